Source: an optimization exercise on an open RTL-to-GDS flow (aim: small area, a short achievable clock period and few clock cycles). Production flows keep margins and buffers that such runs may drop. Only simulation tests tie the RTL to the original design; equivalence was not proved. Order is by start time. A run may have started before the one above it ended, and the first run may already hold edits. Not every run is shown, and edits may drop behaviour that the tests do not exercise. Power is estimated from default activity; no workload was simulated.

==> flow/design.v <==
module lane_core (
    input  wire        clk,
    input  wire        rst,           
    input  wire        start,         
    input  wire [11:0] entry,
    input  wire [31:0] arg0,
    output reg         busy,
    output reg         done,          
    output wire [11:0] imem_addr,
    input  wire [31:0] imem_data,
    output wire [14:0] dmem_addr,
    input  wire [15:0] dmem_rdata,
    output wire [13:0] cmem_addr,
    input  wire [15:0] cmem_rdata,
    output reg         mem_we,
    output reg         mem_wsel,      
    output reg  [14:0] mem_waddr,
    output reg  [15:0] mem_wdata,
    output reg         put_valid,
    output reg  [13:0] put_sig,
    output reg  [31:0] put_data,
    output reg         evt_valid,
    output reg         evt_class,
    output reg  [15:0] evt_code,
    output reg         inh
);
    localparam [5:0] OP_NOP = 6'h00, OP_END = 6'h01, OP_JMP = 6'h02, OP_BR = 6'h03,
                     OP_CALL = 6'h04, OP_RET = 6'h05, OP_LOOP = 6'h06, OP_WAITS = 6'h07,
                     OP_INH = 6'h08, OP_EVT = 6'h09, OP_LDI = 6'h0A, OP_LDP = 6'h0B,
                     OP_LDM = 6'h0C, OP_LDZ = 6'h0D, OP_MOVX = 6'h0E, OP_SETM = 6'h0F,
                     OP_LD = 6'h10, OP_ST = 6'h11, OP_LD2 = 6'h12, OP_LIM = 6'h13,
                     OP_GET = 6'h14, OP_GETW = 6'h15, OP_PUT = 6'h16, OP_PUTW = 6'h17,
                     OP_FLD = 6'h18, OP_FST = 6'h19, OP_POP = 6'h1A,
                     OP_MPY_RR = 6'h1B, OP_MPY_RM = 6'h1C, OP_MPY_MM = 6'h1D,
                     OP_MAC_RR = 6'h1E, OP_MAC_RM = 6'h1F, OP_MAC_MM = 6'h20,
                     OP_MSU_RR = 6'h21, OP_MSU_RM = 6'h22, OP_MSU_MM = 6'h23,
                     OP_MPYU = 6'h24, OP_ADD = 6'h25, OP_SUB = 6'h26, OP_MINMAX = 6'h27,
                     OP_LOG = 6'h28, OP_SHD = 6'h29, OP_CMP = 6'h2A, OP_ACC = 6'h2B,
                     OP_SHA = 6'h2C, OP_MVA = 6'h2D, OP_MVD = 6'h2E, OP_NORM = 6'h2F;
    reg        [15:0] D [0:15];
    reg signed [39:0] A [0:1];
    reg        [15:0] P [0:7];
    reg        [15:0] M [0:7];
    reg        [3:0]  Z [0:7];
    reg        [12:0] LC0, LC1;
    reg        [24:0] FB;
    reg               f_n, f_z, f_v, f_sv, f_rnd, f_sat;
    reg        [4:0]  f_msh;
    reg        [11:0] pc;
    reg        [11:0] cstk [0:7];
    reg        [3:0]  csp;              
    reg        [1:0]  ldepth;           
    reg        [11:0] lstart0, llast0, lstart1, llast1;
    integer i;
    wire [31:0] ins = imem_data;
    wire [5:0]  op  = ins[31:26];
    wire [3:0]  fd  = ins[25:22];
    wire [3:0]  fs  = ins[21:18];
    wire [3:0]  ft  = ins[17:14];
    wire        fa  = ins[25];
    wire [11:0] tgt = ins[11:0];
    assign imem_addr = pc;
    wire [15:0] Dd = D[fd];
    wire [15:0] Ds = D[fs];
    wire [15:0] Dt = D[ft];
    wire [15:0] Ds_st = D[fd];          
    wire signed [39:0] Aa = A[fa];
    wire signed [39:0] Ab = A[~fa];
    reg  [2:0] pa_sel, pb_sel;    
    reg  [1:0] pa_mode, pb_mode;
    reg        pa_use, pb_use;    
    reg  [2:0] pw_sel;            
    reg  [1:0] pw_mode;
    reg        pw_use;
    always @(*) begin
        pa_sel = 3'd0; pa_mode = 2'd0; pa_use = 1'b0;
        pb_sel = 3'd4; pb_mode = 2'd0; pb_use = 1'b0;
        pw_sel = 3'd0; pw_mode = 2'd0; pw_use = 1'b0;
        case (op)
            OP_LD, OP_ST: begin
                pw_sel = ins[21:19]; pw_mode = ins[18:17]; pw_use = 1'b1;
            end
            OP_MPY_RM, OP_MAC_RM, OP_MSU_RM: begin
                pw_sel = ins[17:15]; pw_mode = ins[14:13]; pw_use = 1'b1;
            end
            OP_LD2: begin
                pa_sel = {1'b0, ins[21:20]}; pa_mode = ins[19:18]; pa_use = 1'b1;
                pb_sel = {1'b1, ins[17:16]}; pb_mode = ins[15:14]; pb_use = 1'b1;
            end
            OP_MPY_MM, OP_MAC_MM, OP_MSU_MM: begin
                pa_sel = {1'b0, ins[24:23]}; pa_mode = ins[22:21]; pa_use = 1'b1;
                pb_sel = {1'b1, ins[20:19]}; pb_mode = ins[18:17]; pb_use = 1'b1;
            end
            default: ;
        endcase
        if (pw_use) begin
            if (pw_sel[2]) begin
                pb_sel = pw_sel; pb_mode = pw_mode; pb_use = 1'b1;
            end else begin
                pa_sel = pw_sel; pa_mode = pw_mode; pa_use = 1'b1;
            end
        end
    end
    wire [15:0] pa_val = P[pa_sel];
    wire [15:0] pb_val = P[pb_sel];
    assign dmem_addr = pa_val[14:0];
    assign cmem_addr = pb_val[13:0];
    function [15:0] post_mod(input [15:0] p, input [1:0] mode, input [15:0] m, input [3:0] z);
        reg [15:0] step, sum, mask;
        begin
            case (mode)
                2'b00: step = 16'd0;
                2'b01: step = 16'd1;
                2'b10: step = 16'hFFFF;
                default: step = m;
            endcase
            sum  = p + step;
            mask = (16'd1 << z) - 16'd1;
            if (z == 4'd0)
                post_mod = sum;
            else
                post_mod = (p & ~mask) | (sum & mask);
        end
    endfunction
    wire [15:0] pa_next = post_mod(pa_val, pa_mode, M[pa_sel], Z[pa_sel]);
    wire [15:0] pb_next = post_mod(pb_val, pb_mode, M[pb_sel], Z[pb_sel]);
    wire [15:0] mem_rd1 = pw_sel[2] ? cmem_rdata : dmem_rdata;
    reg  [15:0] mul_a, mul_b;
    reg         mul_a_uns;
    always @(*) begin
        mul_a = Ds; mul_b = Dt; mul_a_uns = 1'b0;
        case (op)
            OP_MPY_RM, OP_MAC_RM, OP_MSU_RM: begin mul_a = Ds; mul_b = mem_rd1; end
            OP_MPY_MM, OP_MAC_MM, OP_MSU_MM: begin mul_a = dmem_rdata; mul_b = cmem_rdata; end
            OP_MPYU: mul_a_uns = 1'b1;
            default: ;
        endcase
    end
    wire signed [16:0] mul_a_ext = {mul_a_uns ? 1'b0 : mul_a[15], mul_a};
    wire signed [33:0] product   = mul_a_ext * $signed(mul_b);
    wire signed [39:0] prod40    = {{6{product[33]}}, product};
    wire signed [40:0] mac_sum  = {Aa[39], Aa} + {prod40[39], prod40};
    wire signed [40:0] msu_sum  = {Aa[39], Aa} - {prod40[39], prod40};
    function [15:0] sat16(input signed [17:0] v);
        begin
            if (v > 18'sd32767)       sat16 = 16'h7FFF;
            else if (v < -18'sd32768) sat16 = 16'h8000;
            else                      sat16 = v[15:0];
        end
    endfunction
    function ovf40(input signed [40:0] v);
        ovf40 = (v[40] != v[39]);
    endfunction
    function [40:0] shl40(input signed [39:0] v, input [5:0] n);
        reg signed [87:0] w;
        reg               ov;
        begin
            w  = {{48{v[39]}}, v} <<< n;
            ov = (w[87:39] != {49{w[39]}});
            shl40 = {ov, w[39:0]};
        end
    endfunction
    wire [4:0]  mva_sh  = ins[6] ? ins[4:0] : f_msh;
    wire        mva_r   = f_rnd | ins[7];
    wire signed [40:0] mva_t0  = {Aa[39], Aa} +
                                 ((mva_r && mva_sh != 5'd0) ? (41'sd1 <<< (mva_sh - 5'd1)) : 41'sd0);
    wire signed [40:0] mva_t   = mva_t0 >>> mva_sh;
    wire        mva_big = (mva_t > 41'sd32767) || (mva_t < -41'sd32768);
    wire [15:0] mva_res = f_sat ? (mva_big ? (mva_t[40] ? 16'h8000 : 16'h7FFF) : mva_t[15:0])
                                : mva_t[15:0];
    wire [4:0]  mvd_sh  = ins[6] ? ins[4:0] : f_msh;
    wire [40:0] mvd_w   = shl40({{24{Ds[15]}}, Ds}, {1'b0, mvd_sh});
    wire signed [5:0] sha_n = ins[6] ? $signed(D[ins[11:8]][5:0]) : $signed(ins[5:0]);
    wire [5:0]  sha_neg = -sha_n;
    wire [40:0] sha_l   = shl40(Aa, sha_n[5:0]);
    wire signed [39:0] sha_r = Aa >>> sha_neg;
    reg  [5:0] norm_e;
    integer j;
    always @(*) begin
        norm_e = 6'd39;
        for (j = 0; j <= 38; j = j + 1)
            if (Aa[j] != Aa[39]) norm_e = 6'd38 - j[5:0];
    end
    wire signed [6:0] norm_n = $signed({1'b0, norm_e}) - 7'sd8;
    wire signed [39:0] norm_a = norm_n[6] ? (Aa >>> (-norm_n)) : (Aa <<< norm_n[5:0]);
    wire [2:0] acc_f = ins[2:0];
    wire signed [40:0] acc_add = {Aa[39], Aa} + {Ab[39], Ab};
    wire signed [40:0] acc_sub = {Aa[39], Aa} - {Ab[39], Ab};
    wire signed [40:0] acc_neg = -{Aa[39], Aa};
    wire signed [40:0] acc_abs = Aa[39] ? acc_neg : {Aa[39], Aa};
    wire        acc_sat_hi = Aa > 40'sh00_7FFF_FFFF;
    wire        acc_sat_lo = Aa < -40'sh00_8000_0000;
    wire signed [39:0] acc_satv = acc_sat_hi ? 40'sh00_7FFF_FFFF :
                                  acc_sat_lo ? 40'shFF_8000_0000 : Aa;
    wire        shd_k = ins[5];
    wire signed [4:0] shd_n = $signed(ins[4:0]);
    wire [4:0]  shd_neg = -shd_n;
    wire signed [31:0] shd_lw = $signed({{16{Ds[15]}}, Ds}) <<< shd_n[3:0];
    wire        shd_big = (shd_lw > 32'sd32767) || (shd_lw < -32'sd32768);
    reg  [15:0] shd_res;
    reg         shd_satd;
    always @(*) begin
        shd_satd = 1'b0;
        if (!shd_n[4]) begin
            if (shd_k) shd_res = Ds << shd_n[3:0];
            else begin
                shd_satd = shd_big;
                shd_res  = shd_big ? (Ds[15] ? 16'h8000 : 16'h7FFF) : shd_lw[15:0];
            end
        end else begin
            if (shd_k) shd_res = Ds >> shd_neg;
            else       shd_res = $signed(Ds) >>> shd_neg;
        end
    end
    wire signed [17:0] add_x = $signed({{2{Ds[15]}}, Ds}) + $signed({{2{Dt[15]}}, Dt});
    wire signed [17:0] sub_x = $signed({{2{Ds[15]}}, Ds}) - $signed({{2{Dt[15]}}, Dt});
    wire [15:0] lim_lo  = ($signed(Dd) < $signed(Ds)) ? Ds : Dd;
    wire [15:0] lim_res = ($signed(lim_lo) > $signed(Dt)) ? Dt : lim_lo;
    reg cc_ok;
    always @(*) begin
        case (ins[25:22])
            4'd0: cc_ok = f_z;
            4'd1: cc_ok = !f_z;
            4'd2: cc_ok = f_n;
            4'd3: cc_ok = !f_n;
            4'd4: cc_ok = !f_n && !f_z;
            4'd5: cc_ok = f_n || f_z;
            4'd6: cc_ok = f_v;
            4'd7: cc_ok = f_sv;
            default: cc_ok = 1'b0;
        endcase
    end
    wire [4:0] sp = ins[21:17];
    reg [15:0] special;
    always @(*) begin
        case (sp[4:3])
            2'b00: special = P[sp[2:0]];
            2'b01: special = M[sp[2:0]];
            2'b10: special = {12'd0, Z[sp[2:0]]};
            default: case (sp[2:0])
                3'd0: special = {1'b0, f_msh, f_sat, f_rnd, 4'd0, f_sv, f_v, f_z, f_n};
                3'd1: special = {3'd0, LC0};
                3'd2: special = {3'd0, LC1};
                3'd3: special = FB[15:0];
                3'd4: special = {7'd0, FB[24:16]};
                default: special = 16'd0;
            endcase
        endcase
    end
    wire [12:0] loop_cnt = ins[25] ? ins[24:12] : D[ins[15:12]][12:0];
    wire [11:0] pc1 = pc + 12'd1;
    reg  [11:0] pc_seq;          
    reg         l0_end, l1_end;  
    always @(*) begin
        pc_seq = pc1;
        l0_end = 1'b0;
        l1_end = 1'b0;
        if (ldepth == 2'd2 && pc == llast1) begin
            if (LC1 > 13'd1) pc_seq = lstart1;
            else begin
                l1_end = 1'b1;
                if (pc == llast0) begin
                    if (LC0 > 13'd1) pc_seq = lstart0;
                    else l0_end = 1'b1;
                end
            end
        end else if (ldepth != 2'd0 && pc == llast0) begin
            if (LC0 > 13'd1) pc_seq = lstart0;
            else l0_end = 1'b1;
        end
    end
    always @(posedge clk) begin
        if (rst) begin
            busy      <= 1'b0;
            done      <= 1'b0;
            put_valid <= 1'b0;
            evt_valid <= 1'b0;
            inh       <= 1'b0;
            pc        <= 12'd0;
            for (i = 0; i < 8; i = i + 1) P[i] <= 16'd0;
        end else begin
            done      <= 1'b0;
            put_valid <= 1'b0;
            evt_valid <= 1'b0;
            if (!busy) begin
                if (start) begin
                    busy <= 1'b1;
                    pc   <= entry;
                    for (i = 0; i < 16; i = i + 1) D[i] <= 16'd0;
                    D[0] <= arg0[15:0];
                    D[1] <= arg0[31:16];
                    A[0] <= 40'sd0; A[1] <= 40'sd0;
                    for (i = 0; i < 8; i = i + 1) begin
                        P[i] <= 16'd0; M[i] <= 16'd0; Z[i] <= 4'd0; cstk[i] <= 12'd0;
                    end
                    LC0 <= 13'd0; LC1 <= 13'd0; FB <= 25'd0;
                    f_n <= 1'b0; f_z <= 1'b0; f_v <= 1'b0; f_sv <= 1'b0;
                    f_rnd <= 1'b0; f_sat <= 1'b1; f_msh <= 5'd15;
                    csp <= 4'd0; ldepth <= 2'd0;
                    lstart0 <= 12'd0; llast0 <= 12'd0; lstart1 <= 12'd0; llast1 <= 12'd0;
                end
            end else begin
                pc <= pc_seq;
                if (l1_end) begin
                    LC1 <= 13'd0;
                    ldepth <= l0_end ? 2'd0 : 2'd1;
                    if (l0_end) LC0 <= 13'd0;
                    else if (pc == llast0) LC0 <= LC0 - 13'd1;
                end else if (l0_end) begin
                    LC0 <= 13'd0;
                    ldepth <= 2'd0;
                end else if (ldepth == 2'd2 && pc == llast1) begin
                    LC1 <= LC1 - 13'd1;
                end else if (ldepth != 2'd0 && pc == llast0) begin
                    LC0 <= LC0 - 13'd1;
                end
                if (pa_use) P[pa_sel] <= pa_next;
                if (pb_use) P[pb_sel] <= pb_next;
                case (op)
                    OP_END: begin
                        busy <= 1'b0;
                        done <= 1'b1;
                    end
                    OP_JMP: pc <= tgt;
                    OP_BR:  if (cc_ok) pc <= tgt;
                    OP_CALL: begin
                        cstk[csp[2:0]] <= pc1;
                        csp <= csp + 4'd1;
                        pc  <= tgt;
                    end
                    OP_RET: begin
                        csp <= csp - 4'd1;
                        pc  <= cstk[csp[2:0] - 3'd1];
                    end
                    OP_LOOP: begin
                        if (loop_cnt == 13'd0) begin
                            pc <= tgt + 12'd1;
                        end else if (ldepth == 2'd0) begin
                            LC0 <= loop_cnt; lstart0 <= pc1; llast0 <= tgt; ldepth <= 2'd1;
                        end else begin
                            LC1 <= loop_cnt; lstart1 <= pc1; llast1 <= tgt; ldepth <= 2'd2;
                        end
                    end
                    OP_INH: inh <= ins[0];
                    OP_EVT: begin
                        evt_valid <= 1'b1;
                        evt_class <= ins[16];
                        evt_code  <= ins[15:0];
                    end
                    OP_LDI: D[fd] <= ins[15:0];
                    OP_LDP: P[ins[24:22]] <= ins[15:0];
                    OP_LDM: M[ins[24:22]] <= ins[15:0];
                    OP_LDZ: Z[ins[24:22]] <= ins[3:0];
                    OP_MOVX: begin
                        if (!ins[16]) D[fd] <= special;
                        else case (sp[4:3])
                            2'b00: P[sp[2:0]] <= Dd;
                            2'b01: M[sp[2:0]] <= Dd;
                            2'b10: Z[sp[2:0]] <= Dd[3:0];
                            default: case (sp[2:0])
                                3'd0: begin
                                    f_n <= Dd[0]; f_z <= Dd[1]; f_v <= Dd[2]; f_sv <= Dd[3];
                                    f_rnd <= Dd[8]; f_sat <= Dd[9]; f_msh <= Dd[14:10];
                                end
                                3'd1: LC0 <= Dd[12:0];
                                3'd2: LC1 <= Dd[12:0];
                                3'd3: FB[15:0] <= {Dd[15:2], 2'b00};
                                3'd4: FB[24:16] <= Dd[8:0];
                                default: ;
                            endcase
                        endcase
                    end
                    OP_SETM: begin
                        f_sat <= ins[9]; f_rnd <= ins[8]; f_msh <= ins[4:0];
                    end
                    OP_LD:  D[fd] <= mem_rd1;
                    OP_LD2: begin
                        D[{fd[3:1], 1'b0}] <= dmem_rdata;
                        D[{fd[3:1], 1'b1}] <= cmem_rdata;
                    end
                    OP_LIM: begin
                        D[fd] <= lim_res;
                        f_n <= lim_res[15]; f_z <= (lim_res == 16'd0);
                    end
                    OP_PUT: begin
                        put_valid <= 1'b1;
                        put_sig   <= ins[14] ? D[ins[3:0]][13:0] : ins[13:0];
                        put_data  <= {{16{Ds_st[15]}}, Ds_st};
                    end
                    OP_PUTW: begin
                        put_valid <= 1'b1;
                        put_sig   <= ins[14] ? D[ins[3:0]][13:0] : ins[13:0];
                        put_data  <= {D[{fd[3:1], 1'b1}], D[{fd[3:1], 1'b0}]};
                    end
                    OP_MPY_RR, OP_MPY_RM, OP_MPY_MM, OP_MPYU:
                        A[fa] <= prod40;
                    OP_MAC_RR, OP_MAC_RM, OP_MAC_MM: begin
                        A[fa] <= mac_sum[39:0];
                        if (ovf40(mac_sum)) f_v <= 1'b1;
                    end
                    OP_MSU_RR, OP_MSU_RM, OP_MSU_MM: begin
                        A[fa] <= msu_sum[39:0];
                        if (ovf40(msu_sum)) f_v <= 1'b1;
                    end
                    OP_ADD: begin
                        D[fd] <= sat16(add_x);
                        f_n <= add_x[17]; f_z <= (sat16(add_x) == 16'd0);
                        if (add_x > 18'sd32767 || add_x < -18'sd32768) f_sv <= 1'b1;
                    end
                    OP_SUB: begin
                        D[fd] <= sat16(sub_x);
                        f_n <= sub_x[17]; f_z <= (sat16(sub_x) == 16'd0);
                        if (sub_x > 18'sd32767 || sub_x < -18'sd32768) f_sv <= 1'b1;
                    end
                    OP_MINMAX: begin
                        if (ins[0] ? ($signed(Ds) > $signed(Dt)) : ($signed(Ds) < $signed(Dt))) begin
                            D[fd] <= Ds; f_n <= Ds[15]; f_z <= (Ds == 16'd0);
                        end else begin
                            D[fd] <= Dt; f_n <= Dt[15]; f_z <= (Dt == 16'd0);
                        end
                    end
                    OP_LOG: begin
                        case (ins[1:0])
                            2'd0: begin D[fd] <= Ds & Dt;  f_n <= Ds[15] & Dt[15];  f_z <= ((Ds & Dt) == 16'd0); end
                            2'd1: begin D[fd] <= Ds | Dt;  f_n <= Ds[15] | Dt[15];  f_z <= ((Ds | Dt) == 16'd0); end
                            2'd2: begin D[fd] <= Ds ^ Dt;  f_n <= Ds[15] ^ Dt[15];  f_z <= ((Ds ^ Dt) == 16'd0); end
                            default: begin D[fd] <= Ds & ~Dt; f_n <= Ds[15] & ~Dt[15]; f_z <= ((Ds & ~Dt) == 16'd0); end
                        endcase
                    end
                    OP_SHD: begin
                        D[fd] <= shd_res;
                        f_n <= shd_res[15]; f_z <= (shd_res == 16'd0);
                        if (shd_satd) f_sv <= 1'b1;
                    end
                    OP_CMP: begin
                        f_n <= sub_x[17];
                        f_z <= (Ds == Dt);
                    end
                    OP_ACC: begin
                        case (acc_f)
                            3'd0: A[fa] <= 40'sd0;
                            3'd1: begin A[fa] <= acc_add[39:0]; if (ovf40(acc_add)) f_v <= 1'b1; end
                            3'd2: begin A[fa] <= acc_sub[39:0]; if (ovf40(acc_sub)) f_v <= 1'b1; end
                            3'd3: begin A[fa] <= acc_neg[39:0]; if (ovf40(acc_neg)) f_v <= 1'b1; end
                            3'd4: begin A[fa] <= acc_abs[39:0]; if (ovf40(acc_abs)) f_v <= 1'b1; end
                            3'd5: begin A[fa] <= acc_satv; if (acc_sat_hi || acc_sat_lo) f_sv <= 1'b1; end
                            3'd6: A[fa] <= Ab;
                            default: begin
                                f_n <= acc_sub[40];
                                f_z <= (Aa == Ab);
                            end
                        endcase
                    end
                    OP_SHA: begin
                        if (!sha_n[5]) begin
                            A[fa] <= sha_l[39:0];
                            if (sha_l[40]) f_v <= 1'b1;
                        end else begin
                            A[fa] <= sha_r;
                        end
                    end
                    OP_MVA: begin
                        D[fs] <= mva_res;
                        f_n <= mva_res[15]; f_z <= (mva_res == 16'd0);
                        if (f_sat && mva_big) f_sv <= 1'b1;
                    end
                    OP_MVD: begin
                        A[fa] <= mvd_w[39:0];
                        if (mvd_w[40]) f_v <= 1'b1;
                    end
                    OP_NORM: begin
                        D[fs] <= {{9{norm_n[6]}}, norm_n};
                        if (!ins[0]) A[fa] <= norm_a;
                    end
                    default: ;    
                endcase
            end
        end
    end
    always @(*) begin
        mem_we    = busy && (op == OP_ST);
        mem_wsel  = pw_sel[2];
        mem_waddr = pw_sel[2] ? {1'b0, pb_val[13:0]} : pa_val[14:0];
        mem_wdata = Ds_st;
    end
endmodule
==> flow/run.sh <==
#!/bin/bash
# synth_recipe.tcl (not shown) runs the flow's synth.tcl, then flattens the netlist and writes it again
# the make line also repeats each setting of config.mk as NAME=value (left out here)
make -C /OpenROAD-flow-scripts/flow DESIGN_CONFIG=/design/flow/config.mk WORK_HOME=/design/flow/orfs CLKGATE_MAP_FILE= SYNTH_SCRIPT=/design/flow/synth_recipe.tcl finish
==> flow/config.mk <==
export PLATFORM = sky130hd
export DESIGN_NAME = lane_core
export DESIGN_NICKNAME = lane_core
export VERILOG_FILES = /design/flow/design.v
export SDC_FILE = /design/flow/constraint.sdc
export NUM_CORES = 8
export LEC_CHECK = 0
export CAP_MARGIN = 20
export CORE_MARGIN = 2
export CORE_UTILIZATION = 30
export SLEW_MARGIN = 20
==> flow/constraint.sdc <==
create_clock -name core_clock -period 25.0 [get_ports {clk}]
set_input_delay 5.0000 -clock core_clock [delete_from_list [all_inputs] [get_ports {clk}]]
set_output_delay 5.0000 -clock core_clock [all_outputs]
set_load 0.01 [all_outputs]
==> results.yml, run 1 <==
cells_and_area:
  drive_above_1_share_pct: 13.1
  regArea_um2: 27200
  fin_util_pct: 33.5
  mostFrequentLayoutCells: "nor2_1, nand2_1, a21oi_1"
  finalNetCount: 13100
  final_common_cell: "nor2_1"
  n_fill_cell: 37300
  fin_area_um2: 120000
  area_growth_pct: 11.3
  multi_input_area_um2: 74900
sta:
  max_freq_mhz: 51.4
  fin_skew_ns: 0.107
  period_share_pct: 77.8
  hold_viol: 0
  worst_slew_pin_slew_ns: 1.41
  fin_tns_setup_ns: 0
  fin_crit_ns: 19.44
  setup_violations: 0
  max_slew_margin_pct: 5.36
  finalMaxSlewViolations: 0
  grt_setup_unrepaired: "no"
synthesis:
  synth_flop_cell: "edfxtp_1"
  synthArstFlopShare_pct: 0
  synth_cells: 12500
  ys_warn_count: 1
  ys_ff_latch: 913
  seq_area_frac_synth_pct: 25.2
  synth-edff-count: 896
  synth_area_um2: 108000
  syn_area_per_cell_um2: 8.65
  synth.distinct_cells: 114
  syn-num-nets: 13300
die:
  start_util_pct: 30.1
  pin_count: 253
  die_area_um2: 365000
  num_rows: 220
  fp.dieW_um: 604
  core_area_um2: 359000
  die_height_um: 604
hold_path:
  hp-class: "flop to flop"
  hold_start: "inh"
  whs_path_depth: 2
  min_to: "inh"
critical_path:
  cp_num_buf_inv: 6
  cp_slowest_stage_delay_ns: 1.06
  ff2ff_path_depth: 40
  path_delay_family: "compound AO/OA/AOI/OAI gates"
  crit_arrival_ns: 19.87
  rr_startpoint: "D[1][9]"
  critPathSlowestCell: "o31ai_1"
  critPathKind: "input port to flop"
  crit_fanout: 71
  start_kind: "input port"
  r2r-end: "f_v"
  worst-r2r-setup-slack_ns: 10.14
  critPathMostFrequentCell: "fa_1"
  cp.required_ns: 25.43
  end_kind: "flop"
routing:
  postRouteAntennaNets: 0
  drtPass1Iterations: 10
  drt_iter0_markers: 20200
  viasPerCell: 6.64
  finalWirelength_mm: 626
  detail_route.wl_per_cell_um: 36.3
  num_vias: 115000
  drc: 0
placement:
  gp_congestion: 1.11
  place_area_um2: 117000
  dp_hpwl_mm: 469
  io_buffers: 252
clock_tree:
  htreeDepth: 3
  cts_hold_buf: 0
  path_clk_slew_ns: 0.06
  root_buffer: "clkbuf_16"
  clk_latency_ns: 0.83
  cts_buffers: 105
  cts_resized: 0
  cts.sinks: 913
  postCtsSetupBuffers: 0
  cts_tree: "built"
  clockBufferDepth: 3
grt:
  grt.overflow.total: 0
  antenna_found_initial: 88
  grt_pass1_vias: 105000
  grt_max_degree: 81
  grt_pass1_wl_mm: 855
  grt_use_total_pct: 32.9
status:
  outcome: "complete, no violations"
job:
  drv_cap: 0
==> area by class of cell <==
class	instances	share of cell area (%)
inverters	647	2.02
flip-flops and latches	913	22.6
diodes	64	0.133
repair buffers	742	5.10
multi-input cells	9917	62.3
clock buffers	135	2.30
well taps	4773	4.96
clock inverters	57	0.557
==> logic make-up after synthesis <==
kind of cell             synth area share [%]
AND/OR/NAND/NOR                          16.1
AO/OA/AOI/OAI                            22.7
buffers and inverters                    6.12
multiplexers                             17.4
flip-flops                               25.2
adder cells (fa/ha/maj)                  10.2
XOR/XNOR                                 2.28
==> flip-flops by register name, indices dropped and copies added (netlist names), 14 cells and up <==
register	count
cstk	96
evt_code	16
put_sig	14
A	80
Z	32
put_data	32
M	128
FB	23
D	256
P	128
==> routing by layer <==
| layer | GRT usage, % | vias up | share of wire (%) |
|---|---|---|---|
| met4 | 21.2 | 48 | 8.0 |
| met3 | 14.6 | 2230 | 15 |
| met2 | 45.7 | 9711 | 39 |
| li1 | - | 46500 | - |
| met5 | 0.222 | - | 0.10 |
| met1 | 41.1 | 56100 | 37 |
==> cells in the mapped netlist (all sizes together) (40+ instances only) <==
library cell  instances  share of area [%]
nor2               1566                5.5
nand2              1322                4.6
a21oi               985                4.6
edfxtp              896                 25
o21ai               844                4.0
clkbuf              764                2.7
inv                 625                2.2
mux4                540                 11
mux2i               488                4.5
ha                  420                4.9
fa                  286                5.3
nor3                268                1.3
buf                 260                1.2
xnor2               216                1.8
nand3               210               0.98
a211oi              186                1.3
o22ai               184                1.1
mux2                156                1.6
a22oi               154                1.1
o211ai              154                1.1
a22o                138                1.1
a31oi               129               0.75
a221oi              122                1.0
a21o                106               0.74
nand4                87               0.50
nor4                 85               0.49
and2                 81               0.47
o221ai               80               0.65
o31ai                75               0.52
nand2b               73               0.42
and3                 72               0.42
o21bai               72               0.50
nor2b                69               0.40
o21a                 69               0.48
a221o                64               0.59
xor2                 64               0.52
or3                  45               0.27
a2111oi              40               0.34
==> tightest hold or removal path, delay by kind of cell (launching register included) <==
family	cells	cell delay, ns
AO/OA/AOI/OAI	1	0.07
flip-flops	1	0.34
AND/OR/NAND/NOR	1	0.07
==> through the flow <==
| step | cells | worst slack, ns | hold WS (ns) |
|---|---|---|---|
| detailed placement | 17000 | 5.49 | 0.495 |
| CTS | 17200 | 6.29 | 0.508 |
| global route | 17200 | 5.17 | 0.532 |
| global placement | 17000 | 5.24 | 0.487 |
| finish | 17200 | 5.56 | 0.504 |
| floorplan | 12500 | 7.71 | 0.524 |
==> how the worst max path moves through the flow <==
stage | end | cells past startpoint | from | slack [ns]
after floorplan | A[0][39] | 46 | imem_data[14] | 7.71
after global placement | f_v | 46 | imem_data[28] | 5.24
after detailed placement | f_v | 41 | imem_data[18] | 5.49
after CTS | f_v | 44 | imem_data[28] | 6.29
after global routing | f_v | 41 | imem_data[18] | 5.17
final | f_v | 41 | imem_data[18] | 5.56
Testbench counts, summed over its fixed seeds: cycles 260,768.
Power of run 1 is left out: the tool's default activity adds up to more than one toggle a clock period on the data nets, which glitch-free logic cannot reach.
==> inputs of run 2 (changes only) <==
==> flow/design.v (replaced) <==
module lane_core (
    input  wire        clk,
    input  wire        rst,           
    input  wire        start,         
    input  wire [11:0] entry,
    input  wire [31:0] arg0,
    output reg         busy,
    output reg         done,          
    output wire [11:0] imem_addr,
    input  wire [31:0] imem_data,
    output wire [14:0] dmem_addr,
    input  wire [15:0] dmem_rdata,
    output wire [13:0] cmem_addr,
    input  wire [15:0] cmem_rdata,
    output reg         mem_we,
    output reg         mem_wsel,      
    output reg  [14:0] mem_waddr,
    output reg  [15:0] mem_wdata,
    output reg         put_valid,
    output reg  [13:0] put_sig,
    output reg  [31:0] put_data,
    output reg         evt_valid,
    output reg         evt_class,
    output reg  [15:0] evt_code,
    output reg         inh
);
    localparam [5:0] OP_NOP = 6'h00, OP_END = 6'h01, OP_JMP = 6'h02, OP_BR = 6'h03,
                     OP_CALL = 6'h04, OP_RET = 6'h05, OP_LOOP = 6'h06,
                     OP_INH = 6'h08, OP_EVT = 6'h09, OP_LDI = 6'h0A, OP_LDP = 6'h0B,
                     OP_LDM = 6'h0C, OP_LDZ = 6'h0D, OP_MOVX = 6'h0E, OP_SETM = 6'h0F,
                     OP_LD = 6'h10, OP_ST = 6'h11, OP_LD2 = 6'h12, OP_LIM = 6'h13,
                     OP_PUT = 6'h16, OP_PUTW = 6'h17,
                     OP_MPY_RR = 6'h1B, OP_MPY_RM = 6'h1C, OP_MPY_MM = 6'h1D,
                     OP_MAC_RR = 6'h1E, OP_MAC_RM = 6'h1F, OP_MAC_MM = 6'h20,
                     OP_MSU_RR = 6'h21, OP_MSU_RM = 6'h22, OP_MSU_MM = 6'h23,
                     OP_MPYU = 6'h24, OP_ADD = 6'h25, OP_SUB = 6'h26, OP_MINMAX = 6'h27,
                     OP_LOG = 6'h28, OP_SHD = 6'h29, OP_CMP = 6'h2A, OP_ACC = 6'h2B,
                     OP_SHA = 6'h2C, OP_MVA = 6'h2D, OP_MVD = 6'h2E, OP_NORM = 6'h2F;
    integer i;
    reg [15:0] D [0:15];
    reg [39:0] A0, A1;
    reg [15:0] P [0:7];
    reg [15:0] M [0:7];
    reg [3:0]  Z [0:7];
    reg [12:0] LC0, LC1;
    reg [24:2] FB;
    reg        f_n, f_z, f_v, f_sv, f_rnd, f_sat;
    reg [4:0]  f_msh;
    reg        f_run;                   
    reg [11:0] fpc;
    reg [11:0] cstk [0:7];
    reg [3:0]  csp;
    reg [1:0]  fdepth;
    reg [11:0] fls0, fll0, fls1, fll1;
    reg [12:0] flc0, flc1;
    reg [11:0] pend_ls;                 
    reg        m_valid;
    reg [31:0] m_ir;
    reg        m_dec0, m_clr0, m_dec1, m_clr1, m_lidx;
    reg [1:0]  m_pa, m_pb, m_pam, m_pbm;
    reg        m_pau, m_pbu;
    reg        m_useptr, m_spec, m_loopr;
    reg        e_valid;
    reg [31:0] e_ir;
    reg        e_dec0, e_clr0, e_dec1, e_clr1, e_lidx;
    reg [15:0] e_dm, e_cm, e_pmz;
    reg [14:0] e_waddr;
    reg        e_wsel;
    reg [3:0]  e_ra, e_rb, e_rc, e_dwi;
    reg        e_dwe, e_ld2, e_p2;
    reg        e_end, e_br, e_loopi, e_loopr, e_inh, e_evt, e_ldi, e_movx, e_setm;
    reg        e_ld, e_st, e_lim, e_put, e_putw, e_mul, e_rm, e_mm, e_mpyu;
    reg        e_add, e_sub, e_minmax, e_log, e_shd, e_cmp, e_acc, e_sha, e_mva, e_mvd, e_norm;
    reg        e_movx_ptr, e_movx_rsr;
    reg        w_valid;
    reg        w_a;
    reg [1:0]  w_k;                     
    reg [2:0]  w_f;
    reg [33:0] w_prod;
    assign imem_addr = fpc;
    wire [31:0] fi  = imem_data;
    wire [5:0]  fop = fi[31:26];
    wire f_jmp   = (fop == OP_JMP);
    wire f_call  = (fop == OP_CALL);
    wire f_ret   = (fop == OP_RET);
    wire f_loop  = (fop == OP_LOOP);
    wire f_loopi = f_loop & fi[25];
    wire f_loopr = f_loop & ~fi[25];
    wire f_cnt0  = (fi[24:12] == 13'd0);
    wire f_br    = (fop == OP_BR);
    wire f_end   = (fop == OP_END);
    wire [11:0] fpc1 = fpc + 12'd1;
    wire [11:0] ftgt1 = fi[11:0] + 12'd1;
    wire [11:0] stk_top = cstk[csp[2:0] - 3'd1];
    reg        le_hit, le_dec0, le_clr0, le_dec1, le_clr1;
    reg [11:0] le_pc;
    always @(*) begin
        le_hit = 1'b0; le_dec0 = 1'b0; le_clr0 = 1'b0; le_dec1 = 1'b0; le_clr1 = 1'b0;
        le_pc = fpc1;
        if (fdepth == 2'd2 && fpc == fll1) begin
            le_hit = 1'b1;
            if (flc1 > 13'd1) begin
                le_dec1 = 1'b1; le_pc = fls1;
            end else begin
                le_clr1 = 1'b1;
                if (fpc == fll0) begin
                    if (flc0 > 13'd1) begin le_dec0 = 1'b1; le_pc = fls0; end
                    else le_clr0 = 1'b1;
                end
            end
        end else if (fdepth != 2'd0 && fpc == fll0) begin
            le_hit = 1'b1;
            if (flc0 > 13'd1) begin le_dec0 = 1'b1; le_pc = fls0; end
            else le_clr0 = 1'b1;
        end
    end
    reg [11:0] f_next;
    always @(*) begin
        if (le_hit)                 f_next = le_pc;
        else if (f_jmp | f_call)    f_next = fi[11:0];
        else if (f_ret)             f_next = stk_top;
        else if (f_loopi & f_cnt0)  f_next = ftgt1;
        else                        f_next = fpc1;
    end
    reg [1:0] fd_pa, fd_pb, fd_pam, fd_pbm;
    reg       fd_pau, fd_pbu, fd_useptr;
    always @(*) begin
        fd_pa = 2'd0; fd_pb = 2'd0; fd_pam = 2'd0; fd_pbm = 2'd0;
        fd_pau = 1'b0; fd_pbu = 1'b0; fd_useptr = 1'b0;
        case (fop)
            OP_LD, OP_ST: begin
                fd_useptr = 1'b1;
                fd_pa = fi[20:19]; fd_pb = fi[20:19]; fd_pam = fi[18:17]; fd_pbm = fi[18:17];
                fd_pau = ~fi[21]; fd_pbu = fi[21];
            end
            OP_MPY_RM, OP_MAC_RM, OP_MSU_RM: begin
                fd_useptr = 1'b1;
                fd_pa = fi[16:15]; fd_pb = fi[16:15]; fd_pam = fi[14:13]; fd_pbm = fi[14:13];
                fd_pau = ~fi[17]; fd_pbu = fi[17];
            end
            OP_LD2: begin
                fd_useptr = 1'b1;
                fd_pa = fi[21:20]; fd_pam = fi[19:18]; fd_pau = 1'b1;
                fd_pb = fi[17:16]; fd_pbm = fi[15:14]; fd_pbu = 1'b1;
            end
            OP_MPY_MM, OP_MAC_MM, OP_MSU_MM: begin
                fd_useptr = 1'b1;
                fd_pa = fi[24:23]; fd_pam = fi[22:21]; fd_pau = 1'b1;
                fd_pb = fi[20:19]; fd_pbm = fi[18:17]; fd_pbu = 1'b1;
            end
            OP_LDP, OP_LDM, OP_LDZ: fd_useptr = 1'b1;
            OP_MOVX: begin
                fd_pa = fi[18:17]; fd_pb = fi[18:17];
                fd_useptr = ~fi[16] & (fi[21:20] != 2'b11);
            end
            default: ;
        endcase
    end
    wire [15:0] pa_val = P[{1'b0, m_pa}];
    wire [15:0] pb_val = P[{1'b1, m_pb}];
    wire [15:0] pa_m   = M[{1'b0, m_pa}];
    wire [15:0] pb_m   = M[{1'b1, m_pb}];
    wire [3:0]  pa_z   = Z[{1'b0, m_pa}];
    wire [3:0]  pb_z   = Z[{1'b1, m_pb}];
    assign dmem_addr = pa_val[14:0];
    assign cmem_addr = pb_val[13:0];
    function [15:0] post_mod(input [15:0] p, input [1:0] mode, input [15:0] m, input [3:0] z);
        reg [15:0] step, sum, mask;
        begin
            case (mode)
                2'b00: step = 16'd0;
                2'b01: step = 16'd1;
                2'b10: step = 16'hFFFF;
                default: step = m;
            endcase
            sum  = p + step;
            mask = (16'd1 << z) - 16'd1;
            if (z == 4'd0)
                post_mod = sum;
            else
                post_mod = (p & ~mask) | (sum & mask);
        end
    endfunction
    wire [15:0] pa_next = post_mod(pa_val, m_pam, pa_m, pa_z);
    wire [15:0] pb_next = post_mod(pb_val, m_pbm, pb_m, pb_z);
    wire [5:0]  mop = m_ir[31:26];
    wire [14:0] m_staddr = m_ir[21] ? {1'b0, pb_val[13:0]} : pa_val[14:0];
    wire        m_side = m_ir[19];
    reg  [15:0] m_pmz;
    always @(*) begin
        case (m_ir[21:20])
            2'b00:   m_pmz = m_side ? pb_val : pa_val;
            2'b01:   m_pmz = m_side ? pb_m : pa_m;
            default: m_pmz = {12'd0, m_side ? pb_z : pa_z};
        endcase
    end
    wire [15:0] rC;
    wire fwd_de = e_valid & e_st & ~e_wsel & (e_waddr == pa_val[14:0]);
    wire fwd_dw = mem_we & ~mem_wsel & (mem_waddr == pa_val[14:0]);
    wire fwd_ce = e_valid & e_st & e_wsel & (e_waddr[13:0] == pb_val[13:0]);
    wire fwd_cw = mem_we & mem_wsel & (mem_waddr[13:0] == pb_val[13:0]);
    wire [15:0] dm_cap = fwd_de ? rC : fwd_dw ? mem_wdata : dmem_rdata;
    wire [15:0] cm_cap = fwd_ce ? rC : fwd_cw ? mem_wdata : cmem_rdata;
    wire md_mpy  = (mop == OP_MPY_RR) | (mop == OP_MPY_RM) | (mop == OP_MPY_MM) | (mop == OP_MPYU);
    wire md_mac  = (mop == OP_MAC_RR) | (mop == OP_MAC_RM) | (mop == OP_MAC_MM);
    wire md_msu  = (mop == OP_MSU_RR) | (mop == OP_MSU_RM) | (mop == OP_MSU_MM);
    wire md_rm   = (mop == OP_MPY_RM) | (mop == OP_MAC_RM) | (mop == OP_MSU_RM);
    wire md_mm   = (mop == OP_MPY_MM) | (mop == OP_MAC_MM) | (mop == OP_MSU_MM);
    wire md_putw = (mop == OP_PUTW);
    wire md_put  = (mop == OP_PUT);
    wire md_mvs  = (mop == OP_MVA) | (mop == OP_NORM);
    wire [3:0] md_ra = md_putw ? {m_ir[25:23], 1'b1} : m_ir[21:18];
    wire [3:0] md_rb = (md_put | md_putw) ? m_ir[3:0] :
                       (mop == OP_SHA)    ? m_ir[11:8] :
                       (mop == OP_LOOP)   ? m_ir[15:12] : m_ir[17:14];
    wire [3:0] md_rc = md_putw ? {m_ir[25:23], 1'b0} : m_ir[25:22];
    wire md_dwe = (mop == OP_LDI) | ((mop == OP_MOVX) & ~m_ir[16]) | (mop == OP_LD) |
                  (mop == OP_LD2) | (mop == OP_LIM) | (mop == OP_ADD) | (mop == OP_SUB) |
                  (mop == OP_MINMAX) | (mop == OP_LOG) | (mop == OP_SHD) | md_mvs;
    wire [3:0] md_dwi = md_mvs ? m_ir[21:18] :
                        (mop == OP_LD2) ? {m_ir[25:23], 1'b0} : m_ir[25:22];
    wire [15:0] rA = D[e_ra];
    wire [15:0] rB = D[e_rb];
    assign      rC = D[e_rc];
    wire [39:0] Aa = e_ir[25] ? A1 : A0;
    wire [15:0] mem_rd1 = e_p2 ? e_cm : e_dm;
    wire [15:0] mul_a = e_mm ? e_dm : rA;
    wire [15:0] mul_b = e_mm ? e_cm : e_rm ? mem_rd1 : rB;
    wire signed [16:0] mul_a_ext = {e_mpyu ? 1'b0 : mul_a[15], mul_a};
    wire signed [33:0] product   = mul_a_ext * $signed(mul_b);
    wire        as_sub = e_sub | e_cmp | e_minmax;
    wire [17:0] as_x   = {{2{rA[15]}}, rA};
    wire [17:0] as_y   = {{2{rB[15]}}, rB};
    wire [17:0] asum   = as_x + (as_sub ? ~as_y : as_y) + {17'd0, as_sub};
    wire        as_big = (asum[17:15] != 3'b000) && (asum[17:15] != 3'b111);
    wire [15:0] as_sat = as_big ? (asum[17] ? 16'h8000 : 16'h7FFF) : asum[15:0];
    wire        as_lt  = asum[17];
    wire        as_eq  = (rA == rB);
    wire        mm_pick_s = e_ir[0] ? (~as_lt & ~as_eq) : as_lt;
    wire [15:0] mm_res = mm_pick_s ? rA : rB;
    wire [15:0] lim_lo  = ($signed(rC) < $signed(rA)) ? rA : rC;
    wire [15:0] lim_res = ($signed(lim_lo) > $signed(rB)) ? rB : lim_lo;
    reg [15:0] log_res;
    always @(*) begin
        case (e_ir[1:0])
            2'd0: log_res = rA & rB;
            2'd1: log_res = rA | rB;
            2'd2: log_res = rA ^ rB;
            default: log_res = rA & ~rB;
        endcase
    end
    wire [4:0]  sh_ms   = e_ir[6] ? e_ir[4:0] : f_msh;           
    wire [5:0]  sha_n   = e_ir[6] ? rB[5:0] : e_ir[5:0];         
    wire [4:0]  shd_n   = e_ir[4:0];                             
    reg [5:0] norm_e;
    integer j;
    always @(*) begin
        norm_e = 6'd39;
        for (j = 0; j <= 38; j = j + 1)
            if (Aa[j] != Aa[39]) norm_e = 6'd38 - j[5:0];
    end
    wire [6:0] norm_n = {1'b0, norm_e} - 7'd8;                    
    wire        lsh_ds  = e_mvd | e_shd;
    wire [39:0] lsh_in  = lsh_ds ? {{24{rA[15]}}, rA} : Aa;
    reg  [4:0]  lsh_amt;
    always @(*) begin
        if (e_mvd)       lsh_amt = sh_ms;
        else if (e_shd)  lsh_amt = {1'b0, shd_n[3:0]};
        else if (e_norm) lsh_amt = norm_n[4:0];
        else             lsh_amt = sha_n[4:0];
    end
    wire [39:0] lsh_out = lsh_in << lsh_amt;
    wire [38:0] lsh_d   = lsh_in[38:0] ^ {39{lsh_in[39]}};
    wire [38:0] lsh_msk = ~({39{1'b1}} >> lsh_amt);
    wire        lsh_ov  = |(lsh_d & lsh_msk);
    wire [40:0] rsh_in  = e_shd ? {{25{~e_ir[5] & rA[15]}}, rA} : {Aa[39], Aa};
    reg  [5:0]  rsh_amt;
    always @(*) begin
        if (e_mva)       rsh_amt = {1'b0, sh_ms};
        else if (e_shd)  rsh_amt = 6'd0 - {shd_n[4], shd_n};
        else if (e_norm) rsh_amt = 6'd0 - norm_n[5:0];
        else             rsh_amt = 6'd0 - sha_n;
    end
    wire [40:0] rsh_out = $signed(rsh_in) >>> rsh_amt;
    wire [14:0] shd_d   = rA[14:0] ^ {15{rA[15]}};
    wire [14:0] shd_msk = ~({15{1'b1}} >> shd_n[3:0]);
    wire        shd_big = ~e_ir[5] & (|(shd_d & shd_msk));
    wire [15:0] shd_res = shd_n[4] ? rsh_out[15:0] :
                          shd_big  ? (rA[15] ? 16'h8000 : 16'h7FFF) : lsh_out[15:0];
    wire        shd_sv  = ~shd_n[4] & shd_big;
    wire        mva_r   = f_rnd | e_ir[7];
    wire [4:0]  mva_shm1 = sh_ms - 5'd1;
    wire        mva_inc = mva_r & (sh_ms != 5'd0) & Aa[mva_shm1];
    wire [40:0] mva_s   = rsh_out;
    wire        mva_inr = (mva_s[40:15] == 26'd0) | (mva_s[40:15] == {26{1'b1}});
    wire        mva_max = (mva_s[40:15] == 26'd0) & (mva_s[14:0] == {15{1'b1}});
    wire        mva_m1  = (mva_s[40:16] == {25{1'b1}}) & ~mva_s[15] & (mva_s[14:0] == {15{1'b1}});
    wire        mva_big = (~mva_inr & ~(mva_m1 & mva_inc)) | (mva_max & mva_inc);
    wire [15:0] mva_low = mva_s[15:0] + {15'd0, mva_inc};
    wire [15:0] mva_res = (f_sat & mva_big) ? (mva_s[40] ? 16'h8000 : 16'h7FFF) : mva_low;
    wire [4:0] sp = e_ir[21:17];
    reg [15:0] special;
    always @(*) begin
        if (sp[4:3] != 2'b11) special = e_pmz;
        else case (sp[2:0])
            3'd0: special = {1'b0, f_msh, f_sat, f_rnd, 4'd0, f_sv, f_v, f_z, f_n};
            3'd1: special = {3'd0, LC0};
            3'd2: special = {3'd0, LC1};
            3'd3: special = {FB[15:2], 2'b00};
            3'd4: special = {7'd0, FB[24:16]};
            default: special = 16'd0;
        endcase
    end
    reg [15:0] wd;
    always @(*) begin
        wd = 16'd0;
        if (e_ldi)    wd = e_ir[15:0];
        if (e_movx)   wd = special;
        if (e_ld)     wd = mem_rd1;
        if (e_ld2)    wd = e_dm;
        if (e_lim)    wd = lim_res;
        if (e_add | e_sub) wd = as_sat;
        if (e_minmax) wd = mm_res;
        if (e_log)    wd = log_res;
        if (e_shd)    wd = shd_res;
        if (e_mva)    wd = mva_res;
        if (e_norm)   wd = {{9{norm_n[6]}}, norm_n};
    end
    wire [15:0] wd_odd = e_ld2 ? e_cm : wd;
    reg cc_ok;
    always @(*) begin
        case (e_ir[24:22])
            3'd0: cc_ok = f_z;
            3'd1: cc_ok = !f_z;
            3'd2: cc_ok = f_n;
            3'd3: cc_ok = !f_n;
            3'd4: cc_ok = !f_n && !f_z;
            3'd5: cc_ok = f_n || f_z;
            3'd6: cc_ok = f_v;
            default: cc_ok = f_sv;
        endcase
    end
    wire [12:0] loop_cnt = e_loopi ? e_ir[24:12] : rB[12:0];
    wire        loop_z   = (loop_cnt == 13'd0);
    wire w_wr_a = w_valid & ~((w_k == 2'd3) & (w_f == 3'd7));
    wire w_nz   = w_valid & (w_k == 2'd3) & (w_f == 3'd7);
    wire w_vv   = w_valid & ((w_k == 2'd1) | (w_k == 2'd2) |
                             ((w_k == 2'd3) & (w_f != 3'd0) & (w_f <= 3'd4)));
    wire w_svv  = w_valid & (w_k == 2'd3) & (w_f == 3'd5);
    wire e_rd_a = e_sha | e_norm | e_mva;
    wire stall_a  = e_rd_a & w_wr_a & (w_a == e_ir[25]);
    wire stall_br = e_br & ((~e_ir[23] | ~e_ir[24]) ? w_nz : (e_ir[22] ? w_svv : w_vv));
    wire stall_sr = e_movx_rsr & (w_nz | w_vv | w_svv);
    wire e_stall  = e_valid & (stall_a | stall_br | stall_sr);
    wire e_go     = e_valid & ~e_stall;
    wire redir_br = e_br & cc_ok;
    wire redir_lz = e_loopr & loop_z;
    wire kill     = e_go & (redir_br | redir_lz | e_end);
    wire [11:0] redir_pc = redir_lz ? e_ir[11:0] + 12'd1 : e_ir[11:0];
    wire [39:0] wAa = w_a ? A1 : A0;
    wire [39:0] wAb = w_a ? A0 : A1;
    wire [39:0] wprod = {{6{w_prod[33]}}, w_prod};
    reg  [39:0] ax, ay;
    reg         asb;
    always @(*) begin
        ax = wAa; ay = wprod; asb = 1'b0;
        case (w_k)
            2'd0: ax = 40'd0;
            2'd1: ;
            2'd2: asb = 1'b1;
            default: case (w_f)
                3'd1: ay = wAb;
                3'd3: begin ax = 40'd0; ay = wAa; asb = 1'b1; end
                3'd4: begin ax = 40'd0; ay = wAa; asb = wAa[39]; end
                default: begin ay = wAb; asb = 1'b1; end
            endcase
        endcase
    end
    wire [40:0] wsum = {ax[39], ax} + (asb ? ~{ay[39], ay} : {ay[39], ay}) + {40'd0, asb};
    wire        wovf = wsum[40] ^ wsum[39];
    wire        acc_hi = ~wAa[39] & (wAa[38:31] != 8'd0);
    wire        acc_lo =  wAa[39] & (wAa[38:31] != 8'hFF);
    reg  [39:0] wres;
    always @(*) begin
        wres = wsum[39:0];
        if (w_k == 2'd3) case (w_f)
            3'd0: wres = 40'd0;
            3'd5: wres = acc_hi ? 40'h00_7FFF_FFFF : acc_lo ? 40'hFF_8000_0000 : wAa;
            3'd6: wres = wAb;
            default: ;
        endcase
    end
    wire w_setv  = w_vv & wovf;
    wire w_setsv = w_svv & (acc_hi | acc_lo);
    wire m_hz    = m_valid & e_valid & e_movx_ptr & m_useptr;
    wire m_hold  = e_stall | m_hz;
    wire m_go    = m_valid & ~m_hold & ~kill;
    wire spec    = (m_valid & m_spec) | (e_valid & (e_br | e_loopr));
    wire rl_pend = (m_valid & m_loopr) | (e_valid & e_loopr);
    wire f_ctrl  = f_call | f_ret | f_loop | le_hit;
    wire f_block = spec & (f_ctrl | (rl_pend & (fpc == (m_valid & m_loopr ? m_ir[11:0] : e_ir[11:0]))));
    wire f_acc   = f_run & ~m_hold & ~f_block & ~kill;
    reg        e_nzw, e_nv, e_zv, e_setv, e_setsv;
    always @(*) begin
        e_nzw = 1'b0; e_nv = 1'b0; e_zv = 1'b0; e_setv = 1'b0; e_setsv = 1'b0;
        if (e_add | e_sub) begin
            e_nzw = 1'b1; e_nv = asum[17]; e_zv = (as_sat == 16'd0); e_setsv = as_big;
        end
        if (e_cmp)    begin e_nzw = 1'b1; e_nv = as_lt; e_zv = as_eq; end
        if (e_minmax) begin e_nzw = 1'b1; e_nv = mm_res[15]; e_zv = (mm_res == 16'd0); end
        if (e_lim)    begin e_nzw = 1'b1; e_nv = lim_res[15]; e_zv = (lim_res == 16'd0); end
        if (e_log)    begin e_nzw = 1'b1; e_nv = log_res[15]; e_zv = (log_res == 16'd0); end
        if (e_shd)    begin e_nzw = 1'b1; e_nv = shd_res[15]; e_zv = (shd_res == 16'd0); e_setsv = shd_sv; end
        if (e_mva)    begin e_nzw = 1'b1; e_nv = mva_res[15]; e_zv = (mva_res == 16'd0); e_setsv = f_sat & mva_big; end
        if (e_sha)    e_setv = ~sha_n[5] & lsh_ov;
        if (e_mvd)    e_setv = lsh_ov;
    end
    wire e_movx_wsr = e_movx & e_ir[16] & (sp == 5'b11000);
    always @(posedge clk) begin
        if (rst) begin
            busy      <= 1'b0;
            done      <= 1'b0;
            put_valid <= 1'b0;
            evt_valid <= 1'b0;
            mem_we    <= 1'b0;
            inh       <= 1'b0;
            f_run     <= 1'b0;
            m_valid   <= 1'b0;
            e_valid   <= 1'b0;
            w_valid   <= 1'b0;
        end else begin
            done      <= 1'b0;
            put_valid <= 1'b0;
            evt_valid <= 1'b0;
            mem_we    <= 1'b0;
            if (!busy) begin
                m_valid <= 1'b0;
                e_valid <= 1'b0;
                w_valid <= 1'b0;
                if (start) begin
                    busy  <= 1'b1;
                    f_run <= 1'b1;
                    fpc   <= entry;
                    for (i = 0; i < 16; i = i + 1) D[i] <= 16'd0;
                    D[0] <= arg0[15:0];
                    D[1] <= arg0[31:16];
                    A0 <= 40'd0; A1 <= 40'd0;
                    for (i = 0; i < 8; i = i + 1) begin
                        P[i] <= 16'd0; M[i] <= 16'd0; Z[i] <= 4'd0;
                    end
                    LC0 <= 13'd0; LC1 <= 13'd0; FB <= 23'd0;
                    f_n <= 1'b0; f_z <= 1'b0; f_v <= 1'b0; f_sv <= 1'b0;
                    f_rnd <= 1'b0; f_sat <= 1'b1; f_msh <= 5'd15;
                    csp <= 4'd0; fdepth <= 2'd0; flc0 <= 13'd0; flc1 <= 13'd0;
                end
            end else begin
                if (kill) begin
                    if (e_end) begin
                        f_run <= 1'b0;
                        busy  <= 1'b0;
                        done  <= 1'b1;
                    end else begin
                        f_run <= 1'b1;
                        fpc   <= redir_pc;
                    end
                end else if (f_acc) begin
                    fpc <= f_next;
                    if (f_end) f_run <= 1'b0;
                    if (f_call) begin
                        cstk[csp[2:0]] <= fpc1;
                        csp <= csp + 4'd1;
                    end
                    if (f_ret) csp <= csp - 4'd1;
                    if (f_loopi & ~f_cnt0) begin
                        if (fdepth == 2'd0) begin
                            fls0 <= fpc1; fll0 <= fi[11:0]; flc0 <= fi[24:12]; fdepth <= 2'd1;
                        end else begin
                            fls1 <= fpc1; fll1 <= fi[11:0]; flc1 <= fi[24:12]; fdepth <= 2'd2;
                        end
                    end
                    if (f_loopr) pend_ls <= fpc1;
                    if (le_hit) begin
                        if (le_dec1) flc1 <= flc1 - 13'd1;
                        if (le_clr1) flc1 <= 13'd0;
                        if (le_dec0) flc0 <= flc0 - 13'd1;
                        if (le_clr0) flc0 <= 13'd0;
                        if (le_clr1 & le_clr0) fdepth <= 2'd0;
                        else if (le_clr1)      fdepth <= 2'd1;
                        else if (le_clr0)      fdepth <= 2'd0;
                    end
                end
                if (kill) begin
                    m_valid <= 1'b0;
                end else if (!m_hold) begin
                    m_valid <= f_acc;
                    m_ir    <= fi;
                    m_dec0  <= le_dec0; m_clr0 <= le_clr0;
                    m_dec1  <= le_dec1; m_clr1 <= le_clr1;
                    m_lidx  <= (fdepth != 2'd0);
                    m_pa <= fd_pa; m_pb <= fd_pb; m_pam <= fd_pam; m_pbm <= fd_pbm;
                    m_pau <= fd_pau; m_pbu <= fd_pbu; m_useptr <= fd_useptr;
                    m_spec  <= f_br | f_loopr;
                    m_loopr <= f_loopr;
                end
                if (m_go) begin
                    if (m_pau) P[{1'b0, m_pa}] <= pa_next;
                    if (m_pbu) P[{1'b1, m_pb}] <= pb_next;
                    case (mop)
                        OP_LDP: P[m_ir[24:22]] <= m_ir[15:0];
                        OP_LDM: M[m_ir[24:22]] <= m_ir[15:0];
                        OP_LDZ: Z[m_ir[24:22]] <= m_ir[3:0];
                        default: ;
                    endcase
                end
                if (!e_stall) begin
                    e_valid <= m_go & ~m_hz;
                    e_ir    <= m_ir;
                    e_dec0 <= m_dec0; e_clr0 <= m_clr0; e_dec1 <= m_dec1; e_clr1 <= m_clr1;
                    e_lidx <= m_lidx;
                    e_dm <= dm_cap; e_cm <= cm_cap; e_pmz <= m_pmz;
                    e_waddr <= m_staddr; e_wsel <= m_ir[21];
                    e_ra <= md_ra; e_rb <= md_rb; e_rc <= md_rc;
                    e_dwe <= md_dwe; e_dwi <= md_dwi; e_ld2 <= (mop == OP_LD2);
                    e_p2  <= md_rm ? m_ir[17] : m_ir[21];
                    e_end <= (mop == OP_END); e_br <= (mop == OP_BR);
                    e_loopi <= (mop == OP_LOOP) & m_ir[25];
                    e_loopr <= (mop == OP_LOOP) & ~m_ir[25];
                    e_inh <= (mop == OP_INH); e_evt <= (mop == OP_EVT);
                    e_ldi <= (mop == OP_LDI); e_movx <= (mop == OP_MOVX);
                    e_setm <= (mop == OP_SETM); e_ld <= (mop == OP_LD); e_st <= (mop == OP_ST);
                    e_lim <= (mop == OP_LIM); e_put <= md_put; e_putw <= md_putw;
                    e_mul <= md_mpy | md_mac | md_msu; e_rm <= md_rm; e_mm <= md_mm;
                    e_mpyu <= (mop == OP_MPYU);
                    e_add <= (mop == OP_ADD); e_sub <= (mop == OP_SUB);
                    e_minmax <= (mop == OP_MINMAX); e_log <= (mop == OP_LOG);
                    e_shd <= (mop == OP_SHD); e_cmp <= (mop == OP_CMP); e_acc <= (mop == OP_ACC);
                    e_sha <= (mop == OP_SHA); e_mva <= (mop == OP_MVA); e_mvd <= (mop == OP_MVD);
                    e_norm <= (mop == OP_NORM);
                    e_movx_ptr <= (mop == OP_MOVX) & m_ir[16] & (m_ir[21:20] != 2'b11);
                    e_movx_rsr <= (mop == OP_MOVX) & ~m_ir[16] & (m_ir[21:17] == 5'b11000);
                end
                w_valid <= e_go & (e_mul | e_acc);
                if (e_go) begin
                    w_a <= e_ir[25];
                    w_k <= e_acc ? 2'd3 :
                           ((e_ir[31:26] == OP_MAC_RR) | (e_ir[31:26] == OP_MAC_RM) | (e_ir[31:26] == OP_MAC_MM)) ? 2'd1 :
                           ((e_ir[31:26] == OP_MSU_RR) | (e_ir[31:26] == OP_MSU_RM) | (e_ir[31:26] == OP_MSU_MM)) ? 2'd2 : 2'd0;
                    w_f <= e_ir[2:0];
                    w_prod <= product;
                    for (i = 0; i < 16; i = i + 1) begin
                        if (i[0] == 1'b0) begin
                            if (e_dwe && e_dwi == i[3:0]) D[i] <= wd;
                        end else begin
                            if ((e_dwe && e_dwi == i[3:0]) || (e_ld2 && {e_dwi[3:1], 1'b1} == i[3:0]))
                                D[i] <= wd_odd;
                        end
                    end
                    if (e_st) begin
                        mem_we    <= 1'b1;
                        mem_wsel  <= e_wsel;
                        mem_waddr <= e_waddr;
                        mem_wdata <= rC;
                    end
                    if (e_put | e_putw) begin
                        put_valid <= 1'b1;
                        put_sig   <= e_ir[14] ? rB[13:0] : e_ir[13:0];
                        put_data  <= e_putw ? {rA, rC} : {{16{rC[15]}}, rC};
                    end
                    if (e_evt) begin
                        evt_valid <= 1'b1;
                        evt_class <= e_ir[16];
                        evt_code  <= e_ir[15:0];
                    end
                    if (e_inh) inh <= e_ir[0];
                    if (e_setm) begin
                        f_sat <= e_ir[9]; f_rnd <= e_ir[8]; f_msh <= e_ir[4:0];
                    end
                    if (e_dec0) LC0 <= LC0 - 13'd1;
                    if (e_clr0) LC0 <= 13'd0;
                    if (e_dec1) LC1 <= LC1 - 13'd1;
                    if (e_clr1) LC1 <= 13'd0;
                    if ((e_loopi | e_loopr) & ~loop_z) begin
                        if (e_lidx) LC1 <= loop_cnt; else LC0 <= loop_cnt;
                    end
                    if (e_loopr & ~loop_z) begin
                        if (e_lidx) begin
                            fls1 <= pend_ls; fll1 <= e_ir[11:0]; flc1 <= loop_cnt; fdepth <= 2'd2;
                        end else begin
                            fls0 <= pend_ls; fll0 <= e_ir[11:0]; flc0 <= loop_cnt; fdepth <= 2'd1;
                        end
                    end
                    if (e_movx & e_ir[16]) begin
                        case (sp[4:3])
                            2'b00: P[sp[2:0]] <= rC;
                            2'b01: M[sp[2:0]] <= rC;
                            2'b10: Z[sp[2:0]] <= rC[3:0];
                            default: case (sp[2:0])
                                3'd0: begin
                                    f_rnd <= rC[8]; f_sat <= rC[9]; f_msh <= rC[14:10];
                                end
                                3'd1: LC0 <= rC[12:0];
                                3'd2: LC1 <= rC[12:0];
                                3'd3: FB[15:2] <= rC[15:2];
                                3'd4: FB[24:16] <= rC[8:0];
                                default: ;
                            endcase
                        endcase
                    end
                end
                if (w_valid & w_wr_a) begin
                    if (w_a) A1 <= wres; else A0 <= wres;
                end
                if (e_go & (e_sha | e_mvd | (e_norm & ~e_ir[0]))) begin
                    if (e_ir[25]) A1 <= (e_mvd | (e_sha & ~sha_n[5]) | (e_norm & ~norm_n[6])) ? lsh_out : rsh_out[39:0];
                    else          A0 <= (e_mvd | (e_sha & ~sha_n[5]) | (e_norm & ~norm_n[6])) ? lsh_out : rsh_out[39:0];
                end
                if (e_go & e_movx_wsr) begin
                    f_n <= rC[0]; f_z <= rC[1]; f_v <= rC[2]; f_sv <= rC[3];
                end else begin
                    if (e_go & e_nzw) begin
                        f_n <= e_nv; f_z <= e_zv;
                    end else if (w_nz) begin
                        f_n <= wsum[40]; f_z <= (wAa == wAb);
                    end
                    if ((e_go & e_setv) | w_setv)   f_v  <= 1'b1;
                    if ((e_go & e_setsv) | w_setsv) f_sv <= 1'b1;
                end
            end
        end
    end
endmodule
--- a/flow/config.mk
+++ b/flow/config.mk
@@ -7,5 +7,5 @@
 export LEC_CHECK = 0
 export CAP_MARGIN = 20
 export CORE_MARGIN = 2
-export CORE_UTILIZATION = 30
-export SLEW_MARGIN = 20
+export CORE_UTILIZATION = 40
+export SLEW_MARGIN = 50
==> results.yml, run 2 <==
power_and_ir_drop:
  leakage_nw: 40.8
  power.density_nw_per_um2: 90.8
  p_total_mw: 10.2
  peakVddDrop_mv: 0.309
sta:
  whs_ns: 0.419
  hold_viol: 0
  grt_setup_unrepaired: "no"
  fin_skew_ns: 0.0837
  worst_slew_pin_slew_ns: 0.805
  fin_tns_setup_ns: 0
  setup_violations: 0
  fin_crit_ns: 11.05
  max_slew_margin_pct: 45.7
  period_share_pct: 44.2
  finalMaxSlewViolations: 0
  max_freq_mhz: 90.5
synthesis:
  synth_cells: 10700
  ys_warn_count: 2
  ys_ff_latch: 1228
  synth-compound-area-share_pct: 20.4
  synth_top_area_share_pct: 36.9
  synth.distinct_cells: 111
  synth_xor_area_share_pct: 3.60
  synth_comb_area_leader: "compound AO/OA/AOI/OAI gates"
  synth_fa_ha_area_share_pct: 8.81
  synth_flop_cell: "edfxtp_1"
  syn_area_per_cell_um2: 9.21
  yosysTopAreaCell: "edfxtp_1"
  synth_common_cells: "edfxtp_1, nand2_1, nor2_1"
  seq_area_frac_synth_pct: 37.2
  synthArstFlopShare_pct: 0
  syn-num-nets: 11400
  synthMuxAreaShare_pct: 8.63
  yosys-top-cells-area: "edfxtp_1, fa_1, a21oi_1"
  synth-edff-count: 1214
  synth-simple-area-share_pct: 16.1
  yosys.cell_count.top_type: "edfxtp_1"
  synth_area_um2: 98800
cells_and_area:
  largest_reg_flops: 256
  n_fill_cell: 23500
  mostFrequentLayoutCells: "edfxtp_1, nand2_1, nor2_1"
  final_common_cell: "edfxtp_1"
  max_flop_register: "D"
  finalNetCount: 11300
  fin_util_pct: 45.6
  reg_top3: "D (256), M (128), P (128)"
  area_growth_pct: 13.5
  fin_area_um2: 112000
  drive_above_1_share_pct: 12.1
placement:
  io_buffers: 252
  gp_congestion: 1.07
  place_area_um2: 107000
  dp_hpwl_mm: 370
routing:
  drc: 0
  drt_iter0_markers: 15300
  drtPass1Iterations: 10
  num_vias: 95500
  detail_route.wl_per_cell_um: 36.0
  finalWirelength_mm: 506
  postRouteAntennaNets: 0
  viasPerCell: 6.80
clock_tree:
  htreeDepth: 4
  cts_resized: 0
  cts.sinks: 1228
  cts_buffers: 145
  clk_latency_ns: 0.89
  cts_hold_buf: 0
  clockBufferDepth: 3
  root_buffer: "clkbuf_16"
  postCtsSetupBuffers: 0
  path_clk_slew_ns: 0.07
  cts_tree: "built"
critical_path:
  end_kind: "flop"
  ff2ff_path_depth: 37
  crit_fanout: 35
  cp.required_ns: 25.60
  rr_startpoint: "e_rb[2]"
  critPathSlowestCell: "and4b_1"
  start_kind: "flop"
  r2r-end: "w_prod[31]"
  critPathMostFrequentCell: "inv_1"
  critPathKind: "flop to flop"
  crit_arrival_ns: 11.65
  worst-r2r-setup-slack_ns: 13.95
  cp_slowest_stage_delay_ns: 0.72
job:
  drv_cap: 0
die:
  start_util_pct: 40.2
  die_area_um2: 251000
  fp.dieW_um: 501
  num_rows: 182
  core_area_um2: 246000
  die_height_um: 501
  pin_count: 253
grt:
  grt_use_total_pct: 39.2
  antenna_found_initial: 37
  grt.overflow.total: 0
  grt_pass1_wl_mm: 702
  top_usage_layer: "met2"
  grt_pass1_vias: 89600
  use_met2_pct: 58.6
  met3_usage_pct: 9.71
  met1_usage_pct: 50.6
  grt_max_degree: 83
hold_path:
  whs_path_depth: 0
  hold_start: "m_clr0"
  min_to: "e_clr0"
  hp-class: "flop to flop"
status:
  outcome: "complete, no violations"
## run 2: changes by cell type after synthesis, moves of 89 or more
cell and change:
nor3_1 +92, mux4_2 -409, ha_1 -174, nand2_1 -192, o22ai_1 -89, edfxtp_1 +318
a21oi_1 -133, nor2_1 -603, inv_1 -167
## run 2: kinds of logic after synthesis
logic type | Yosys count
AO/OA/AOI/OAI | 3100
adder cells (fa/ha/maj) | 527
flip-flops | 1228
buffers and inverters | 1370
XOR/XNOR | 404
AND/OR/NAND/NOR | 3430
multiplexers | 671
## run 2: critical path: cells and delay by family, from the launching register on
family | cells | cell delay [ns]
flops | 1 | 0.33
simple gates | 3 | 1.16
xor+xnor | 1 | 0.14
compound gates | 19 | 4.96
buf+inv | 7 | 1.38
fa+ha+maj | 7 | 2.83
## run 2: layout make-up
| cell class | instances | area, µm² | share of cell area, % |
|---|---|---|---|
| clock inverter | 96 | 1220 | 1.09 |
| tap | 3220 | 4030 | 3.59 |
| multi-input combinational | 8132 | 58200 | 51.9 |
| sequential | 1228 | 36700 | 32.8 |
| inverter | 473 | 1790 | 1.60 |
| antenna | 14 | 35.0 | 0.0313 |
| timing repair buffer | 719 | 6340 | 5.66 |
| clock buffer | 168 | 3710 | 3.31 |
## run 2: layer usage
layer	share of wire [%]	wire length [µm]
met5	0.032	161
met4	7.9	39800
met3	12	59000
met2	43	217000
met1	38	190000
## run 2: metrics by stage
| step | setup slack [ns] | instances |
|---|---|---|
| 2_1_floorplan | 12.02 | 10700 |
| 3_3_place_gp | 13.81 | 13700 |
| 3_5_place_dp | 13.95 | 13800 |
| 4_1_cts | 13.92 | 14000 |
| 5_1_grt | 13.64 | 14000 |
| 6_report | 13.95 | 14100 |
## run 2: worst max-delay path by stage
stage | startpoint | to | slack (ns) | cells past startpoint
2_1_floorplan | rst | e_acc | 12.02 | 2
3_3_place_gp | e_ra[2] | D[11][6] | 13.81 | 36
3_5_place_dp | e_ra[0] | w_prod[31] | 13.95 | 36
4_1_cts | e_ra[0] | w_prod[31] | 13.92 | 36
5_1_grt | e_ir[25] | D[7][9] | 13.64 | 30
6_report | e_rb[2] | w_prod[31] | 13.95 | 37
## run 2: report_power, final
| part | leakage (nW) | switching [mW] | internal, mW |
|---|---|---|---|
| Clock | 2.34 | 1.01 | 1.23 |
| Combinational | 26.9 | 3.49 | 1.83 |
| Sequential | 11.5 | 0.0994 | 2.52 |
| Total | 40.8 | 4.60 | 5.58 |
Testbench counts for the RTL of run 2, summed over its fixed seeds: cycles 268,335.
==> inputs of run 3 (changes only) <==
==> flow/design.v (replaced) <==
module lane_core (
    input  wire        clk,
    input  wire        rst,           
    input  wire        start,         
    input  wire [11:0] entry,
    input  wire [31:0] arg0,
    output reg         busy,
    output reg         done,          
    output wire [11:0] imem_addr,
    input  wire [31:0] imem_data,
    output wire [14:0] dmem_addr,
    input  wire [15:0] dmem_rdata,
    output wire [13:0] cmem_addr,
    input  wire [15:0] cmem_rdata,
    output reg         mem_we,
    output reg         mem_wsel,      
    output reg  [14:0] mem_waddr,
    output reg  [15:0] mem_wdata,
    output reg         put_valid,
    output reg  [13:0] put_sig,
    output reg  [31:0] put_data,
    output reg         evt_valid,
    output reg         evt_class,
    output reg  [15:0] evt_code,
    output reg         inh
);
    localparam [5:0] OP_NOP = 6'h00, OP_END = 6'h01, OP_JMP = 6'h02, OP_BR = 6'h03,
                     OP_CALL = 6'h04, OP_RET = 6'h05, OP_LOOP = 6'h06,
                     OP_INH = 6'h08, OP_EVT = 6'h09, OP_LDI = 6'h0A, OP_LDP = 6'h0B,
                     OP_LDM = 6'h0C, OP_LDZ = 6'h0D, OP_MOVX = 6'h0E, OP_SETM = 6'h0F,
                     OP_LD = 6'h10, OP_ST = 6'h11, OP_LD2 = 6'h12, OP_LIM = 6'h13,
                     OP_PUT = 6'h16, OP_PUTW = 6'h17,
                     OP_MPY_RR = 6'h1B, OP_MPY_RM = 6'h1C, OP_MPY_MM = 6'h1D,
                     OP_MAC_RR = 6'h1E, OP_MAC_RM = 6'h1F, OP_MAC_MM = 6'h20,
                     OP_MSU_RR = 6'h21, OP_MSU_RM = 6'h22, OP_MSU_MM = 6'h23,
                     OP_MPYU = 6'h24, OP_ADD = 6'h25, OP_SUB = 6'h26, OP_MINMAX = 6'h27,
                     OP_LOG = 6'h28, OP_SHD = 6'h29, OP_CMP = 6'h2A, OP_ACC = 6'h2B,
                     OP_SHA = 6'h2C, OP_MVA = 6'h2D, OP_MVD = 6'h2E, OP_NORM = 6'h2F;
    integer i;
    reg [15:0] D [0:15];
    reg [39:0] A0, A1;
    reg [15:0] P [0:7];
    reg [15:0] M [0:7];
    reg [3:0]  Z [0:7];
    reg [12:0] LC0, LC1;
    reg [24:2] FB;
    reg        f_n, f_z, f_v, f_sv, f_rnd, f_sat;
    reg [4:0]  f_msh;
    reg        init;                    
    reg        f_run;                   
    reg [11:0] fpc;
    reg [11:0] cstk [0:7];
    reg [3:0]  csp;
    reg [1:0]  fdepth;
    reg [11:0] fls0, fll0, fls1, fll1;
    reg [12:0] flc0, flc1;
    reg [11:0] pend_ls;                 
    reg        d_valid;
    reg [31:0] d_ir;
    reg [11:0] d_pc;
    reg        d_dec0, d_clr0, d_dec1, d_clr1;
    reg        m_valid;
    reg [31:0] m_ir;
    reg        m_dec0, m_clr0, m_dec1, m_clr1, m_lidx;
    reg [1:0]  m_pa, m_pb, m_pam, m_pbm;
    reg        m_pau, m_pbu;
    reg [15:0] m_aval, m_bval, m_am, m_bm;
    reg [3:0]  m_az, m_bz;
    reg        m_spec, m_loopr, m_movx_ptr;
    reg        e_valid;
    reg [31:0] e_ir;
    reg        e_dec0, e_clr0, e_dec1, e_clr1, e_lidx;
    reg [15:0] e_dm, e_cm, e_pmz;
    reg [14:0] e_waddr;
    reg        e_wsel;
    reg [15:0] rA, rB, rC;              
    reg [39:0] Aa;                      
    reg [3:0]  e_dwi;
    reg        e_dwe, e_ld2, e_p2;
    reg        e_end, e_br, e_loopi, e_loopr, e_inh, e_evt, e_ldi, e_movx, e_setm;
    reg        e_ld, e_st, e_lim, e_put, e_putw, e_mul, e_rm, e_mm, e_mpyu;
    reg        e_add, e_sub, e_minmax, e_log, e_shd, e_cmp, e_acc, e_sha, e_mva, e_mvd, e_norm;
    reg        e_movx_ptr, e_movx_rsr;
    reg [1:0]  e_wk;
    reg [4:0]  e_lamt, e_shm1;          
    reg [5:0]  e_ramt;
    reg        e_shaneg, e_mvar, e_sh0, e_sat;
    reg        w_valid;
    reg        w_a;
    reg [1:0]  w_k;                     
    reg [2:0]  w_f;
    reg [39:0] w_ps, w_pc;              
    reg        w_psg;                   
    reg [39:0] w_Aa, w_Ab;              
    assign imem_addr = fpc;
    wire [11:0] fpc1 = fpc + 12'd1;
    reg        le_hit, le_dec0, le_clr0, le_dec1, le_clr1;
    reg [11:0] le_pc;
    always @(*) begin
        le_hit = 1'b0; le_dec0 = 1'b0; le_clr0 = 1'b0; le_dec1 = 1'b0; le_clr1 = 1'b0;
        le_pc = fpc1;
        if (fdepth == 2'd2 && fpc == fll1) begin
            le_hit = 1'b1;
            if (flc1 > 13'd1) begin
                le_dec1 = 1'b1; le_pc = fls1;
            end else begin
                le_clr1 = 1'b1;
                if (fpc == fll0) begin
                    if (flc0 > 13'd1) begin le_dec0 = 1'b1; le_pc = fls0; end
                    else le_clr0 = 1'b1;
                end
            end
        end else if (fdepth != 2'd0 && fpc == fll0) begin
            le_hit = 1'b1;
            if (flc0 > 13'd1) begin le_dec0 = 1'b1; le_pc = fls0; end
            else le_clr0 = 1'b1;
        end
    end
    wire [5:0]  dop     = d_ir[31:26];
    wire        d_jmp   = (dop == OP_JMP);
    wire        d_call  = (dop == OP_CALL);
    wire        d_ret   = (dop == OP_RET);
    wire        d_loop  = (dop == OP_LOOP);
    wire        d_loopi = d_loop & d_ir[25];
    wire        d_loopr = d_loop & ~d_ir[25];
    wire        d_cnt0  = (d_ir[24:12] == 13'd0);
    wire        d_br    = (dop == OP_BR);
    wire        d_end   = (dop == OP_END);
    wire [11:0] d_pc1   = d_pc + 12'd1;
    wire [11:0] stk_top = cstk[csp[2:0] - 3'd1];
    reg [1:0] dd_pa, dd_pb, dd_pam, dd_pbm;
    reg       dd_pau, dd_pbu, dd_useptr;
    always @(*) begin
        dd_pa = 2'd0; dd_pb = 2'd0; dd_pam = 2'd0; dd_pbm = 2'd0;
        dd_pau = 1'b0; dd_pbu = 1'b0; dd_useptr = 1'b0;
        case (dop)
            OP_LD, OP_ST: begin
                dd_useptr = 1'b1;
                dd_pa = d_ir[20:19]; dd_pb = d_ir[20:19]; dd_pam = d_ir[18:17]; dd_pbm = d_ir[18:17];
                dd_pau = ~d_ir[21]; dd_pbu = d_ir[21];
            end
            OP_MPY_RM, OP_MAC_RM, OP_MSU_RM: begin
                dd_useptr = 1'b1;
                dd_pa = d_ir[16:15]; dd_pb = d_ir[16:15]; dd_pam = d_ir[14:13]; dd_pbm = d_ir[14:13];
                dd_pau = ~d_ir[17]; dd_pbu = d_ir[17];
            end
            OP_LD2: begin
                dd_useptr = 1'b1;
                dd_pa = d_ir[21:20]; dd_pam = d_ir[19:18]; dd_pau = 1'b1;
                dd_pb = d_ir[17:16]; dd_pbm = d_ir[15:14]; dd_pbu = 1'b1;
            end
            OP_MPY_MM, OP_MAC_MM, OP_MSU_MM: begin
                dd_useptr = 1'b1;
                dd_pa = d_ir[24:23]; dd_pam = d_ir[22:21]; dd_pau = 1'b1;
                dd_pb = d_ir[20:19]; dd_pbm = d_ir[18:17]; dd_pbu = 1'b1;
            end
            OP_LDP, OP_LDM, OP_LDZ: dd_useptr = 1'b1;
            OP_MOVX: begin
                dd_pa = d_ir[18:17]; dd_pb = d_ir[18:17];
                dd_useptr = ~d_ir[16] & (d_ir[21:20] != 2'b11);
            end
            default: ;
        endcase
    end
    function [15:0] post_mod(input [15:0] p, input [1:0] mode, input [15:0] m, input [3:0] z);
        reg [15:0] step, sum, mask;
        begin
            case (mode)
                2'b00: step = 16'd0;
                2'b01: step = 16'd1;
                2'b10: step = 16'hFFFF;
                default: step = m;
            endcase
            sum  = p + step;
            mask = (16'd1 << z) - 16'd1;
            if (z == 4'd0)
                post_mod = sum;
            else
                post_mod = (p & ~mask) | (sum & mask);
        end
    endfunction
    wire [15:0] pa_next = post_mod(m_aval, m_pam, m_am, m_az);
    wire [15:0] pb_next = post_mod(m_bval, m_pbm, m_bm, m_bz);
    assign dmem_addr = m_aval[14:0];
    assign cmem_addr = m_bval[13:0];
    wire [5:0]  mop = m_ir[31:26];
    wire [14:0] m_staddr = m_ir[21] ? {1'b0, m_bval[13:0]} : m_aval[14:0];
    wire        m_side = m_ir[19];
    reg  [15:0] m_pmz;
    always @(*) begin
        case (m_ir[21:20])
            2'b00:   m_pmz = m_side ? m_bval : m_aval;
            2'b01:   m_pmz = m_side ? m_bm : m_am;
            default: m_pmz = {12'd0, m_side ? m_bz : m_az};
        endcase
    end
    wire fwd_de = e_valid & e_st & ~e_wsel & (e_waddr == m_aval[14:0]);
    wire fwd_dw = mem_we & ~mem_wsel & (mem_waddr == m_aval[14:0]);
    wire fwd_ce = e_valid & e_st & e_wsel & (e_waddr[13:0] == m_bval[13:0]);
    wire fwd_cw = mem_we & mem_wsel & (mem_waddr[13:0] == m_bval[13:0]);
    wire [15:0] dm_cap = fwd_de ? rC : fwd_dw ? mem_wdata : dmem_rdata;
    wire [15:0] cm_cap = fwd_ce ? rC : fwd_cw ? mem_wdata : cmem_rdata;
    wire md_mpy  = (mop == OP_MPY_RR) | (mop == OP_MPY_RM) | (mop == OP_MPY_MM) | (mop == OP_MPYU);
    wire md_mac  = (mop == OP_MAC_RR) | (mop == OP_MAC_RM) | (mop == OP_MAC_MM);
    wire md_msu  = (mop == OP_MSU_RR) | (mop == OP_MSU_RM) | (mop == OP_MSU_MM);
    wire md_rm   = (mop == OP_MPY_RM) | (mop == OP_MAC_RM) | (mop == OP_MSU_RM);
    wire md_mm   = (mop == OP_MPY_MM) | (mop == OP_MAC_MM) | (mop == OP_MSU_MM);
    wire md_putw = (mop == OP_PUTW);
    wire md_put  = (mop == OP_PUT);
    wire md_mvs  = (mop == OP_MVA) | (mop == OP_NORM);
    wire [3:0] md_ra = md_putw ? {m_ir[25:23], 1'b1} : m_ir[21:18];
    wire [3:0] md_rb = (md_put | md_putw) ? m_ir[3:0] :
                       (mop == OP_SHA)    ? m_ir[11:8] :
                       (mop == OP_LOOP)   ? m_ir[15:12] : m_ir[17:14];
    wire [3:0] md_rc = md_putw ? {m_ir[25:23], 1'b0} : m_ir[25:22];
    wire md_dwe = (mop == OP_LDI) | ((mop == OP_MOVX) & ~m_ir[16]) | (mop == OP_LD) |
                  (mop == OP_LD2) | (mop == OP_LIM) | (mop == OP_ADD) | (mop == OP_SUB) |
                  (mop == OP_MINMAX) | (mop == OP_LOG) | (mop == OP_SHD) | md_mvs;
    wire [3:0] md_dwi = md_mvs ? m_ir[21:18] :
                        (mop == OP_LD2) ? {m_ir[25:23], 1'b0} : m_ir[25:22];
    wire [15:0] mem_rd1 = e_p2 ? e_cm : e_dm;
    wire [15:0] mul_a = e_mm ? e_dm : rA;
    wire [15:0] mul_b = e_mm ? e_cm : e_rm ? mem_rd1 : rB;
    wire [16:0] ma    = {e_mpyu ? 1'b0 : mul_a[15], mul_a};       
    wire [17:0] ma2   = {ma, 1'b0};
    wire [16:0] mbx   = {mul_b, 1'b0};
    wire [39:0] pp0, pp1, pp2, pp3, pp4, pp5, pp6, pp7;
    wire [7:0]  pneg;
    genvar gk;
    generate
        for (gk = 0; gk < 8; gk = gk + 1) begin : g_booth
            wire [2:0]  bd = mbx[2*gk +: 3];
            wire        ng = bd[2] & ~(bd[1] & bd[0]);
            wire        one = bd[1] ^ bd[0];
            wire        two = (bd == 3'b011) | (bd == 3'b100);
            wire [17:0] pm = (one ? {ma[16], ma} : two ? ma2 : 18'd0) ^ {18{ng}};
            wire [39:0] row = {22'd0, ~pm[17], pm[16:0]} << (2 * gk);
            assign pneg[gk] = ng;
        end
    endgenerate
    assign pp0 = g_booth[0].row; assign pp1 = g_booth[1].row;
    assign pp2 = g_booth[2].row; assign pp3 = g_booth[3].row;
    assign pp4 = g_booth[4].row; assign pp5 = g_booth[5].row;
    assign pp6 = g_booth[6].row; assign pp7 = g_booth[7].row;
    wire [39:0] pp8 = 40'hFF_5556_0000 |
                      {25'd0, pneg[7], 1'b0, pneg[6], 1'b0, pneg[5], 1'b0, pneg[4], 1'b0,
                       pneg[3], 1'b0, pneg[2], 1'b0, pneg[1], 1'b0, pneg[0]};
    function [79:0] csa(input [39:0] x, input [39:0] y, input [39:0] z);
        csa = {((x & y) | (x & z) | (y & z)) << 1, x ^ y ^ z};
    endfunction
    wire [79:0] c1a = csa(pp0, pp1, pp2);
    wire [79:0] c1b = csa(pp3, pp4, pp5);
    wire [79:0] c1c = csa(pp6, pp7, pp8);
    wire [79:0] c2a = csa(c1a[39:0], c1a[79:40], c1b[39:0]);
    wire [79:0] c2b = csa(c1b[79:40], c1c[39:0], c1c[79:40]);
    wire [79:0] c3a = csa(c2a[39:0], c2a[79:40], c2b[39:0]);
    wire [79:0] c4a = csa(c3a[39:0], c3a[79:40], c2b[79:40]);
    wire ma_z = (mul_a == 16'd0);
    wire mb_z = (mul_b == 16'd0);
    wire psg  = (ma[16] ^ mul_b[15]) & ~ma_z & ~mb_z;
    wire        as_sub = e_sub | e_cmp | e_minmax;
    wire [17:0] as_x   = {{2{rA[15]}}, rA};
    wire [17:0] as_y   = {{2{rB[15]}}, rB};
    wire [17:0] asum   = as_x + (as_sub ? ~as_y : as_y) + {17'd0, as_sub};
    wire        as_big = (asum[17:15] != 3'b000) && (asum[17:15] != 3'b111);
    wire [15:0] as_sat = as_big ? (asum[17] ? 16'h8000 : 16'h7FFF) : asum[15:0];
    wire        as_lt  = asum[17];
    wire        as_eq  = (rA == rB);
    wire        mm_pick_s = e_ir[0] ? (~as_lt & ~as_eq) : as_lt;
    wire [15:0] mm_res = mm_pick_s ? rA : rB;
    wire        lim_c1  = $signed(rC) < $signed(rA);
    wire        lim_ca  = $signed(rA) > $signed(rB);
    wire        lim_cc  = $signed(rC) > $signed(rB);
    wire [15:0] lim_res = lim_c1 ? (lim_ca ? rB : rA) : (lim_cc ? rB : rC);
    reg [15:0] log_res;
    always @(*) begin
        case (e_ir[1:0])
            2'd0: log_res = rA & rB;
            2'd1: log_res = rA | rB;
            2'd2: log_res = rA ^ rB;
            default: log_res = rA & ~rB;
        endcase
    end
    wire [4:0]  shd_n   = e_ir[4:0];                             
    reg [5:0] norm_e;
    integer j;
    always @(*) begin
        norm_e = 6'd39;
        for (j = 0; j <= 38; j = j + 1)
            if (Aa[j] != Aa[39]) norm_e = 6'd38 - j[5:0];
    end
    wire [6:0] norm_n = {1'b0, norm_e} - 7'd8;                    
    wire [39:0] lsh_x   = e_mvd ? {{24{rA[15]}}, rA} : Aa;
    wire [47:0] lsh_in  = e_norm ? {{8{Aa[39]}}, Aa} : {lsh_x, 8'd0};
    wire [5:0]  lsh_amt = e_norm ? norm_e : {1'b0, e_lamt};
    wire [47:0] lsh_w   = lsh_in << lsh_amt;
    wire [39:0] lsh_out = lsh_w[47:8];
    wire [38:0] lsh_d   = lsh_x[38:0] ^ {39{lsh_x[39]}};
    wire [38:0] lsh_msk = ~({39{1'b1}} >> e_lamt);
    wire        lsh_ov  = |(lsh_d & lsh_msk);
    wire [40:0] rsh_in  = {Aa[39], Aa};
    wire [40:0] rsh_out = $signed(rsh_in) >>> e_ramt;
    wire [15:0] shd_l   = rA << shd_n[3:0];
    wire [4:0]  shd_ra  = 5'd0 - shd_n;                           
    wire [16:0] shd_rw  = $signed({~e_ir[5] & rA[15], rA}) >>> shd_ra;
    wire [14:0] shd_d   = rA[14:0] ^ {15{rA[15]}};
    wire [14:0] shd_msk = ~({15{1'b1}} >> shd_n[3:0]);
    wire        shd_big = ~e_ir[5] & (|(shd_d & shd_msk));
    wire [15:0] shd_res = shd_n[4] ? shd_rw[15:0] :
                          shd_big  ? (rA[15] ? 16'h8000 : 16'h7FFF) : shd_l;
    wire        shd_sv  = ~shd_n[4] & shd_big;
    wire        mva_inc = e_mvar & ~e_sh0 & Aa[e_shm1];
    wire [40:0] mva_s   = rsh_out;
    wire        mva_inr = (mva_s[40:15] == 26'd0) | (mva_s[40:15] == {26{1'b1}});
    wire        mva_max = (mva_s[40:15] == 26'd0) & (mva_s[14:0] == {15{1'b1}});
    wire        mva_m1  = (mva_s[40:16] == {25{1'b1}}) & ~mva_s[15] & (mva_s[14:0] == {15{1'b1}});
    wire        mva_big = (~mva_inr & ~(mva_m1 & mva_inc)) | (mva_max & mva_inc);
    wire [15:0] mva_low = mva_s[15:0] + {15'd0, mva_inc};
    wire [15:0] mva_res = (e_sat & mva_big) ? (mva_s[40] ? 16'h8000 : 16'h7FFF) : mva_low;
    wire        mva_zero = ~(e_sat & mva_big) &
                           (mva_inc ? (mva_s[15:0] == 16'hFFFF) : (mva_s[15:0] == 16'd0));
    wire [4:0] sp = e_ir[21:17];
    reg [15:0] special;
    always @(*) begin
        if (sp[4:3] != 2'b11) special = e_pmz;
        else case (sp[2:0])
            3'd0: special = {1'b0, f_msh, f_sat, f_rnd, 4'd0, f_sv, f_v, f_z, f_n};
            3'd1: special = {3'd0, LC0};
            3'd2: special = {3'd0, LC1};
            3'd3: special = {FB[15:2], 2'b00};
            3'd4: special = {7'd0, FB[24:16]};
            default: special = 16'd0;
        endcase
    end
    reg [15:0] wd;
    always @(*) begin
        wd = 16'd0;
        if (e_ldi)    wd = e_ir[15:0];
        if (e_movx)   wd = special;
        if (e_ld)     wd = mem_rd1;
        if (e_ld2)    wd = e_dm;
        if (e_lim)    wd = lim_res;
        if (e_add | e_sub) wd = as_sat;
        if (e_minmax) wd = mm_res;
        if (e_log)    wd = log_res;
        if (e_shd)    wd = shd_res;
        if (e_mva)    wd = mva_res;
        if (e_norm)   wd = {{9{norm_n[6]}}, norm_n};
    end
    wire [15:0] wd_odd = e_ld2 ? e_cm : wd;
    reg cc_ok;
    always @(*) begin
        case (e_ir[24:22])
            3'd0: cc_ok = f_z;
            3'd1: cc_ok = !f_z;
            3'd2: cc_ok = f_n;
            3'd3: cc_ok = !f_n;
            3'd4: cc_ok = !f_n && !f_z;
            3'd5: cc_ok = f_n || f_z;
            3'd6: cc_ok = f_v;
            default: cc_ok = f_sv;
        endcase
    end
    wire [12:0] loop_cnt = e_loopi ? e_ir[24:12] : rB[12:0];
    wire        loop_z   = (loop_cnt == 13'd0);
    wire w_wr_a = w_valid & ~((w_k == 2'd3) & (w_f == 3'd7));
    wire w_nz   = w_valid & (w_k == 2'd3) & (w_f == 3'd7);
    wire w_vv   = w_valid & ((w_k == 2'd1) | (w_k == 2'd2) |
                             ((w_k == 2'd3) & (w_f != 3'd0) & (w_f <= 3'd4)));
    wire w_svv  = w_valid & (w_k == 2'd3) & (w_f == 3'd5);
    wire e_rd_a = e_sha | e_norm | e_mva;
    wire stall_a  = e_rd_a & w_wr_a & (w_a == e_ir[25]);
    wire stall_br = e_br & ((~e_ir[23] | ~e_ir[24]) ? w_nz : (e_ir[22] ? w_svv : w_vv));
    wire stall_sr = e_movx_rsr & (w_nz | w_vv | w_svv);
    wire e_stall  = e_valid & (stall_a | stall_br | stall_sr);
    wire e_go     = e_valid & ~e_stall;
    wire redir_br = e_br & cc_ok;
    wire redir_lz = e_loopr & loop_z;
    wire kill     = e_go & (redir_br | redir_lz | e_end);
    wire [11:0] redir_pc = redir_lz ? e_ir[11:0] + 12'd1 : e_ir[11:0];
    reg        e_nzw, e_nv, e_zv, e_setv, e_setsv;
    always @(*) begin
        e_nzw = 1'b0; e_nv = 1'b0; e_zv = 1'b0; e_setv = 1'b0; e_setsv = 1'b0;
        if (e_add | e_sub) begin
            e_nzw = 1'b1; e_nv = asum[17]; e_zv = (asum == 18'd0); e_setsv = as_big;
        end
        if (e_cmp)    begin e_nzw = 1'b1; e_nv = as_lt; e_zv = as_eq; end
        if (e_minmax) begin e_nzw = 1'b1; e_nv = mm_res[15]; e_zv = (mm_res == 16'd0); end
        if (e_lim)    begin e_nzw = 1'b1; e_nv = lim_res[15]; e_zv = (lim_res == 16'd0); end
        if (e_log)    begin e_nzw = 1'b1; e_nv = log_res[15]; e_zv = (log_res == 16'd0); end
        if (e_shd)    begin e_nzw = 1'b1; e_nv = shd_res[15]; e_zv = (shd_res == 16'd0); e_setsv = shd_sv; end
        if (e_mva)    begin e_nzw = 1'b1; e_nv = mva_res[15]; e_zv = mva_zero; e_setsv = e_sat & mva_big; end
        if (e_sha)    e_setv = ~e_shaneg & lsh_ov;
        if (e_mvd)    e_setv = lsh_ov;
    end
    wire e_movx_wsr = e_movx & e_ir[16] & (sp == 5'b11000);
    wire [39:0] wAa = w_Aa;
    wire [39:0] wAb = w_Ab;
    reg  [39:0] ax, ay, az;
    reg         asb, ysg;
    always @(*) begin
        ax = wAa; ay = w_ps; az = w_pc; asb = 1'b0; ysg = w_psg;
        case (w_k)
            2'd0: ax = 40'd0;
            2'd1: ;
            2'd2: asb = 1'b1;
            default: begin
                az = 40'd0; ysg = wAb[39]; ay = wAb;
                case (w_f)
                    3'd1: ;
                    3'd3: begin ax = 40'd0; ay = wAa; ysg = wAa[39]; asb = 1'b1; end
                    3'd4: begin ax = 40'd0; ay = wAa; ysg = wAa[39]; asb = wAa[39]; end
                    default: asb = 1'b1;
                endcase
            end
        endcase
    end
    wire [39:0] wy  = ay ^ {40{asb}};
    wire [39:0] wz  = az ^ {40{asb & (w_k != 2'd3)}};
    wire [39:0] ws1 = ax ^ wy ^ wz;
    wire [39:0] wmaj = (ax & wy) | (ax & wz) | (wy & wz);
    wire [39:0] wc1s = {wmaj[38:0], asb & (w_k != 2'd3)};
    wire [39:0] wsum = ws1 + wc1s + {39'd0, asb};
    wire        wovf = asb ? ((ax[39] != ysg) & (wsum[39] != ax[39]))
                           : ((ax[39] == ysg) & (wsum[39] != ax[39]));
    wire        acc_hi = ~wAa[39] & (wAa[38:31] != 8'd0);
    wire        acc_lo =  wAa[39] & (wAa[38:31] != 8'hFF);
    reg  [39:0] wres;
    always @(*) begin
        wres = wsum;
        if (w_k == 2'd3) case (w_f)
            3'd0: wres = 40'd0;
            3'd5: wres = acc_hi ? 40'h00_7FFF_FFFF : acc_lo ? 40'hFF_8000_0000 : wAa;
            3'd6: wres = wAb;
            default: ;
        endcase
    end
    wire w_setv  = w_vv & wovf;
    wire w_setsv = w_svv & (acc_hi | acc_lo);
    wire m_hold  = e_stall | m_haz;
    wire m_go    = m_valid & ~m_hold & ~kill;
    wire spec_me = (m_valid & m_spec) | (e_valid & (e_br | e_loopr));
    wire d_ctl   = d_call | d_ret | d_loop | (dop == OP_LDP) | (dop == OP_LDM) | (dop == OP_LDZ);
    wire d_hz    = dd_useptr & ((m_valid & m_movx_ptr) | (e_valid & e_movx_ptr));
    wire d_hold  = m_hold | (d_valid & (d_hz | (d_ctl & spec_me)));
    wire d_go    = d_valid & ~d_hold & ~kill;
    wire d_redir = d_go & (d_jmp | d_call | d_ret | (d_loopi & d_cnt0));
    wire d_stop  = d_go & d_end;
    reg  [11:0] d_target;
    always @(*) begin
        if (d_ret)        d_target = stk_top;
        else if (d_loopi) d_target = d_ir[11:0] + 12'd1;
        else              d_target = d_ir[11:0];
    end
    wire spec_any = (d_valid & (d_br | d_loopr)) | spec_me;
    wire f_block  = (le_hit & spec_any) |
                    (d_valid & d_loop & (d_ir[11:0] == fpc)) |
                    (m_valid & m_loopr & (m_ir[11:0] == fpc)) |
                    (e_valid & e_loopr & (e_ir[11:0] == fpc));
    wire f_acc    = f_run & ~d_hold & ~f_block & ~kill & ~d_redir & ~d_stop;
    wire start_go = start & ~busy;
    always @(posedge clk) begin
        if (rst) begin
            busy      <= 1'b0;
            done      <= 1'b0;
            init      <= 1'b0;
            f_run     <= 1'b0;
            d_valid   <= 1'b0;
            m_valid   <= 1'b0;
            e_valid   <= 1'b0;
            w_valid   <= 1'b0;
            put_valid <= 1'b0;
            evt_valid <= 1'b0;
            mem_we    <= 1'b0;
            inh       <= 1'b0;
        end else begin
            init      <= start_go;
            put_valid <= e_go & (e_put | e_putw);
            evt_valid <= e_go & e_evt;
            mem_we    <= e_go & e_st;
            if (e_go & e_inh) inh <= e_ir[0];
            w_valid   <= e_go & (e_mul | e_acc);
            done <= kill & e_end;
            if (start_go) begin
                busy  <= 1'b1;
                f_run <= 1'b1;
            end else if (kill & e_end) begin
                busy  <= 1'b0;
                f_run <= 1'b0;
            end else if (kill) begin
                f_run <= 1'b1;
            end else if (d_stop) begin
                f_run <= 1'b0;
            end
            if (kill)
                d_valid <= 1'b0;
            else if (!d_hold)
                d_valid <= f_acc;
            if (kill)
                m_valid <= 1'b0;
            else if (!m_hold)
                m_valid <= d_go;
            if (!e_stall)
                e_valid <= m_go;
        end
    end
    always @(posedge clk) begin
        if (!csp[3]) cstk[csp[2:0]] <= d_pc1;
        if (!busy) begin
            fpc    <= entry;
            fdepth <= 2'd0;
        end else if (kill) begin
            fpc <= redir_pc;
        end else if (d_redir) begin
            fpc <= d_target;
        end else if (f_acc) begin
            fpc <= le_pc;
        end
        if (f_acc) begin
            d_ir   <= imem_data;
            d_pc   <= fpc;
            d_dec0 <= le_dec0; d_clr0 <= le_clr0;
            d_dec1 <= le_dec1; d_clr1 <= le_clr1;
            if (le_hit) begin
                if (le_dec1) flc1 <= flc1 - 13'd1;
                if (le_clr1) flc1 <= 13'd0;
                if (le_dec0) flc0 <= flc0 - 13'd1;
                if (le_clr0) flc0 <= 13'd0;
                if (le_clr1 & le_clr0) fdepth <= 2'd0;
                else if (le_clr1)      fdepth <= 2'd1;
                else if (le_clr0)      fdepth <= 2'd0;
            end
        end
        if (init) csp <= 4'd0;
        if (d_go) begin
            if (d_call) csp <= csp + 4'd1;
            if (d_ret)  csp <= csp - 4'd1;
            if (d_loopi & ~d_cnt0) begin
                if (fdepth == 2'd0) begin
                    fls0 <= d_pc1; fll0 <= d_ir[11:0]; flc0 <= d_ir[24:12]; fdepth <= 2'd1;
                end else begin
                    fls1 <= d_pc1; fll1 <= d_ir[11:0]; flc1 <= d_ir[24:12]; fdepth <= 2'd2;
                end
            end
            if (d_loopr) pend_ls <= d_pc1;
        end
        if (e_go & e_loopr & ~loop_z) begin
            if (e_lidx) begin
                fls1 <= pend_ls; fll1 <= e_ir[11:0]; flc1 <= loop_cnt; fdepth <= 2'd2;
            end else begin
                fls0 <= pend_ls; fll0 <= e_ir[11:0]; flc0 <= loop_cnt; fdepth <= 2'd1;
            end
        end
    end
    wire [15:0] rd_pa = (m_go & m_pau & (m_pa == dd_pa)) ? pa_next : P[{1'b0, dd_pa}];
    wire [15:0] rd_pb = (m_go & m_pbu & (m_pb == dd_pb)) ? pb_next : P[{1'b1, dd_pb}];
    always @(posedge clk) begin
        if (!m_hold) begin
            m_ir   <= d_ir;
            m_dec0 <= d_dec0; m_clr0 <= d_clr0; m_dec1 <= d_dec1; m_clr1 <= d_clr1;
            m_lidx <= (fdepth != 2'd0);
            m_pa <= dd_pa; m_pb <= dd_pb; m_pam <= dd_pam; m_pbm <= dd_pbm;
            m_pau <= dd_pau; m_pbu <= dd_pbu;
            m_aval <= rd_pa; m_bval <= rd_pb;
            m_am <= M[{1'b0, dd_pa}]; m_bm <= M[{1'b1, dd_pb}];
            m_az <= Z[{1'b0, dd_pa}]; m_bz <= Z[{1'b1, dd_pb}];
            m_spec  <= d_br | d_loopr;
            m_loopr <= d_loopr;
            m_movx_ptr <= (dop == OP_MOVX) & d_ir[16] & (d_ir[21:20] != 2'b11);
        end
    end
    always @(posedge clk) begin
        if (init) begin
            for (i = 0; i < 8; i = i + 1) begin
                P[i] <= 16'd0; M[i] <= 16'd0; Z[i] <= 4'd0;
            end
        end else begin
            if (m_go) begin
                if (m_pau) P[{1'b0, m_pa}] <= pa_next;
                if (m_pbu) P[{1'b1, m_pb}] <= pb_next;
            end
            if (d_go) begin
                case (dop)
                    OP_LDP: P[d_ir[24:22]] <= d_ir[15:0];
                    OP_LDM: M[d_ir[24:22]] <= d_ir[15:0];
                    OP_LDZ: Z[d_ir[24:22]] <= d_ir[3:0];
                    default: ;
                endcase
            end
            if (e_go & e_movx & e_ir[16]) begin
                case (sp[4:3])
                    2'b00: P[sp[2:0]] <= rC;
                    2'b01: M[sp[2:0]] <= rC;
                    2'b10: Z[sp[2:0]] <= rC[3:0];
                    default: ;
                endcase
            end
        end
    end
    wire        fw_e = e_go & e_dwe;
    wire        fw_o = e_go & e_ld2;
    wire [3:0]  fw_oi = {e_dwi[3:1], 1'b1};
    wire [15:0] op_a = (fw_e & (e_dwi == md_ra)) ? wd : (fw_o & (fw_oi == md_ra)) ? e_cm : D[md_ra];
    wire [15:0] raw_b = D[md_rb];
    wire        fwb_e = fw_e & (e_dwi == md_rb);
    wire        fwb_o = fw_o & (fw_oi == md_rb);
    wire [15:0] op_b = fwb_e ? wd : fwb_o ? e_cm : raw_b;
    wire        sr_setm = e_go & e_setm;
    wire        sr_movx = e_go & e_movx_wsr;
    wire [4:0]  msh_f = sr_setm ? e_ir[4:0] : sr_movx ? rC[14:10] : f_msh;
    wire        rnd_f = sr_setm ? e_ir[8]   : sr_movx ? rC[8]     : f_rnd;
    wire        sat_f = sr_setm ? e_ir[9]   : sr_movx ? rC[9]     : f_sat;
    wire [4:0]  m_sh  = m_ir[6] ? m_ir[4:0] : msh_f;
    wire        m_sha = (mop == OP_SHA);
    wire [5:0]  m_shn = m_ir[6] ? raw_b[5:0] : m_ir[5:0];
    wire        m_haz = m_valid & m_sha & m_ir[6] & (fwb_e | fwb_o);
    wire [15:0] op_c = (fw_e & (e_dwi == md_rc)) ? wd : (fw_o & (fw_oi == md_rc)) ? e_cm : D[md_rc];
    wire [39:0] e_ares = (e_sha & e_shaneg) ? rsh_out[39:0] : lsh_out;
    wire        e_awr  = e_go & (e_sha | e_mvd | (e_norm & ~e_ir[0]));
    wire        w_awr  = w_valid & w_wr_a;
    wire        m_asel = m_ir[25];
    wire [39:0] aa_m   = (e_awr & (e_ir[25] == m_asel)) ? e_ares :
                         (w_awr & (w_a == m_asel))      ? wres :
                         (m_asel ? A1 : A0);
    always @(posedge clk) begin
        if (!e_stall)                        Aa <= aa_m;
        else if (w_awr & (w_a == e_ir[25]))  Aa <= wres;
    end
    always @(posedge clk) begin
        if (!e_stall) begin
            e_ir    <= m_ir;
            e_dec0 <= m_dec0; e_clr0 <= m_clr0; e_dec1 <= m_dec1; e_clr1 <= m_clr1;
            e_lidx <= m_lidx;
            e_dm <= dm_cap; e_cm <= cm_cap; e_pmz <= m_pmz;
            e_waddr <= m_staddr; e_wsel <= m_ir[21];
            rA <= op_a; rB <= op_b; rC <= op_c;
            e_dwe <= md_dwe; e_dwi <= md_dwi; e_ld2 <= (mop == OP_LD2);
            e_p2  <= md_rm ? m_ir[17] : m_ir[21];
            e_end <= (mop == OP_END); e_br <= (mop == OP_BR);
            e_loopi <= (mop == OP_LOOP) & m_ir[25];
            e_loopr <= (mop == OP_LOOP) & ~m_ir[25];
            e_inh <= (mop == OP_INH); e_evt <= (mop == OP_EVT);
            e_ldi <= (mop == OP_LDI); e_movx <= (mop == OP_MOVX);
            e_setm <= (mop == OP_SETM); e_ld <= (mop == OP_LD); e_st <= (mop == OP_ST);
            e_lim <= (mop == OP_LIM); e_put <= md_put; e_putw <= md_putw;
            e_mul <= md_mpy | md_mac | md_msu; e_rm <= md_rm; e_mm <= md_mm;
            e_mpyu <= (mop == OP_MPYU);
            e_wk  <= md_mac ? 2'd1 : md_msu ? 2'd2 : (mop == OP_ACC) ? 2'd3 : 2'd0;
            e_add <= (mop == OP_ADD); e_sub <= (mop == OP_SUB);
            e_minmax <= (mop == OP_MINMAX); e_log <= (mop == OP_LOG);
            e_shd <= (mop == OP_SHD); e_cmp <= (mop == OP_CMP); e_acc <= (mop == OP_ACC);
            e_sha <= (mop == OP_SHA); e_mva <= (mop == OP_MVA); e_mvd <= (mop == OP_MVD);
            e_norm <= (mop == OP_NORM);
            e_lamt   <= (mop == OP_MVD) ? m_sh : m_shn[4:0];
            e_ramt   <= (mop == OP_MVA) ? {1'b0, m_sh} : 6'd0 - m_shn;
            e_shaneg <= m_shn[5];
            e_mvar   <= rnd_f | m_ir[7];
            e_shm1   <= m_sh - 5'd1;
            e_sh0    <= (m_sh == 5'd0);
            e_sat    <= sat_f;
            e_movx_ptr <= (mop == OP_MOVX) & m_ir[16] & (m_ir[21:20] != 2'b11);
            e_movx_rsr <= (mop == OP_MOVX) & ~m_ir[16] & (m_ir[21:17] == 5'b11000);
        end
    end
    always @(posedge clk) begin
        w_Aa <= (w_awr & (w_a == e_ir[25])) ? wres : (e_ir[25] ? A1 : A0);
        w_Ab <= (w_awr & (w_a != e_ir[25])) ? wres : (e_ir[25] ? A0 : A1);
        if (e_go) begin
            w_a   <= e_ir[25];
            w_k   <= e_wk;
            w_f   <= e_ir[2:0];
            w_ps  <= c4a[39:0];
            w_pc  <= c4a[79:40];
            w_psg <= psg;
            if (e_st) begin
                mem_wsel  <= e_wsel;
                mem_waddr <= e_waddr;
                mem_wdata <= rC;
            end
            if (e_put | e_putw) begin
                put_sig   <= e_ir[14] ? rB[13:0] : e_ir[13:0];
                put_data  <= e_putw ? {rA, rC} : {{16{rC[15]}}, rC};
            end
            if (e_evt) begin
                evt_class <= e_ir[16];
                evt_code  <= e_ir[15:0];
            end
        end
        if (!busy) begin
            D[0] <= arg0[15:0];
            D[1] <= arg0[31:16];
        end
        for (i = 0; i < 16; i = i + 1) begin
            if (init) begin
                if (i >= 2) D[i] <= 16'd0;
            end else if (e_go) begin
                if (i[0] == 1'b0) begin
                    if (e_dwe && e_dwi == i[3:0]) D[i] <= wd;
                end else begin
                    if ((e_dwe && e_dwi == i[3:0]) || (e_ld2 && {e_dwi[3:1], 1'b1} == i[3:0]))
                        D[i] <= wd_odd;
                end
            end
        end
        if (init) begin
            f_rnd <= 1'b0; f_sat <= 1'b1; f_msh <= 5'd15;
            LC0 <= 13'd0; LC1 <= 13'd0; FB <= 23'd0;
        end else if (e_go) begin
            if (e_setm) begin
                f_sat <= e_ir[9]; f_rnd <= e_ir[8]; f_msh <= e_ir[4:0];
            end
            if (e_dec0) LC0 <= LC0 - 13'd1;
            if (e_clr0) LC0 <= 13'd0;
            if (e_dec1) LC1 <= LC1 - 13'd1;
            if (e_clr1) LC1 <= 13'd0;
            if ((e_loopi | e_loopr) & ~loop_z) begin
                if (e_lidx) LC1 <= loop_cnt; else LC0 <= loop_cnt;
            end
            if (e_movx & e_ir[16] & (sp[4:3] == 2'b11)) begin
                case (sp[2:0])
                    3'd0: begin
                        f_rnd <= rC[8]; f_sat <= rC[9]; f_msh <= rC[14:10];
                    end
                    3'd1: LC0 <= rC[12:0];
                    3'd2: LC1 <= rC[12:0];
                    3'd3: FB[15:2] <= rC[15:2];
                    3'd4: FB[24:16] <= rC[8:0];
                    default: ;
                endcase
            end
        end
        if (init) begin
            A0 <= 40'd0; A1 <= 40'd0;
        end else begin
            if (w_valid & w_wr_a) begin
                if (w_a) A1 <= wres; else A0 <= wres;
            end
            if (e_awr) begin
                if (e_ir[25]) A1 <= e_ares; else A0 <= e_ares;
            end
        end
        if (init) begin
            f_n <= 1'b0; f_z <= 1'b0; f_v <= 1'b0; f_sv <= 1'b0;
        end else if (e_go & e_movx_wsr) begin
            f_n <= rC[0]; f_z <= rC[1]; f_v <= rC[2]; f_sv <= rC[3];
        end else begin
            if (e_go & e_nzw) begin
                f_n <= e_nv; f_z <= e_zv;
            end else if (w_nz) begin
                f_n <= wsum[39] ^ wovf; f_z <= (wAa == wAb);
            end
            if ((e_go & e_setv) | w_setv)   f_v  <= 1'b1;
            if ((e_go & e_setsv) | w_setsv) f_sv <= 1'b1;
        end
    end
endmodule
==> results.yml, run 3 <==
synthesis:
  synth-edff-count: 985
  ys_warn_count: 2
  yosys.cell_count.top_type: "nand2_1"
  synth.distinct_cells: 116
  synth_top_area_share_pct: 27.3
  syn-num-nets: 12700
  synth_common_cells: "nand2_1, edfxtp_1, nor2_1"
  yosys-top-cells-area: "edfxtp_1, dfxtp_1, nand2_1"
  synth_area_um2: 108000
  seq_area_frac_synth_pct: 37.8
  syn_area_per_cell_um2: 8.86
  ys_ff_latch: 1553
  synth_flop_cell: "edfxtp_1"
  synthArstFlopShare_pct: 0
  synth_cells: 12200
  yosysTopAreaCell: "edfxtp_1"
die:
  core_area_um2: 270000
  pin_count: 253
  fp.dieW_um: 524
  num_rows: 191
  die_area_um2: 275000
  die_height_um: 524
  start_util_pct: 40.1
cells_and_area:
  drive_above_1_share_pct: 12.0
  finalNetCount: 12600
  area_growth_pct: 13.5
  reg_top3: "D (256), M (128), P (128)"
  max_flop_register: "D"
  largest_reg_flops: 256
  mostFrequentLayoutCells: "nand2_1, edfxtp_1, a21oi_1"
  final_common_cell: "nand2_1"
  fin_util_pct: 45.5
  n_fill_cell: 25700
  fin_area_um2: 123000
  layout.cells.non_filler: 15800
grt:
  grt_pass1_vias: 99600
  grt_max_degree: 93
  grt_pass1_wl_mm: 769
  grt_use_total_pct: 38.8
  antenna_found_initial: 43
  grt.overflow.total: 0
clock_tree:
  root_buffer: "clkbuf_16"
  cts_hold_buf: 0
  path_clk_slew_ns: 0.06
  htreeDepth: 4
  cts.sinks: 1553
  cts_resized: 0
  clockBufferDepth: 4
  cts_buffers: 187
  cts_tree: "built"
  clk_latency_ns: 0.91
  postCtsSetupBuffers: 0
critical_path:
  path_cells: "clkdlybuf4s50_1"
  crit_arrival_ns: 2.36
  worst-r2r-setup-slack_ns: 18.24
  rr_startpoint: "e_ramt[1]"
  critPathKind: "flop to primary output"
  cp_slowest_stage_delay_ns: 0.80
  cp-startpoint: "fpc[9]"
  critPathSlowestCell: "edfxtp_1"
  cp.required_ns: 20.00
  r2r-end: "rA[11]"
  end_kind: "primary output"
  ff2ff_path_depth: 16
  crit_fanout: 10
  start_kind: "flop"
  cp_num_buf_inv: 1
  path_delay_family: "flip-flops"
sta:
  hold_viol: 0
  max_slew_margin_pct: 45.6
  setup_violations: 0
  period_share_pct: 29.4
  max_freq_mhz: 136
  grt_setup_unrepaired: "no"
  finalMaxSlewViolations: 0
  fin_tns_setup_ns: 0
  whs_ns: 0.413
  fin_crit_ns: 7.36
  fin_ws_ns: 17.64
  worst_slew_pin_slew_ns: 0.808
  fin_skew_ns: 0.101
power_and_ir_drop:
  swShare_pct: 35.4
  clock_power_share_pct: 33.1
  power.switching_mw: 2.99
  p_total_mw: 8.43
  p_int_mw: 5.44
  combPwrFrac_pct: 30.4
  p_seq_share_pct: 36.5
  leakage_nw: 44.6
  peakVddDrop_mv: 0.0627
  power.density_nw_per_um2: 68.6
status:
  outcome: "complete, no violations"
hold_path:
  min_to: "m_dec1"
  hold_start: "d_dec1"
  whs_path_depth: 0
  hp-class: "flop to flop"
placement:
  placed_cells: 15500
  place_area_um2: 116000
  place_ws_ns: 18.13
  io_buffers: 252
  gp_congestion: 1.05
  dp_hpwl_mm: 390
routing:
  detail_route.wl_per_cell_um: 34.9
  drt_iter0_markers: 16300
  drtPass1Iterations: 12
  viasPerCell: 6.75
  num_vias: 107000
  postRouteAntennaNets: 0
  finalWirelength_mm: 552
  drc: 0
job:
  drv_cap: 0
==> run 3: cell types whose count changed after synthesis, sizes merged, moves of 59 or more <==
cell,change
dfxtp,+554
nand2,+425
edfxtp,-229
a22o,+167
inv,-154
clkbuf,+152
fa,-148
a22oi,+131
xnor2,+119
nand3,+111
mux2i,+95
xor2,+65
o21a,-59
==> run 3: layer usage <==
metal / track usage, % / part of all wire (%) / vias up
met5: 0 / 0.020 / -
met4: 23.2 / 7.0 / 14
met3: 11.3 / 13 / 1822
met2: 55.9 / 41 / 7868
met1: 51.2 / 39 / 52300
li1: - / - / 45000
==> run 3: how the worst max path moves through the flow <==
stage	to	cells past startpoint	slack, ns
after floorplan	m_am[0]	10	17.69
after global placement	Aa[38]	22	17.81
after detailed placement	Aa[38]	22	18.13
after CTS	imem_addr[6]	1	17.60
after global routing	imem_addr[6]	1	17.62
final	imem_addr[9]	1	17.64
==> run 3: power groups by stage <==
stage          Combinational [mW]  Clock (mW)  Sequential [mW]
5_1_grt                      2.75        2.90             3.08
6_report                     2.56        2.79             3.08
2_1_floorplan                1.54           0             3.04
3_3_place_gp                 2.39           0             3.13
3_5_place_dp                 2.46           0             3.12
4_1_cts                      2.48        2.80             3.07
==> run 3: cell type report <==
type                    instances  area [µm²]  area share, %
repair buffers                772        6880           5.60
flip-flops and latches       1553       41000           33.3
clock inverters                82         958          0.779
multi-input cells            9280       63400           51.5
inverters                     312        1190          0.968
diodes                         29        72.6         0.0590
well taps                    3570        4470           3.63
clock buffers                 240        5070           4.13
==> run 3: logic make-up after synthesis <==
group / synth area share, %
AO/OA/AOI/OAI: 21.5
XOR/XNOR: 4.75
adder cells (fa/ha/maj): 5.36
buffers and inverters: 5.10
flip-flops: 37.8
multiplexers: 8.59
AND/OR/NAND/NOR: 16.9
Testbench counts for the RTL of run 3, summed over its fixed seeds: cycles 279,511.
==> inputs of run 4 (changes only) <==
--- a/flow/design.v
+++ b/flow/design.v
@@ -58,7 +58,10 @@
     reg        d_valid;
     reg [31:0] d_ir;
     reg [11:0] d_pc;
-    reg        d_dec0, d_clr0, d_dec1, d_clr1;
+    reg        d_dec0, d_clr0, d_dec1, d_clr1, d_pred;
+    reg        idle;                    
+    reg [14:0] r_da;                    
+    reg [13:0] r_ca;
     reg        m_valid;
     reg [31:0] m_ir;
     reg        m_dec0, m_clr0, m_dec1, m_clr1, m_lidx;
@@ -87,12 +90,17 @@
     reg        e_shaneg, e_mvar, e_sh0, e_sat;
     reg        w_valid;
     reg        w_a;
-    reg [1:0]  w_k;                     
-    reg [2:0]  w_f;
+    reg        w_cx0, w_cyp, w_cya, w_csub, w_cabs, w_czs;    
+    reg        w_cr0, w_crs, w_crb;                           
+    reg        w_cwa, w_cnz, w_cv, w_csv;                     
     reg [39:0] w_ps, w_pc;              
     reg        w_psg;                   
     reg [39:0] w_Aa, w_Ab;              
-    assign imem_addr = fpc;
+    reg  [11:0] r_ia;                   
+    assign imem_addr = r_ia;
+    wire [5:0]  fop  = imem_data[31:26];
+    wire        f_pj = (fop == OP_JMP) | (fop == OP_CALL);
+    wire        f_pr = (fop == OP_RET) & ~(d_valid & (d_call | d_ret));
     wire [11:0] fpc1 = fpc + 12'd1;
     reg        le_hit, le_dec0, le_clr0, le_dec1, le_clr1;
     reg [11:0] le_pc;
@@ -181,8 +189,8 @@
     endfunction
     wire [15:0] pa_next = post_mod(m_aval, m_pam, m_am, m_az);
     wire [15:0] pb_next = post_mod(m_bval, m_pbm, m_bm, m_bz);
-    assign dmem_addr = m_aval[14:0];
-    assign cmem_addr = m_bval[13:0];
+    assign dmem_addr = r_da;
+    assign cmem_addr = r_ca;
     wire [5:0]  mop = m_ir[31:26];
     wire [14:0] m_staddr = m_ir[21] ? {1'b0, m_bval[13:0]} : m_aval[14:0];
     wire        m_side = m_ir[19];
@@ -363,11 +371,10 @@
     end
     wire [12:0] loop_cnt = e_loopi ? e_ir[24:12] : rB[12:0];
     wire        loop_z   = (loop_cnt == 13'd0);
-    wire w_wr_a = w_valid & ~((w_k == 2'd3) & (w_f == 3'd7));
-    wire w_nz   = w_valid & (w_k == 2'd3) & (w_f == 3'd7);
-    wire w_vv   = w_valid & ((w_k == 2'd1) | (w_k == 2'd2) |
-                             ((w_k == 2'd3) & (w_f != 3'd0) & (w_f <= 3'd4)));
-    wire w_svv  = w_valid & (w_k == 2'd3) & (w_f == 3'd5);
+    wire w_wr_a = w_valid & w_cwa;
+    wire w_nz   = w_valid & w_cnz;
+    wire w_vv   = w_valid & w_cv;
+    wire w_svv  = w_valid & w_csv;
     wire e_rd_a = e_sha | e_norm | e_mva;
     wire stall_a  = e_rd_a & w_wr_a & (w_a == e_ir[25]);
     wire stall_br = e_br & ((~e_ir[23] | ~e_ir[24]) ? w_nz : (e_ir[22] ? w_svv : w_vv));
@@ -396,45 +403,24 @@
     wire e_movx_wsr = e_movx & e_ir[16] & (sp == 5'b11000);
     wire [39:0] wAa = w_Aa;
     wire [39:0] wAb = w_Ab;
-    reg  [39:0] ax, ay, az;
-    reg         asb, ysg;
-    always @(*) begin
-        ax = wAa; ay = w_ps; az = w_pc; asb = 1'b0; ysg = w_psg;
-        case (w_k)
-            2'd0: ax = 40'd0;
-            2'd1: ;
-            2'd2: asb = 1'b1;
-            default: begin
-                az = 40'd0; ysg = wAb[39]; ay = wAb;
-                case (w_f)
-                    3'd1: ;
-                    3'd3: begin ax = 40'd0; ay = wAa; ysg = wAa[39]; asb = 1'b1; end
-                    3'd4: begin ax = 40'd0; ay = wAa; ysg = wAa[39]; asb = wAa[39]; end
-                    default: asb = 1'b1;
-                endcase
-            end
-        endcase
-    end
+    wire        asb = w_csub | (w_cabs & wAa[39]);
+    wire [39:0] ax  = w_cx0 ? 40'd0 : wAa;
+    wire [39:0] ay  = w_cyp ? w_ps : w_cya ? wAa : wAb;
+    wire [39:0] az  = w_cyp ? w_pc : 40'd0;
+    wire        ysg = w_cyp ? w_psg : w_cya ? wAa[39] : wAb[39];
     wire [39:0] wy  = ay ^ {40{asb}};
-    wire [39:0] wz  = az ^ {40{asb & (w_k != 2'd3)}};
+    wire [39:0] wz  = az ^ {40{w_czs}};
     wire [39:0] ws1 = ax ^ wy ^ wz;
     wire [39:0] wmaj = (ax & wy) | (ax & wz) | (wy & wz);
-    wire [39:0] wc1s = {wmaj[38:0], asb & (w_k != 2'd3)};
+    wire [39:0] wc1s = {wmaj[38:0], w_czs};
     wire [39:0] wsum = ws1 + wc1s + {39'd0, asb};
     wire        wovf = asb ? ((ax[39] != ysg) & (wsum[39] != ax[39]))
                            : ((ax[39] == ysg) & (wsum[39] != ax[39]));
     wire        acc_hi = ~wAa[39] & (wAa[38:31] != 8'd0);
     wire        acc_lo =  wAa[39] & (wAa[38:31] != 8'hFF);
-    reg  [39:0] wres;
-    always @(*) begin
-        wres = wsum;
-        if (w_k == 2'd3) case (w_f)
-            3'd0: wres = 40'd0;
-            3'd5: wres = acc_hi ? 40'h00_7FFF_FFFF : acc_lo ? 40'hFF_8000_0000 : wAa;
-            3'd6: wres = wAb;
-            default: ;
-        endcase
-    end
+    wire [39:0] wres = w_cr0  ? 40'd0 :
+                       w_crs  ? (acc_hi ? 40'h00_7FFF_FFFF : acc_lo ? 40'hFF_8000_0000 : wAa) :
+                       w_crb  ? wAb : wsum;
     wire w_setv  = w_vv & wovf;
     wire w_setsv = w_svv & (acc_hi | acc_lo);
     wire m_hold  = e_stall | m_haz;
@@ -444,7 +430,7 @@
     wire d_hz    = dd_useptr & ((m_valid & m_movx_ptr) | (e_valid & e_movx_ptr));
     wire d_hold  = m_hold | (d_valid & (d_hz | (d_ctl & spec_me)));
     wire d_go    = d_valid & ~d_hold & ~kill;
-    wire d_redir = d_go & (d_jmp | d_call | d_ret | (d_loopi & d_cnt0));
+    wire d_redir = d_go & (((d_jmp | d_call | d_ret) & ~d_pred) | (d_loopi & d_cnt0));
     wire d_stop  = d_go & d_end;
     reg  [11:0] d_target;
     always @(*) begin
@@ -458,10 +444,15 @@
                     (m_valid & m_loopr & (m_ir[11:0] == fpc)) |
                     (e_valid & e_loopr & (e_ir[11:0] == fpc));
     wire f_acc    = f_run & ~d_hold & ~f_block & ~kill & ~d_redir & ~d_stop;
-    wire start_go = start & ~busy;
+    wire start_go = start & idle;
+    wire        f_jsel = f_acc & ~le_hit & f_pj;
+    wire        f_rsel = f_acc & ~le_hit & f_pr;
+    wire [11:0] pc_oth = kill ? redir_pc : d_redir ? d_target : f_acc ? le_pc : fpc;
+    wire [11:0] pc_nx  = f_jsel ? imem_data[11:0] : f_rsel ? stk_top : pc_oth;
     always @(posedge clk) begin
         if (rst) begin
             busy      <= 1'b0;
+            idle      <= 1'b1;
             done      <= 1'b0;
             init      <= 1'b0;
             f_run     <= 1'b0;
@@ -483,9 +474,11 @@
             done <= kill & e_end;
             if (start_go) begin
                 busy  <= 1'b1;
+                idle  <= 1'b0;
                 f_run <= 1'b1;
             end else if (kill & e_end) begin
                 busy  <= 1'b0;
+                idle  <= 1'b1;
                 f_run <= 1'b0;
             end else if (kill) begin
                 f_run <= 1'b1;
@@ -506,21 +499,15 @@
     end
     always @(posedge clk) begin
         if (!csp[3]) cstk[csp[2:0]] <= d_pc1;
-        if (!busy) begin
-            fpc    <= entry;
-            fdepth <= 2'd0;
-        end else if (kill) begin
-            fpc <= redir_pc;
-        end else if (d_redir) begin
-            fpc <= d_target;
-        end else if (f_acc) begin
-            fpc <= le_pc;
-        end
+        fpc  <= start_go ? entry : pc_nx;
+        r_ia <= idle ? entry : pc_nx;
+        if (idle) fdepth <= 2'd0;
         if (f_acc) begin
             d_ir   <= imem_data;
             d_pc   <= fpc;
             d_dec0 <= le_dec0; d_clr0 <= le_clr0;
             d_dec1 <= le_dec1; d_clr1 <= le_clr1;
+            d_pred <= ~le_hit & (f_pj | f_pr);
             if (le_hit) begin
                 if (le_dec1) flc1 <= flc1 - 13'd1;
                 if (le_clr1) flc1 <= 13'd0;
@@ -562,6 +549,8 @@
             m_pa <= dd_pa; m_pb <= dd_pb; m_pam <= dd_pam; m_pbm <= dd_pbm;
             m_pau <= dd_pau; m_pbu <= dd_pbu;
             m_aval <= rd_pa; m_bval <= rd_pb;
+            if (dd_pau) r_da <= rd_pa[14:0];
+            if (dd_pbu) r_ca <= rd_pb[13:0];
             m_am <= M[{1'b0, dd_pa}]; m_bm <= M[{1'b1, dd_pb}];
             m_az <= Z[{1'b0, dd_pa}]; m_bz <= Z[{1'b1, dd_pb}];
             m_spec  <= d_br | d_loopr;
@@ -667,8 +656,19 @@
         w_Ab <= (w_awr & (w_a != e_ir[25])) ? wres : (e_ir[25] ? A0 : A1);
         if (e_go) begin
             w_a   <= e_ir[25];
-            w_k   <= e_wk;
-            w_f   <= e_ir[2:0];
+            w_cx0  <= (e_wk == 2'd0) | ((e_wk == 2'd3) & ((e_ir[2:0] == 3'd3) | (e_ir[2:0] == 3'd4)));
+            w_cyp  <= (e_wk != 2'd3);
+            w_cya  <= (e_wk == 2'd3) & ((e_ir[2:0] == 3'd3) | (e_ir[2:0] == 3'd4));
+            w_csub <= (e_wk == 2'd2) | ((e_wk == 2'd3) & ((e_ir[2:0] == 3'd2) | (e_ir[2:0] == 3'd3) | (e_ir[2:0] == 3'd7)));
+            w_cabs <= (e_wk == 2'd3) & (e_ir[2:0] == 3'd4);
+            w_czs  <= (e_wk == 2'd2);
+            w_cr0  <= (e_wk == 2'd3) & (e_ir[2:0] == 3'd0);
+            w_crs  <= (e_wk == 2'd3) & (e_ir[2:0] == 3'd5);
+            w_crb  <= (e_wk == 2'd3) & (e_ir[2:0] == 3'd6);
+            w_cwa  <= ~((e_wk == 2'd3) & (e_ir[2:0] == 3'd7));
+            w_cnz  <= (e_wk == 2'd3) & (e_ir[2:0] == 3'd7);
+            w_cv   <= (e_wk == 2'd1) | (e_wk == 2'd2) | ((e_wk == 2'd3) & (e_ir[2:0] != 3'd0) & (e_ir[2:0] <= 3'd4));
+            w_csv  <= (e_wk == 2'd3) & (e_ir[2:0] == 3'd5);
             w_ps  <= c4a[39:0];
             w_pc  <= c4a[79:40];
             w_psg <= psg;
@@ -686,7 +686,7 @@
                 evt_code  <= e_ir[15:0];
             end
         end
-        if (!busy) begin
+        if (idle) begin
             D[0] <= arg0[15:0];
             D[1] <= arg0[31:16];
         end
--- a/flow/config.mk
+++ b/flow/config.mk
@@ -8,4 +8,6 @@
 export CAP_MARGIN = 20
 export CORE_MARGIN = 2
 export CORE_UTILIZATION = 40
+export CTS_CLUSTER_DIAMETER = 150
+export CTS_CLUSTER_SIZE = 20
 export SLEW_MARGIN = 50
==> results.yml, run 4 <==
sta:
  setup_violations: 0
  fin_crit_ns: 7.23
  whs_ns: 0.430
  finalMaxSlewViolations: 0
  fin_skew_ns: 0.0915
  worst_slew_pin_slew_ns: 0.840
  max_freq_mhz: 138
  hold_viol: 0
  max_slew_margin_pct: 44.0
  fin_tns_setup_ns: 0
  period_share_pct: 28.9
  grt_setup_unrepaired: "no"
synthesis:
  yosysTopAreaCell: "edfxtp_1"
  seq_area_frac_synth_pct: 38.4
  synth.distinct_cells: 126
  synth_cells: 12300
  synth_flop_cell: "edfxtp_1"
  ys_warn_count: 2
  yosys.cell_count.top_type: "nand2_1"
  syn-num-nets: 12800
  synth_top_area_share_pct: 27.6
  synthArstFlopShare_pct: 0
  synth_area_um2: 110000
  syn_area_per_cell_um2: 8.91
  yosys-top-cells-area: "edfxtp_1, dfxtp_1, nand2_1"
  synth-edff-count: 1010
  ys_ff_latch: 1603
  synth_common_cells: "nand2_1, edfxtp_1, nor2_1"
power_and_ir_drop:
  peakVddDrop_mv: 0.0597
  leakage_nw: 43.6
  p_total_mw: 7.75
  power.density_nw_per_um2: 63.9
critical_path:
  crit_fanout: 3
  start_kind: "flop"
  critPathKind: "flop to primary output"
  critPathSlowestCell: "dfxtp_1"
  path_cells: "clkdlybuf4s50_1"
  cp_num_buf_inv: 1
  end_kind: "primary output"
  crit_arrival_ns: 2.23
  cp.required_ns: 20.00
  cp_slowest_stage_delay_ns: 0.70
  path_delay_family: "flip-flops"
die:
  fp.dieW_um: 528
  start_util_pct: 40.2
  core_area_um2: 273000
  num_rows: 192
  pin_count: 253
  die_height_um: 528
  die_area_um2: 279000
hold_path:
  hp-class: "flop to flop"
cells_and_area:
  regArea_um2: 42200
  multi_input_area_um2: 63800
  finalNetCount: 12600
  area_growth_pct: 10.4
  reg_top3: "D (256), M (128), P (128)"
  drive_above_1_share_pct: 10.2
  n_fill_cell: 26300
  final_common_cell: "nand2_1"
  mostFrequentLayoutCells: "nand2_1, edfxtp_1, nor2_1"
  largest_reg_flops: 256
  max_flop_register: "D"
grt:
  grt_pass1_vias: 99200
  grt_max_degree: 123
  grt_use_total_pct: 37.1
  grt.overflow.total: 0
  grt_pass1_wl_mm: 752
  antenna_found_initial: 33
clock_tree:
  cts_tree: "built"
  clk_latency_ns: 0.85
  cts_buffers: 91
  cts.sinks: 1603
  clockBufferDepth: 3
  postCtsSetupBuffers: 0
  root_buffer: "clkbuf_16"
  htreeDepth: 3
  path_clk_slew_ns: 0.10
  cts_resized: 0
  cts_hold_buf: 0
status:
  outcome: "complete, no violations"
routing:
  detail_route.wl_per_cell_um: 34.2
  postRouteAntennaNets: 0
  drtPass1Iterations: 11
  drc: 0
  drt_iter0_markers: 16500
  num_vias: 106000
  finalWirelength_mm: 539
  viasPerCell: 6.74
placement:
  dp_hpwl_mm: 383
  io_buffers: 252
  gp_congestion: 1.01
job:
  drv_cap: 0
-- run 4: per-stage QoR --
stage	util (%)	worst slack, ns	area (µm²)	std cells
after floorplan	-	13.95	110000	12300
after global placement	42.5	16.74	116000	15500
after detailed placement	43.2	17.00	118000	15600
after CTS	44.2	17.75	121000	15700
after global routing	44.4	17.60	121000	15800
final	44.4	17.77	121000	15800
-- run 4: worst reg2reg max path: cells and delay by family, from the launching register on --
kind	cells	cell delay (ns)
AND/OR/NAND/NOR	7	2.07
buffers and inverters	6	1.92
AO/OA/AOI/OAI	4	1.59
flip-flops	1	0.59
multiplexers	1	0.32
-- run 4: cell type report --
| cell class | count | share of cell area [%] |
|---|---|---|
| Multi-Input combinational cell | 9348 | 52.6 |
| Clock buffer | 155 | 2.08 |
| Inverter | 313 | 0.980 |
| Clock inverter | 10 | 0.185 |
| Antenna cell | 17 | 0.0351 |
| Sequential cell | 1603 | 34.8 |
| Timing Repair Buffer | 738 | 5.62 |
| Tap cell | 3589 | 3.70 |
-- run 4: worst paths after layout --
kind | slack [ns] | start | cells after the start | end
setup / recovery | 17.77 | mem_we | 1 | mem_we
hold / removal | 0.43 | m_lidx | 0 | e_lidx
setup reg to reg | 18.44 | e_norm | 18 | r_ia[5]
hold reg to reg | 0.43 | m_lidx | 0 | e_lidx
-- run 4: per-layer routing --
metal  GRT usage, %  share of wire, %  routed length [µm]
met3           8.22                11               56800
met4           23.3               7.5               40600
met2           56.5                43              234000
met5              0             0.022                 118
met1           47.8                38              207000
-- run 4: logic make-up (layout without fill, tap and decap cells) --
group	Yosys count	after routing	synth area share, %
AOI/OAI and AO/OA	3844	3844	23.2
xor gates and xnor gates	574	574	4.57
adders and majority gates	390	390	5.34
buffers and inverters	1383	1216	4.95
DFF	1603	1603	38.4
muxes	669	669	7.38
other	0	17	0
and+or+nand+nor	3871	3871	16.2
-- run 4: power breakdown --
part / internal, mW / switching, mW
Combinational: 0.993 / 1.83
Clock: 0.707 / 0.999
Sequential: 3.05 / 0.179
Total: 4.75 / 3.00
Testbench counts for the RTL of run 4, summed over its fixed seeds: cycles 274,543.
==> inputs of run 5 (changes only) <==
--- a/flow/design.v
+++ b/flow/design.v
@@ -69,12 +69,11 @@
     reg        m_pau, m_pbu;
     reg [15:0] m_aval, m_bval, m_am, m_bm;
     reg [3:0]  m_az, m_bz;
-    reg        m_spec, m_loopr, m_movx_ptr;
+    reg        m_spec, m_loopr, m_movx_ptr, m_hzp;
     reg        e_valid;
     reg [31:0] e_ir;
     reg        e_dec0, e_clr0, e_dec1, e_clr1, e_lidx;
-    reg [15:0] e_dm, e_cm, e_pmz;
-    reg [14:0] e_waddr;
+    reg [15:0] e_dm, e_cm;              
     reg        e_wsel;
     reg [15:0] rA, rB, rC;              
     reg [39:0] Aa;                      
@@ -86,7 +85,7 @@
     reg        e_movx_ptr, e_movx_rsr;
     reg [1:0]  e_wk;
     reg [4:0]  e_lamt, e_shm1;          
-    reg [5:0]  e_ramt;
+    reg [5:0]  e_famt;
     reg        e_shaneg, e_mvar, e_sh0, e_sat;
     reg        w_valid;
     reg        w_a;
@@ -99,8 +98,10 @@
     reg  [11:0] r_ia;                   
     assign imem_addr = r_ia;
     wire [5:0]  fop  = imem_data[31:26];
-    wire        f_pj = (fop == OP_JMP) | (fop == OP_CALL);
-    wire        f_pr = (fop == OP_RET) & ~(d_valid & (d_call | d_ret));
+    wire        f_j0 = ~fop[5] & ~fop[4] & ~fop[3];
+    wire        f_pj = f_j0 & ~fop[0] & (fop[2] ^ fop[1]);            
+    wire        f_pr = f_j0 & fop[0] & fop[2] & ~fop[1];             
+    wire        ret_ok = ~(d_valid & (d_call | d_ret));
     wire [11:0] fpc1 = fpc + 12'd1;
     reg        le_hit, le_dec0, le_clr0, le_dec1, le_clr1;
     reg [11:0] le_pc;
@@ -202,9 +203,9 @@
             default: m_pmz = {12'd0, m_side ? m_bz : m_az};
         endcase
     end
-    wire fwd_de = e_valid & e_st & ~e_wsel & (e_waddr == m_aval[14:0]);
+    wire fwd_de = e_valid & e_st & ~e_wsel & (e_cm[14:0] == m_aval[14:0]);
     wire fwd_dw = mem_we & ~mem_wsel & (mem_waddr == m_aval[14:0]);
-    wire fwd_ce = e_valid & e_st & e_wsel & (e_waddr[13:0] == m_bval[13:0]);
+    wire fwd_ce = e_valid & e_st & e_wsel & (e_cm[13:0] == m_bval[13:0]);
     wire fwd_cw = mem_we & mem_wsel & (mem_waddr[13:0] == m_bval[13:0]);
     wire [15:0] dm_cap = fwd_de ? rC : fwd_dw ? mem_wdata : dmem_rdata;
     wire [15:0] cm_cap = fwd_ce ? rC : fwd_cw ? mem_wdata : cmem_rdata;
@@ -290,24 +291,22 @@
         endcase
     end
     wire [4:0]  shd_n   = e_ir[4:0];                             
-    reg [5:0] norm_e;
+    reg [5:0] norm_r;
     integer j;
     always @(*) begin
-        norm_e = 6'd39;
+        norm_r = 6'd0;
         for (j = 0; j <= 38; j = j + 1)
-            if (Aa[j] != Aa[39]) norm_e = 6'd38 - j[5:0];
+            if (Aa[j] != Aa[39]) norm_r = j[5:0] + 6'd1;
     end
-    wire [6:0] norm_n = {1'b0, norm_e} - 7'd8;                    
-    wire [39:0] lsh_x   = e_mvd ? {{24{rA[15]}}, rA} : Aa;
-    wire [47:0] lsh_in  = e_norm ? {{8{Aa[39]}}, Aa} : {lsh_x, 8'd0};
-    wire [5:0]  lsh_amt = e_norm ? norm_e : {1'b0, e_lamt};
-    wire [47:0] lsh_w   = lsh_in << lsh_amt;
-    wire [39:0] lsh_out = lsh_w[47:8];
-    wire [38:0] lsh_d   = lsh_x[38:0] ^ {39{lsh_x[39]}};
+    wire [6:0] norm_n = 7'd31 - {1'b0, norm_r};                   
+    wire [39:0] fs_x   = e_mvd ? {{24{rA[15]}}, rA} : Aa;
+    wire [102:0] fs_v  = {{32{fs_x[39]}}, fs_x, 31'd0};
+    wire [5:0]  fs_amt = e_norm ? norm_r : e_famt;
+    wire [102:0] fs_w  = fs_v >> fs_amt;
+    wire [39:0] fs_out = fs_w[39:0];
+    wire [38:0] lsh_d   = fs_x[38:0] ^ {39{fs_x[39]}};
     wire [38:0] lsh_msk = ~({39{1'b1}} >> e_lamt);
     wire        lsh_ov  = |(lsh_d & lsh_msk);
-    wire [40:0] rsh_in  = {Aa[39], Aa};
-    wire [40:0] rsh_out = $signed(rsh_in) >>> e_ramt;
     wire [15:0] shd_l   = rA << shd_n[3:0];
     wire [4:0]  shd_ra  = 5'd0 - shd_n;                           
     wire [16:0] shd_rw  = $signed({~e_ir[5] & rA[15], rA}) >>> shd_ra;
@@ -318,19 +317,20 @@
                           shd_big  ? (rA[15] ? 16'h8000 : 16'h7FFF) : shd_l;
     wire        shd_sv  = ~shd_n[4] & shd_big;
     wire        mva_inc = e_mvar & ~e_sh0 & Aa[e_shm1];
-    wire [40:0] mva_s   = rsh_out;
-    wire        mva_inr = (mva_s[40:15] == 26'd0) | (mva_s[40:15] == {26{1'b1}});
-    wire        mva_max = (mva_s[40:15] == 26'd0) & (mva_s[14:0] == {15{1'b1}});
-    wire        mva_m1  = (mva_s[40:16] == {25{1'b1}}) & ~mva_s[15] & (mva_s[14:0] == {15{1'b1}});
+    wire [46:0] mva_x   = {{7{Aa[39]}}, Aa};
+    wire [15:0] mva_s   = mva_x[e_lamt +: 16];
+    wire        mva_inr = ({1'b0, norm_r} <= 7'd15 + {2'b0, e_lamt});
+    wire        mva_m1  = Aa[39] & ({1'b0, norm_r} == 7'd16 + {2'b0, e_lamt}) & (mva_s[14:0] == {15{1'b1}});
+    wire        mva_max = mva_inr & ~Aa[39] & (mva_s == 16'h7FFF);
     wire        mva_big = (~mva_inr & ~(mva_m1 & mva_inc)) | (mva_max & mva_inc);
-    wire [15:0] mva_low = mva_s[15:0] + {15'd0, mva_inc};
-    wire [15:0] mva_res = (e_sat & mva_big) ? (mva_s[40] ? 16'h8000 : 16'h7FFF) : mva_low;
+    wire [15:0] mva_low = mva_s + {15'd0, mva_inc};
+    wire [15:0] mva_res = (e_sat & mva_big) ? (Aa[39] ? 16'h8000 : 16'h7FFF) : mva_low;
     wire        mva_zero = ~(e_sat & mva_big) &
-                           (mva_inc ? (mva_s[15:0] == 16'hFFFF) : (mva_s[15:0] == 16'd0));
+                           (mva_inc ? (mva_s == 16'hFFFF) : (mva_s == 16'd0));
     wire [4:0] sp = e_ir[21:17];
     reg [15:0] special;
     always @(*) begin
-        if (sp[4:3] != 2'b11) special = e_pmz;
+        if (sp[4:3] != 2'b11) special = e_dm;
         else case (sp[2:0])
             3'd0: special = {1'b0, f_msh, f_sat, f_rnd, 4'd0, f_sv, f_v, f_z, f_n};
             3'd1: special = {3'd0, LC0};
@@ -376,11 +376,7 @@
     wire w_vv   = w_valid & w_cv;
     wire w_svv  = w_valid & w_csv;
     wire e_rd_a = e_sha | e_norm | e_mva;
-    wire stall_a  = e_rd_a & w_wr_a & (w_a == e_ir[25]);
-    wire stall_br = e_br & ((~e_ir[23] | ~e_ir[24]) ? w_nz : (e_ir[22] ? w_svv : w_vv));
-    wire stall_sr = e_movx_rsr & (w_nz | w_vv | w_svv);
-    wire e_stall  = e_valid & (stall_a | stall_br | stall_sr);
-    wire e_go     = e_valid & ~e_stall;
+    wire e_go     = e_valid;
     wire redir_br = e_br & cc_ok;
     wire redir_lz = e_loopr & loop_z;
     wire kill     = e_go & (redir_br | redir_lz | e_end);
@@ -423,7 +419,7 @@
                        w_crb  ? wAb : wsum;
     wire w_setv  = w_vv & wovf;
     wire w_setsv = w_svv & (acc_hi | acc_lo);
-    wire m_hold  = e_stall | m_haz;
+    wire m_hold  = m_haz;
     wire m_go    = m_valid & ~m_hold & ~kill;
     wire spec_me = (m_valid & m_spec) | (e_valid & (e_br | e_loopr));
     wire d_ctl   = d_call | d_ret | d_loop | (dop == OP_LDP) | (dop == OP_LDM) | (dop == OP_LDZ);
@@ -445,10 +441,10 @@
                     (e_valid & e_loopr & (e_ir[11:0] == fpc));
     wire f_acc    = f_run & ~d_hold & ~f_block & ~kill & ~d_redir & ~d_stop;
     wire start_go = start & idle;
-    wire        f_jsel = f_acc & ~le_hit & f_pj;
-    wire        f_rsel = f_acc & ~le_hit & f_pr;
+    wire        f_psel = f_acc & ~le_hit & (f_pj | (f_pr & ret_ok));
+    wire [11:0] f_ptgt = fop[0] ? stk_top : imem_data[11:0];
     wire [11:0] pc_oth = kill ? redir_pc : d_redir ? d_target : f_acc ? le_pc : fpc;
-    wire [11:0] pc_nx  = f_jsel ? imem_data[11:0] : f_rsel ? stk_top : pc_oth;
+    wire [11:0] pc_nx  = f_psel ? f_ptgt : pc_oth;
     always @(posedge clk) begin
         if (rst) begin
             busy      <= 1'b0;
@@ -493,8 +489,7 @@
                 m_valid <= 1'b0;
             else if (!m_hold)
                 m_valid <= d_go;
-            if (!e_stall)
-                e_valid <= m_go;
+            e_valid <= m_go;
         end
     end
     always @(posedge clk) begin
@@ -507,7 +502,7 @@
             d_pc   <= fpc;
             d_dec0 <= le_dec0; d_clr0 <= le_clr0;
             d_dec1 <= le_dec1; d_clr1 <= le_clr1;
-            d_pred <= ~le_hit & (f_pj | f_pr);
+            d_pred <= ~le_hit & (f_pj | (f_pr & ret_ok));
             if (le_hit) begin
                 if (le_dec1) flc1 <= flc1 - 13'd1;
                 if (le_clr1) flc1 <= 13'd0;
@@ -542,6 +537,7 @@
     wire [15:0] rd_pa = (m_go & m_pau & (m_pa == dd_pa)) ? pa_next : P[{1'b0, dd_pa}];
     wire [15:0] rd_pb = (m_go & m_pbu & (m_pb == dd_pb)) ? pb_next : P[{1'b1, dd_pb}];
     always @(posedge clk) begin
+        m_hzp <= ~m_hold & dm_hz;
         if (!m_hold) begin
             m_ir   <= d_ir;
             m_dec0 <= d_dec0; m_clr0 <= d_clr0; m_dec1 <= d_dec1; m_clr1 <= d_clr1;
@@ -602,9 +598,20 @@
     wire [4:0]  m_sh  = m_ir[6] ? m_ir[4:0] : msh_f;
     wire        m_sha = (mop == OP_SHA);
     wire [5:0]  m_shn = m_ir[6] ? raw_b[5:0] : m_ir[5:0];
-    wire        m_haz = m_valid & m_sha & m_ir[6] & (fwb_e | fwb_o);
+    wire        dm_acc = (mop == OP_ACC);
+    wire        ew_a  = md_mpy | md_mac | md_msu | (dm_acc & (m_ir[2:0] != 3'd7));
+    wire        ew_nz = dm_acc & (m_ir[2:0] == 3'd7);
+    wire        ew_v  = md_mac | md_msu | (dm_acc & (m_ir[2:0] != 3'd0) & (m_ir[2:0] <= 3'd4));
+    wire        ew_sv = dm_acc & (m_ir[2:0] == 3'd5);
+    wire        dh_a  = ((dop == OP_SHA) | (dop == OP_NORM) | (dop == OP_MVA)) & ew_a & (m_ir[25] == d_ir[25]);
+    wire        dh_br = (dop == OP_BR) & ((~d_ir[23] | ~d_ir[24]) ? ew_nz : (d_ir[22] ? ew_sv : ew_v));
+    wire        dh_sr = (dop == OP_MOVX) & ~d_ir[16] & (d_ir[21:17] == 5'b11000) & (ew_nz | ew_v | ew_sv);
+    wire        dh_sh = (dop == OP_SHA) & d_ir[6] &
+                        ((md_dwe & (md_dwi == d_ir[11:8])) | ((mop == OP_LD2) & ({m_ir[25:23], 1'b1} == d_ir[11:8])));
+    wire        dm_hz = m_valid & (dh_a | dh_br | dh_sr | dh_sh);
+    wire        m_haz = m_valid & m_hzp;
     wire [15:0] op_c = (fw_e & (e_dwi == md_rc)) ? wd : (fw_o & (fw_oi == md_rc)) ? e_cm : D[md_rc];
-    wire [39:0] e_ares = (e_sha & e_shaneg) ? rsh_out[39:0] : lsh_out;
+    wire [39:0] e_ares = fs_out;
     wire        e_awr  = e_go & (e_sha | e_mvd | (e_norm & ~e_ir[0]));
     wire        w_awr  = w_valid & w_wr_a;
     wire        m_asel = m_ir[25];
@@ -612,16 +619,16 @@
                          (w_awr & (w_a == m_asel))      ? wres :
                          (m_asel ? A1 : A0);
     always @(posedge clk) begin
-        if (!e_stall)                        Aa <= aa_m;
-        else if (w_awr & (w_a == e_ir[25]))  Aa <= wres;
+        Aa <= aa_m;
     end
     always @(posedge clk) begin
-        if (!e_stall) begin
+        begin
             e_ir    <= m_ir;
             e_dec0 <= m_dec0; e_clr0 <= m_clr0; e_dec1 <= m_dec1; e_clr1 <= m_clr1;
             e_lidx <= m_lidx;
-            e_dm <= dm_cap; e_cm <= cm_cap; e_pmz <= m_pmz;
-            e_waddr <= m_staddr; e_wsel <= m_ir[21];
+            e_dm <= (mop == OP_MOVX) ? m_pmz : dm_cap;
+            e_cm <= (mop == OP_ST) ? {1'b0, m_staddr} : cm_cap;
+            e_wsel <= m_ir[21];
             rA <= op_a; rB <= op_b; rC <= op_c;
             e_dwe <= md_dwe; e_dwi <= md_dwi; e_ld2 <= (mop == OP_LD2);
             e_p2  <= md_rm ? m_ir[17] : m_ir[21];
@@ -640,8 +647,8 @@
             e_shd <= (mop == OP_SHD); e_cmp <= (mop == OP_CMP); e_acc <= (mop == OP_ACC);
             e_sha <= (mop == OP_SHA); e_mva <= (mop == OP_MVA); e_mvd <= (mop == OP_MVD);
             e_norm <= (mop == OP_NORM);
-            e_lamt   <= (mop == OP_MVD) ? m_sh : m_shn[4:0];
-            e_ramt   <= (mop == OP_MVA) ? {1'b0, m_sh} : 6'd0 - m_shn;
+            e_lamt   <= ((mop == OP_MVD) | (mop == OP_MVA)) ? m_sh : m_shn[4:0];
+            e_famt   <= (mop == OP_MVD) ? 6'd31 - {1'b0, m_sh} : 6'd31 - m_shn;
             e_shaneg <= m_shn[5];
             e_mvar   <= rnd_f | m_ir[7];
             e_shm1   <= m_sh - 5'd1;
@@ -654,7 +661,7 @@
     always @(posedge clk) begin
         w_Aa <= (w_awr & (w_a == e_ir[25])) ? wres : (e_ir[25] ? A1 : A0);
         w_Ab <= (w_awr & (w_a != e_ir[25])) ? wres : (e_ir[25] ? A0 : A1);
-        if (e_go) begin
+        begin
             w_a   <= e_ir[25];
             w_cx0  <= (e_wk == 2'd0) | ((e_wk == 2'd3) & ((e_ir[2:0] == 3'd3) | (e_ir[2:0] == 3'd4)));
             w_cyp  <= (e_wk != 2'd3);
@@ -672,19 +679,13 @@
             w_ps  <= c4a[39:0];
             w_pc  <= c4a[79:40];
             w_psg <= psg;
-            if (e_st) begin
-                mem_wsel  <= e_wsel;
-                mem_waddr <= e_waddr;
-                mem_wdata <= rC;
-            end
-            if (e_put | e_putw) begin
-                put_sig   <= e_ir[14] ? rB[13:0] : e_ir[13:0];
-                put_data  <= e_putw ? {rA, rC} : {{16{rC[15]}}, rC};
-            end
-            if (e_evt) begin
-                evt_class <= e_ir[16];
-                evt_code  <= e_ir[15:0];
-            end
+            mem_wsel  <= e_wsel;
+            mem_waddr <= e_cm[14:0];
+            mem_wdata <= rC;
+            put_sig   <= e_ir[14] ? rB[13:0] : e_ir[13:0];
+            put_data  <= e_putw ? {rA, rC} : {{16{rC[15]}}, rC};
+            evt_class <= e_ir[16];
+            evt_code  <= e_ir[15:0];
         end
         if (idle) begin
             D[0] <= arg0[15:0];
--- a/flow/config.mk
+++ b/flow/config.mk
@@ -7,7 +7,7 @@
 export LEC_CHECK = 0
 export CAP_MARGIN = 20
 export CORE_MARGIN = 2
-export CORE_UTILIZATION = 40
+export CORE_UTILIZATION = 55
 export CTS_CLUSTER_DIAMETER = 150
 export CTS_CLUSTER_SIZE = 20
 export SLEW_MARGIN = 50
==> results.yml, run 5 <==
critical_path:
  start_kind: "flop"
  cp_num_cells: 1
  cp_slowest_stage_delay_ns: 0.65
  ff2ff_path_depth: 21
  cp.required_ns: 20.00
  cp-startpoint: "put_sig[10]"
  critPathKind: "flop to primary output"
  end_kind: "primary output"
  crit_arrival_ns: 2.14
  critPathSlowestCell: "dfxtp_1"
  path_cells: "clkdlybuf4s50_1"
  crit_fanout: 1
  rr_startpoint: "Aa[32]"
  path_delay_family: "flip-flops"
  cp_num_buf_inv: 1
hold_path:
  hp-class: "flop to flop"
  hold_start: "m_dec0"
  whs_path_depth: 0
synthesis:
  synthArstFlopShare_pct: 0
  synth-edff-count: 596
  synth_area_um2: 106000
  synth_flop_cell: "dfxtp_1"
  ys_warn_count: 2
  synth_common_cells: "nand2_1, dfxtp_1, clkbuf_1"
  yosys.cell_count.top_type: "nand2_1"
  synth.distinct_cells: 110
  synth_top_area_share_pct: 18.2
  syn_area_per_cell_um2: 8.59
  seq_area_frac_synth_pct: 35.2
  ys_ff_latch: 1556
  synth_cells: 12300
  yosysTopAreaCell: "dfxtp_1"
  syn-num-nets: 12800
  yosys-top-cells-area: "dfxtp_1, edfxtp_1, nand2_1"
die:
  core_area_um2: 190000
  start_util_pct: 55.5
  num_rows: 160
  fp.dieW_um: 442
  die_area_um2: 195000
  die_height_um: 442
  pin_count: 253
power_and_ir_drop:
  peakVddDrop_mv: 0.0598
  p_seq_share_pct: 41.4
  power.density_nw_per_um2: 62.2
  p_total_mw: 7.14
  leakage_nw: 41.9
  swShare_pct: 39.0
  clock_power_share_pct: 22.8
  p_int_mw: 4.36
  power.switching_mw: 2.78
  combPwrFrac_pct: 35.9
grt:
  grt_max_degree: 95
  grt_pass1_wl_mm: 692
  grt_use_total_pct: 47.6
  grt.overflow.total: 0
  antenna_found_initial: 33
  grt_pass1_vias: 98500
clock_tree:
  cts_resized: 0
  postCtsSetupBuffers: 0
  cts_buffers: 88
  cts_hold_buf: 0
  root_buffer: "clkbuf_16"
  cts.sinks: 1556
  htreeDepth: 3
  cts_tree: "built"
  clk_latency_ns: 0.83
  clockBufferDepth: 3
  path_clk_slew_ns: 0.10
routing:
  drc: 0
  postRouteAntennaNets: 0
  drt_iter0_markers: 18100
  drtPass1Iterations: 11
  finalWirelength_mm: 486
  viasPerCell: 7.32
  num_vias: 106000
  detail_route.wl_per_cell_um: 33.4
sta:
  fin_crit_ns: 7.14
  fin_skew_ns: 0.0742
  fin_tns_setup_ns: 0
  worst_slew_pin_slew_ns: 0.900
  whs_ns: 0.354
  finalMaxSlewViolations: 0
  max_slew_margin_pct: 39.4
  period_share_pct: 28.6
  grt_setup_unrepaired: "no"
  max_freq_mhz: 140
  setup_violations: 0
  hold_viol: 0
placement:
  dp_hpwl_mm: 339
  io_buffers: 252
  gp_congestion: 1.10
cells_and_area:
  mostFrequentLayoutCells: "nand2_1, dfxtp_1, nor2_1"
  area_growth_pct: 8.73
  largest_reg_flops: 256
  finalNetCount: 12500
  final_common_cell: "nand2_1"
  max_flop_register: "D"
  drive_above_1_share_pct: 10.1
  reg_top3: "D (256), M (128), P (128)"
status:
  outcome: "complete, no violations"
job:
  drv_cap: 0
run 5: cell count changes in the layout (fill, tap and decap cells not counted), moves of 49 or more:
cell      change
a221oi_1     +57
nor2_1       -80
nor3_1       -56
o211ai_1     +58
o22ai_1      +49
dfxtp_1     +338
edfxtp_1    -414
a21oi_1     -214
xor2_1       -51
nand2b_1    +118
run 5: worst paths after layout:
check                end  slack [ns]
max          put_sig[10]       17.86
min               e_dec0        0.35
max reg2reg      D[1][2]       17.99
min reg2reg       e_dec0        0.35
run 5: power by group through the flow:
| stage | Clock, mW | Sequential [mW] | Combinational [mW] |
|---|---|---|---|
| floorplan | 0 | 2.90 | 1.61 |
| global placement | 0 | 3.00 | 2.35 |
| detailed placement | 0 | 3.00 | 2.45 |
| CTS | 1.61 | 2.94 | 2.46 |
| global route | 1.69 | 2.96 | 2.72 |
| finish | 1.63 | 2.95 | 2.56 |
run 5: through the flow:
stage | utilization [%] | area [µm²] | std cells | setup WS [ns]
6_report | 60.3 | 115000 | 14500 | 17.86
3_3_place_gp | 58.0 | 110000 | 14300 | 16.94
2_1_floorplan | - | 106000 | 12300 | 17.02
3_5_place_dp | 58.7 | 112000 | 14400 | 17.64
5_1_grt | 60.3 | 115000 | 14500 | 17.65
4_1_cts | 60.1 | 114000 | 14500 | 17.92
run 5: layout make-up:
| type | count | area, µm² |
|---|---|---|
| clock buffer | 131 | 2370 |
| fill | 16500 | 75600 |
| multi-input combinational | 9276 | 64400 |
| tap | 2511 | 3140 |
| inverter | 351 | 1320 |
| antenna | 19 | 47.5 |
| timing repair buffer | 693 | 6170 |
| sequential | 1556 | 37200 |
| clock inverter | 9 | 180 |
run 5: logic make-up (layout without fill, tap and decap cells):
kind of cell | count (synthesis) | in the layout | synth area share, %
flip-flops | 1556 | 1556 | 35.2
buffers and inverters | 1459 | 1184 | 5.36
adder cells (fa/ha/maj) | 396 | 396 | 5.64
multiplexers | 661 | 661 | 7.82
other | 0 | 19 | 0
AND/OR/NAND/NOR | 3776 | 3776 | 16.6
XOR/XNOR | 549 | 549 | 4.55
AO/OA/AOI/OAI | 3894 | 3894 | 24.8
run 5: metal layers:
metal  global-route usage, %  wire, µm  up-vias
li1                        -         -    44800
met3                    14.8     66000     2422
met4                    35.9     46600       32
met1                    59.0    171000    50500
met5                   0.415       287        -
met2                    69.3    202000     8735
run 5: worst register-to-register path, cell delays in order (launching register included):
cell,delay [ns]
dfxtp_1,0.78
inv_1,0.22
a21oi_1,0.19
nor3_1,0.07
a2111oi_1,0.58
o21ai_1,0.45
o21ai_2,0.66
inv_1,0.44
ha_1,0.31
nor2b_1,0.10
o21a_1,0.11
o21a_1,0.09
o21ai_0,0.07
a21o_1,0.18
a2111o_1,0.29
or3_1,0.43
o211ai_4,0.44
nor2_1,0.22
nor4_4,0.60
buf_2,0.33
nand2_1,0.08
a31o_2,0.27
Testbench counts for the RTL of run 5, summed over its fixed seeds: cycles 274,543.
==> inputs of run 6 (changes only) <==
--- a/flow/design.v
+++ b/flow/design.v
@@ -85,7 +85,7 @@
     reg        e_movx_ptr, e_movx_rsr;
     reg [1:0]  e_wk;
     reg [4:0]  e_lamt, e_shm1;          
-    reg [5:0]  e_famt;
+    reg [5:0]  e_famt, e_sh16;
     reg        e_shaneg, e_mvar, e_sh0, e_sat;
     reg        w_valid;
     reg        w_a;
@@ -94,7 +94,6 @@
     reg        w_cwa, w_cnz, w_cv, w_csv;                     
     reg [39:0] w_ps, w_pc;              
     reg        w_psg;                   
-    reg [39:0] w_Aa, w_Ab;              
     reg  [11:0] r_ia;                   
     assign imem_addr = r_ia;
     wire [5:0]  fop  = imem_data[31:26];
@@ -319,8 +318,8 @@
     wire        mva_inc = e_mvar & ~e_sh0 & Aa[e_shm1];
     wire [46:0] mva_x   = {{7{Aa[39]}}, Aa};
     wire [15:0] mva_s   = mva_x[e_lamt +: 16];
-    wire        mva_inr = ({1'b0, norm_r} <= 7'd15 + {2'b0, e_lamt});
-    wire        mva_m1  = Aa[39] & ({1'b0, norm_r} == 7'd16 + {2'b0, e_lamt}) & (mva_s[14:0] == {15{1'b1}});
+    wire        mva_inr = (norm_r < e_sh16);
+    wire        mva_m1  = Aa[39] & (norm_r == e_sh16) & (mva_s[14:0] == {15{1'b1}});
     wire        mva_max = mva_inr & ~Aa[39] & (mva_s == 16'h7FFF);
     wire        mva_big = (~mva_inr & ~(mva_m1 & mva_inc)) | (mva_max & mva_inc);
     wire [15:0] mva_low = mva_s + {15'd0, mva_inc};
@@ -397,8 +396,8 @@
         if (e_mvd)    e_setv = lsh_ov;
     end
     wire e_movx_wsr = e_movx & e_ir[16] & (sp == 5'b11000);
-    wire [39:0] wAa = w_Aa;
-    wire [39:0] wAb = w_Ab;
+    wire [39:0] wAa = w_a ? A1 : A0;
+    wire [39:0] wAb = w_a ? A0 : A1;
     wire        asb = w_csub | (w_cabs & wAa[39]);
     wire [39:0] ax  = w_cx0 ? 40'd0 : wAa;
     wire [39:0] ay  = w_cyp ? w_ps : w_cya ? wAa : wAb;
@@ -421,11 +420,31 @@
     wire w_setsv = w_svv & (acc_hi | acc_lo);
     wire m_hold  = m_haz;
     wire m_go    = m_valid & ~m_hold & ~kill;
-    wire spec_me = (m_valid & m_spec) | (e_valid & (e_br | e_loopr));
+    wire [2:0] mcc = m_ir[24:22];
+    reg  cc_m;
+    always @(*) begin
+        case (mcc)
+            3'd0: cc_m = f_z;
+            3'd1: cc_m = !f_z;
+            3'd2: cc_m = f_n;
+            3'd3: cc_m = !f_n;
+            3'd4: cc_m = !f_n && !f_z;
+            3'd5: cc_m = f_n || f_z;
+            3'd6: cc_m = f_v;
+            default: cc_m = f_sv;
+        endcase
+    end
+    wire e_fnz = e_valid & (e_add | e_sub | e_cmp | e_minmax | e_log | e_shd | e_lim | e_mva | e_movx_wsr);
+    wire e_fv  = e_valid & (e_sha | e_mvd | e_movx_wsr);
+    wire e_fsv = e_valid & (e_add | e_sub | e_shd | e_mva | e_movx_wsr);
+    wire m_res = (~mcc[2] | ~mcc[1]) ? ~(e_fnz | w_nz) : mcc[0] ? ~(e_fsv | w_svv) : ~(e_fv | w_vv);
+    wire m_brr = m_go & (mop == OP_BR) & m_res;           
+    wire mkill = m_brr & cc_m;
+    wire spec_me = (m_valid & m_spec & ~m_brr) | (e_valid & (e_br | e_loopr));
     wire d_ctl   = d_call | d_ret | d_loop | (dop == OP_LDP) | (dop == OP_LDM) | (dop == OP_LDZ);
     wire d_hz    = dd_useptr & ((m_valid & m_movx_ptr) | (e_valid & e_movx_ptr));
     wire d_hold  = m_hold | (d_valid & (d_hz | (d_ctl & spec_me)));
-    wire d_go    = d_valid & ~d_hold & ~kill;
+    wire d_go    = d_valid & ~d_hold & ~kill & ~mkill;
     wire d_redir = d_go & (((d_jmp | d_call | d_ret) & ~d_pred) | (d_loopi & d_cnt0));
     wire d_stop  = d_go & d_end;
     reg  [11:0] d_target;
@@ -439,11 +458,11 @@
                     (d_valid & d_loop & (d_ir[11:0] == fpc)) |
                     (m_valid & m_loopr & (m_ir[11:0] == fpc)) |
                     (e_valid & e_loopr & (e_ir[11:0] == fpc));
-    wire f_acc    = f_run & ~d_hold & ~f_block & ~kill & ~d_redir & ~d_stop;
+    wire f_acc    = f_run & ~d_hold & ~f_block & ~kill & ~mkill & ~d_redir & ~d_stop;
     wire start_go = start & idle;
     wire        f_psel = f_acc & ~le_hit & (f_pj | (f_pr & ret_ok));
     wire [11:0] f_ptgt = fop[0] ? stk_top : imem_data[11:0];
-    wire [11:0] pc_oth = kill ? redir_pc : d_redir ? d_target : f_acc ? le_pc : fpc;
+    wire [11:0] pc_oth = kill ? redir_pc : mkill ? m_ir[11:0] : d_redir ? d_target : f_acc ? le_pc : fpc;
     wire [11:0] pc_nx  = f_psel ? f_ptgt : pc_oth;
     always @(posedge clk) begin
         if (rst) begin
@@ -476,12 +495,12 @@
                 busy  <= 1'b0;
                 idle  <= 1'b1;
                 f_run <= 1'b0;
-            end else if (kill) begin
+            end else if (kill | mkill) begin
                 f_run <= 1'b1;
             end else if (d_stop) begin
                 f_run <= 1'b0;
             end
-            if (kill)
+            if (kill | mkill)
                 d_valid <= 1'b0;
             else if (!d_hold)
                 d_valid <= f_acc;
@@ -632,7 +651,7 @@
             rA <= op_a; rB <= op_b; rC <= op_c;
             e_dwe <= md_dwe; e_dwi <= md_dwi; e_ld2 <= (mop == OP_LD2);
             e_p2  <= md_rm ? m_ir[17] : m_ir[21];
-            e_end <= (mop == OP_END); e_br <= (mop == OP_BR);
+            e_end <= (mop == OP_END); e_br <= (mop == OP_BR) & ~m_res;
             e_loopi <= (mop == OP_LOOP) & m_ir[25];
             e_loopr <= (mop == OP_LOOP) & ~m_ir[25];
             e_inh <= (mop == OP_INH); e_evt <= (mop == OP_EVT);
@@ -652,6 +671,7 @@
             e_shaneg <= m_shn[5];
             e_mvar   <= rnd_f | m_ir[7];
             e_shm1   <= m_sh - 5'd1;
+            e_sh16   <= 6'd16 + {1'b0, m_sh};
             e_sh0    <= (m_sh == 5'd0);
             e_sat    <= sat_f;
             e_movx_ptr <= (mop == OP_MOVX) & m_ir[16] & (m_ir[21:20] != 2'b11);
@@ -659,8 +679,6 @@
         end
     end
     always @(posedge clk) begin
-        w_Aa <= (w_awr & (w_a == e_ir[25])) ? wres : (e_ir[25] ? A1 : A0);
-        w_Ab <= (w_awr & (w_a != e_ir[25])) ? wres : (e_ir[25] ? A0 : A1);
         begin
             w_a   <= e_ir[25];
             w_cx0  <= (e_wk == 2'd0) | ((e_wk == 2'd3) & ((e_ir[2:0] == 3'd3) | (e_ir[2:0] == 3'd4)));
--- a/flow/config.mk
+++ b/flow/config.mk
@@ -9,5 +9,5 @@
 export CORE_MARGIN = 2
 export CORE_UTILIZATION = 55
 export CTS_CLUSTER_DIAMETER = 150
-export CTS_CLUSTER_SIZE = 20
+export CTS_CLUSTER_SIZE = 18
 export SLEW_MARGIN = 50
==> results.yml, run 6 <==
status:
  outcome: "complete, no violations"
clock_tree:
  htreeDepth: 3
  root_buffer: "clkbuf_16"
  cts_buffers: 93
  clk_latency_ns: 0.84
  cts.sinks: 1482
  cts_tree: "built"
  cts_hold_buf: 0
  postCtsSetupBuffers: 0
  clockBufferDepth: 3
  cts_resized: 0
  path_clk_slew_ns: 0.08
die:
  core_area_um2: 188000
  num_rows: 159
  start_util_pct: 55.3
  die_area_um2: 192000
  die_height_um: 439
  pin_count: 253
  fp.dieW_um: 439
synthesis:
  yosys-top-cells-area: "edfxtp_1, dfxtp_1, nand2_1"
  ys_ff_latch: 1482
  synth_cells: 12300
  synth_top_area_share_pct: 17.2
  yosys.cell_count.top_type: "nand2_1"
  synth-edff-count: 596
  synth_area_um2: 104000
  synth_flop_cell: "dfxtp_1"
  syn_area_per_cell_um2: 8.48
  seq_area_frac_synth_pct: 34.3
  syn-num-nets: 12800
  synth_common_cells: "nand2_1, nor2_1, clkbuf_1"
  synthArstFlopShare_pct: 0
  ys_warn_count: 2
  yosysTopAreaCell: "edfxtp_1"
  synth.distinct_cells: 122
sta:
  max_slew_margin_pct: 38.4
  hold_viol: 0
  fin_skew_ns: 0.0624
  grt_setup_unrepaired: "no"
  worst_slew_pin_slew_ns: 0.924
  finalMaxSlewViolations: 0
  setup_violations: 0
  fin_crit_ns: 7.36
  max_freq_mhz: 136
  period_share_pct: 29.4
  fin_ws_ns: 17.64
  whs_ns: 0.359
  fin_tns_setup_ns: 0
routing:
  postRouteAntennaNets: 0
  drc: 0
  detail_route.wl_per_cell_um: 32.8
  num_vias: 106000
  viasPerCell: 7.28
  drtPass1Iterations: 20
  drt_iter0_markers: 17000
  finalWirelength_mm: 476
power_and_ir_drop:
  p_total_mw: 6.92
  peakVddDrop_mv: 0.0697
  power.density_nw_per_um2: 61.4
  leakage_nw: 41.8
placement:
  place_area_um2: 110000
  place_ws_ns: 16.89
  io_buffers: 252
  gp_congestion: 1.04
  dp_hpwl_mm: 330
  placed_cells: 14300
cells_and_area:
  area_growth_pct: 8.43
  max_flop_register: "D"
  final_common_cell: "nand2_1"
  layout.cells.non_filler: 14500
  fin_area_um2: 113000
  reg_top3: "D (256), M (128), P (128)"
  n_fill_cell: 16500
  largest_reg_flops: 256
  drive_above_1_share_pct: 9.75
  mostFrequentLayoutCells: "nand2_1, nor2_1, dfxtp_1"
  finalNetCount: 12400
  fin_util_pct: 60.0
job:
  drv_cap: 0
critical_path:
  cp.required_ns: 25.70
  crit_fanout: 23
  start_kind: "input port"
  crit_arrival_ns: 8.06
  critPathSlowestCell: "clkdlybuf4s50_1"
  path_cells: "clkdlybuf4s50_1 -> xnor2_1 -> or4_1 -> a211oi_1 -> nand2_2 -> nor2_1 -> a31oi_1 -> mux2_2"
  end_kind: "flop"
  critPathKind: "input port to flop"
  cp_slowest_stage_delay_ns: 0.62
grt:
  grt_use_total_pct: 47.6
  grt_max_degree: 92
  antenna_found_initial: 33
  grt_pass1_wl_mm: 680
  grt.overflow.total: 0
  grt_pass1_vias: 98100
hold_path:
  hp-class: "flop to flop"
run 6: cell types whose count changed after synthesis, moves of 58 or more:
cell and delta:
nor2b_1 -58, nor3_1 +63, nand2_1 +113, a211oi_1 -114, a21oi_1 +94, nand2b_1 -123, mux2i_1 +76, a221oi_1 -64
dfxtp_1 -74, xor2_1 +89, xnor2_1 -69
run 6: path summary, 6_finish.rpt:
| kind | from | end | slack [ns] | cells after the start |
|---|---|---|---|---|
| worst max-delay path | imem_data[28] | fpc[1] | 17.64 | 8 |
| worst max register to register | w_cyp | f_n | 18.14 | 20 |
| worst min register to register | m_dec0 | e_dec0 | 0.36 | 0 |
| worst min-delay path | m_dec0 | e_dec0 | 0.36 | 0 |
run 6: logic make-up after synthesis:
logic type / synth area share (%)
DFF: 34.3
muxes: 8.91
buffers and inverters: 5.55
and+or+nand+nor: 16.7
xor gates and xnor gates: 4.80
adders and majority gates: 5.68
AOI/OAI and AO/OA: 24.1
run 6: per-layer routing:
| layer | up-vias | wire length, µm | GRT usage (%) |
|---|---|---|---|
| met3 | 2070 | 66700 | 14.4 |
| li1 | 44400 | - | - |
| met2 | 8655 | 198000 | 69.2 |
| met1 | 50400 | 174000 | 61.4 |
| met4 | 28 | 37300 | 30.1 |
| met5 | - | 294 | 0.596 |
run 6: cell type report:
type / count / area [µm²] / area share, %
antenna: 32 / 80.1 / 0.0711
clock buffer: 146 / 2570 / 2.28
clock inverter: 9 / 166 / 0.148
inverter: 364 / 1370 / 1.22
multi-input combinational: 9307 / 63700 / 56.6
sequential: 1482 / 35700 / 31.7
tap: 2495 / 3120 / 2.77
timing repair buffer: 668 / 5940 / 5.27
run 6: report_power, final:
group | internal, mW | leakage, nW | switching (mW) | total (mW)
combinational | 0.871 | 27.2 | 1.57 | 2.44
sequential | 2.66 | 13.2 | 0.176 | 2.84
clock | 0.717 | 1.30 | 0.929 | 1.65
total | 4.25 | 41.8 | 2.67 | 6.92
run 6: critical path, delay by kind of cell:
kind | cells | cell delay (ns)
AND/OR/NAND/NOR | 3 | 1.21
AO/OA/AOI/OAI | 2 | 0.67
XOR/XNOR | 1 | 0.25
buffers and inverters | 1 | 0.62
multiplexers | 1 | 0.30
Testbench counts for the RTL of run 6, summed over its fixed seeds: cycles 271,873.
==> inputs of run 7 (changes only) <==
==> flow/flow/run.sh (new file) <==
#!/bin/bash
# Layout: the standard ORFS flow (standard.sh, its synthesis unchanged),
# with the timing repair of floorplan, CTS and global route aimed at the
# period this design reaches rather than only at the 25 ns clock, free to
# resize cells across footprints, and without gate cloning.
set -euo pipefail
bash standard.sh SETUP_SLACK_MARGIN=18.8 SKIP_GATE_CLONING=1 MATCH_CELL_FOOTPRINT=0 finish > flow_make.log 2>&1
==> flow/standard.sh (new file) <==
#!/bin/bash
# synth_recipe.tcl (not shown) runs the flow's synth.tcl, then flattens the netlist and writes it again
# the make line also repeats each setting of config.mk as NAME=value (left out here)
make -C /OpenROAD-flow-scripts/flow DESIGN_CONFIG=/design/flow/config.mk WORK_HOME=/design/flow/orfs CLKGATE_MAP_FILE= SYNTH_SCRIPT=/design/flow/synth_recipe.tcl "${@:-finish}"
--- a/flow/config.mk
+++ b/flow/config.mk
@@ -5,6 +5,7 @@
 export SDC_FILE = /design/flow/constraint.sdc
 export NUM_CORES = 8
 export LEC_CHECK = 0
+export ABC_AREA = 1
 export CAP_MARGIN = 20
 export CORE_MARGIN = 2
 export CORE_UTILIZATION = 55
removed: flow/run.sh
==> results.yml, run 7 <==
status:
  outcome: "complete, no violations"
synthesis:
  synth_fa_ha_area_share_pct: 5.80
  synthArstFlopShare_pct: 0
  synth_top_area_share_pct: 17.6
  synthMuxAreaShare_pct: 0.366
  synth-simple-area-share_pct: 19.1
  synth_comb_area_leader: "compound AO/OA/AOI/OAI gates"
  synth_flop_cell: "dfxtp_1"
  synth_cells: 14100
  syn-num-nets: 14600
  syn_area_per_cell_um2: 7.20
  synth.distinct_cells: 87
  yosys-top-cells-area: "edfxtp_1, dfxtp_1, o21ai_0"
  ys_ff_latch: 1482
  synth-compound-area-share_pct: 25.7
  ys_warn_count: 2
  synth-edff-count: 596
  seq_area_frac_synth_pct: 35.1
  synth_area_um2: 102000
  synth_common_cells: "nand2_1, o21ai_0, inv_1"
  yosysTopAreaCell: "edfxtp_1"
  yosys.cell_count.top_type: "nand2_1"
  synth_xor_area_share_pct: 4.16
sta:
  max_slew_margin_pct: 41.2
  whs_ns: 0.345
  fin_tns_setup_ns: 0
  fin_skew_ns: 0.105
  worst_slew_pin_slew_ns: 0.874
  grt_setup_unrepaired: "yes"
  max_freq_mhz: 156
  setup_violations: 0
  finalMaxSlewViolations: 0
  period_share_pct: 25.7
  fin_crit_ns: 6.42
  hold_viol: 0
cells_and_area:
  drive_above_1_share_pct: 8.16
  max_flop_register: "D"
  final_common_cell: "nand2_1"
  reg_top3: "D (256), M (128), P (128)"
  layout.cells.non_filler: 16500
  area_growth_pct: 9.07
  largest_reg_flops: 256
  finalNetCount: 14400
  mostFrequentLayoutCells: "nand2_1, o21ai_0, inv_1"
die:
  start_util_pct: 55.4
  pin_count: 253
  die_area_um2: 188000
  fp.dieW_um: 434
  num_rows: 157
  core_area_um2: 183000
  die_height_um: 434
placement:
  io_buffers: 252
  placed_cells: 16200
  dp_hpwl_mm: 352
  gp_congestion: 1.13
critical_path:
  start_kind: "flop"
  crit_arrival_ns: 1.42
  cp_num_buf_inv: 2
  end_kind: "primary output"
  critPathKind: "flop to primary output"
  crit_fanout: 2
  cp.required_ns: 20.00
  path_delay_family: "flip-flops"
  path_cells: "buf_8 -> buf_6"
  critPathSlowestCell: "dfxtp_4"
  cp_slowest_stage_delay_ns: 0.37
clock_tree:
  htreeDepth: 3
  cts_hold_buf: 0
  cts_tree: "built"
  clockBufferDepth: 3
  cts_buffers: 92
  cts.sinks: 1482
  clk_latency_ns: 0.87
  path_clk_slew_ns: 0.09
  root_buffer: "clkbuf_16"
routing:
  num_vias: 112000
  finalWirelength_mm: 490
  viasPerCell: 6.79
  drc: 0
  drtPass1Iterations: 17
  postRouteAntennaNets: 0
  detail_route.wl_per_cell_um: 29.7
  drt_iter0_markers: 19800
grt:
  antenna_found_initial: 47
  grt_max_degree: 87
  grt_pass1_wl_mm: 691
  grt_pass1_vias: 102000
  grt.overflow.total: 0
  grt_use_total_pct: 50.1
power_and_ir_drop:
  leakage_nw: 45.6
  peakVddDrop_mv: 0.0868
  power.density_nw_per_um2: 72.0
job:
  drv_cap: 0
hold_path:
  hp-class: "flop to flop"
-- run 7: cell families after synthesis --
kind of cell               Yosys count
buffers and inverters             2564
and+or+nand+nor                   4630
muxes                               37
xor gates and xnor gates           478
AOI/OAI and AO/OA                 4524
adders and majority gates          391
DFF                               1482
-- run 7: worst paths after layout --
path | from | slack, ns | to | cells past startpoint
max reg2reg | m_ir[27] | 18.76 | e_lamt[2] | 18
min | m_clr1 | 0.34 | e_clr1 | 0
min reg2reg | m_clr1 | 0.34 | e_clr1 | 0
max | put_data[4] | 18.58 | mem_wdata[4] | 2
-- run 7: area by class of cell --
class	instances	area (µm²)
diodes	34	85.1
repair buffers	630	5640
multi-input cells	10100	57000
fillers	16700	72500
inverters	1676	6350
clock buffers	139	2480
flip-flops and latches	1482	35800
well taps	2464	3080
clock inverters	9	249
-- run 7: per-stage QoR --
| stage | instance area, µm² | total power [mW] | utilization (%) | worst slack (ns) |
|---|---|---|---|---|
| floorplan | 102000 | 4.99 | - | 18.57 |
| global placement | 106000 | 6.08 | 57.8 | 16.90 |
| detailed placement | 107000 | 6.15 | 58.1 | 17.28 |
| CTS | 110000 | 7.76 | 59.9 | 18.56 |
| global route | 111000 | 8.31 | 60.4 | 18.57 |
| finish | 111000 | 7.97 | 60.4 | 18.58 |
-- run 7: timing repair --
action	4_1_cts	5_1_grt
pin swaps	3	15
setup buffers	45	20
resized for setup	612	76
endpoints found under the setup margin	225	401
cloned	0	0
-- run 7: where the power goes --
| part | switching [mW] | leakage, nW | internal, mW | total (mW) |
|---|---|---|---|---|
| clock network | 0.938 | 1.29 | 0.707 | 1.65 |
| registers | 0.208 | 13.0 | 2.72 | 2.93 |
| logic | 2.32 | 31.4 | 1.08 | 3.40 |
| total | 3.46 | 45.6 | 4.51 | 7.97 |
-- run 7: routing by layer --
layer  share of wire [%]  vias up  wire (µm)  global-route usage [%]
met1                  35    51600     169000                    61.3
met3                  16     2610      79800                    20.0
met4                 9.9       36      48400                    40.3
met2                  39     9607     192000                    69.2
met5                0.12        -        577                    1.35
li1                    -    48100          -                       -
==> inputs of run 8 (changes only) <==
--- a/flow/design.v
+++ b/flow/design.v
@@ -67,8 +67,7 @@
     reg        m_dec0, m_clr0, m_dec1, m_clr1, m_lidx;
     reg [1:0]  m_pa, m_pb, m_pam, m_pbm;
     reg        m_pau, m_pbu;
-    reg [15:0] m_aval, m_bval, m_am, m_bm;
-    reg [3:0]  m_az, m_bz;
+    reg [15:0] m_aval, m_bval;
     reg        m_spec, m_loopr, m_movx_ptr, m_hzp;
     reg        e_valid;
     reg [31:0] e_ir;
@@ -77,13 +76,7 @@
     reg        e_wsel;
     reg [15:0] rA, rB, rC;              
     reg [39:0] Aa;                      
-    reg [3:0]  e_dwi;
-    reg        e_dwe, e_ld2, e_p2;
-    reg        e_end, e_br, e_loopi, e_loopr, e_inh, e_evt, e_ldi, e_movx, e_setm;
-    reg        e_ld, e_st, e_lim, e_put, e_putw, e_mul, e_rm, e_mm, e_mpyu;
-    reg        e_add, e_sub, e_minmax, e_log, e_shd, e_cmp, e_acc, e_sha, e_mva, e_mvd, e_norm;
-    reg        e_movx_ptr, e_movx_rsr;
-    reg [1:0]  e_wk;
+    reg        e_br;
     reg [4:0]  e_lamt, e_shm1;          
     reg [5:0]  e_famt, e_sh16;
     reg        e_shaneg, e_mvar, e_sh0, e_sat;
@@ -94,6 +87,45 @@
     reg        w_cwa, w_cnz, w_cv, w_csv;                     
     reg [39:0] w_ps, w_pc;              
     reg        w_psg;                   
+    wire [5:0]  eop     = e_ir[31:26];
+    wire        e_end   = (eop == OP_END);
+    wire        e_loopi = (eop == OP_LOOP) & e_ir[25];
+    wire        e_loopr = (eop == OP_LOOP) & ~e_ir[25];
+    wire        e_inh   = (eop == OP_INH);
+    wire        e_evt   = (eop == OP_EVT);
+    wire        e_ldi   = (eop == OP_LDI);
+    wire        e_movx  = (eop == OP_MOVX);
+    wire        e_setm  = (eop == OP_SETM);
+    wire        e_ld    = (eop == OP_LD);
+    wire        e_st    = (eop == OP_ST);
+    wire        e_ld2   = (eop == OP_LD2);
+    wire        e_lim   = (eop == OP_LIM);
+    wire        e_put   = (eop == OP_PUT);
+    wire        e_putw  = (eop == OP_PUTW);
+    wire        e_rm    = (eop == OP_MPY_RM) | (eop == OP_MAC_RM) | (eop == OP_MSU_RM);
+    wire        e_mm    = (eop == OP_MPY_MM) | (eop == OP_MAC_MM) | (eop == OP_MSU_MM);
+    wire        e_mpyu  = (eop == OP_MPYU);
+    wire        e_macx  = (eop == OP_MAC_RR) | (eop == OP_MAC_RM) | (eop == OP_MAC_MM);
+    wire        e_msux  = (eop == OP_MSU_RR) | (eop == OP_MSU_RM) | (eop == OP_MSU_MM);
+    wire        e_mul   = (eop == OP_MPY_RR) | e_rm | e_mm | e_mpyu | e_macx | e_msux;
+    wire        e_add   = (eop == OP_ADD);
+    wire        e_sub   = (eop == OP_SUB);
+    wire        e_minmax = (eop == OP_MINMAX);
+    wire        e_log   = (eop == OP_LOG);
+    wire        e_shd   = (eop == OP_SHD);
+    wire        e_cmp   = (eop == OP_CMP);
+    wire        e_acc   = (eop == OP_ACC);
+    wire        e_sha   = (eop == OP_SHA);
+    wire        e_mva   = (eop == OP_MVA);
+    wire        e_mvd   = (eop == OP_MVD);
+    wire        e_norm  = (eop == OP_NORM);
+    wire [1:0]  e_wk    = e_macx ? 2'd1 : e_msux ? 2'd2 : e_acc ? 2'd3 : 2'd0;
+    wire        e_movx_ptr = e_movx & e_ir[16] & (e_ir[21:20] != 2'b11);
+    wire        e_p2    = e_rm ? e_ir[17] : e_ir[21];
+    wire        e_mvs   = (eop == OP_MVA) | (eop == OP_NORM);
+    wire        e_dwe   = e_ldi | (e_movx & ~e_ir[16]) | e_ld | e_ld2 | e_lim | e_add | e_sub |
+                          e_minmax | e_log | e_shd | e_mvs;
+    wire [3:0]  e_dwi   = e_mvs ? e_ir[21:18] : e_ld2 ? {e_ir[25:23], 1'b0} : e_ir[25:22];
     reg  [11:0] r_ia;                   
     assign imem_addr = r_ia;
     wire [5:0]  fop  = imem_data[31:26];
@@ -187,6 +219,10 @@
                 post_mod = (p & ~mask) | (sum & mask);
         end
     endfunction
+    wire [15:0] m_am = M[{1'b0, m_pa}];
+    wire [15:0] m_bm = M[{1'b1, m_pb}];
+    wire [3:0]  m_az = Z[{1'b0, m_pa}];
+    wire [3:0]  m_bz = Z[{1'b1, m_pb}];
     wire [15:0] pa_next = post_mod(m_aval, m_pam, m_am, m_az);
     wire [15:0] pb_next = post_mod(m_bval, m_pbm, m_bm, m_bz);
     assign dmem_addr = r_da;
@@ -266,8 +302,11 @@
     wire ma_z = (mul_a == 16'd0);
     wire mb_z = (mul_b == 16'd0);
     wire psg  = (ma[16] ^ mul_b[15]) & ~ma_z & ~mb_z;
-    wire        as_sub = e_sub | e_cmp | e_minmax;
-    wire [17:0] as_x   = {{2{rA[15]}}, rA};
+    wire        lim_c1 = $signed(rC) < $signed(rA);
+    wire [15:0] lim_lo = lim_c1 ? rA : rC;
+    wire        as_sub = e_sub | e_cmp | e_minmax | e_lim;
+    wire [15:0] as_a   = e_lim ? lim_lo : rA;
+    wire [17:0] as_x   = {{2{as_a[15]}}, as_a};
     wire [17:0] as_y   = {{2{rB[15]}}, rB};
     wire [17:0] asum   = as_x + (as_sub ? ~as_y : as_y) + {17'd0, as_sub};
     wire        as_big = (asum[17:15] != 3'b000) && (asum[17:15] != 3'b111);
@@ -276,10 +315,7 @@
     wire        as_eq  = (rA == rB);
     wire        mm_pick_s = e_ir[0] ? (~as_lt & ~as_eq) : as_lt;
     wire [15:0] mm_res = mm_pick_s ? rA : rB;
-    wire        lim_c1  = $signed(rC) < $signed(rA);
-    wire        lim_ca  = $signed(rA) > $signed(rB);
-    wire        lim_cc  = $signed(rC) > $signed(rB);
-    wire [15:0] lim_res = lim_c1 ? (lim_ca ? rB : rA) : (lim_cc ? rB : rC);
+    wire [15:0] lim_res = as_lt ? lim_lo : rB;               
     reg [15:0] log_res;
     always @(*) begin
         case (e_ir[1:0])
@@ -298,7 +334,8 @@
             if (Aa[j] != Aa[39]) norm_r = j[5:0] + 6'd1;
     end
     wire [6:0] norm_n = 7'd31 - {1'b0, norm_r};                   
-    wire [39:0] fs_x   = e_mvd ? {{24{rA[15]}}, rA} : Aa;
+    wire        fs_ds  = e_mvd | e_shd;                          
+    wire [39:0] fs_x   = fs_ds ? {{24{(e_mvd | ~e_ir[5]) & rA[15]}}, rA} : Aa;
     wire [102:0] fs_v  = {{32{fs_x[39]}}, fs_x, 31'd0};
     wire [5:0]  fs_amt = e_norm ? norm_r : e_famt;
     wire [102:0] fs_w  = fs_v >> fs_amt;
@@ -306,15 +343,11 @@
     wire [38:0] lsh_d   = fs_x[38:0] ^ {39{fs_x[39]}};
     wire [38:0] lsh_msk = ~({39{1'b1}} >> e_lamt);
     wire        lsh_ov  = |(lsh_d & lsh_msk);
-    wire [15:0] shd_l   = rA << shd_n[3:0];
-    wire [4:0]  shd_ra  = 5'd0 - shd_n;                           
-    wire [16:0] shd_rw  = $signed({~e_ir[5] & rA[15], rA}) >>> shd_ra;
     wire [14:0] shd_d   = rA[14:0] ^ {15{rA[15]}};
     wire [14:0] shd_msk = ~({15{1'b1}} >> shd_n[3:0]);
-    wire        shd_big = ~e_ir[5] & (|(shd_d & shd_msk));
-    wire [15:0] shd_res = shd_n[4] ? shd_rw[15:0] :
-                          shd_big  ? (rA[15] ? 16'h8000 : 16'h7FFF) : shd_l;
-    wire        shd_sv  = ~shd_n[4] & shd_big;
+    wire        shd_big = ~shd_n[4] & ~e_ir[5] & (|(shd_d & shd_msk));
+    wire [15:0] shd_res = shd_big ? (rA[15] ? 16'h8000 : 16'h7FFF) : fs_out[15:0];
+    wire        shd_sv  = shd_big;
     wire        mva_inc = e_mvar & ~e_sh0 & Aa[e_shm1];
     wire [46:0] mva_x   = {{7{Aa[39]}}, Aa};
     wire [15:0] mva_s   = mva_x[e_lamt +: 16];
@@ -566,8 +599,6 @@
             m_aval <= rd_pa; m_bval <= rd_pb;
             if (dd_pau) r_da <= rd_pa[14:0];
             if (dd_pbu) r_ca <= rd_pb[13:0];
-            m_am <= M[{1'b0, dd_pa}]; m_bm <= M[{1'b1, dd_pb}];
-            m_az <= Z[{1'b0, dd_pa}]; m_bz <= Z[{1'b1, dd_pb}];
             m_spec  <= d_br | d_loopr;
             m_loopr <= d_loopr;
             m_movx_ptr <= (dop == OP_MOVX) & d_ir[16] & (d_ir[21:20] != 2'b11);
@@ -649,33 +680,16 @@
             e_cm <= (mop == OP_ST) ? {1'b0, m_staddr} : cm_cap;
             e_wsel <= m_ir[21];
             rA <= op_a; rB <= op_b; rC <= op_c;
-            e_dwe <= md_dwe; e_dwi <= md_dwi; e_ld2 <= (mop == OP_LD2);
-            e_p2  <= md_rm ? m_ir[17] : m_ir[21];
-            e_end <= (mop == OP_END); e_br <= (mop == OP_BR) & ~m_res;
-            e_loopi <= (mop == OP_LOOP) & m_ir[25];
-            e_loopr <= (mop == OP_LOOP) & ~m_ir[25];
-            e_inh <= (mop == OP_INH); e_evt <= (mop == OP_EVT);
-            e_ldi <= (mop == OP_LDI); e_movx <= (mop == OP_MOVX);
-            e_setm <= (mop == OP_SETM); e_ld <= (mop == OP_LD); e_st <= (mop == OP_ST);
-            e_lim <= (mop == OP_LIM); e_put <= md_put; e_putw <= md_putw;
-            e_mul <= md_mpy | md_mac | md_msu; e_rm <= md_rm; e_mm <= md_mm;
-            e_mpyu <= (mop == OP_MPYU);
-            e_wk  <= md_mac ? 2'd1 : md_msu ? 2'd2 : (mop == OP_ACC) ? 2'd3 : 2'd0;
-            e_add <= (mop == OP_ADD); e_sub <= (mop == OP_SUB);
-            e_minmax <= (mop == OP_MINMAX); e_log <= (mop == OP_LOG);
-            e_shd <= (mop == OP_SHD); e_cmp <= (mop == OP_CMP); e_acc <= (mop == OP_ACC);
-            e_sha <= (mop == OP_SHA); e_mva <= (mop == OP_MVA); e_mvd <= (mop == OP_MVD);
-            e_norm <= (mop == OP_NORM);
+            e_br  <= (mop == OP_BR) & ~m_res;
             e_lamt   <= ((mop == OP_MVD) | (mop == OP_MVA)) ? m_sh : m_shn[4:0];
-            e_famt   <= (mop == OP_MVD) ? 6'd31 - {1'b0, m_sh} : 6'd31 - m_shn;
+            e_famt   <= (mop == OP_MVD) ? 6'd31 - {1'b0, m_sh} :
+                        (mop == OP_SHD) ? 6'd31 - {m_ir[4], m_ir[4:0]} : 6'd31 - m_shn;
             e_shaneg <= m_shn[5];
             e_mvar   <= rnd_f | m_ir[7];
             e_shm1   <= m_sh - 5'd1;
             e_sh16   <= 6'd16 + {1'b0, m_sh};
             e_sh0    <= (m_sh == 5'd0);
             e_sat    <= sat_f;
-            e_movx_ptr <= (mop == OP_MOVX) & m_ir[16] & (m_ir[21:20] != 2'b11);
-            e_movx_rsr <= (mop == OP_MOVX) & ~m_ir[16] & (m_ir[21:17] == 5'b11000);
         end
     end
     always @(posedge clk) begin
==> results.yml, run 8 <==
clock_tree:
  clk_latency_ns: 0.82
  path_clk_slew_ns: 0.10
  root_buffer: "clkbuf_16"
  cts_buffers: 88
  cts.sinks: 1414
  clockBufferDepth: 3
  cts_hold_buf: 0
  htreeDepth: 3
  cts_tree: "built"
synthesis:
  yosys.cell_count.top_type: "nand2_1"
  synth.distinct_cells: 87
  yosys-top-cells-area: "dfxtp_1, edfxtp_1, o21ai_0"
  yosysTopAreaCell: "dfxtp_1"
  seq_area_frac_synth_pct: 36.1
  synth_xor_area_share_pct: 4.45
  syn_area_per_cell_um2: 7.28
  synth-edff-count: 556
  ys_warn_count: 2
  synth_cells: 12900
  synth-compound-area-share_pct: 25.1
  synth_top_area_share_pct: 18.3
  synth_common_cells: "nand2_1, o21ai_0, inv_1"
  synth_flop_cell: "dfxtp_1"
  syn-num-nets: 13400
  synth_area_um2: 93900
  synthArstFlopShare_pct: 0
  ys_ff_latch: 1414
  synth_comb_area_leader: "compound AO/OA/AOI/OAI gates"
  synth_fa_ha_area_share_pct: 5.81
  synthMuxAreaShare_pct: 0.480
  synth-simple-area-share_pct: 18.8
grt:
  antenna_found_initial: 45
  grt_max_degree: 83
  grt.overflow.total: 0
  grt_pass1_wl_mm: 660
  grt_pass1_vias: 94700
  grt_use_total_pct: 51.8
routing:
  detail_route.wl_per_cell_um: 30.8
  finalWirelength_mm: 472
  drt_iter0_markers: 19400
  drc: 0
  drtPass1Iterations: 12
  num_vias: 105000
  viasPerCell: 6.86
  postRouteAntennaNets: 0
sta:
  period_share_pct: 25.8
  fin_crit_ns: 6.44
  hold_viol: 0
  finalMaxSlewViolations: 0
  grt_setup_unrepaired: "yes"
  setup_violations: 0
  fin_tns_setup_ns: 0
  max_slew_margin_pct: 31.8
  worst_slew_pin_slew_ns: 1.02
  max_freq_mhz: 155
  fin_skew_ns: 0.0792
die:
  core_area_um2: 169000
  pin_count: 253
  die_area_um2: 174000
  die_height_um: 417
  start_util_pct: 55.4
  num_rows: 151
  fp.dieW_um: 417
critical_path:
  cp.required_ns: 20.00
  path_cells: "buf_6"
  cp_num_cells: 1
  crit_fanout: 3
  cp_num_buf_inv: 1
  cp_slowest_stage_delay_ns: 0.48
  crit_arrival_ns: 1.44
  start_kind: "flop"
  ff2ff_path_depth: 32
  end_kind: "primary output"
  critPathSlowestCell: "dfxtp_4"
  critPathKind: "flop to primary output"
  path_delay_family: "flip-flops"
power_and_ir_drop:
  peakVddDrop_mv: 0.0919
  leakage_nw: 43.7
  power.density_nw_per_um2: 73.5
cells_and_area:
  max_flop_register: "D"
  fin_area_um2: 106000
  final_common_cell: "nand2_1"
  reg_top3: "D (256), M (128), P (128)"
  finalNetCount: 13500
  largest_reg_flops: 256
  drive_above_1_share_pct: 11.1
  mostFrequentLayoutCells: "nand2_1, o21ai_0, inv_1"
  area_growth_pct: 13.3
placement:
  dp_hpwl_mm: 343
  place_area_um2: 99400
  io_buffers: 252
  gp_congestion: 1.20
hold_path:
  hp-class: "flop to flop"
  whs_path_depth: 0
status:
  outcome: "complete, no violations"
job:
  drv_cap: 0
run 8: cell count changes in the layout (fill, tap and decap cells not counted), moves of 40 or more:
cell      change
o21ai_0     -421
nand3_1     -268
nand2_1     -241
inv_1       -101
o22ai_1      +92
buf_4        +82
o21ai_1      -81
nor2_1       +75
o211ai_1     -73
o21ai_2      +54
inv_2        -44
dfxtp_1      -42
ha_1         -42
edfxtp_1     -40
run 8: per-stage QoR:
stage	setup WS (ns)	total power, mW	util [%]	hold WS (ns)	std cells
global route	18.57	8.07	62.7	0.364	15300
detailed placement	17.15	5.80	58.6	0.329	14900
global placement	17.16	5.71	58.2	0.327	14900
CTS	18.63	7.40	61.3	0.354	15200
finish	18.56	7.82	62.7	0.351	15300
floorplan	18.45	4.63	-	0.323	12900
run 8: worst paths after layout:
kind / endpoint / slack, ns / startpoint
max: put_data[4] / 18.56 / put_data[4]
min: e_dec1 / 0.35 / m_dec1
max reg2reg: D[11][15] / 18.77 / rC[14]
min reg2reg: e_dec1 / 0.35 / m_dec1
run 8: cells by family (layout without fill, tap and decap cells):
group,count (synthesis),in the layout
flops,1414,1414
fa+ha+maj,356,356
simple gates,4275,4275
xor+xnor,477,477
compound gates,4059,4059
buf+inv,2274,2443
other cells,0,38
mux,44,44
run 8: cell type report:
type,instances,area (µm²)
clock buffer,133,2400
timing repair buffer,750,6880
clock inverter,7,163
multi-input combinational,9211,53900
fill,15000,63200
inverter,1553,5970
antenna,38,95.1
sequential,1414,34200
tap,2218,2780
run 8: layer usage:
metal	part of all wire, %	global-route usage, %	routed length, µm	vias to the layer above
met2	40	73.6	190000	9423
met1	33	61.7	158000	48500
met4	11	42.3	49600	38
li1	-	-	-	44600
met3	16	20.3	74100	2522
met5	0.12	0.500	573	-
run 8: power by group:
part / switching [mW] / internal (mW)
clock network: 0.885 / 0.673
logic: 2.37 / 1.12
registers: 0.192 / 2.58
run 8: timing repair:
action / in CTS / in global routing
gates resized for setup: 859 / 329
setup buffers: 110 / 96
pin swaps: 48 / 106
endpoints found under the hold margin: 0 / 0
endpoints found under the setup margin: 1097 / 1123
Testbench counts for the RTL of run 8, summed over its fixed seeds: cycles 271,873.
==> inputs of run 9 (changes only) <==
--- a/flow/design.v
+++ b/flow/design.v
@@ -42,7 +42,6 @@
     reg [15:0] P [0:7];
     reg [15:0] M [0:7];
     reg [3:0]  Z [0:7];
-    reg [12:0] LC0, LC1;
     reg [24:2] FB;
     reg        f_n, f_z, f_v, f_sv, f_rnd, f_sat;
     reg [4:0]  f_msh;
@@ -58,20 +57,21 @@
     reg        d_valid;
     reg [31:0] d_ir;
     reg [11:0] d_pc;
-    reg        d_dec0, d_clr0, d_dec1, d_clr1, d_pred;
+    reg        d_pred;
+    reg        d_dec0, d_clr0, d_dec1, d_clr1;    
     reg        idle;                    
     reg [14:0] r_da;                    
     reg [13:0] r_ca;
     reg        m_valid;
     reg [31:0] m_ir;
-    reg        m_dec0, m_clr0, m_dec1, m_clr1, m_lidx;
+    reg        m_lidx;
     reg [1:0]  m_pa, m_pb, m_pam, m_pbm;
     reg        m_pau, m_pbu;
     reg [15:0] m_aval, m_bval;
     reg        m_spec, m_loopr, m_movx_ptr, m_hzp;
     reg        e_valid;
     reg [31:0] e_ir;
-    reg        e_dec0, e_clr0, e_dec1, e_clr1, e_lidx;
+    reg        e_lidx;
     reg [15:0] e_dm, e_cm;              
     reg        e_wsel;
     reg [15:0] rA, rB, rC;              
@@ -235,7 +235,8 @@
         case (m_ir[21:20])
             2'b00:   m_pmz = m_side ? m_bval : m_aval;
             2'b01:   m_pmz = m_side ? m_bm : m_am;
-            default: m_pmz = {12'd0, m_side ? m_bz : m_az};
+            2'b10:   m_pmz = {12'd0, m_side ? m_bz : m_az};
+            default: m_pmz = m_aval;                  
         endcase
     end
     wire fwd_de = e_valid & e_st & ~e_wsel & (e_cm[14:0] == m_aval[14:0]);
@@ -365,8 +366,8 @@
         if (sp[4:3] != 2'b11) special = e_dm;
         else case (sp[2:0])
             3'd0: special = {1'b0, f_msh, f_sat, f_rnd, 4'd0, f_sv, f_v, f_z, f_n};
-            3'd1: special = {3'd0, LC0};
-            3'd2: special = {3'd0, LC1};
+            3'd1: special = e_dm;
+            3'd2: special = e_dm;
             3'd3: special = {FB[15:2], 2'b00};
             3'd4: special = {7'd0, FB[24:16]};
             default: special = 16'd0;
@@ -473,10 +474,15 @@
     wire m_res = (~mcc[2] | ~mcc[1]) ? ~(e_fnz | w_nz) : mcc[0] ? ~(e_fsv | w_svv) : ~(e_fv | w_vv);
     wire m_brr = m_go & (mop == OP_BR) & m_res;           
     wire mkill = m_brr & cc_m;
-    wire spec_me = (m_valid & m_spec & ~m_brr) | (e_valid & (e_br | e_loopr));
+    wire d_rlc   = (dop == OP_MOVX) & ~d_ir[16] & (d_ir[21:19] == 3'b110) & (d_ir[18] ^ d_ir[17]);
+    wire m_mwlc  = (mop == OP_MOVX) & m_ir[16] & (m_ir[21:19] == 3'b110) & (m_ir[18] ^ m_ir[17]);
+    wire e_mwlc  = e_movx & e_ir[16] & (e_ir[21:19] == 3'b110) & (e_ir[18] ^ e_ir[17]);
+    wire lc_pend = (m_valid & (m_loopr | m_mwlc)) | (e_valid & (e_loopr | e_mwlc));
+    wire spec_me = (m_valid & m_spec & ~m_brr) | (e_valid & (e_br | e_loopr)) |
+                   (m_valid & m_mwlc) | (e_valid & e_mwlc);
     wire d_ctl   = d_call | d_ret | d_loop | (dop == OP_LDP) | (dop == OP_LDM) | (dop == OP_LDZ);
     wire d_hz    = dd_useptr & ((m_valid & m_movx_ptr) | (e_valid & e_movx_ptr));
-    wire d_hold  = m_hold | (d_valid & (d_hz | (d_ctl & spec_me)));
+    wire d_hold  = m_hold | (d_valid & (d_hz | (d_ctl & spec_me) | (d_rlc & lc_pend)));
     wire d_go    = d_valid & ~d_hold & ~kill & ~mkill;
     wire d_redir = d_go & (((d_jmp | d_call | d_ret) & ~d_pred) | (d_loopi & d_cnt0));
     wire d_stop  = d_go & d_end;
@@ -552,9 +558,9 @@
         if (f_acc) begin
             d_ir   <= imem_data;
             d_pc   <= fpc;
+            d_pred <= ~le_hit & (f_pj | (f_pr & ret_ok));
             d_dec0 <= le_dec0; d_clr0 <= le_clr0;
             d_dec1 <= le_dec1; d_clr1 <= le_clr1;
-            d_pred <= ~le_hit & (f_pj | (f_pr & ret_ok));
             if (le_hit) begin
                 if (le_dec1) flc1 <= flc1 - 13'd1;
                 if (le_clr1) flc1 <= 13'd0;
@@ -565,7 +571,12 @@
                 else if (le_clr0)      fdepth <= 2'd0;
             end
         end
-        if (init) csp <= 4'd0;
+        if (init) begin
+            csp <= 4'd0; flc0 <= 13'd0; flc1 <= 13'd0;
+        end
+        if (e_go & e_mwlc) begin
+            if (e_ir[18]) flc1 <= rC[12:0]; else flc0 <= rC[12:0];
+        end
         if (d_go) begin
             if (d_call) csp <= csp + 4'd1;
             if (d_ret)  csp <= csp - 4'd1;
@@ -586,13 +597,15 @@
             end
         end
     end
-    wire [15:0] rd_pa = (m_go & m_pau & (m_pa == dd_pa)) ? pa_next : P[{1'b0, dd_pa}];
+    wire [12:0] lc0_d = d_clr0 ? 13'd1 : d_dec0 ? flc0 + 13'd1 : flc0;
+    wire [12:0] lc1_d = d_clr1 ? 13'd1 : d_dec1 ? flc1 + 13'd1 : flc1;
+    wire [15:0] rd_pa = d_rlc ? {3'd0, d_ir[18] ? lc1_d : lc0_d} :
+                        (m_go & m_pau & (m_pa == dd_pa)) ? pa_next : P[{1'b0, dd_pa}];
     wire [15:0] rd_pb = (m_go & m_pbu & (m_pb == dd_pb)) ? pb_next : P[{1'b1, dd_pb}];
     always @(posedge clk) begin
         m_hzp <= ~m_hold & dm_hz;
         if (!m_hold) begin
             m_ir   <= d_ir;
-            m_dec0 <= d_dec0; m_clr0 <= d_clr0; m_dec1 <= d_dec1; m_clr1 <= d_clr1;
             m_lidx <= (fdepth != 2'd0);
             m_pa <= dd_pa; m_pb <= dd_pb; m_pam <= dd_pam; m_pbm <= dd_pbm;
             m_pau <= dd_pau; m_pbu <= dd_pbu;
@@ -674,7 +687,6 @@
     always @(posedge clk) begin
         begin
             e_ir    <= m_ir;
-            e_dec0 <= m_dec0; e_clr0 <= m_clr0; e_dec1 <= m_dec1; e_clr1 <= m_clr1;
             e_lidx <= m_lidx;
             e_dm <= (mop == OP_MOVX) ? m_pmz : dm_cap;
             e_cm <= (mop == OP_ST) ? {1'b0, m_staddr} : cm_cap;
@@ -737,25 +749,16 @@
         end
         if (init) begin
             f_rnd <= 1'b0; f_sat <= 1'b1; f_msh <= 5'd15;
-            LC0 <= 13'd0; LC1 <= 13'd0; FB <= 23'd0;
+            FB <= 23'd0;
         end else if (e_go) begin
             if (e_setm) begin
                 f_sat <= e_ir[9]; f_rnd <= e_ir[8]; f_msh <= e_ir[4:0];
             end
-            if (e_dec0) LC0 <= LC0 - 13'd1;
-            if (e_clr0) LC0 <= 13'd0;
-            if (e_dec1) LC1 <= LC1 - 13'd1;
-            if (e_clr1) LC1 <= 13'd0;
-            if ((e_loopi | e_loopr) & ~loop_z) begin
-                if (e_lidx) LC1 <= loop_cnt; else LC0 <= loop_cnt;
-            end
             if (e_movx & e_ir[16] & (sp[4:3] == 2'b11)) begin
                 case (sp[2:0])
                     3'd0: begin
                         f_rnd <= rC[8]; f_sat <= rC[9]; f_msh <= rC[14:10];
                     end
-                    3'd1: LC0 <= rC[12:0];
-                    3'd2: LC1 <= rC[12:0];
                     3'd3: FB[15:2] <= rC[15:2];
                     3'd4: FB[24:16] <= rC[8:0];
                     default: ;
--- a/flow/config.mk
+++ b/flow/config.mk
@@ -8,7 +8,7 @@
 export ABC_AREA = 1
 export CAP_MARGIN = 20
 export CORE_MARGIN = 2
-export CORE_UTILIZATION = 55
+export CORE_UTILIZATION = 50
 export CTS_CLUSTER_DIAMETER = 150
 export CTS_CLUSTER_SIZE = 18
-export SLEW_MARGIN = 50
+export SLEW_MARGIN = 20
==> results.yml, run 9 <==
status:
  outcome: "complete, no violations"
routing:
  num_vias: 104000
  detail_route.wl_per_cell_um: 31.1
  drc: 0
  postRouteAntennaNets: 0
  drtPass1Iterations: 13
  drt_iter0_markers: 17300
  viasPerCell: 6.70
  finalWirelength_mm: 481
grt:
  antenna_found_initial: 26
  grt_max_degree: 98
  grt_pass1_vias: 94300
  grt.overflow.total: 0
  grt_pass1_wl_mm: 670
  grt_use_total_pct: 48.1
synthesis:
  synthArstFlopShare_pct: 0
  syn-num-nets: 13300
  synth_top_area_share_pct: 17.8
  synth_flop_cell: "dfxtp_1"
  seq_area_frac_synth_pct: 35.6
  synth_common_cells: "nand2_1, o21ai_0, inv_1"
  synth.distinct_cells: 82
  ys_ff_latch: 1380
  yosys-top-cells-area: "dfxtp_1, edfxtp_1, nand2_1"
  synth_cells: 12800
  yosysTopAreaCell: "dfxtp_1"
  yosys.cell_count.top_type: "nand2_1"
  syn_area_per_cell_um2: 7.25
  synth_area_um2: 93100
  synth-edff-count: 552
  ys_warn_count: 2
die:
  pin_count: 253
  fp.dieW_um: 436
  die_area_um2: 190000
  start_util_pct: 50.3
  num_rows: 158
  die_height_um: 436
  core_area_um2: 185000
sta:
  fin_ws_ns: 18.52
  worst_slew_pin_slew_ns: 1.37
  hold_viol: 0
  grt_setup_unrepaired: "yes"
  fin_skew_ns: 0.0686
  fin_crit_ns: 6.48
  max_freq_mhz: 154
  finalMaxSlewViolations: 0
  max_slew_margin_pct: 7.45
  period_share_pct: 25.9
  fin_tns_setup_ns: 0
  setup_violations: 0
cells_and_area:
  mostFrequentLayoutCells: "nand2_1, o21ai_0, inv_1"
  max_flop_register: "D"
  area_growth_pct: 12.8
  finalNetCount: 13400
  final_common_cell: "nand2_1"
  fin_area_um2: 105000
  reg_top3: "D (256), M (128), P (128)"
  largest_reg_flops: 256
  drive_above_1_share_pct: 10.4
  fin_util_pct: 56.7
clock_tree:
  cts_buffers: 86
  cts_hold_buf: 0
  htreeDepth: 3
  root_buffer: "clkbuf_16"
  cts.sinks: 1380
  clockBufferDepth: 3
  clk_latency_ns: 0.84
  cts_tree: "built"
  path_clk_slew_ns: 0.11
critical_path:
  critPathKind: "flop to primary output"
  cp_slowest_stage_delay_ns: 0.37
  crit_fanout: 2
  crit_arrival_ns: 1.48
  path_cells: "buf_6 -> buf_6"
  end_kind: "primary output"
  critPathMostFrequentCell: "buf_6"
  cp_num_buf_inv: 2
  cp.required_ns: 20.00
  critPathSlowestCell: "dfxtp_4"
  path_delay_family: "flip-flops"
  start_kind: "flop"
power_and_ir_drop:
  peakVddDrop_mv: 0.0835
  leakage_nw: 43.4
  p_total_mw: 7.06
  power.density_nw_per_um2: 67.3
placement:
  gp_congestion: 1.12
  dp_hpwl_mm: 356
  io_buffers: 252
  place_area_um2: 98100
  place_ws_ns: 16.63
job:
  drv_cap: 0
hold_path:
  hp-class: "flop to flop"
-- run 9: cell count changes after synthesis, sizes merged, moves of 28 or more --
cell / change
o22ai: +42
nand3: -51
nor2: +29
a21oi: +60
nand2: -29
clkbuf: -28
o211ai: -55
o21ai: -119
inv: +69
dfxtp: -30
-- run 9: logic make-up after synthesis --
group	Yosys count	share of synthesized area, %
fa+ha+maj	360	5.91
flops	1380	35.6
mux	54	0.582
simple gates	4260	19.0
buf+inv	2336	9.63
compound gates	3986	24.9
xor+xnor	463	4.36
-- run 9: repair_timing --
action | in CTS | in global routing
gates cloned | 0 | 0
setup endpoints to repair | 1302 | 1139
gates resized for setup | 896 | 367
pin swaps | 42 | 96
setup buffers | 101 | 96
-- run 9: power by group --
| group | switching (mW) | leakage [nW] | total [mW] | internal (mW) |
|---|---|---|---|---|
| sequential | 0.173 | 12.2 | 2.67 | 2.49 |
| clock | 0.868 | 1.19 | 1.53 | 0.658 |
| combinational | 1.94 | 29.9 | 2.87 | 0.933 |
-- run 9: per-layer routing --
metal  wire (µm)  vias up  track usage [%]
met5         358        -            0.554
met4       45200       28             35.0
met3       68900     2206             15.8
met2      196000     8692             69.2
met1      171000    48500             59.9
li1            -    44100                -
-- run 9: area by class of cell --
type | instances | area (µm²)
Tap cell | 2480 | 3100
Antenna cell | 20 | 50.0
Multi-Input combinational cell | 9123 | 53200
Fill cell | 17400 | 80200
Timing Repair Buffer | 710 | 6560
Inverter | 1617 | 6210
Sequential cell | 1380 | 33400
Clock inverter | 6 | 170
Clock buffer | 128 | 2340
-- run 9: path summary, 6_finish.rpt --
kind | startpoint | endpoint | slack [ns] | cells after the start
worst max-delay path | put_data[3] | mem_wdata[3] | 18.52 | 2
worst max register to register | m_ir[30] | e_famt[2] | 18.70 | 20
worst min register to register | m_lidx | e_lidx | 0.36 | 0
worst min-delay path | m_lidx | e_lidx | 0.36 | 0
-- run 9: metrics by stage --
stage          instances  hold WS, ns
2_1_floorplan      12800        0.323
3_3_place_gp       15100        0.327
3_5_place_dp       15100        0.347
4_1_cts            15300        0.361
5_1_grt            15400        0.385
6_report           15500        0.361
-- run 9: worst register-to-register path, cell delays in order (launching register included) --
cell	delay, ns
edfxtp_1	0.46
nor2_1	0.22
inv_1	0.15
nor3_1	0.55
a21oi_1	0.12
o21ai_0	0.16
o21ai_2	0.30
inv_1	0.26
nor2_1	0.07
inv_1	0.21
nor2_1	0.07
buf_4	0.21
inv_1	0.52
nor2_1	0.12
a2111oi_2	0.86
nand4_1	0.55
o21ai_1	0.87
nand2_1	0.13
o21ai_0	0.18
nor2_1	0.09
o22ai_1	0.11
Testbench counts for the RTL of run 9, summed over its fixed seeds: cycles 271,887.

-- re-timing with driven ports --
How much do the figures lean on ideal ports? The routed layouts below were timed once more, with nothing changed but the port constraints.
Step 1 (the two cells are an assumption about what drives the block):
set clk [get_ports {clk}]
set_driving_cell -lib_cell sky130_fd_sc_hd__clkbuf_16 $clk
set_driving_cell -lib_cell sky130_fd_sc_hd__buf_2 [delete_from_list [all_inputs] $clk]
Step 2 adds t to the input delays and takes it off the output delays; t is the mean of the earliest and latest rising clock arrival at the registers after step 1. Input paths then give back, and output paths get back, about the clock's delay inside the block.
Three values: no drivers, after step 1, after step 2; two values: the first two.
run | shift t [ns] | slack for setup (ns) | worst setup path after step 2 | worst register clock-pin slew, ns
run 1 | 0.881 | 5.558 / 5.484 / 4.603 | input to register | 0.07 / 0.07
run 2 | 0.953 | 13.951 / 13.951 / 13.951 | register to register | 0.07 / 0.07
run 3 | 0.960 | 17.643 / 17.541 / 18.243 | register to register | 0.07 / 0.07
run 4 | 0.911 | 17.767 / 17.664 / 16.935 | input to register | 0.12 / 0.12
run 5 | 0.903 | 17.858 / 17.751 / 17.602 | input to register | 0.11 / 0.11
run 6 | 0.910 | 17.639 / 17.718 / 16.808 | input to register | 0.11 / 0.11
run 7 | 0.917 | 18.577 / 18.476 / 18.042 | input to register | 0.11 / 0.11
run 8 | 0.879 | 18.559 / 18.464 / 18.009 | input to register | 0.10 / 0.10
run 9 | 0.913 | 18.523 / 18.420 / 17.930 | input to register | 0.11 / 0.11
After both steps every run listed still meets setup and hold. The setup slack of run 1, which loses most, moves by -0.074 ns with the drivers and by -0.955 ns with both steps.
